This design comes from an exercise in tuning for small area, a short achievable clock period and few clock cycles per item on the open sky130 flow, not from production work. At most, simulation tests tie the RTL to the original design; equivalence was not proved. Runs are listed by start time; runs that overlapped did not see each other's results, and the first one shown may already differ from the original design. Not every run is shown, and edits may drop behaviour that the tests do not exercise. Only the layout flow was run in runs 1, 2, 5, 9, 10 and 13 to 16; the RTL was not checked for function there.

==> design/flow/design.v <==
module sr_mix (
    input  wire [63:0] x,
    output wire [63:0] y
);
    localparam [63:0] C1 = 64'hBF58476D1CE4E5B9;
    localparam [63:0] C2 = 64'h94D049BB133111EB;
    wire [63:0] a = x ^ (x >> 30);
    wire [63:0] b = a * C1;
    wire [63:0] c = b ^ (b >> 27);
    wire [63:0] d = c * C2;
    assign y = d ^ (d >> 31);
endmodule
module fp_narrow #(
    parameter integer EB   = 8,
    parameter integer MB   = 7,
    parameter integer BIAS = 127,
    parameter integer E4M3 = 0
) (
    input  wire [31:0] x,
    input  wire        rnd,
    input  wire        sat,
    input  wire [15:0] r,
    output reg  [15:0] code,
    output reg  [2:0]  flags       
);
    localparam integer W     = EB + MB + 1;
    localparam integer EMIN  = 1 - BIAS;                       
    localparam integer ETOP  = E4M3 ? 15 : (1 << EB) - 2;      
    localparam integer MTOP  = E4M3 ? 6 : (1 << MB) - 1;       
    localparam [15:0] NAN_CODE = E4M3 ? 16'h007F : ((((1 << EB) - 1) << MB) | (1 << (MB - 1)));
    localparam [15:0] INF_CODE = (((1 << EB) - 1) << MB);
    localparam [15:0] MAX_CODE = (ETOP << MB) | MTOP;
    wire        s    = x[31];
    wire [7:0]  ex   = x[30:23];
    wire [22:0] man  = x[22:0];
    wire [15:0] sbit = s ? (16'd1 << (W - 1)) : 16'd0;
    wire [23:0] sig  = {ex != 8'd0, man};
    wire [8:0]  eeff = (ex == 8'd0) ? 9'd1 : {1'b0, ex};
    integer e_src, e, sh, ef;
    reg [39:0]  wide;
    reg [39:0]  shifted;
    reg [23:0]  lostmask;
    reg         lost;
    reg [15:0]  frac;
    reg [24:0]  n;
    reg [24:0]  n2;
    reg [16:0]  srsum;
    reg         up, inexact, below;
    reg [15:0]  mf;
    always @* begin
        code    = 16'd0;
        flags   = 3'b000;
        e_src   = eeff - 127;
        e       = (e_src > EMIN) ? e_src : EMIN;
        sh      = 23 - MB + (e - e_src);
        wide    = {sig, 16'd0};
        if (sh >= 40)
            shifted = 40'd0;
        else
            shifted = wide >> sh;
        n       = {9'd0, shifted[39:16]};
        frac    = shifted[15:0];
        if (sh <= 16)
            lostmask = 24'd0;
        else if (sh >= 40)
            lostmask = 24'hFFFFFF;
        else
            lostmask = (24'd1 << (sh - 16)) - 24'd1;
        lost    = (sig & lostmask) != 24'd0;
        inexact = (frac != 16'd0) || lost;
        below   = (ex == 8'd0) || (e_src < EMIN);
        srsum   = {1'b0, frac} + {1'b0, r};
        if (rnd)
            up = srsum[16];
        else
            up = frac[15] && ((frac[14:0] != 15'd0) || lost || n[0]);
        n2 = n + {24'd0, up};
        ef = 0;
        mf = 16'd0;
        if (ex == 8'hFF) begin
            if (man != 23'd0)
                code = NAN_CODE;
            else if (E4M3)
                code = 16'h007F;
            else
                code = sbit | INF_CODE;
        end else if (sig == 24'd0) begin
            code = sbit;
        end else begin
            if (inexact)
                flags = {1'b0, below, 1'b1};
            if (n2 == 25'd0) begin
                code = sbit;
            end else begin
                if (n2 >= (25'd1 << (MB + 1))) begin
                    n2 = n2 >> 1;
                    e  = e + 1;
                end
                if (n2 >= (25'd1 << MB)) begin
                    ef = e + BIAS;
                    mf = n2[15:0] - (16'd1 << MB);
                end else begin
                    ef = 0;
                    mf = n2[15:0];
                end
                if (ef > ETOP || (ef == ETOP && mf > MTOP)) begin
                    flags = {1'b1, flags[1], 1'b1};
                    if (!E4M3 && !sat)
                        code = sbit | INF_CODE;
                    else
                        code = sbit | MAX_CODE;
                end else begin
                    code = sbit | (ef[15:0] << MB) | mf;
                end
            end
        end
    end
endmodule
module sr_convert (
    input  wire        clk,
    input  wire        rst,
    input  wire        in_valid,
    output wire        in_ready,
    input  wire [31:0] in_value,
    input  wire [1:0]  in_fmt,       
    input  wire        in_rnd,       
    input  wire        in_sat,
    input  wire [63:0] in_seed,
    input  wire [63:0] in_step,
    input  wire [31:0] in_tensor,
    input  wire [7:0]  in_tag,
    input  wire [47:0] in_coord,
    output reg         out_valid,
    input  wire        out_ready,
    output reg  [15:0] out_code,
    output reg  [2:0]  out_flags     
);
    localparam [63:0] GOLDEN = 64'h9E3779B97F4A7C15;
    localparam [1:0] S_IDLE = 2'd0;
    localparam [1:0] S_HASH = 2'd1;
    localparam [1:0] S_CONV = 2'd2;
    localparam [1:0] S_OUT  = 2'd3;
    reg [1:0]  state;
    reg [1:0]  round;
    reg [31:0] value;
    reg [1:0]  fmt;
    reg        rnd;
    reg        sat;
    reg [63:0] step;
    reg [31:0] tensor;
    reg [7:0]  tag;
    reg [47:0] coord;
    reg [63:0] h;
    assign in_ready = (state == S_IDLE);
    reg [63:0] operand;
    always @* begin
        case (round)
            2'd0:    operand = 64'd0;
            2'd1:    operand = step;
            2'd2:    operand = {tensor, tag, 24'd0};
            default: operand = {16'd0, coord};
        endcase
    end
    wire [63:0] mixed;
    sr_mix u_mix (.x(h ^ operand), .y(mixed));
    wire [15:0] code_bf16, code_fp16, code_e4m3, code_e5m2;
    wire [2:0]  flags_bf16, flags_fp16, flags_e4m3, flags_e5m2;
    fp_narrow #(.EB(8), .MB(7),  .BIAS(127), .E4M3(0)) u_bf16 (
        .x(value), .rnd(rnd), .sat(sat), .r(h[15:0]), .code(code_bf16), .flags(flags_bf16));
    fp_narrow #(.EB(5), .MB(10), .BIAS(15),  .E4M3(0)) u_fp16 (
        .x(value), .rnd(rnd), .sat(sat), .r(h[15:0]), .code(code_fp16), .flags(flags_fp16));
    fp_narrow #(.EB(4), .MB(3),  .BIAS(7),   .E4M3(1)) u_e4m3 (
        .x(value), .rnd(rnd), .sat(sat), .r(h[15:0]), .code(code_e4m3), .flags(flags_e4m3));
    fp_narrow #(.EB(5), .MB(2),  .BIAS(15),  .E4M3(0)) u_e5m2 (
        .x(value), .rnd(rnd), .sat(sat), .r(h[15:0]), .code(code_e5m2), .flags(flags_e5m2));
    reg [15:0] conv_code;
    reg [2:0]  conv_flags;
    always @* begin
        case (fmt)
            2'd0:    begin conv_code = code_bf16; conv_flags = flags_bf16; end
            2'd1:    begin conv_code = code_fp16; conv_flags = flags_fp16; end
            2'd2:    begin conv_code = code_e4m3; conv_flags = flags_e4m3; end
            default: begin conv_code = code_e5m2; conv_flags = flags_e5m2; end
        endcase
    end
    always @(posedge clk) begin
        if (rst) begin
            state     <= S_IDLE;
            round     <= 2'd0;
            out_valid <= 1'b0;
        end else begin
            case (state)
                S_IDLE: begin
                    if (in_valid) begin
                        value  <= in_value;
                        fmt    <= in_fmt;
                        rnd    <= in_rnd;
                        sat    <= in_sat;
                        step   <= in_step;
                        tensor <= in_tensor;
                        tag    <= in_tag;
                        coord  <= in_coord;
                        h      <= in_seed ^ GOLDEN;
                        round  <= 2'd0;
                        state  <= S_HASH;
                    end
                end
                S_HASH: begin
                    h     <= mixed;
                    round <= round + 2'd1;
                    if (round == 2'd3)
                        state <= S_CONV;
                end
                S_CONV: begin
                    out_code  <= conv_code;
                    out_flags <= conv_flags;
                    out_valid <= 1'b1;
                    state     <= S_OUT;
                end
                default: begin
                    if (out_ready) begin
                        out_valid <= 1'b0;
                        state     <= S_IDLE;
                    end
                end
            endcase
        end
    end
endmodule
==> design/flow/run.sh <==
#!/bin/bash
# synth_recipe.tcl (not shown) runs the flow's synth.tcl, then flattens the netlist and writes it again
# the make line also repeats each setting of config.mk as NAME=value (left out here)
make -C /OpenROAD-flow-scripts/flow DESIGN_CONFIG=/design/flow/config.mk WORK_HOME=/design/flow/orfs CLKGATE_MAP_FILE= SYNTH_SCRIPT=/design/flow/synth_recipe.tcl finish
==> design/flow/config.mk <==
export PLATFORM = sky130hd
export DESIGN_NAME = sr_convert
export DESIGN_NICKNAME = sr_convert
export VERILOG_FILES = /design/flow/design.v
export SDC_FILE = /design/flow/constraint.sdc
export NUM_CORES = 4
export LEC_CHECK = 0
export CAP_MARGIN = 20
export CORE_MARGIN = 2
export CORE_UTILIZATION = 40
export SLEW_MARGIN = 20
==> design/flow/constraint.sdc <==
create_clock -name core_clock -period 25.0 [get_ports {clk}]
set_input_delay 5.0000 -clock core_clock [delete_from_list [all_inputs] [get_ports {clk}]]
set_output_delay 5.0000 -clock core_clock [all_outputs]
set_load 0.01 [all_outputs]
==> impl_metrics.csv, run 1 <==
group,metric,value,unit
floorplan,initial_core_util,40.2,%
logic_synthesis,synth-main-ff-cell,"edfxtp_1",
min_path,holdPathEnd,"state[1]",
sta,finalMaxSlewViolations,0,
clock_tree,cts_buffers,35,
floorplan,die-area,265000,um2
clock_tree,clkTransAtPathRegs,0.07,ns
grt,grt_pass1_wl,673,mm
grt,grt_overflow,0,
floorplan,rows,187,
clock_tree,cts_max_level,2,
layout,layout_commonest_cell,"inv_1",
setup_path,cp-start-kind,"flip-flop",
sta,final.min_clock_period,23.59,ns
logic_synthesis,yosysWarnings,5,
grt,grt_pass1_vias,90634,
sta,clock_skew,0.0527,ns
logic_synthesis,synth.distinct_cells,130,
drt,drt-pass1-iter-count,8,
sta,setup_slack,1.41,ns
logic_synthesis,synth_area_leaders,"fa_1 (33%), ha_1 (15%), inv_1 (10%)",
min_path,holdCritPathClass,"flip-flop to flip-flop",
grt,grt.total_usage,35.7,%
sta,fmax,0.0424,GHz
logic_synthesis,netlist.area_leader.share,32.9,%
clock_tree,insertion_delay,0.67,ns
sta,setup_viol,0,
clock_tree,cts_buffer_depth,3,
logic_synthesis,synth_top_area_cell,"fa_1",
status,status,"finished clean",
setup_path,worst_path_max_delay_cell,"a311oi_1",
logic_synthesis,avgSynthCellArea,8.92,um2
grt,use_met2,55.1,%
floorplan,io_pins,277,
clock_tree,cts-root-buf,"clkbuf_16",
setup_path,timing.rr.end,"h[32]",
place,placement.io_buffers,276,
min_path,hold_start,"state[1]",
setup_path,r2r_start,"round[0]",
drt,drt-vias-per-instance,5.87,
grt,met3_usage,8.30,%
grt,grt_max_degree,65,
clock_tree,clkSinkCount,276,
layout,final_cell_mix,"inv_1 (2,767), fa_1 (1,716), ha_1 (1,244)",
sta,rsz0062_at_grt,"false",
setup_path,critPathMostFrequentCell,"fa_1",
drt,antenna_left,0,
logic_synthesis,synth_edf_count,271,
logic_synthesis,ys_async_sr_fraction,0,%
sta,hold_viol_final,0,
setup_path,slowest_delay,0.89,ns
drt,initialDrtViolationCount,11146,
setup_path,required,25.41,ns
sta,worstMarginPinSlew,1.26,ns
min_path,hold_depth,2,
grt,antenna_found_initial,27,
setup_path,critPathArrivalTime,24.00,ns
place,routabilityCongestion,1.07,
clock_tree,post_cts_buffers,0,
layout,areaGrowthSynthToFinish,9.05,%
logic_synthesis,yosysSeqAreaShare,7.90,%
clock_tree,cts-hold-fix-buffers,0,
logic_synthesis,synthCells,11695,
sta,whs,0.537,ns
setup_path,r2r.worst_path.cells,81,
floorplan,die_x,515,um
grt,grt_busiest_layer,"met2",
setup_path,path_class,"flip-flop to flip-flop",
drt,routed_wl,474,mm
run,maxCapViolations,0,
drt,num_vias,90467,
setup_path,critPathCaptureType,"flip-flop",
logic_synthesis,synth_seq_cells,276,
setup_path,crit_fanout,64,
clock_tree,cts_tree,"built",
floorplan,dieHeight,515,um
logic_synthesis,netlist_area,104000,um2
layout,layout-drive-gt1-share,5.21,%
place,pre_cts_slack,1.54,ns
setup_path,worst-r2r-setup-slack,1.41,ns
place,dp_hpwl,404,mm
sta,period_share,94.4,%
sta,fin_tns_setup,0,ns
sta,relSlewSlack,15.0,%
grt,gr-usage-met1,45.6,%
clock_tree,ctsResizeCount,0,
floorplan,core,259000,um2
drt,detail_route.wl_per_cell,30.7,um
drt,drc_errors,0,
layout,fin_nets,15182,
==> critical path, delay by kind of cell (launching register included) <==
kind	cells	cell delay, ns
XOR/XNOR	8	2.29
AO/OA/AOI/OAI	25	7.08
flip-flops	1	0.48
buffers and inverters	17	2.36
adder cells (fa/ha/maj)	23	9.95
AND/OR/NAND/NOR	8	1.11
==> sequential cells by signal, summed over array words and instances (netlist names), 2 cells and up <==
signal,flops
coord,48
fmt,2
h,64
out_code,16
out_flags,3
round,2
state,2
step,64
tag,8
tensor,32
value,32
==> per-stage QoR <==
step	util [%]	instances	instance area, um2
2_1_floorplan	-	11727	104000
3_3_place_gp	43.3	15325	112000
3_5_place_dp	43.3	15326	112000
4_1_cts	43.8	15390	114000
5_1_grt	43.8	15403	114000
6_report	43.8	15415	114000
==> cell usage after synthesis (27+ instances only) <==
library cell / n
o2111ai_1: 35
a21oi_1: 450
edfxtp_1: 271
buf_1: 36
a31oi_1: 103
or4_1: 46
a21o_1: 112
nand2b_1: 65
a2111oi_0: 28
or2_2: 37
a211o_1: 27
o211ai_1: 70
clkbuf_1: 278
a221o_1: 36
nor2_1: 590
inv_1: 2768
a211oi_1: 79
and3_1: 90
nand3_1: 237
o21a_1: 58
xor2_1: 139
nand2_1: 610
nor3_1: 246
and2_1: 55
mux2_2: 55
mux4_2: 38
nor2b_1: 65
buf_2: 40
o21ai_0: 415
o31ai_1: 46
o22ai_1: 33
or3_1: 83
mux2i_1: 175
nand4_1: 124
ha_1: 1249
xnor2_1: 479
nor4_1: 118
a22oi_1: 40
fa_1: 1716
==> how the worst max path moves through the flow <==
stage / from / slack [ns] / depth (start not counted) / to
2_1_floorplan: round[0] / 4.30 / 79 / h[32]
3_5_place_dp: round[0] / 1.54 / 81 / h[32]
4_1_cts: round[0] / 1.52 / 81 / h[32]
3_3_place_gp: round[0] / 1.70 / 81 / h[32]
5_1_grt: round[0] / 0.31 / 82 / h[32]
6_report: round[0] / 1.41 / 81 / h[32]
==> layer usage <==
| layer | vias to the layer above | part of all wire (%) |
|---|---|---|
| met5 | - | 0.046 |
| met4 | 34 | 7.3 |
| met3 | 1126 | 10 |
| met2 | 5036 | 44 |
| met1 | 45156 | 39 |
| li1 | 39115 | - |
==> kinds of logic (layout without fill, tap and decap cells) <==
family | Yosys count | in the layout | synth area share, %
xor gates and xnor gates | 620 | 620 | 5.23
DFF | 276 | 276 | 7.90
AOI/OAI and AO/OA | 1885 | 1885 | 12.2
adders and majority gates | 2966 | 2966 | 47.9
buffers and inverters | 3151 | 3412 | 11.5
other | 2 | 59 | 0.00720
muxes | 272 | 272 | 3.14
and+or+nand+nor | 2523 | 2523 | 12.2
==> layout make-up <==
cell class / count / area, um2
tap: 3402 / 4260
clock buffer: 45 / 975
antenna: 25 / 62.6
inverter: 2779 / 10400
timing repair buffer: 569 / 4960
sequential: 276 / 8240
fill: 25849 / 146000
clock inverter: 19 / 214
multi-input combinational: 8300 / 84600
Power of run 1 is not shown: default switching activity piles up to over one toggle a cycle in this logic, so the estimate is an artifact.
--- run 2: outline of the changes from run 1 ---
design/flow/design.v: 229 -> 5402 lines; modules unchanged: 0
  sr_mul1: new, 2665 lines, shown in part
  sr_mul2: new, 2461 lines, not shown
  fp_narrow: edited, 106 -> 85 lines
  sr_convert: edited, 111 -> 191 lines
  removed: sr_mix
==> module sr_mul1 as of run 2, first 125 of 2665 lines <==
module sr_mul1 (
    input  wire [63:0] a,
    output wire [63:0] p
);
    wire [63:0] na = ~a;
    wire t1;
    wire t2;
    wire t3;
    wire t4;
    wire t5;
    wire t6;
    wire t7;
    wire t8;
    wire t9;
    wire t10;
    wire t11;
    wire t12;
    wire t13;
    wire t14;
    wire t15;
    wire t16;
    wire t17;
    wire t18;
    wire t19;
    wire t20;
    wire t21;
    wire t22;
    wire t23;
    wire t24;
    wire t25;
    wire t26;
    wire t27;
    wire t28;
    wire t29;
    wire t30;
    wire t31;
    wire t32;
    wire t33;
    wire t34;
    wire t35;
    wire t36;
    wire t37;
    wire t38;
    wire t39;
    wire t40;
    wire t41;
    wire t42;
    wire t43;
    wire t44;
    wire t45;
    wire t46;
    wire t47;
    wire t48;
    wire t49;
    wire t50;
    wire t51;
    wire t52;
    wire t53;
    wire t54;
    wire t55;
    wire t56;
    wire t57;
    wire t58;
    wire t59;
    wire t60;
    wire t61;
    wire t62;
    wire t63;
    wire t64;
    wire t65;
    wire t66;
    wire t67;
    wire t68;
    wire t69;
    wire t70;
    wire t71;
    wire t72;
    wire t73;
    wire t74;
    wire t75;
    wire t76;
    wire t77;
    wire t78;
    wire t79;
    wire t80;
    wire t81;
    wire t82;
    wire t83;
    wire t84;
    wire t85;
    wire t86;
    wire t87;
    wire t88;
    wire t89;
    wire t90;
    wire t91;
    wire t92;
    wire t93;
    wire t94;
    wire t95;
    wire t96;
    wire t97;
    wire t98;
    wire t99;
    wire t100;
    wire t101;
    wire t102;
    wire t103;
    wire t104;
    wire t105;
    wire t106;
    wire t107;
    wire t108;
    wire t109;
    wire t110;
    wire t111;
    wire t112;
    wire t113;
    wire t114;
    wire t115;
    wire t116;
    wire t117;
    wire t118;
    wire t119;
    wire t120;
==> module fp_narrow as of run 2 <==
module fp_narrow (
    input  wire [31:0] x,
    input  wire [1:0]  fmt,
    input  wire        rnd,
    input  wire        sat,
    output reg  [18:0] lo,        
    output reg  [18:0] hi,
    output reg  [15:0] frac
);
    wire        s    = x[31];
    wire [7:0]  ex   = x[30:23];
    wire [22:0] man  = x[22:0];
    wire        exz  = (ex == 8'd0);
    wire [23:0] sig  = {~exz, man};
    wire [7:0]  eeff = exz ? 8'd1 : ex;
    wire f_bf = (fmt == 2'd0);
    wire f_fp = (fmt == 2'd1);
    wire f_e4 = (fmt == 2'd2);
    wire f_e5 = (fmt == 2'd3);
    wire [6:0] off = f_bf ? 7'd0 : f_e4 ? 7'd120 : 7'd112;
    wire [9:0] eb = {2'b00, eeff} - {3'b000, off};
    wire       normal = ~eb[9] & (eb != 10'd0);
    wire [3:0] tbase = f_bf ? 4'd3 : f_fp ? 4'd0 : f_e4 ? 4'd7 : 4'd8;
    wire [9:0] tsub  = {6'd0, tbase} + 10'd1 - eb;       
    wire [4:0] t     = normal ? {1'b0, tbase} : ((tsub > 10'd31) ? 5'd31 : tsub[4:0]);
    wire [26:0] wide = {sig, 3'b000};
    wire [26:0] win  = wide >> t;
    wire [26:0] lostmask = (27'd1 << t) - 27'd1;
    wire        lost = |(wide & lostmask);
    wire [10:0] n    = win[26:16];
    wire [15:0] f    = win[15:0];
    wire        inexact = (f != 16'd0) | lost;
    wire        below   = ~normal | exz;
    wire [7:0]  ef = (normal & ~exz) ? eb[7:0] : 8'd0;
    reg  [14:0] mag;
    reg         ov_lo, ov_hi;
    always @* begin
        case (fmt)
            2'd0:    mag = {ef, n[6:0]};
            2'd1:    mag = {ef[4:0], n[9:0]};
            2'd2:    mag = {8'd0, ef[3:0], n[2:0]};
            default: mag = {8'd0, ef[4:0], n[1:0]};
        endcase
        if (f_e4) begin
            ov_lo = normal & ((eb[8:0] > 9'd15) | ((eb[8:0] == 9'd15) & (n[2:0] == 3'd7)));
            ov_hi = normal & ((eb[8:0] > 9'd15) | ((eb[8:0] == 9'd15) & (n[2:1] == 2'd3)));
        end else if (f_bf) begin
            ov_lo = 1'b0;
            ov_hi = (eb[7:0] == 8'd254) & (n[6:0] == 7'h7F);
        end else begin
            ov_lo = normal & (eb[8:0] > 9'd30);
            ov_hi = normal & ((eb[8:0] > 9'd30) |
                    ((eb[8:0] == 9'd30) & (f_fp ? (n[9:0] == 10'h3FF) : (n[1:0] == 2'd3))));
        end
    end
    wire [14:0] mag1 = mag + 15'd1;
    wire        wide16 = f_bf | f_fp;
    wire [15:0] sbit   = wide16 ? {s, 15'd0} : {8'd0, s, 7'd0};
    wire [15:0] ovcode = (sat | f_e4) ?
                         (f_bf ? 16'h7F7F : f_fp ? 16'h7BFF : f_e4 ? 16'h007E : 16'h007B) :
                         (f_bf ? 16'h7F80 : f_fp ? 16'h7C00 : 16'h007C);
    wire [15:0] c_lo = sbit | (ov_lo ? ovcode : {1'b0, mag});
    wire [15:0] c_hi = sbit | (ov_hi ? ovcode : {1'b0, mag1});
    wire [18:0] r_lo = {ov_lo, inexact & below, inexact | ov_lo, c_lo};
    wire [18:0] r_hi = {ov_hi, inexact & below, inexact | ov_hi, c_hi};
    wire        isnan = (ex == 8'hFF) & (man != 23'd0);
    wire        isinf = (ex == 8'hFF) & (man == 23'd0);
    wire        iszero = exz & (man == 23'd0);
    wire [15:0] nancode = f_bf ? 16'h7FC0 : f_fp ? 16'h7E00 : f_e4 ? 16'h007F : 16'h007E;
    wire [15:0] infcode = f_e4 ? 16'h007F : (sbit | (f_bf ? 16'h7F80 : f_fp ? 16'h7C00 : 16'h007C));
    wire up_rne = f[15] & ((f[14:0] != 15'd0) | lost | n[0]);
    always @* begin
        if (isnan) begin
            lo = {3'b000, nancode}; hi = lo; frac = 16'd0;
        end else if (isinf) begin
            lo = {3'b000, infcode}; hi = lo; frac = 16'd0;
        end else if (iszero) begin
            lo = {3'b000, sbit}; hi = lo; frac = 16'd0;
        end else if (!rnd) begin
            lo = up_rne ? r_hi : r_lo; hi = lo; frac = 16'd0;
        end else begin
            lo = r_lo; hi = r_hi; frac = f;
        end
    end
endmodule
==> module sr_convert as of run 2 <==
module sr_convert (
    input  wire        clk,
    input  wire        rst,
    input  wire        in_valid,
    output wire        in_ready,
    input  wire [31:0] in_value,
    input  wire [1:0]  in_fmt,       
    input  wire        in_rnd,       
    input  wire        in_sat,
    input  wire [63:0] in_seed,
    input  wire [63:0] in_step,
    input  wire [31:0] in_tensor,
    input  wire [7:0]  in_tag,
    input  wire [47:0] in_coord,
    output reg         out_valid,
    input  wire        out_ready,
    output reg  [15:0] out_code,
    output reg  [2:0]  out_flags     
);
    localparam [63:0] GOLDEN = 64'h9E3779B97F4A7C15;
    localparam [2:0] M_F  = 3'd0;    
    localparam [2:0] M_R1 = 3'd1;    
    localparam [2:0] M_W1 = 3'd2;
    localparam [2:0] M_R2 = 3'd3;    
    localparam [2:0] M_W2 = 3'd4;
    localparam [2:0] M_R3 = 3'd5;    
    localparam [2:0] M_W3 = 3'd6;
    localparam [1:0] T_NONE = 2'd0;
    localparam [1:0] T_ITEM = 2'd1;
    localparam [1:0] T_H2   = 2'd2;
    localparam [1:0] T_H3   = 2'd3;
    reg [63:0] k_seed, k_step;
    reg [39:0] k_tt;                 
    reg [63:0] h2, h3;
    reg        v2, v3;               
    wire [39:0] in_tt = {in_tensor, in_tag};
    wire [7:0] eqs_in, eqp_in;
    wire [4:0] eqt_in;
    genvar g;
    generate
        for (g = 0; g < 8; g = g + 1) begin : g_eq
            assign eqs_in[g] = (in_seed[8*g+7:8*g] == k_seed[8*g+7:8*g]);
            assign eqp_in[g] = (in_step[8*g+7:8*g] == k_step[8*g+7:8*g]);
        end
        for (g = 0; g < 5; g = g + 1) begin : g_eqt
            assign eqt_in[g] = (in_tt[8*g+7:8*g] == k_tt[8*g+7:8*g]);
        end
    endgenerate
    reg        r0_valid;
    reg [31:0] r0_value;
    reg [1:0]  r0_fmt;
    reg        r0_rnd, r0_sat;
    reg [47:0] r0_coord;
    reg [7:0]  r0_eqs, r0_eqp;
    reg [4:0]  r0_eqt;
    reg        r0_fix;               
    wire V2 = r0_fix | (v2 & (&r0_eqs) & (&r0_eqp));
    wire V3 = r0_fix | (v3 & (&r0_eqs) & (&r0_eqp) & (&r0_eqt));
    reg [2:0] mode;
    reg       sel_f, sel_r1, sel_r2, sel_r3;
    reg [1:0]  r1_tag;
    reg [63:0] r1_b;
    reg [18:0] r1_lo, r1_hi;
    reg [15:0] r1_frac;
    reg [18:0] ob0, ob1;
    reg [1:0]  ocnt;
    reg        ord, owr;
    wire r1_item  = (r1_tag == T_ITEM);
    wire space_ok = ({2'b0, out_valid} + {1'b0, ocnt} + {2'b0, r1_item}) <= 3'd2;
    wire miss     = r0_rnd & ~V3;
    wire leave    = r0_valid & (mode == M_F) & space_ok & ~miss;
    assign in_ready = ~r0_valid | leave;
    always @(posedge clk) begin
        if (in_ready) begin
            k_seed   <= in_seed;
            k_step   <= in_step;
            k_tt     <= in_tt;
            r0_value <= in_value;
            r0_fmt   <= in_fmt;
            r0_rnd   <= in_rnd;
            r0_sat   <= in_sat;
            r0_coord <= in_coord;
            r0_eqs   <= eqs_in;
            r0_eqp   <= eqp_in;
            r0_eqt   <= eqt_in;
        end
        if (rst) begin
            r0_valid <= 1'b0;
            r0_fix   <= 1'b0;
            v2       <= 1'b0;
            v3       <= 1'b0;
        end else if (in_ready) begin
            r0_valid <= in_valid;
            r0_fix   <= 1'b0;
            v2       <= V2;
            v3       <= V3;
        end else if (mode == M_W3) begin
            r0_fix   <= 1'b1;
            v2       <= 1'b1;
            v3       <= 1'b1;
        end
    end
    reg [2:0] mode_n;
    always @* begin
        case (mode)
            M_F:     mode_n = (r0_valid & miss) ? (V2 ? M_R3 : M_R1) : M_F;
            M_R1:    mode_n = M_W1;
            M_W1:    mode_n = M_R2;
            M_R2:    mode_n = M_W2;
            M_W2:    mode_n = M_R3;
            M_R3:    mode_n = M_W3;
            default: mode_n = M_F;
        endcase
        if (rst) mode_n = M_F;
    end
    always @(posedge clk) begin
        mode   <= mode_n;
        sel_f  <= (mode_n == M_F);
        sel_r1 <= (mode_n == M_R1);
        sel_r2 <= (mode_n == M_R2);
        sel_r3 <= (mode_n == M_R3);
    end
    wire [63:0] x = ({64{sel_f}}  & (h3 ^ {16'd0, r0_coord}))
                  | ({64{sel_r1}} & (k_seed ^ GOLDEN))
                  | ({64{sel_r2}} & (h2 ^ k_step))
                  | ({64{sel_r3}} & (h2 ^ {k_tt, 24'd0}));
    wire [63:0] a = x ^ (x >> 30);
    wire [63:0] b;
    sr_mul1 u_mul1 (.a(a), .p(b));
    wire [18:0] cv_lo, cv_hi;
    wire [15:0] cv_frac;
    fp_narrow u_conv (
        .x(r0_value), .fmt(r0_fmt), .rnd(r0_rnd), .sat(r0_sat),
        .lo(cv_lo), .hi(cv_hi), .frac(cv_frac));
    always @(posedge clk) begin
        if (rst)
            r1_tag <= T_NONE;
        else
            case (mode)
                M_F:        r1_tag <= leave ? T_ITEM : T_NONE;
                M_R1, M_R2: r1_tag <= T_H2;
                M_R3:       r1_tag <= T_H3;
                default:    r1_tag <= T_NONE;
            endcase
        r1_b    <= b;
        r1_lo   <= cv_lo;
        r1_hi   <= cv_hi;
        r1_frac <= cv_frac;
    end
    wire [63:0] c = r1_b ^ (r1_b >> 27);
    wire [63:0] d;
    sr_mul2 u_mul2 (.a(c), .p(d));
    wire [63:0] y = d ^ (d >> 31);
    always @(posedge clk) begin
        if (r1_tag == T_H2) h2 <= y;
        if (r1_tag == T_H3) h3 <= y;
    end
    wire [16:0] srsum = {1'b0, y[15:0]} + {1'b0, r1_frac};
    wire [18:0] res   = srsum[16] ? r1_hi : r1_lo;
    wire ld = ~out_valid | out_ready;
    always @(posedge clk) begin
        if (r1_item) begin
            if (owr) ob1 <= res;
            else     ob0 <= res;
        end
        if (ld) begin
            if (ocnt != 2'd0)
                {out_flags, out_code} <= ord ? ob1 : ob0;
            else
                {out_flags, out_code} <= res;
        end
        if (rst) begin
            out_valid <= 1'b0;
            ocnt      <= 2'd0;
            ord       <= 1'b0;
            owr       <= 1'b0;
        end else if (ld) begin
            if (ocnt != 2'd0) begin
                out_valid <= 1'b1;
                ord       <= ~ord;
                if (r1_item) owr  <= ~owr;
                else         ocnt <= ocnt - 2'd1;
            end else begin
                out_valid <= r1_item;
            end
        end else if (r1_item) begin
            owr  <= ~owr;
            ocnt <= ocnt + 2'd1;
        end
    end
endmodule
==> run 2 against run 1 <==
Net effect:
- global-route usage decreased by 7.5 points
- highest routed layer unchanged
- final cell count is 48% lower
- first-iteration DRC count decreased by 60%
- via count fell by 52%
- worst hold slack lost 0.079 ns
- sequential share of layout area grew 16 points
- setup slack improved by 13 ns
==> impl_metrics.csv, run 2 <==
group,metric,value,unit
floorplan,io_pins,277,
drt,initialDrtViolationCount,4492,
grt,grt.total_usage,28.2,%
place,dp_hpwl,182,mm
status,status,"finished clean",
clock_tree,cts-hold-fix-buffers,0,
logic_synthesis,synth_most_common_cell,"inv_1",
drt,detail_route.wl_per_cell,27.8,um
drt,drt-pass1-iter-count,5,
floorplan,core,156000,um2
run,maxCapViolations,0,
logic_synthesis,synth_area_leaders,"fa_1 (39%), edfxtp_1 (22%), inv_1 (8.1%)",
min_path,hold_depth,0,
sta,worstMarginPinSlew,1.20,ns
layout,layout-drive-gt1-share,6.34,%
logic_synthesis,synth_common_cells,"inv_1 (1,363), fa_1 (1,214), edfxtp_1 (458), xnor2_1 (365), xor2_1 (265)",
clock_tree,post_cts_buffers,0,
sta,rsz0062_at_grt,"false",
setup_path,slowest_delay,0.92,ns
setup_path,worst-r2r-setup-slack,14.38,ns
sta,relSlewSlack,19.7,%
setup_path,critPathArrivalTime,11.07,ns
logic_synthesis,netlist.area_leader.share,38.7,%
drt,routed_wl,223,mm
logic_synthesis,synthCells,5518,
place,placement.io_buffers,276,
sta,setup_viol,0,
clock_tree,clkTransAtPathRegs,0.06,ns
sta,fmax,0.0941,GHz
clock_tree,insertion_delay,0.71,ns
layout,fin_nets,7526,
setup_path,cp-start-kind,"flip-flop",
clock_tree,cts-root-buf,"clkbuf_16",
drt,num_vias,43304,
setup_path,crit_fanout,17,
logic_synthesis,synth_top_area_cell,"fa_1",
drt,drc_errors,0,
layout,areaGrowthSynthToFinish,13.9,%
sta,hold_viol_final,0,
logic_synthesis,ys_async_sr_fraction,0,%
min_path,holdCritPathClass,"flip-flop to flip-flop",
setup_path,critPathCaptureType,"flip-flop",
setup_path,required,25.45,ns
grt,grt_pass1_wl,325,mm
grt,grt_overflow,0,
sta,period_share,42.5,%
grt,antenna_found_initial,21,
grt,grt_max_degree,148,
setup_path,path_class,"flip-flop to flip-flop",
logic_synthesis,yosysSeqAreaShare,26.2,%
floorplan,die-area,160000,um2
drt,antenna_left,0,
clock_tree,cts_max_level,3,
floorplan,die_x,400,um
layout,layout_commonest_cell,"inv_1",
logic_synthesis,avgSynthCellArea,11.4,um2
grt,grt_pass1_vias,46296,
logic_synthesis,yosysWarnings,2,
sta,finalMaxSlewViolations,0,
floorplan,rows,145,
drt,drt-vias-per-instance,5.40,
floorplan,dieHeight,400,um
logic_synthesis,synth_seq_cells,592,
logic_synthesis,netlist_area,62800,um2
logic_synthesis,synth.distinct_cells,100,
sta,final.min_clock_period,10.62,ns
clock_tree,clkSinkCount,592,
sta,clock_skew,0.0350,ns
logic_synthesis,synth_edf_count,458,
sta,fin_tns_setup,0,ns
setup_path,critPathMostFrequentCell,"fa_1",
setup_path,worst_path_max_delay_cell,"clkinv_1",
logic_synthesis,synth-main-ff-cell,"edfxtp_1",
setup_path,r2r.worst_path.cells,32,
floorplan,initial_core_util,40.3,%
clock_tree,cts_buffers,69,
clock_tree,cts_buffer_depth,3,
layout,final_cell_mix,"inv_1 (1,362), fa_1 (1,214), edfxtp_1 (458)",
layout,final_util,45.9,%
place,routabilityCongestion,1.02,
clock_tree,ctsResizeCount,0,
clock_tree,cts_tree,"built",
==> run 2: cell types whose count changed in the layout (fill, tap and decap cells not counted), moves of 139 or more <==
cell and change:
fa_1 -502, ha_1 -1090, nand3_1 -177, nand2_1 -440, buf_4 -151, edfxtp_1 +187
mux2i_1 -139, inv_1 -1405, nor2_1 -401, nor3_1 -197, a21oi_1 -320, o21ai_0 -282
==> run 2: layer usage <==
layer	GRT usage (%)	up-vias	wire, um
met5	0	-	82
met4	12.9	14	12200
met3	8.00	541	22700
met2	44.4	2272	102000
met1	36.2	22380	85800
li1	-	18097	-
==> run 2: area by class of cell <==
class,instances,area (um2)
Clock inverter,31,428
Inverter,1364,5120
Clock buffer,97,1990
Sequential cell,592,16400
Timing Repair Buffer,419,3850
Multi-Input combinational cell,3456,41100
Fill cell,14384,84500
Tap cell,2058,2570
Antenna cell,8,20.0
==> run 2: path summary, 6_finish.rpt <==
| check | startpoint | to |
|---|---|---|
| setup reg to reg | r1_b[40] | out_code[6] |
| setup / recovery | r1_b[40] | out_code[6] |
| hold / removal | r1_lo[15] | ob1[15] |
| hold reg to reg | r1_lo[15] | ob1[15] |
==> run 2: kinds of logic after synthesis <==
| kind of cell | count (synthesis) | synth area share [%] |
|---|---|---|
| adders and majority gates | 1368 | 41.7 |
| and+or+nand+nor | 707 | 5.62 |
| AOI/OAI and AO/OA | 687 | 7.66 |
| xor gates and xnor gates | 630 | 8.78 |
| buffers and inverters | 1470 | 8.95 |
| DFF | 592 | 26.2 |
| other | 1 | 0.00597 |
| muxes | 63 | 1.08 |
==> run 2: metrics by stage <==
step           hold slack, ns  cell area, um2  instances  worst slack [ns]
6_report                0.458           71500       8025             14.38
4_1_cts                 0.463           71500       8015             14.60
3_5_place_dp            0.447           69100       7887             14.62
5_1_grt                 0.491           71500       8018             13.97
2_1_floorplan           0.465           62800       5518             12.63
3_3_place_gp            0.440           69000       7887             14.73
==> run 2: critical path, delay by kind of cell, from the launching register on <==
| family | cells | cell delay [ns] |
|---|---|---|
| adders and majority gates | 8 | 3.43 |
| and+or+nand+nor | 8 | 1.50 |
| AOI/OAI and AO/OA | 7 | 2.04 |
| xor gates and xnor gates | 3 | 0.85 |
| buffers and inverters | 5 | 1.38 |
| DFF | 1 | 0.69 |
| muxes | 1 | 0.45 |
Power of run 2 is left out for the same reason.
--- run 3: outline of the changes from run 2 ---
design/flow/design.v: 5402 -> 5404 lines; modules unchanged: 1
  sr_mul1: edited, 2665 -> 2665 lines, shown in part
  sr_mul2: edited, 2461 -> 2461 lines, not shown
  sr_convert: edited, 191 -> 193 lines
==> module sr_mul1, changes in run 3, first 44 of 1868 lines <==
@@ -1,8 +1,8 @@
 module sr_mul1 (
     input  wire [63:0] a,
+    input  wire [63:0] na,
     output wire [63:0] p
 );
-    wire [63:0] na = ~a;
     wire t1;
     wire t2;
     wire t3;
@@ -1331,16 +1331,16 @@
     wire t1326;
     wire t1327;
     wire t1328;
-    assign t1 = 1'b1 ^ a[3] ^ na[0];
-    assign t2 = (1'b1 & a[3]) | (1'b1 & na[0]) | (a[3] & na[0]);
+    assign t1 = a[3] ^ na[0] ^ 1'b1;
+    assign t2 = (a[3] & na[0]) | (a[3] & 1'b1) | (na[0] & 1'b1);
     assign t3 = a[4] ^ na[1] ^ t2;
     assign t4 = (a[4] & na[1]) | (a[4] & t2) | (na[1] & t2);
     assign t5 = a[5] ^ na[2] ^ t4;
     assign t6 = (a[5] & na[2]) | (a[5] & t4) | (na[2] & t4);
-    assign t7 = 1'b1 ^ a[6] ^ na[3];
-    assign t8 = (1'b1 & a[6]) | (1'b1 & na[3]) | (a[6] & na[3]);
-    assign t9 = na[0] ^ t7 ^ t6;
-    assign t10 = (na[0] & t7) | (na[0] & t6) | (t7 & t6);
+    assign t7 = a[6] ^ na[3] ^ na[0];
+    assign t8 = (a[6] & na[3]) | (a[6] & na[0]) | (na[3] & na[0]);
+    assign t9 = 1'b1 ^ t7 ^ t6;
+    assign t10 = (1'b1 & t7) | (1'b1 & t6) | (t7 & t6);
     assign t11 = a[7] ^ na[4] ^ na[1];
     assign t12 = (a[7] & na[4]) | (a[7] & na[1]) | (na[4] & na[1]);
     assign t13 = t8 ^ t11 ^ t10;
@@ -1349,10 +1349,10 @@
     assign t16 = (a[8] & na[5]) | (a[8] & na[2]) | (na[5] & na[2]);
     assign t17 = t12 ^ t15 ^ t14;
     assign t18 = (t12 & t15) | (t12 & t14) | (t15 & t14);
-    assign t19 = 1'b1 ^ a[9] ^ na[6];
-    assign t20 = (1'b1 & a[9]) | (1'b1 & na[6]) | (a[9] & na[6]);
-    assign t21 = na[3] ^ na[0] ^ t16;
-    assign t22 = (na[3] & na[0]) | (na[3] & t16) | (na[0] & t16);
+    assign t19 = a[9] ^ na[6] ^ na[3];
+    assign t20 = (a[9] & na[6]) | (a[9] & na[3]) | (na[6] & na[3]);
+    assign t21 = na[0] ^ 1'b1 ^ t16;
==> module sr_convert, changes in run 3 <==
@@ -124,9 +124,10 @@
                   | ({64{sel_r1}} & (k_seed ^ GOLDEN))
                   | ({64{sel_r2}} & (h2 ^ k_step))
                   | ({64{sel_r3}} & (h2 ^ {k_tt, 24'd0}));
-    wire [63:0] a = x ^ (x >> 30);
+    wire [63:0] a  = x ^ (x >> 30);
+    wire [63:0] na = ~(x ^ (x >> 30));
     wire [63:0] b;
-    sr_mul1 u_mul1 (.a(a), .p(b));
+    sr_mul1 u_mul1 (.a(a), .na(na), .p(b));
     wire [18:0] cv_lo, cv_hi;
     wire [15:0] cv_frac;
     fp_narrow u_conv (
@@ -147,9 +148,10 @@
         r1_hi   <= cv_hi;
         r1_frac <= cv_frac;
     end
-    wire [63:0] c = r1_b ^ (r1_b >> 27);
+    wire [63:0] c  = r1_b ^ (r1_b >> 27);
+    wire [63:0] nc = ~(r1_b ^ (r1_b >> 27));
     wire [63:0] d;
-    sr_mul2 u_mul2 (.a(c), .p(d));
+    sr_mul2 u_mul2 (.a(c), .na(nc), .p(d));
     wire [63:0] y = d ^ (d >> 31);
     always @(posedge clk) begin
         if (r1_tag == T_H2) h2 <= y;
removed: design/flow/run.sh
==> design/flow/flow/run.sh (new file) <==
#!/bin/bash
# Layout flow: the standard flow (standard.sh), with timing repair asked to
# leave SETUP_MARGIN ns of setup slack at the design's own clock period, so that
# the layout is optimised for the period it reaches rather than only for the
# period it is checked at. The constraints (constraint.sdc) are not changed.
# Each tool's full output stays in orfs/logs/; make's output goes to flow.log.
set -euo pipefail
MARGIN=$(cat flow/setup_margin)
bash standard.sh SETUP_SLACK_MARGIN="$MARGIN" finish > flow.log 2>&1
==> design/flow/flow/setup_margin (new file) <==
19
==> design/flow/standard.sh (new file) <==
#!/bin/bash
# synth_recipe.tcl (not shown) runs the flow's synth.tcl, then flattens the netlist and writes it again
# the make line also repeats each setting of config.mk as NAME=value (left out here)
make -C /OpenROAD-flow-scripts/flow DESIGN_CONFIG=/design/flow/config.mk WORK_HOME=/design/flow/orfs CLKGATE_MAP_FILE= SYNTH_SCRIPT=/design/flow/synth_recipe.tcl "${@:-finish}"
==> run 3 against run 2 <==
Net effect:
- still clean
- first-iteration DRC count up 5.4%
- via count up 8.2%
- wire length grew 15%
- design area is 15% higher
- die area down 0.82%
- clock skew rose by 0.0066 ns
- setup slack improved by 2.5 ns
- largest cell class unchanged
==> impl_metrics.csv, run 3 <==
group,metric,value,unit
status,status,"finished clean",
logic_synthesis,synth-main-ff-cell,"edfxtp_1",
logic_synthesis,synth_edf_count,458,
grt,grt_max_degree,83,
layout,final_cell_mix,"inv_1 (1,172), fa_1 (1,048), buf_4 (543)",
logic_synthesis,synth_common_cells,"inv_1 (1,306), fa_1 (1,218), edfxtp_1 (458), xnor2_1 (365), xor2_1 (252)",
logic_synthesis,synthCells,5445,
clock_tree,cts_buffers,68,
drt,m1WireLength,93.3,mm
place,placed_cells,7758,
floorplan,initial_core_util,40.4,%
layout,layout_commonest_cell,"inv_1",
clock_tree,clkTransAtPathRegs,0.06,ns
sta,setup_viol,0,
grt,grt.total_usage,32.6,%
grt,grt_pass1_vias,49630,
setup_path,path_class,"flip-flop to flip-flop",
drt,num_vias,46864,
sta,finalMaxSlewViolations,0,
logic_synthesis,yosysWarnings,2,
sta,fin_tns_setup,0,ns
setup_path,required,25.45,ns
sta,final.min_clock_period,8.13,ns
sta,whs,0.452,ns
drt,drc_errors,0,
setup_path,critPathArrivalTime,8.58,ns
logic_synthesis,netlist_area,62300,um2
place,placement.io_buffers,276,
min_path,hold_start,"r1_lo[17]",
logic_synthesis,synth_seq_cells,592,
clock_tree,cts_max_level,3,
floorplan,io_pins,277,
setup_path,critPathCaptureType,"flip-flop",
logic_synthesis,yosysSeqAreaShare,26.4,%
setup_path,timing.rr.end,"out_code[2]",
sta,worstMarginPinSlew,1.22,ns
layout,layout-drive-gt1-share,27.6,%
logic_synthesis,avgSynthCellArea,11.4,um2
setup_path,r2r_start,"r1_b[55]",
min_path,holdCritPathClass,"flip-flop to flip-flop",
sta,period_share,32.5,%
logic_synthesis,synth.distinct_cells,99,
run,maxCapViolations,0,
setup_path,path_buf_inv,7,
clock_tree,cts-root-buf,"clkbuf_16",
setup_path,worst_path_max_delay_cell,"fa_1",
grt,antenna_found_initial,26,
drt,detail_route.wl_per_cell,30.1,um
grt,grt_overflow,0,
clock_tree,insertion_delay,0.71,ns
drt,met3WireLength,27.2,mm
floorplan,die_x,399,um
setup_path,worstSetupPathDepth,30,
setup_path,worst-r2r-setup-slack,16.87,ns
sta,hold_viol_final,0,
layout,fillCellCount,13113,
sta,rsz0062_at_grt,"true",
setup_path,cp-start-kind,"flip-flop",
drt,met2_length,118,mm
floorplan,core,154000,um2
setup_path,crit_fanout,5,
drt,initialDrtViolationCount,4733,
clock_tree,clkSinkCount,592,
setup_path,startpoint,"r1_b[55]",
floorplan,die-area,159000,um2
setup_path,slowest_delay,0.49,ns
grt,grt_pass1_wl,362,mm
logic_synthesis,netlist.area_leader.share,39.1,%
setup_path,r2r.worst_path.cells,30,
logic_synthesis,synth_area_leaders,"fa_1 (39%), edfxtp_1 (22%), inv_1 (7.9%)",
place,dp_hpwl,193,mm
drt,drt-vias-per-instance,5.47,
logic_synthesis,synth_most_common_cell,"inv_1",
sta,relSlewSlack,18.6,%
layout,areaGrowthSynthToFinish,32.6,%
floorplan,dieHeight,399,um
clock_tree,cts_tree,"built",
layout,stdcell_count,8571,
drt,drt-pass1-iter-count,8,
sta,fmax,0.123,GHz
drt,routed_wl,258,mm
logic_synthesis,synth_top_area_cell,"fa_1",
floorplan,rows,144,
layout,fin_nets,8074,
sta,clock_skew,0.0415,ns
place,routabilityCongestion,1.03,
clock_tree,cts_buffer_depth,3,
setup_path,endpoint,"out_code[2]",
drt,highest_layer,"met5",
setup_path,cp_top_family,"adder cells",
layout,final_util,53.5,%
setup_path,critPathMostFrequentCell,"fa_1",
drt,antenna_left,0,
logic_synthesis,ys_async_sr_fraction,0,%
-- run 3: cell count changes in the layout (fill, tap and decap cells not counted), moves of 71 or more --
cell	change
buf_12	+74
buf_6	+117
inv_1	-190
buf_4	+402
xnor2_1	-71
fa_1	-166
fa_2	+170
-- run 3: worst reg2reg max path, delay by kind of cell, from the launching register on --
kind,cells,cell delay [ns]
simple gates,4,0.45
fa+ha+maj,9,3.41
compound gates,6,1.51
xor+xnor,3,0.73
flops,1,0.39
buf+inv,7,1.05
mux,1,0.33
-- run 3: repair_timing --
action,4_1_cts,5_1_grt
hold buffers,0,0
setup buffers,495,151
setup endpoints to repair,300,257
gates resized for setup,972,313
gates cloned,18,7
pin swaps,266,219
-- run 3: area by class of cell --
| cell class | count | area (um2) | share of cell area (%) |
|---|---|---|---|
| inverters | 1306 | 5200 | 6.29 |
| clock buffers | 87 | 1800 | 2.18 |
| flip-flops and latches | 592 | 16600 | 20.1 |
| repair buffers | 1036 | 10300 | 12.4 |
| well taps | 2044 | 2560 | 3.10 |
| diodes | 16 | 40.0 | 0.0485 |
| clock inverters | 37 | 408 | 0.494 |
| multi-input cells | 3453 | 45800 | 55.4 |
-- run 3: how the worst min path moves through the flow --
stage / endpoint / slack, ns / depth (start not counted)
6_report: ob0[17] / 0.45 / 0
5_1_grt: ob0[17] / 0.48 / 0
4_1_cts: ob0[17] / 0.46 / 0
3_5_place_dp: ob0[17] / 0.44 / 0
3_3_place_gp: ob0[17] / 0.44 / 0
2_1_floorplan: r0_fix / 0.48 / 2
-- run 3: kinds of logic (layout without fill, tap and decap cells) --
group / count (synthesis) / count (layout) / synth area share [%]
buffers and inverters: 1405 / 2466 / 8.52
adders and majority gates: 1361 / 1361 / 42.0
and+or+nand+nor: 721 / 726 / 5.56
AOI/OAI and AO/OA: 676 / 676 / 7.57
xor gates and xnor gates: 620 / 620 / 8.77
DFF: 592 / 592 / 26.4
muxes: 69 / 69 / 1.18
other: 1 / 17 / 0.00602
-- run 3: metal layers --
layer,track usage [%],vias up
met3,10.1,803
met2,51.0,2676
met5,0,-
li1,-,19130
met4,18.7,28
met1,39.9,24227
-- run 3: metrics by stage --
stage                     setup slack, ns  cell area [um2]
after floorplan                     17.10            64000
after global placement              15.00            69500
after detailed placement            15.00            69500
after CTS                           17.00            79900
after global routing                16.66            82600
final                               16.87            82600
Testbench counts for the RTL of run 3, summed over its fixed seeds: cycles 12,893, items 12,000.
Power of run 3 is left out for the same reason.
==> run 4: changes to the inputs <==
==> design/flow/run.sh (new file) <==
#!/bin/bash
# synth_recipe.tcl (not shown) runs the flow's synth.tcl, then flattens the netlist and writes it again
# the make line also repeats each setting of config.mk as NAME=value (left out here)
make -C /OpenROAD-flow-scripts/flow DESIGN_CONFIG=/design/flow/config.mk WORK_HOME=/design/flow/orfs CLKGATE_MAP_FILE= SYNTH_SCRIPT=/design/flow/synth_recipe.tcl finish
removed: design/flow/flow/run.sh
removed: design/flow/flow/setup_margin
removed: design/flow/standard.sh
==> run 4 against run 3 <==
Net effect:
- global-route usage shrank 1.1 points
- die area is the same
- register-to-register slack lost 2.3 ns
- non-clock buffer count shrank 616
- fmax shrank 22%
- clock-buffer cell count shrank 4
- critical path depth grew 5
- synthesized cell count is the same
- critical path type unchanged
- wire length shrank 4.9%
==> impl_metrics.csv, run 4 <==
group,metric,value,unit
logic_synthesis,synth_seq_cells,592,
logic_synthesis,synth_area_leaders,"fa_1 (39%), edfxtp_1 (22%), inv_1 (7.9%)",
clock_tree,ctsResizeCount,0,
logic_synthesis,ys_async_sr_fraction,0,%
floorplan,dieHeight,399,um
logic_synthesis,synth_common_cells,"inv_1 (1,306), fa_1 (1,218), edfxtp_1 (458), xnor2_1 (365), xor2_1 (252)",
floorplan,die-area,159000,um2
grt,grt_pass1_vias,46121,
layout,layout-drive-gt1-share,5.77,%
sta,fin_tns_setup,0,ns
layout,areaGrowthSynthToFinish,13.9,%
floorplan,rows,144,
sta,final.min_clock_period,10.42,ns
layout,final_cell_mix,"inv_1 (1,306), fa_1 (1,218), edfxtp_1 (458)",
place,dp_hpwl,204,mm
clock_tree,cts_max_level,3,
logic_synthesis,synth-main-ff-cell,"edfxtp_1",
sta,hold_viol_final,0,
drt,drt-pass1-iter-count,6,
place,routabilityCongestion,1.04,
setup_path,endpoint,"out_code[10]",
logic_synthesis,yosysWarnings,2,
sta,setup_viol,0,
setup_path,worstSetupPathDepth,35,
sta,period_share,41.7,%
setup_path,crit_fanout,17,
sta,finalMaxSlewViolations,0,
layout,fillCellCount,14282,
setup_path,r2r.worst_path.cells,35,
logic_synthesis,synth_top_area_cell,"fa_1",
clock_tree,cts_buffer_depth,3,
place,placement.io_buffers,276,
sta,fmax,0.0959,GHz
setup_path,critPathArrivalTime,10.87,ns
logic_synthesis,synthCells,5445,
grt,grt_max_degree,167,
clock_tree,clkTransAtPathRegs,0.07,ns
logic_synthesis,netlist_area,62300,um2
setup_path,worst-r2r-setup-slack,14.58,ns
min_path,holdCritPathClass,"flip-flop to flip-flop",
logic_synthesis,synth_most_common_cell,"inv_1",
layout,stdcell_count,7946,
grt,grt.total_usage,31.5,%
grt,grt_overflow,0,
drt,num_vias,43132,
floorplan,core,154000,um2
status,status,"finished clean",
grt,grt_pass1_wl,348,mm
run,maxCapViolations,0,
logic_synthesis,synth.distinct_cells,99,
floorplan,initial_core_util,40.4,%
logic_synthesis,synth_edf_count,458,
setup_path,worst_path_max_delay_cell,"o21a_1",
grt,antenna_found_initial,25,
setup_path,path_buf_inv,5,
drt,antenna_left,0,
sta,relSlewSlack,13.5,%
setup_path,r2r_start,"r1_b[51]",
drt,routed_wl,245,mm
drt,drt-vias-per-instance,5.43,
drt,drc_errors,0,
setup_path,required,25.45,ns
layout,layout_commonest_cell,"inv_1",
clock_tree,insertion_delay,0.70,ns
clock_tree,post_cts_buffers,0,
sta,clock_skew,0.0450,ns
logic_synthesis,netlist.area_leader.share,39.1,%
drt,detail_route.wl_per_cell,30.9,um
setup_path,critPathCaptureType,"flip-flop",
logic_synthesis,yosysSeqAreaShare,26.4,%
setup_path,cp_top_family,"adder cells",
floorplan,die_x,399,um
drt,initialDrtViolationCount,4472,
sta,worstMarginPinSlew,1.29,ns
clock_tree,cts_buffers,68,
setup_path,cp-start-kind,"flip-flop",
setup_path,timing.rr.end,"out_code[10]",
clock_tree,clkSinkCount,592,
setup_path,startpoint,"r1_b[51]",
setup_path,path_class,"flip-flop to flip-flop",
place,placed_cells,7810,
clock_tree,cts-hold-fix-buffers,0,
clock_tree,cts-root-buf,"clkbuf_16",
sta,rsz0062_at_grt,"false",
setup_path,slowest_delay,0.84,ns
clock_tree,cts_tree,"built",
floorplan,io_pins,277,
layout,fin_nets,7453,
logic_synthesis,avgSynthCellArea,11.4,um2
[run 4: layer usage]
layer | share of wire, % | vias up | GRT usage, %
met5 | 0.058 | - | 0
met4 | 5.0 | 22 | 13.7
met2 | 46 | 2122 | 49.6
met1 | 39 | 22642 | 41.1
li1 | - | 17899 | -
met3 | 9.1 | 447 | 8.07
[run 4: kinds of logic (layout without fill, tap and decap cells)]
| kind of cell | Yosys count | in the layout | synth area share [%] |
|---|---|---|---|
| mux | 69 | 69 | 1.18 |
| compound gates | 676 | 676 | 7.57 |
| buf+inv | 1405 | 1850 | 8.52 |
| xor+xnor | 620 | 620 | 8.77 |
| simple gates | 721 | 721 | 5.56 |
| flops | 592 | 592 | 26.4 |
| other cells | 1 | 13 | 0.00602 |
| fa+ha+maj | 1361 | 1361 | 42.0 |
[run 4: worst min path at each step]
stage,from,endpoint,slack (ns),cells after the start
detailed placement,r1_lo[15],ob0[15],0.44,0
finish,r1_lo[17],ob1[17],0.46,0
global route,r1_lo[17],ob1[17],0.47,0
CTS,r1_lo[15],ob1[15],0.45,0
floorplan,r0_valid,r0_valid,0.47,2
global placement,r1_lo[17],ob1[17],0.43,0
[run 4: area by class of cell]
cell class | instances | area (um2) | share of cell area (%)
flip-flops and latches | 592 | 16400 | 23.2
repair buffers | 420 | 3860 | 5.44
well taps | 2044 | 2560 | 3.60
clock inverters | 41 | 546 | 0.769
inverters | 1306 | 4900 | 6.91
clock buffers | 83 | 1780 | 2.51
multi-input cells | 3448 | 40800 | 57.6
diodes | 12 | 30.0 | 0.0423
[run 4: stage by stage]
stage | hold slack, ns | utilization, % | setup WS [ns] | instance area [um2]
after floorplan | 0.465 | - | 12.62 | 62300
after global placement | 0.434 | 44.4 | 14.79 | 68600
after detailed placement | 0.440 | 44.4 | 14.68 | 68600
after CTS | 0.455 | 45.9 | 14.65 | 70900
after global routing | 0.465 | 45.9 | 14.07 | 70900
final | 0.460 | 46.0 | 14.58 | 71000
[run 4: worst reg2reg max path, delay by kind of cell, from the launching register on]
kind            cells  cell delay, ns
fa+ha+maj           7            3.17
compound gates     11            2.69
xor+xnor            3            1.26
simple gates        8            1.24
buf+inv             5            0.77
flops               1            0.61
mux                 1            0.47
Power of run 4 is left out for the same reason.
==> run 5: changes to the inputs <==
--- a/design/flow/design.v
+++ b/design/flow/design.v
@@ -5229,78 +5229,101 @@
     output reg  [2:0]  out_flags     
 );
     localparam [63:0] GOLDEN = 64'h9E3779B97F4A7C15;
-    localparam [2:0] M_F  = 3'd0;    
-    localparam [2:0] M_R1 = 3'd1;    
-    localparam [2:0] M_W1 = 3'd2;
-    localparam [2:0] M_R2 = 3'd3;    
-    localparam [2:0] M_W2 = 3'd4;
-    localparam [2:0] M_R3 = 3'd5;    
-    localparam [2:0] M_W3 = 3'd6;
+    localparam [3:0] M_F  = 4'd0;    
+    localparam [3:0] M_R1 = 4'd1;    
+    localparam [3:0] M_W1 = 4'd2;
+    localparam [3:0] M_P2 = 4'd3;
+    localparam [3:0] M_R2 = 4'd4;    
+    localparam [3:0] M_W2 = 4'd5;
+    localparam [3:0] M_P3 = 4'd6;
+    localparam [3:0] M_R3 = 4'd7;    
+    localparam [3:0] M_W3 = 4'd8;
     localparam [1:0] T_NONE = 2'd0;
     localparam [1:0] T_ITEM = 2'd1;
     localparam [1:0] T_H2   = 2'd2;
     localparam [1:0] T_H3   = 2'd3;
+    function [63:0] xs30(input [63:0] v);
+        xs30 = v ^ (v >> 30);
+    endfunction
     reg [63:0] k_seed, k_step;
     reg [39:0] k_tt;                 
-    reg [63:0] h2, h3;
+    reg [63:0] h2, h3a;
     reg        v2, v3;               
-    wire [39:0] in_tt = {in_tensor, in_tag};
-    wire [7:0] eqs_in, eqp_in;
-    wire [4:0] eqt_in;
-    genvar g;
-    generate
-        for (g = 0; g < 8; g = g + 1) begin : g_eq
-            assign eqs_in[g] = (in_seed[8*g+7:8*g] == k_seed[8*g+7:8*g]);
-            assign eqp_in[g] = (in_step[8*g+7:8*g] == k_step[8*g+7:8*g]);
-        end
-        for (g = 0; g < 5; g = g + 1) begin : g_eqt
-            assign eqt_in[g] = (in_tt[8*g+7:8*g] == k_tt[8*g+7:8*g]);
-        end
-    endgenerate
     reg        r0_valid;
     reg [31:0] r0_value;
     reg [1:0]  r0_fmt;
     reg        r0_rnd, r0_sat;
-    reg [47:0] r0_coord;
-    reg [7:0]  r0_eqs, r0_eqp;
-    reg [4:0]  r0_eqt;
+    reg [47:0] r0_acoord;            
+    reg        r0_eq2, r0_eq3;       
     reg        r0_fix;               
-    wire V2 = r0_fix | (v2 & (&r0_eqs) & (&r0_eqp));
-    wire V3 = r0_fix | (v3 & (&r0_eqs) & (&r0_eqp) & (&r0_eqt));
-    reg [2:0] mode;
-    reg       sel_f, sel_r1, sel_r2, sel_r3;
+    reg        rdy;
+    reg [3:0]  mode;
+    reg        sel_f;
+    reg [63:0] pa;                   
     reg [1:0]  r1_tag;
     reg [63:0] r1_b;
     reg [18:0] r1_lo, r1_hi;
     reg [15:0] r1_frac;
-    reg [18:0] ob0, ob1;
-    reg [1:0]  ocnt;
-    reg        ord, owr;
-    wire r1_item  = (r1_tag == T_ITEM);
-    wire space_ok = ({2'b0, out_valid} + {1'b0, ocnt} + {2'b0, r1_item}) <= 3'd2;
-    wire miss     = r0_rnd & ~V3;
-    wire leave    = r0_valid & (mode == M_F) & space_ok & ~miss;
-    assign in_ready = ~r0_valid | leave;
+    reg        r2_item;
+    reg [15:0] r2_r;
+    reg [18:0] r2_lo, r2_hi;
+    reg [15:0] r2_frac;
+    reg [18:0] ob0, ob1, ob2;        
+    reg [1:0]  ocnt, ord, owr;
+    assign in_ready = rdy;
+    wire V2 = r0_fix | (v2 & r0_eq2);
+    wire V3 = r0_fix | (v3 & r0_eq3);
+    wire miss = r0_rnd & ~V3;
+    wire r1_item = (r1_tag == T_ITEM);
+    wire [2:0] occ = {2'b00, out_valid} + {1'b0, ocnt};
+    wire space_ok = (occ + {2'b00, r1_item} + {2'b00, r2_item}) <= 3'd3;
+    wire leave = r0_valid & (mode == M_F) & space_ok & ~miss;
+    wire eq2_in = (in_seed == k_seed) & (in_step == k_step);
+    wire eq3_in = eq2_in & ({in_tensor, in_tag} == k_tt);
+    reg [3:0] mode_n;
+    always @* begin
+        case (mode)
+            M_F:     mode_n = (r0_valid & miss) ? (V2 ? M_R3 : M_R1) : M_F;
+            M_R1:    mode_n = M_W1;
+            M_W1:    mode_n = M_P2;
+            M_P2:    mode_n = M_R2;
+            M_R2:    mode_n = M_W2;
+            M_W2:    mode_n = M_P3;
+            M_P3:    mode_n = M_R3;
+            M_R3:    mode_n = M_W3;
+            default: mode_n = M_F;
+        endcase
+        if (rst) mode_n = M_F;
+    end
+    wire r0_valid_n = ~rst & (rdy ? in_valid : r0_valid);
+    wire r0_rnd_n   = rdy ? in_rnd : r0_rnd;
+    wire V3_n       = ~rst & (rdy ? (V3 & eq3_in) : ((mode == M_W3) | V3));
+    wire r1_item_n  = (mode == M_F) & leave;
+    wire ld  = ~out_valid | out_ready;
+    wire deq = out_valid & out_ready;
+    wire [2:0] occ_n = occ - {2'b00, deq} + {2'b00, r2_item};
+    wire space_n = (occ_n + {2'b00, r1_item_n} + {2'b00, r1_item}) <= 3'd3;
+    wire rdy_n = ~r0_valid_n | ((mode_n == M_F) & space_n & ~(r0_rnd_n & ~V3_n));
     always @(posedge clk) begin
-        if (in_ready) begin
-            k_seed   <= in_seed;
-            k_step   <= in_step;
-            k_tt     <= in_tt;
-            r0_value <= in_value;
-            r0_fmt   <= in_fmt;
-            r0_rnd   <= in_rnd;
-            r0_sat   <= in_sat;
-            r0_coord <= in_coord;
-            r0_eqs   <= eqs_in;
-            r0_eqp   <= eqp_in;
-            r0_eqt   <= eqt_in;
+        rdy <= rdy_n;
+        if (rdy) begin
+            k_seed    <= in_seed;
+            k_step    <= in_step;
+            k_tt      <= {in_tensor, in_tag};
+            r0_value  <= in_value;
+            r0_fmt    <= in_fmt;
+            r0_rnd    <= in_rnd;
+            r0_sat    <= in_sat;
+            r0_acoord <= in_coord ^ (in_coord >> 30);
+            r0_eq2    <= eq2_in;
+            r0_eq3    <= eq3_in;
         end
         if (rst) begin
             r0_valid <= 1'b0;
             r0_fix   <= 1'b0;
             v2       <= 1'b0;
             v3       <= 1'b0;
-        end else if (in_ready) begin
+        end else if (rdy) begin
             r0_valid <= in_valid;
             r0_fix   <= 1'b0;
             v2       <= V2;
@@ -5311,32 +5334,17 @@
             v3       <= 1'b1;
         end
     end
-    reg [2:0] mode_n;
-    always @* begin
-        case (mode)
-            M_F:     mode_n = (r0_valid & miss) ? (V2 ? M_R3 : M_R1) : M_F;
-            M_R1:    mode_n = M_W1;
-            M_W1:    mode_n = M_R2;
-            M_R2:    mode_n = M_W2;
-            M_W2:    mode_n = M_R3;
-            M_R3:    mode_n = M_W3;
-            default: mode_n = M_F;
+    always @(posedge clk) begin
+        mode  <= mode_n;
+        sel_f <= (mode_n == M_F);
+        case (mode_n)
+            M_R1:    pa <= xs30(k_seed ^ GOLDEN);
+            M_R2:    pa <= xs30(h2 ^ k_step);
+            default: pa <= xs30(h2 ^ {k_tt, 24'd0});
         endcase
-        if (rst) mode_n = M_F;
     end
-    always @(posedge clk) begin
-        mode   <= mode_n;
-        sel_f  <= (mode_n == M_F);
-        sel_r1 <= (mode_n == M_R1);
-        sel_r2 <= (mode_n == M_R2);
-        sel_r3 <= (mode_n == M_R3);
-    end
-    wire [63:0] x = ({64{sel_f}}  & (h3 ^ {16'd0, r0_coord}))
-                  | ({64{sel_r1}} & (k_seed ^ GOLDEN))
-                  | ({64{sel_r2}} & (h2 ^ k_step))
-                  | ({64{sel_r3}} & (h2 ^ {k_tt, 24'd0}));
-    wire [63:0] a  = x ^ (x >> 30);
-    wire [63:0] na = ~(x ^ (x >> 30));
+    wire [63:0] a  = sel_f ? (h3a ^ {16'd0, r0_acoord}) : pa;
+    wire [63:0] na = ~(sel_f ? (h3a ^ {16'd0, r0_acoord}) : pa);
     wire [63:0] b;
     sr_mul1 u_mul1 (.a(a), .na(na), .p(b));
     wire [18:0] cv_lo, cv_hi;
@@ -5365,39 +5373,54 @@
     sr_mul2 u_mul2 (.a(c), .na(nc), .p(d));
     wire [63:0] y = d ^ (d >> 31);
     always @(posedge clk) begin
-        if (r1_tag == T_H2) h2 <= y;
-        if (r1_tag == T_H3) h3 <= y;
+        if (r1_tag == T_H2) h2  <= y;
+        if (r1_tag == T_H3) h3a <= xs30(y);
+        r2_item <= ~rst & r1_item;
+        r2_r    <= y[15:0];
+        r2_lo   <= r1_lo;
+        r2_hi   <= r1_hi;
+        r2_frac <= r1_frac;
+    end
+    wire [16:0] srsum = {1'b0, r2_r} + {1'b0, r2_frac};
+    wire [18:0] res   = srsum[16] ? r2_hi : r2_lo;
+    reg [18:0] obr;
+    always @* begin
+        case (ord)
+            2'd0:    obr = ob0;
+            2'd1:    obr = ob1;
+            default: obr = ob2;
+        endcase
     end
-    wire [16:0] srsum = {1'b0, y[15:0]} + {1'b0, r1_frac};
-    wire [18:0] res   = srsum[16] ? r1_hi : r1_lo;
-    wire ld = ~out_valid | out_ready;
+    wire [1:0] ord_inc = (ord == 2'd2) ? 2'd0 : ord + 2'd1;
+    wire [1:0] owr_inc = (owr == 2'd2) ? 2'd0 : owr + 2'd1;
     always @(posedge clk) begin
-        if (r1_item) begin
-            if (owr) ob1 <= res;
-            else     ob0 <= res;
+        if (r2_item) begin
+            if (owr == 2'd0) ob0 <= res;
+            if (owr == 2'd1) ob1 <= res;
+            if (owr == 2'd2) ob2 <= res;
         end
         if (ld) begin
             if (ocnt != 2'd0)
-                {out_flags, out_code} <= ord ? ob1 : ob0;
+                {out_flags, out_code} <= obr;
             else
                 {out_flags, out_code} <= res;
         end
         if (rst) begin
             out_valid <= 1'b0;
             ocnt      <= 2'd0;
-            ord       <= 1'b0;
-            owr       <= 1'b0;
+            ord       <= 2'd0;
+            owr       <= 2'd0;
         end else if (ld) begin
             if (ocnt != 2'd0) begin
                 out_valid <= 1'b1;
-                ord       <= ~ord;
-                if (r1_item) owr  <= ~owr;
+                ord       <= ord_inc;
+                if (r2_item) owr  <= owr_inc;
                 else         ocnt <= ocnt - 2'd1;
             end else begin
-                out_valid <= r1_item;
+                out_valid <= r2_item;
             end
-        end else if (r1_item) begin
-            owr  <= ~owr;
+        end else if (r2_item) begin
+            owr  <= owr_inc;
             ocnt <= ocnt + 2'd1;
         end
     end
==> design/flow/flow/run.sh (new file) <==
#!/bin/bash
# Layout flow: the standard flow (standard.sh), with timing repair asked to
# leave SETUP_MARGIN ns of setup slack at the design's own clock period, so that
# the layout is optimised for the period it reaches rather than only for the
# period it is checked at. The constraints (constraint.sdc) are not changed.
# Each tool's full output stays in orfs/logs/; make's output goes to flow.log.
set -euo pipefail
MARGIN=$(cat flow/setup_margin)
bash standard.sh SETUP_SLACK_MARGIN="$MARGIN" finish > flow.log 2>&1
==> design/flow/flow/setup_margin (new file) <==
19
==> design/flow/standard.sh (new file) <==
#!/bin/bash
# synth_recipe.tcl (not shown) runs the flow's synth.tcl, then flattens the netlist and writes it again
# the make line also repeats each setting of config.mk as NAME=value (left out here)
make -C /OpenROAD-flow-scripts/flow DESIGN_CONFIG=/design/flow/config.mk WORK_HOME=/design/flow/orfs CLKGATE_MAP_FILE= SYNTH_SCRIPT=/design/flow/synth_recipe.tcl "${@:-finish}"
removed: design/flow/run.sh
==> run 5 against run 4 <==
Net effect:
- critical path depth is 6 lower
- design area is 30% higher
- via count rose by 22%
- first-iteration DRC count increased by 41%
- clock-buffer cell count grew 23
- synthesized cell count grew 11%
- sequential share of layout area down 2.2 points
- global-route usage up 1.1 points
- final cell count is 19% higher
==> impl_metrics.csv, run 5 <==
group,metric,value,unit
status,status,"finished clean",
setup_path,path_class,"flip-flop to flip-flop",
logic_synthesis,synth.distinct_cells,106,
setup_path,r2r.worst_path.cells,29,
logic_synthesis,netlist_area,68200,um2
logic_synthesis,synthCells,6034,
sta,period_share,28.1,%
floorplan,rows,151,
floorplan,initial_core_util,40.3,%
sta,fin_tns_setup,0,ns
layout,fin_nets,8773,
drt,drt-pass1-iter-count,7,
sta,hold_viol_final,0,
setup_path,worst_path_max_delay_cell,"fa_2",
drt,drt-vias-per-instance,5.57,
clock_tree,insertion_delay,0.76,ns
setup_path,critPathCaptureType,"flip-flop",
place,routabilityCongestion,1.02,
run,maxCapViolations,0,
drt,met2_length,126,mm
logic_synthesis,synth_edf_count,457,
setup_path,crit_fanout,3,
grt,grt_pass1_vias,54183,
floorplan,die-area,174000,um2
place,dp_hpwl,205,mm
sta,fmax,0.142,GHz
grt,antenna_found_initial,11,
grt,grt.total_usage,32.6,%
layout,final_cell_mix,"inv_1 (1,215), fa_1 (1,034), buf_4 (602)",
layout,fillCellCount,14296,
grt,grt_pass1_wl,400,mm
clock_tree,clkSinkCount,726,
sta,final.min_clock_period,7.03,ns
logic_synthesis,ys_async_sr_fraction,0,%
layout,layout_commonest_cell,"inv_1",
floorplan,dieHeight,417,um
drt,detail_route.wl_per_cell,30.0,um
clock_tree,cts_buffers,83,
grt,grt_max_degree,77,
layout,layout-drive-gt1-share,30.6,%
min_path,hold_depth,0,
layout,areaGrowthSynthToFinish,35.0,%
min_path,holdCritPathClass,"flip-flop to flip-flop",
floorplan,core,169000,um2
logic_synthesis,avgSynthCellArea,11.3,um2
clock_tree,clkTransAtPathRegs,0.06,ns
floorplan,die_x,417,um
drt,drc_errors,0,
place,placement.io_buffers,276,
setup_path,required,25.47,ns
logic_synthesis,netlist.area_leader.share,35.9,%
drt,antenna_left,0,
floorplan,io_pins,277,
grt,grt_overflow,0,
logic_synthesis,synth_seq_cells,726,
sta,setup_viol,0,
drt,initialDrtViolationCount,6327,
clock_tree,cts_max_level,3,
setup_path,timing.rr.end,"h3a[2]",
setup_path,r2r_start,"r1_b[51]",
drt,routed_wl,283,mm
sta,rsz0062_at_grt,"true",
clock_tree,cts_buffer_depth,3,
setup_path,worst-r2r-setup-slack,17.97,ns
clock_tree,cts_tree,"built",
sta,finalMaxSlewViolations,0,
drt,highest_layer,"met5",
logic_synthesis,synth_top_area_cell,"fa_1",
logic_synthesis,yosysSeqAreaShare,28.0,%
logic_synthesis,synth-main-ff-cell,"edfxtp_1",
logic_synthesis,yosysWarnings,2,
clock_tree,cts-root-buf,"clkbuf_16",
min_path,holdPathEnd,"r2_lo[11]",
sta,clock_skew,0.0793,ns
setup_path,cp-start-kind,"flip-flop",
drt,num_vias,52624,
drt,met3WireLength,30.6,mm
logic_synthesis,synth_area_leaders,"fa_1 (36%), edfxtp_1 (20%), dfxtp_1 (7.9%)",
drt,m1WireLength,110,mm
logic_synthesis,synth_most_common_cell,"inv_1",
logic_synthesis,synth_common_cells,"inv_1 (1,352), fa_1 (1,221), edfxtp_1 (457), xnor2_1 (358), xor2_1 (346)",
setup_path,slowest_delay,0.60,ns
min_path,hold_start,"r1_lo[11]",
sta,relSlewSlack,26.4,%
clock_tree,cts-hold-fix-buffers,0,
sta,worstMarginPinSlew,1.07,ns
setup_path,critPathArrivalTime,7.50,ns
## run 5: cell types whose count changed in the layout (fill, tap and decap cells not counted), moves of 84 or more
cell,previous run,this run
buf_4,142,602
fa_2,0,187
fa_1,1218,1034
buf_6,1,139
clkdlybuf4s50_1,276,168
buf_12,1,96
inv_1,1306,1215
dfxtp_1,131,215
## run 5: kinds of logic after synthesis
kind of cell / share of synthesized area, %
AND/OR/NAND/NOR: 5.25
other: 0.00550
multiplexers: 1.08
buffers and inverters: 8.41
AO/OA/AOI/OAI: 9.61
flip-flops: 28.0
adder cells (fa/ha/maj): 38.5
XOR/XNOR: 9.08
## run 5: critical path: cells and delay by family (launching register included)
family | cells | cell delay, ns
AO/OA/AOI/OAI | 9 | 1.73
adder cells (fa/ha/maj) | 6 | 2.68
AND/OR/NAND/NOR | 2 | 0.30
XOR/XNOR | 4 | 0.80
buffers and inverters | 8 | 0.89
flip-flops | 1 | 0.38
## run 5: final cells by class
cell class | count | area, um2 | area share, %
multi-input combinational | 3822 | 50100 | 54.5
timing repair buffer | 1162 | 11600 | 12.6
sequential | 726 | 19300 | 20.9
clock inverter | 49 | 623 | 0.677
clock buffer | 106 | 2240 | 2.44
tap | 2218 | 2780 | 3.02
inverter | 1355 | 5370 | 5.84
antenna | 3 | 7.51 | 0.00816
## run 5: worst max-delay path by stage
stage / startpoint / end / slack, ns / cells after the start
2_1_floorplan: rdy / in_ready / 18.00 / 0
3_3_place_gp: sel_f / r1_b[55] / 15.63 / 27
3_5_place_dp: sel_f / r1_b[55] / 15.57 / 27
4_1_cts: r1_b[28] / h3a[2] / 18.15 / 28
5_1_grt: r1_b[51] / h3a[2] / 17.86 / 29
6_report: r1_b[51] / h3a[2] / 17.97 / 29
## run 5: repair_timing
action / CTS / global route
setup endpoints to repair: 338 / 281
pin swaps: 272 / 214
resized for setup: 1218 / 423
cloned: 32 / 3
setup buffers: 583 / 173
hold endpoints to repair: 0 / 0
## run 5: through the flow
stage                     hold WS (ns)  utilization, %  std cells  setup slack [ns]  instance area, um2
after detailed placement         0.312            44.9       8492             15.57               76100
final                            0.324            54.3       9441             17.97               92000
after CTS                        0.321            52.5       9262             18.15               88900
after global placement           0.312            44.9       8492             15.63               76100
after floorplan                  0.310               -       6034             18.00               70600
after global routing             0.326            54.3       9439             17.86               92000
## run 5: routing by layer
metal  up-vias  track usage [%]
li1      21559                -
met1     27161             43.8
met2      3106             49.6
met3       788             8.22
met4        10             14.9
met5         -                0
Power of run 5 is left out for the same reason.
==> run 6: changes to the inputs <==
--- a/design/flow/design.v
+++ b/design/flow/design.v
@@ -5262,12 +5262,14 @@
     reg [63:0] pa;                   
     reg [1:0]  r1_tag;
     reg [63:0] r1_b;
-    reg [18:0] r1_lo, r1_hi;
-    reg [15:0] r1_frac;
+    reg [31:0] r1_value;
+    reg [1:0]  r1_fmt;
+    reg        r1_rnd, r1_sat;
     reg        r2_item;
     reg [15:0] r2_r;
-    reg [18:0] r2_lo, r2_hi;
-    reg [15:0] r2_frac;
+    reg [31:0] r2_value;
+    reg [1:0]  r2_fmt;
+    reg        r2_rnd, r2_sat;
     reg [18:0] ob0, ob1, ob2;        
     reg [1:0]  ocnt, ord, owr;
     assign in_ready = rdy;
@@ -5347,11 +5349,6 @@
     wire [63:0] na = ~(sel_f ? (h3a ^ {16'd0, r0_acoord}) : pa);
     wire [63:0] b;
     sr_mul1 u_mul1 (.a(a), .na(na), .p(b));
-    wire [18:0] cv_lo, cv_hi;
-    wire [15:0] cv_frac;
-    fp_narrow u_conv (
-        .x(r0_value), .fmt(r0_fmt), .rnd(r0_rnd), .sat(r0_sat),
-        .lo(cv_lo), .hi(cv_hi), .frac(cv_frac));
     always @(posedge clk) begin
         if (rst)
             r1_tag <= T_NONE;
@@ -5362,10 +5359,11 @@
                 M_R3:       r1_tag <= T_H3;
                 default:    r1_tag <= T_NONE;
             endcase
-        r1_b    <= b;
-        r1_lo   <= cv_lo;
-        r1_hi   <= cv_hi;
-        r1_frac <= cv_frac;
+        r1_b     <= b;
+        r1_value <= r0_value;
+        r1_fmt   <= r0_fmt;
+        r1_rnd   <= r0_rnd;
+        r1_sat   <= r0_sat;
     end
     wire [63:0] c  = r1_b ^ (r1_b >> 27);
     wire [63:0] nc = ~(r1_b ^ (r1_b >> 27));
@@ -5376,13 +5374,19 @@
         if (r1_tag == T_H2) h2  <= y;
         if (r1_tag == T_H3) h3a <= xs30(y);
         r2_item <= ~rst & r1_item;
-        r2_r    <= y[15:0];
-        r2_lo   <= r1_lo;
-        r2_hi   <= r1_hi;
-        r2_frac <= r1_frac;
+        r2_r     <= y[15:0];
+        r2_value <= r1_value;
+        r2_fmt   <= r1_fmt;
+        r2_rnd   <= r1_rnd;
+        r2_sat   <= r1_sat;
     end
-    wire [16:0] srsum = {1'b0, r2_r} + {1'b0, r2_frac};
-    wire [18:0] res   = srsum[16] ? r2_hi : r2_lo;
+    wire [18:0] cv_lo, cv_hi;
+    wire [15:0] cv_frac;
+    fp_narrow u_conv (
+        .x(r2_value), .fmt(r2_fmt), .rnd(r2_rnd), .sat(r2_sat),
+        .lo(cv_lo), .hi(cv_hi), .frac(cv_frac));
+    wire [16:0] srsum = {1'b0, r2_r} + {1'b0, cv_frac};
+    wire [18:0] res   = srsum[16] ? cv_hi : cv_lo;
     reg [18:0] obr;
     always @* begin
         case (ord)
==> design/flow/flow/setup_margin (replaced) <==
18
==> run 6 against run 5 <==
Net effect:
- via count shrank 6.7%
- clock-buffer cell count rose by 3
- final cell count shrank 5.3%
- setup slack lost 0.26 ns
- still clean
- die area fell by 3.4%
- core utilization is 2.9 points lower
- wire length down 6.4%
- highest routed layer unchanged
- synthesized cell count shrank 4.5%
- global-route usage fell by 0.94 points
==> impl_metrics.csv, run 6 <==
group,metric,value,unit
status,status,"finished clean",
setup_path,path_buf_inv,8,
logic_synthesis,synth_common_cells,"inv_1 (1,334), fa_1 (1,221), xnor2_1 (502), edfxtp_1 (457), dfxtp_1 (237)",
logic_synthesis,yosysSeqAreaShare,28.1,%
drt,num_vias,49076,
logic_synthesis,synth.distinct_cells,91,
drt,drt-vias-per-instance,5.49,
layout,layout-drive-gt1-share,21.5,%
clock_tree,cts_max_level,3,
drt,detail_route.wl_per_cell,29.7,um
floorplan,io_pins,277,
run,maxCapViolations,0,
clock_tree,cts_buffers,77,
sta,fmax,0.137,GHz
layout,final_cell_mix,"inv_1 (1,238), fa_1 (1,117), buf_4 (525)",
layout,fin_nets,8323,
grt,grt.total_usage,31.6,%
floorplan,core,163000,um2
sta,setup_viol,0,
clock_tree,cts_tree,"built",
logic_synthesis,synthCells,5764,
layout,areaGrowthSynthToFinish,27.6,%
logic_synthesis,netlist_area,65800,um2
logic_synthesis,synth_top_area_cell,"fa_1",
logic_synthesis,synth_seq_cells,694,
drt,drc_errors,0,
logic_synthesis,synth_area_leaders,"fa_1 (37%), edfxtp_1 (21%), inv_1 (7.6%)",
sta,rsz0062_at_grt,"true",
grt,antenna_found_initial,10,
sta,worstMarginPinSlew,1.03,ns
floorplan,initial_core_util,40.4,%
logic_synthesis,yosysWarnings,2,
logic_synthesis,synth_most_common_cell,"inv_1",
setup_path,critPathCaptureType,"flip-flop",
layout,layout_commonest_cell,"inv_1",
clock_tree,cts-root-buf,"clkbuf_16",
sta,finalMaxSlewViolations,0,
drt,antenna_left,0,
setup_path,worst_path_max_delay_cell,"fa_2",
sta,hold_viol_final,0,
sta,fin_tns_setup,0,ns
floorplan,die_x,410,um
setup_path,slowest_delay,0.55,ns
setup_path,required,25.42,ns
logic_synthesis,ys_async_sr_fraction,0,%
drt,initialDrtViolationCount,5383,
grt,grt_pass1_wl,375,mm
logic_synthesis,synth_edf_count,457,
floorplan,die-area,168000,um2
floorplan,dieHeight,410,um
logic_synthesis,synth-main-ff-cell,"edfxtp_1",
setup_path,crit_fanout,6,
drt,routed_wl,265,mm
setup_path,critPathArrivalTime,7.72,ns
place,placement.io_buffers,276,
grt,grt_max_degree,154,
grt,grt_overflow,0,
sta,relSlewSlack,31.2,%
clock_tree,cts_buffer_depth,3,
floorplan,rows,148,
clock_tree,clkTransAtPathRegs,0.06,ns
sta,final.min_clock_period,7.29,ns
setup_path,cp-start-kind,"flip-flop",
sta,period_share,29.2,%
place,routabilityCongestion,1.04,
setup_path,cp_top_family,"compound AO/OA/AOI/OAI gates",
setup_path,path_class,"flip-flop to flip-flop",
clock_tree,clkSinkCount,694,
clock_tree,cts-hold-fix-buffers,0,
drt,drt-pass1-iter-count,6,
logic_synthesis,netlist.area_leader.share,37.1,%
min_path,holdCritPathClass,"flip-flop to flip-flop",
logic_synthesis,avgSynthCellArea,11.4,um2
grt,grt_pass1_vias,51027,
place,dp_hpwl,199,mm
sta,clock_skew,0.0623,ns
clock_tree,insertion_delay,0.71,ns
run 6: stage by stage:
| stage | util [%] | instance area (um2) | instances | setup WS (ns) | hold WS, ns |
|---|---|---|---|---|---|
| 3_5_place_dp | 44.8 | 73100 | 8226 | 15.25 | 0.312 |
| 2_1_floorplan | - | 67200 | 5764 | 17.99 | 0.310 |
| 3_3_place_gp | 44.8 | 73100 | 8225 | 15.14 | 0.310 |
| 4_1_cts | 49.9 | 81500 | 8771 | 17.72 | 0.275 |
| 5_1_grt | 51.5 | 84000 | 8941 | 17.49 | 0.287 |
| 6_report | 51.5 | 84000 | 8945 | 17.71 | 0.271 |
run 6: cell families after synthesis:
logic type | after synthesis | share of synthesized area, %
compound gates | 760 | 7.83
xor+xnor | 714 | 9.54
fa+ha+maj | 1366 | 39.9
buf+inv | 1441 | 8.25
flops | 694 | 28.1
mux | 72 | 1.13
other cells | 1 | 0.00570
simple gates | 716 | 5.30
run 6: routing by layer:
metal | routed length, um | vias to the layer above | global-route usage (%)
li1 | - | 20091 | -
met1 | 102000 | 25316 | 41.5
met2 | 116000 | 2963 | 47.3
met3 | 30900 | 698 | 9.67
met4 | 16200 | 8 | 15.9
met5 | 52 | - | 0
run 6: path summary, 6_finish.rpt:
path / startpoint / end / slack [ns] / cells after the start
max: r2_fmt[0] / out_code[1] / 17.71 / 39
min reg2reg: r1_value[6] / r2_value[6] / 0.27 / 0
min: r1_value[6] / r2_value[6] / 0.27 / 0
max reg2reg: r2_fmt[0] / out_code[1] / 17.71 / 39
run 6: area by class of cell:
type | instances | area, um2
diodes | 4 | 10.0
clock buffers | 109 | 2220
fillers | 14236 | 79100
multi-input cells | 3633 | 45300
well taps | 2175 | 2720
flip-flops and latches | 694 | 18600
inverters | 1334 | 5270
repair buffers | 961 | 9320
clock inverters | 35 | 568
run 6: timing repair:
| item | 4_1_cts | 5_1_grt |
|---|---|---|
| resized for setup | 516 | 262 |
| setup buffers | 391 | 169 |
| pin swaps | 150 | 128 |
| setup endpoints to repair | 315 | 153 |
| gates cloned | 10 | 1 |
Testbench counts for the RTL of run 6, summed over its fixed seeds: cycles 12,959, items 12,000.
Power of run 6 is left out for the same reason.
==> run 7: changes to the inputs <==
==> design/flow/flow/run.sh (replaced) <==
#!/bin/bash
# Layout flow: the standard flow (standard.sh) in two parts.
#  1. The standard synthesis, unchanged.
#  2. fa_invert.py: removes the inverters that Yosys's adder extraction leaves
#     around full adder cells, using FA(~a, ~b, ~c) = ~FA(a, b, c); registers
#     and all other cells stay as they are.
#  3. The rest of the standard flow, with timing repair asked to leave
#     SETUP_MARGIN ns (flow/setup_margin) of setup slack at the design's own
#     clock period, so that the layout is optimised for the period it reaches
#     rather than only for the period it is checked at. The constraints
#     (constraint.sdc) are not changed.
# Each tool's full output stays in orfs/logs/; each step's output also goes to
# a log file of its own here.
set -euo pipefail
W=$(pwd)
MARGIN=$(cat flow/setup_margin)
RES="$W/orfs/results/$FLOW_PLATFORM/sr_convert/base"
bash standard.sh SETUP_SLACK_MARGIN="$MARGIN" "$RES/1_2_yosys.v" > synth.log 2>&1
cp "$RES/1_2_yosys.v" "$W/1_2_yosys_standard.v"
python3 flow/fa_invert.py "$RES/1_2_yosys.v" > fa_invert.log 2>&1
bash standard.sh SETUP_SLACK_MARGIN="$MARGIN" finish > flow.log 2>&1
==> design/flow/flow/fa_invert.py (new file) <==
#!/usr/bin/env python3
"""Removes inverters around the full adder cells of a Yosys netlist.

A full adder commutes with complementing all of its inputs and outputs:
FA(~a, ~b, ~c) = (~sum, ~carry). Yosys's adder extraction leaves many full
adders with inverters on their inputs or outputs. For a full adder, this
takes the inverters' inputs instead of its inverted inputs (and an inverter
on each input that was not inverted), and the complemented outputs, which
then cancel the inverters that follow. A change is made only when it lowers
the count of inverters; the process repeats until no change does. Registers and every other cell are left as they are.

usage: fa_invert.py netlist.v [out.v]
"""
import re
import sys

OUT_PINS = {"X", "Y", "Q", "Q_N", "SUM", "COUT", "HI", "LO"}
INV_RE = re.compile(r"^sky130_fd_sc_hd__(inv|clkinv)_\d+$")
FA_RE = re.compile(r"^sky130_fd_sc_hd__fa_\d+$")
CELL_RE = re.compile(r"^  (sky130_fd_sc_hd__\w+) (\S+)\s+\(\n(.*?)\n  \);\n", re.S | re.M)
PIN_RE = re.compile(r"\.(\w+)\((.*)\)")


def main():
    src = open(sys.argv[1]).read()
    dst = sys.argv[2] if len(sys.argv) > 2 else sys.argv[1]
    m0 = CELL_RE.search(src)
    header = src[:m0.start()]
    end = src.rindex("endmodule")
    body = src[m0.start():end]
    footer = src[end:]

    cells = []
    pos = 0
    for m in CELL_RE.finditer(body):
        assert body[pos:m.start()].strip() == "", body[pos:m.start()][:200]
        pos = m.end()
        pins = []
        for line in m.group(3).split("\n"):
            pm = PIN_RE.search(line)
            pins.append([pm.group(1), pm.group(2).strip()])
        cells.append({"type": m.group(1), "name": m.group(2), "pins": pins, "dead": False})
    assert body[pos:].strip() == ""

    ports = set()
    for m in re.finditer(r"^\s*(input|output)\s+(\[(\d+):(\d+)\]\s+)?(\S+);", header, re.M):
        name = m.group(5)
        if m.group(2):
            hi, lo = int(m.group(3)), int(m.group(4))
            for i in range(min(hi, lo), max(hi, lo) + 1):
                ports.add("%s[%d]" % (name, i))
        else:
            ports.add(name)

    driver = {}
    loads = {}

    def add_pin(ci, pi):
        p, n = cells[ci]["pins"][pi]
        if p in OUT_PINS:
            driver[n] = (ci, pi)
        else:
            loads.setdefault(n, set()).add((ci, pi))

    def del_pin(ci, pi):
        p, n = cells[ci]["pins"][pi]
        if p in OUT_PINS:
            if driver.get(n) == (ci, pi):
                del driver[n]
        else:
            loads[n].discard((ci, pi))

    def set_net(ci, pi, net):
        del_pin(ci, pi)
        cells[ci]["pins"][pi][1] = net
        add_pin(ci, pi)

    for ci in range(len(cells)):
        for pi in range(len(cells[ci]["pins"])):
            add_pin(ci, pi)

    def pin_index(ci, pin):
        for pi, (p, _) in enumerate(cells[ci]["pins"]):
            if p == pin:
                return pi
        raise KeyError(pin)

    def is_inv(ci):
        return not cells[ci]["dead"] and INV_RE.match(cells[ci]["type"])

    def inv_in(ci):
        return cells[ci]["pins"][pin_index(ci, "A")][1]

    def inv_out(ci):
        return cells[ci]["pins"][pin_index(ci, "Y")][1]

    def inverted_source(net):
        """The net whose complement net is, when an inverter drives net."""
        d = driver.get(net)
        if d and is_inv(d[0]):
            return inv_in(d[0])
        return None

    def nloads(net):
        return len(loads.get(net, ())) + (1 if net in ports else 0)

    def existing_inverter(net):
        for (ci, pi) in loads.get(net, ()):
            if is_inv(ci) and cells[ci]["pins"][pi][0] == "A":
                return ci
        return None

    new_wires = []
    counter = [0]

    def new_net():
        counter[0] += 1
        n = "_fainv%d_" % counter[0]
        new_wires.append(n)
        return n

    def new_inverter(a, y):
        counter[0] += 1
        cells.append({"type": "sky130_fd_sc_hd__inv_1", "name": "_fainv_c%d_" % counter[0],
                      "pins": [["A", a], ["Y", y]], "dead": False})
        ci = len(cells) - 1
        add_pin(ci, 0)
        add_pin(ci, 1)
        return ci

    def kill(ci):
        for pi in range(len(cells[ci]["pins"])):
            del_pin(ci, pi)
        cells[ci]["dead"] = True

    def const(net):
        return "'" in net

    def gain(ci):
        ins = [cells[ci]["pins"][pin_index(ci, p)][1] for p in ("A", "B", "CIN")]
        if any(const(n) for n in ins):
            return None
        srcs = [inverted_source(n) for n in ins]
        removed = added = 0
        counted = set()
        for n, s in zip(ins, srcs):
            if s is not None:
                # this pin is the inverter's only load
                if nloads(n) == ins.count(n) and n not in counted:
                    removed += 1
                    counted.add(n)
            elif existing_inverter(n) is None:
                added += 1
        for p in ("SUM", "COUT"):
            o = cells[ci]["pins"][pin_index(ci, p)][1]
            rest = 1 if o in ports else 0
            for (lc, lp) in loads.get(o, ()):
                if is_inv(lc) and inv_out(lc) not in ports:
                    removed += 1
                else:
                    rest += 1
            if rest:
                added += 1
        return removed - added

    def apply(ci):
        for p in ("A", "B", "CIN"):
            pi = pin_index(ci, p)
            n = cells[ci]["pins"][pi][1]
            s = inverted_source(n)
            if s is not None:
                d = driver[n][0]
                set_net(ci, pi, s)
                if nloads(n) == 0:
                    kill(d)
            else:
                e = existing_inverter(n)
                if e is None:
                    w = new_net()
                    new_inverter(n, w)
                else:
                    w = inv_out(e)
                set_net(ci, pi, w)
        for p in ("SUM", "COUT"):
            pi = pin_index(ci, p)
            o = cells[ci]["pins"][pi][1]
            o2 = new_net()
            set_net(ci, pi, o2)
            for (lc, lp) in list(loads.get(o, ())):
                if is_inv(lc) and inv_out(lc) not in ports:
                    w = inv_out(lc)
                    for (wc, wp) in list(loads.get(w, ())):
                        set_net(wc, wp, o2)
                    kill(lc)
            if nloads(o):
                new_inverter(o2, o)

    ninv0 = sum(1 for c in range(len(cells)) if is_inv(c))
    fas = [ci for ci in range(len(cells)) if FA_RE.match(cells[ci]["type"])]
    changed = True
    rounds = 0
    while changed and rounds < 50:
        changed = False
        rounds += 1
        for ci in fas:
            g = gain(ci)
            if g is not None and g > 0:
                apply(ci)
                changed = True
    ninv1 = sum(1 for c in range(len(cells)) if is_inv(c))

    out = [header.rstrip("\n") + "\n"]
    for w in new_wires:
        out.append("  wire %s;\n" % w)
    for c in cells:
        if c["dead"]:
            continue
        out.append("  %s %s (\n" % (c["type"], c["name"]))
        out.append(",\n".join("    .%s(%s)" % (p, n + " " if n.startswith("\\") else n)
                               for p, n in c["pins"]))
        out.append("\n  );\n")
    out.append(footer)
    open(dst, "w").write("".join(out))
    print("fa_invert: inverters %d -> %d in %d rounds" % (ninv0, ninv1, rounds))


if __name__ == "__main__":
    main()
==> design/flow/flow/setup_margin (replaced) <==
17
==> run 7 against run 6 <==
Net effect:
- design area down 11%
- clock-buffer cell count down 4
- sequential share of layout area up 2.5 points
- clock skew down 0.017 ns
- area after synthesis down 4.4%
- synthesized cell count down 13%
- highest routed layer unchanged
- setup slack worse by 0.57 ns
- core utilization down 3.5 points
- first-iteration DRC count down 3.8%
==> impl_metrics.csv, run 7 <==
group,metric,value,unit
status,status,"finished clean",
logic_synthesis,synthCells,4995,
place,routabilityCongestion,1.02,
setup_path,critPathArrivalTime,8.25,ns
layout,fillCellCount,13822,
place,dp_hpwl,198,mm
setup_path,worst_path_max_delay_cell,"xnor2_1",
drt,drc_errors,0,
sta,relSlewSlack,27.0,%
grt,grt.total_usage,31.3,%
clock_tree,cts-hold-fix-buffers,0,
drt,routed_wl,251,mm
logic_synthesis,yosysWarnings,2,
floorplan,dieHeight,401,um
layout,layout_commonest_cell,"fa_1",
grt,antenna_found_initial,8,
setup_path,path_class,"flip-flop to flip-flop",
grt,grt_pass1_vias,46263,
setup_path,critPathMostFrequentCell,"fa_1",
clock_tree,insertion_delay,0.69,ns
setup_path,crit_chain,"xor2_1 -> buf_4 -> inv_1 -> fa_1 -> fa_1 -> fa_1 -> fa_1 -> fa_1 -> fa_1 -> fa_1 -> ha_1 -> and3_1 -> a221oi_1 -> o21ai_2 -> a31o_2 -> a21o_1 -> a21oi_1 -> xnor2_2 -> xnor2_1 -> xor2_1",
setup_path,required,25.38,ns
grt,grt_overflow,0,
sta,clock_skew,0.0451,ns
sta,finalMaxSlewViolations,0,
clock_tree,cts_buffers,76,
sta,fmax,0.127,GHz
sta,final.min_clock_period,7.87,ns
setup_path,path_buf_inv,2,
clock_tree,cts-root-buf,"clkbuf_16",
setup_path,cp_top_family,"adder cells",
floorplan,rows,145,
floorplan,die_x,401,um
drt,antenna_left,0,
grt,grt_pass1_wl,354,mm
layout,areaGrowthSynthToFinish,19.1,%
setup_path,crit_fanout,7,
clock_tree,cts_tree,"built",
drt,detail_route.wl_per_cell,32.4,um
floorplan,core,156000,um2
clock_tree,cts_max_level,3,
layout,fin_nets,7243,
drt,num_vias,44201,
drt,drt-pass1-iter-count,6,
clock_tree,cts_buffer_depth,3,
setup_path,cp-start-kind,"flip-flop",
setup_path,critPathCaptureType,"flip-flop",
drt,initialDrtViolationCount,5180,
floorplan,io_pins,277,
sta,setup_viol,0,
layout,antenna-diode-count,0,
setup_path,slowest_delay,0.68,ns
place,placement.io_buffers,276,
sta,rsz0062_at_grt,"false",
clock_tree,clkSinkCount,694,
min_path,holdCritPathClass,"flip-flop to flip-flop",
drt,drt-vias-per-instance,5.71,
sta,fin_tns_setup,0,ns
run,maxCapViolations,0,
layout,final_cell_mix,"fa_1 (1,214), inv_1 (520), xnor2_1 (482)",
layout,layout-drive-gt1-share,13.5,%
sta,hold_viol_final,0,
logic_synthesis,netlist_area,62900,um2
sta,worstMarginPinSlew,1.09,ns
floorplan,die-area,161000,um2
floorplan,initial_core_util,40.3,%
logic_synthesis,avgSynthCellArea,12.6,um2
grt,grt_max_degree,75,
sta,period_share,31.5,%
clock_tree,clkTransAtPathRegs,0.06,ns
run 7: changes by cell type in the layout (fill, tap and decap cells not counted), sizes merged:
cell	delta
clkbuf	-3
buf	-306
o21a	-1
clkinv	+1
clkdlybuf4s15	-1
diode	-4
clkinvlp	-20
inv	-745
bufinv	-3
clkdlybuf4s50	+1
nor2	-2
bufbuf	-2
run 7: routing by layer:
metal  track usage [%]  vias up  wire (um)
met5                 0        -         70
met4              15.3       10      15300
met3              7.90      583      25500
met2              47.4     2680     111000
met1              42.1    23031      98900
li1                  -    17897          -
run 7: through the flow:
step                      std cells  util [%]  instance area (um2)  hold WS [ns]  worst slack, ns
after floorplan                4995         -                63200         0.310            17.04
after global placement         7365      44.4                69400         0.310            15.68
after detailed placement       7365      44.4                69400         0.312            15.50
after CTS                      7630      47.1                73500         0.326            16.99
after global routing           7743      48.0                75000         0.331            16.88
final                          7743      48.0                75000         0.326            17.13
run 7: layout make-up:
type	instances	area, um2	area share, %
Clock buffer	105	2200	2.93
Tap cell	2058	2570	3.43
Multi-Input combinational cell	3630	42900	57.3
Timing Repair Buffer	654	6040	8.05
Clock inverter	37	448	0.597
Inverter	565	2280	3.04
Sequential cell	694	18500	24.7
run 7: worst register-to-register path, cell delays in order, from the launching register on:
cell	delay [ns]
dfxtp_1	0.62
xor2_1	0.20
buf_4	0.25
inv_1	0.28
fa_1	0.52
fa_1	0.47
fa_1	0.57
fa_1	0.45
fa_1	0.43
fa_1	0.46
fa_1	0.40
ha_1	0.33
and3_1	0.19
a221oi_1	0.43
o21ai_2	0.20
a31o_2	0.30
a21o_1	0.17
a21oi_1	0.22
xnor2_2	0.23
xnor2_1	0.68
xor2_1	0.20
run 7: worst paths after layout:
check / from / to / slack (ns) / depth (start not counted)
setup / recovery: r1_b[62] / h3a[21] / 17.13 / 20
hold / removal: r1_value[16] / r2_value[16] / 0.33 / 0
setup reg to reg: r1_b[62] / h3a[21] / 17.13 / 20
hold reg to reg: r1_value[16] / r2_value[16] / 0.33 / 0
run 7: repair_timing:
item	CTS	global route
resized for setup	104	152
endpoints found under the setup margin	149	128
setup buffers	122	112
pin swaps	10	19
cloned	1	1
Power of run 7 is left out for the same reason.
==> run 8: changes to the inputs <==
==> design/flow/flow/run.sh (replaced) <==
#!/bin/bash
# Layout flow: the standard flow (standard.sh), with timing repair asked to
# leave SETUP_MARGIN ns of setup slack at the design's own clock period, so that
# the layout is optimised for the period it reaches rather than only for the
# period it is checked at. The constraints (constraint.sdc) are not changed.
# Each tool's full output stays in orfs/logs/; make's output goes to flow.log.
set -euo pipefail
MARGIN=$(cat flow/setup_margin)
bash standard.sh SETUP_SLACK_MARGIN="$MARGIN" finish > flow.log 2>&1
removed: design/flow/flow/fa_invert.py
==> run 8 against run 7 <==
Net effect:
- setup slack lost 0.028 ns
- worst hold slack lost 0.043 ns
- critical path depth grew 3
- wire length grew 0.16%
- design area grew 3.1%
- highest routed layer unchanged
- flip-flop and latch count is the same
- clock skew grew 0.028 ns
==> impl_metrics.csv, run 8 <==
group,metric,value,unit
status,status,"finished clean",
drt,routed_wl,251,mm
layout,fin_nets,7948,
setup_path,worst_path_max_delay_cell,"xnor2_1",
layout,multi_input_area,43000,um2
grt,met3_usage,7.83,%
logic_synthesis,synth_seq_cells,694,
drt,drc_errors,0,
floorplan,die-area,168000,um2
setup_path,cp-start-kind,"flip-flop",
place,routabilityCongestion,1.02,
layout,fillCellCount,14953,
logic_synthesis,synthCells,5764,
clock_tree,clkSinkCount,694,
clock_tree,cts_tree,"built",
floorplan,io_pins,277,
logic_synthesis,synth_area_leaders,"fa_1 (37%), edfxtp_1 (21%), inv_1 (7.6%)",
sta,setup_viol,0,
layout,layout_commonest_cell,"inv_1",
logic_synthesis,synth_edf_count,457,
floorplan,rows,148,
setup_path,path_buf_inv,3,
floorplan,dieHeight,410,um
logic_synthesis,synthSimpleGateAreaFrac,5.30,%
logic_synthesis,synth_xor_area_share,9.54,%
sta,clock_skew,0.0730,ns
logic_synthesis,synth-main-ff-cell,"edfxtp_1",
drt,initialDrtViolationCount,4886,
logic_synthesis,synth.distinct_cells,91,
setup_path,r2r_start,"r1_b[59]",
clock_tree,cts_buffers,75,
clock_tree,cts_max_level,3,
setup_path,worst-r2r-setup-slack,17.11,ns
logic_synthesis,synth_comb_area_leader,"adder cells",
layout,antenna-diode-count,0,
setup_path,timing.rr.end,"h3a[17]",
sta,fin_tns_setup,0,ns
layout,areaGrowthSynthToFinish,17.5,%
floorplan,die_x,410,um
drt,num_vias,46579,
place,dp_hpwl,200,mm
clock_tree,cts-hold-fix-buffers,0,
setup_path,slowest_delay,1.10,ns
min_path,holdCritPathClass,"flip-flop to flip-flop",
setup_path,critPathArrivalTime,8.29,ns
logic_synthesis,synth_most_common_cell,"inv_1",
layout,layout-drive-gt1-share,10.8,%
drt,antenna_left,0,
grt,use_met2,45.5,%
logic_synthesis,avgSynthCellArea,11.4,um2
min_path,holdPathEnd,"r2_value[22]",
grt,grt_busiest_layer,"met2",
logic_synthesis,ys_async_sr_fraction,0,%
sta,worstMarginPinSlew,1.31,ns
drt,drt-vias-per-instance,5.44,
logic_synthesis,synth_top_area_cell,"fa_1",
clock_tree,cts_buffer_depth,3,
sta,finalMaxSlewViolations,0,
sta,relSlewSlack,11.8,%
grt,grt_pass1_wl,357,mm
floorplan,initial_core_util,40.4,%
logic_synthesis,netlist.area_leader.share,37.1,%
setup_path,worstSetupPathDepth,23,
setup_path,r2r.worst_path.cells,23,
drt,detail_route.wl_per_cell,29.3,um
grt,grt_max_degree,69,
setup_path,critPathCaptureType,"flip-flop",
logic_synthesis,synth_compound_area_share,7.83,%
place,placement.io_buffers,276,
drt,drt-pass1-iter-count,6,
min_path,hold_start,"r1_value[22]",
logic_synthesis,yosysWarnings,2,
grt,grt_pass1_vias,48502,
layout,final_cell_mix,"inv_1 (1,289), fa_1 (1,210), xnor2_1 (480)",
clock_tree,insertion_delay,0.71,ns
min_path,hold_depth,0,
grt,gr-usage-met1,40.2,%
sta,final.min_clock_period,7.89,ns
logic_synthesis,synth_common_cells,"inv_1 (1,334), fa_1 (1,221), xnor2_1 (502), edfxtp_1 (457), dfxtp_1 (237)",
grt,grt_overflow,0,
setup_path,path_class,"flip-flop to flip-flop",
setup_path,cp_top_family,"adder cells",
layout,ff_latch_area,18500,um2
logic_synthesis,synth_mux_area_share,1.13,%
grt,grt.total_usage,30.0,%
setup_path,critPathMostFrequentCell,"fa_1",
sta,rsz0062_at_grt,"false",
logic_synthesis,netlist_area,65800,um2
setup_path,required,25.40,ns
sta,period_share,31.6,%
setup_path,crit_chain,"xor2_1 -> buf_4 -> fa_2 -> inv_1 -> fa_1 -> fa_1 -> inv_1 -> fa_1 -> fa_1 -> ha_1 -> and3_1 -> a221o_1 -> a21oi_1 -> o21bai_1 -> a21oi_1 -> o221ai_1 -> a21bo_2 -> nor2_4 -> o21ai_4 -> a21oi_1 -> xnor2_2 -> xnor2_1 -> xor2_1",
sta,hold_viol_final,0,
logic_synthesis,yosysSeqAreaShare,28.1,%
clock_tree,clkTransAtPathRegs,0.08,ns
clock_tree,cts-root-buf,"clkbuf_16",
setup_path,crit_fanout,7,
run,maxCapViolations,0,
logic_synthesis,synth_fa_ha_area_share,39.9,%
sta,fmax,0.127,GHz
floorplan,core,163000,um2
grt,antenna_found_initial,3,
run 8: cell count changes in the layout (fill, tap and decap cells not counted), sizes merged:
cell           change
bufinv             -4
dlymetal6s2s       +1
clkinv             +7
clkbuf             -4
nor2               +1
clkdlybuf4s50      -1
buf               -63
inv              +765
run 8: kinds of logic (layout without fill, tap and decap cells):
kind of cell	after synthesis	after routing
other	1	1
and+or+nand+nor	716	717
muxes	72	73
DFF	694	694
buffers and inverters	1441	2062
AOI/OAI and AO/OA	760	760
adders and majority gates	1366	1366
xor gates and xnor gates	714	714
run 8: worst max path at each step:
stage | from | end | slack, ns
6_report | r1_b[59] | h3a[17] | 17.11
5_1_grt | sel_f | r1_b[61] | 16.97
4_1_cts | r1_b[42] | h3a[32] | 16.91
3_5_place_dp | sel_f | r1_b[61] | 15.46
3_3_place_gp | sel_f | r1_b[61] | 15.50
2_1_floorplan | r1_b[41] | h3a[1] | 17.01
run 8: per-stage QoR:
stage | cells | hold slack, ns | setup slack [ns] | area (um2) | utilization [%]
2_1_floorplan | 5764 | 0.310 | 17.01 | 66100 | -
3_3_place_gp | 8251 | 0.310 | 15.50 | 72400 | 44.4
3_5_place_dp | 8251 | 0.312 | 15.46 | 72400 | 44.4
4_1_cts | 8505 | 0.274 | 16.91 | 76400 | 46.8
5_1_grt | 8562 | 0.291 | 16.97 | 77300 | 47.4
6_report | 8562 | 0.283 | 17.11 | 77300 | 47.4
run 8: timing repair:
item / in CTS / in global routing
setup buffers: 114 / 55
pin swaps: 13 / 18
setup endpoints to repair: 162 / 147
hold endpoints to repair: 0 / 0
resized for setup: 129 / 112
gates cloned: 2 / 2
run 8: area by class of cell:
cell class | count | share of cell area [%]
Clock inverter | 36 | 0.537
Multi-Input combinational cell | 3631 | 55.6
Timing Repair Buffer | 590 | 7.04
Tap cell | 2175 | 3.52
Clock buffer | 102 | 2.63
Inverter | 1334 | 6.68
Sequential cell | 694 | 24.0
run 8: routing by layer:
metal  wire length (um)  up-vias
li1                   -    19304
met2             111000     2553
met4              14400        6
met1              99200    24120
met5                 41        -
met3              26200      596
Power of run 8 is left out for the same reason.
==> run 9: changes to the inputs <==
--- a/design/flow/design.v
+++ b/design/flow/design.v
@@ -5259,7 +5259,6 @@
     reg        rdy;
     reg [3:0]  mode;
     reg        sel_f;
-    reg [63:0] pa;                   
     reg [1:0]  r1_tag;
     reg [63:0] r1_b;
     reg [31:0] r1_value;
@@ -5339,14 +5338,9 @@
     always @(posedge clk) begin
         mode  <= mode_n;
         sel_f <= (mode_n == M_F);
-        case (mode_n)
-            M_R1:    pa <= xs30(k_seed ^ GOLDEN);
-            M_R2:    pa <= xs30(h2 ^ k_step);
-            default: pa <= xs30(h2 ^ {k_tt, 24'd0});
-        endcase
     end
-    wire [63:0] a  = sel_f ? (h3a ^ {16'd0, r0_acoord}) : pa;
-    wire [63:0] na = ~(sel_f ? (h3a ^ {16'd0, r0_acoord}) : pa);
+    wire [63:0] a  = h3a ^ {16'd0, r0_acoord & {48{sel_f}}};
+    wire [63:0] na = ~a;
     wire [63:0] b;
     sr_mul1 u_mul1 (.a(a), .na(na), .p(b));
     always @(posedge clk) begin
@@ -5372,7 +5366,14 @@
     wire [63:0] y = d ^ (d >> 31);
     always @(posedge clk) begin
         if (r1_tag == T_H2) h2  <= y;
-        if (r1_tag == T_H3) h3a <= xs30(y);
+        if (r1_tag == T_H3)
+            h3a <= xs30(y);
+        else if (mode_n == M_R1)
+            h3a <= xs30(k_seed ^ GOLDEN);
+        else if (mode_n == M_R2)
+            h3a <= xs30(h2 ^ k_step);
+        else if (mode_n == M_R3)
+            h3a <= xs30(h2 ^ {k_tt, 24'd0});
         r2_item <= ~rst & r1_item;
         r2_r     <= y[15:0];
         r2_value <= r1_value;
==> design/flow/flow/run.sh (replaced) <==
#!/bin/bash
# Layout flow: the standard flow (standard.sh) in two parts.
#  1. The standard synthesis, unchanged.
#  2. fa_invert.py: removes the inverters that Yosys's adder extraction leaves
#     around full adder cells, using FA(~a, ~b, ~c) = ~FA(a, b, c); registers
#     and all other cells stay as they are.
#  3. The rest of the standard flow, with timing repair asked to leave
#     SETUP_MARGIN ns (flow/setup_margin) of setup slack at the design's own
#     clock period, so that the layout is optimised for the period it reaches
#     rather than only for the period it is checked at. The constraints
#     (constraint.sdc) are not changed.
# Each tool's full output stays in orfs/logs/; each step's output also goes to
# a log file of its own here.
set -euo pipefail
W=$(pwd)
MARGIN=$(cat flow/setup_margin)
RES="$W/orfs/results/$FLOW_PLATFORM/sr_convert/base"
bash standard.sh SETUP_SLACK_MARGIN="$MARGIN" "$RES/1_2_yosys.v" > synth.log 2>&1
cp "$RES/1_2_yosys.v" "$W/1_2_yosys_standard.v"
python3 flow/fa_invert.py "$RES/1_2_yosys.v" > fa_invert.log 2>&1
bash standard.sh SETUP_SLACK_MARGIN="$MARGIN" finish > flow.log 2>&1
==> design/flow/flow/fa_invert.py: back to that of run 7 <==
==> run 9 against run 8 <==
Net effect:
- core utilization fell by 0.44 points
- setup slack better by 0.068 ns
- first-iteration DRC count fell by 3.4%
- flip-flop and latch count fell by 64
- synthesized cell count down 12%
- still clean on timing, DRC and antenna
- critical path type unchanged
- register-to-register slack improved by 0.07 ns
- wire length fell by 4.7%
- non-clock buffer count is 53 lower
==> impl_metrics.csv, run 9 <==
group,metric,value,unit
setup_path,crit_fanout,13,
floorplan,core,154000,um2
drt,drc_errors,0,
grt,grt.total_usage,30.5,%
place,placement.io_buffers,276,
clock_tree,insertion_delay,0.70,ns
logic_synthesis,avgSynthCellArea,12.3,um2
drt,detail_route.wl_per_cell,31.3,um
min_path,holdCritPathClass,"flip-flop to flip-flop",
sta,rsz0062_at_grt,"true",
sta,final.min_clock_period,7.83,ns
clock_tree,cts_buffer_depth,3,
clock_tree,cts_buffers,69,
sta,relSlewSlack,24.9,%
sta,hold_viol_final,0,
place,routabilityCongestion,1.03,
grt,grt_pass1_wl,339,mm
sta,period_share,31.3,%
drt,antenna_left,0,
drt,initialDrtViolationCount,4722,
layout,layout_commonest_cell,"fa_1",
grt,grt_pass1_vias,44914,
clock_tree,cts-root-buf,"clkbuf_16",
drt,drt-pass1-iter-count,6,
layout,fin_nets,7173,
sta,finalMaxSlewViolations,0,
clock_tree,clkSinkCount,630,
sta,worstMarginPinSlew,1.12,ns
run,maxCapViolations,0,
setup_path,required,25.40,ns
place,dp_hpwl,192,mm
setup_path,critPathCaptureType,"flip-flop",
logic_synthesis,netlist_area,62100,um2
floorplan,initial_core_util,40.3,%
layout,areaGrowthSynthToFinish,16.5,%
drt,num_vias,42843,
sta,setup_viol,0,
sta,fmax,0.128,GHz
grt,grt_overflow,0,
sta,clock_skew,0.0569,ns
layout,fillCellCount,14045,
logic_synthesis,yosysWarnings,2,
floorplan,rows,144,
clock_tree,clkTransAtPathRegs,0.07,ns
clock_tree,cts_max_level,3,
logic_synthesis,synthCells,5044,
grt,antenna_found_initial,12,
grt,grt_max_degree,70,
layout,layout-drive-gt1-share,10.9,%
setup_path,critPathArrivalTime,8.22,ns
drt,drt-vias-per-instance,5.60,
setup_path,path_class,"flip-flop to flip-flop",
layout,final_cell_mix,"fa_1 (1,219), inv_1 (567), edfxtp_1 (457)",
setup_path,cp-start-kind,"flip-flop",
drt,routed_wl,239,mm
floorplan,io_pins,277,
floorplan,dieHeight,398,um
floorplan,die_x,398,um
clock_tree,cts_tree,"built",
clock_tree,cts-hold-fix-buffers,0,
sta,fin_tns_setup,0,ns
status,status,"finished clean",
floorplan,die-area,159000,um2
run 9: cell types whose count changed in the layout (fill, tap and decap cells not counted), moves of 31 or more:
cell	previous run	this run
a21oi_1	175	221
a211oi_1	20	53
nand2_1	168	250
dfxtp_1	217	153
nand4_1	73	42
inv_1	1289	567
xnor2_1	480	442
run 9: path summary, 6_finish.rpt:
check / start / endpoint / slack (ns) / cells past startpoint
max: r1_b[31] / h3a[9] / 17.17 / 21
min reg2reg: r1_value[3] / r2_value[3] / 0.30 / 0
max reg2reg: r1_b[31] / h3a[9] / 17.17 / 21
min: r1_value[3] / r2_value[3] / 0.30 / 0
run 9: stage by stage:
step	cells	utilization, %	area (um2)	setup slack (ns)	hold WS [ns]
global placement	7389	44.2	68200	15.81	0.312
detailed placement	7391	44.3	68300	15.68	0.312
CTS	7564	46.2	71300	16.99	0.303
global route	7653	47.0	72400	16.87	0.321
finish	7654	47.0	72400	17.17	0.303
floorplan	5044	-	62200	16.74	0.310
run 9: timing repair:
item / in CTS / in global routing
setup buffers: 43 / 86
resized for setup: 93 / 94
hold endpoints to repair: 0 / 0
setup endpoints to repair: 204 / 140
pin swaps: 8 / 15
cloned: 4 / 0
run 9: layout make-up:
class                           count  area, um2  share of cell area, %
Antenna cell                        4       10.0                 0.0138
Clock inverter                     29        405                  0.560
Tap cell                         2044       2560                   3.53
Clock buffer                       97       1930                   2.67
Inverter                          601       2370                   3.28
Sequential cell                   630      17200                   23.8
Multi-Input combinational cell   3712      43100                   59.5
Timing Repair Buffer              537       4810                   6.65
run 9: critical path, cell delays in order, from the launching register on:
cell      delay [ns]
dfxtp_1         0.44
xor2_2          0.10
buf_4           0.27
fa_1            0.76
inv_1           0.18
fa_1            0.47
fa_1            0.50
fa_1            0.62
inv_1           0.07
fa_1            0.43
ha_1            0.33
nand2b_1        0.13
o21bai_1        0.09
a2111o_1        0.39
a221o_1         0.34
a41oi_2         0.33
o31a_1          0.22
o21ai_0         0.16
xnor2_1         0.84
xnor2_1         0.46
xnor2_1         0.26
a21oi_1         0.09
run 9: per-layer routing:
layer / vias up / global-route usage (%) / routed length (um)
met2: 2253 / 47.0 / 109000
met4: 4 / 12.2 / 11600
met5: - / 0 / 31
met3: 518 / 7.27 / 23100
li1: 17595 / - / -
met1: 22473 / 41.7 / 95900
Power of run 9 is left out for the same reason.
==> run 10: changes to the inputs <==
--- a/design/flow/design.v
+++ b/design/flow/design.v
@@ -5281,10 +5281,14 @@
     wire leave = r0_valid & (mode == M_F) & space_ok & ~miss;
     wire eq2_in = (in_seed == k_seed) & (in_step == k_step);
     wire eq3_in = eq2_in & ({in_tensor, in_tag} == k_tt);
+    wire V2_cap  = V2 & eq2_in;
+    wire V3_cap  = V3 & eq3_in;
+    wire miss_in = rdy & in_valid & in_rnd & ~V3_cap;
     reg [3:0] mode_n;
     always @* begin
         case (mode)
-            M_F:     mode_n = (r0_valid & miss) ? (V2 ? M_R3 : M_R1) : M_F;
+            M_F:     mode_n = miss_in ? (V2_cap ? M_R3 : M_R1) :
+                              (r0_valid & miss) ? (V2 ? M_R3 : M_R1) : M_F;
             M_R1:    mode_n = M_W1;
             M_W1:    mode_n = M_P2;
             M_P2:    mode_n = M_R2;
@@ -5298,7 +5302,7 @@
     end
     wire r0_valid_n = ~rst & (rdy ? in_valid : r0_valid);
     wire r0_rnd_n   = rdy ? in_rnd : r0_rnd;
-    wire V3_n       = ~rst & (rdy ? (V3 & eq3_in) : ((mode == M_W3) | V3));
+    wire V3_n       = ~rst & (rdy ? V3_cap : ((mode == M_W3) | V3));
     wire r1_item_n  = (mode == M_F) & leave;
     wire ld  = ~out_valid | out_ready;
     wire deq = out_valid & out_ready;
@@ -5369,11 +5373,11 @@
         if (r1_tag == T_H3)
             h3a <= xs30(y);
         else if (mode_n == M_R1)
-            h3a <= xs30(k_seed ^ GOLDEN);
+            h3a <= xs30((rdy ? in_seed : k_seed) ^ GOLDEN);
         else if (mode_n == M_R2)
             h3a <= xs30(h2 ^ k_step);
         else if (mode_n == M_R3)
-            h3a <= xs30(h2 ^ {k_tt, 24'd0});
+            h3a <= xs30(h2 ^ {(rdy ? {in_tensor, in_tag} : k_tt), 24'd0});
         r2_item <= ~rst & r1_item;
         r2_r     <= y[15:0];
         r2_value <= r1_value;
--- a/design/flow/flow/run.sh
+++ b/design/flow/flow/run.sh
@@ -8,7 +8,9 @@
 #     SETUP_MARGIN ns (flow/setup_margin) of setup slack at the design's own
 #     clock period, so that the layout is optimised for the period it reaches
 #     rather than only for the period it is checked at. The constraints
-#     (constraint.sdc) are not changed.
+#     (constraint.sdc) are not changed. Every port still gets a buffer, as
+#     in the standard flow, but a plain buf_1 (which repair may resize) in
+#     place of the delay cell the resizer picks by default.
 # Each tool's full output stays in orfs/logs/; each step's output also goes to
 # a log file of its own here.
 set -euo pipefail
@@ -18,4 +20,5 @@
 bash standard.sh SETUP_SLACK_MARGIN="$MARGIN" "$RES/1_2_yosys.v" > synth.log 2>&1
 cp "$RES/1_2_yosys.v" "$W/1_2_yosys_standard.v"
 python3 flow/fa_invert.py "$RES/1_2_yosys.v" > fa_invert.log 2>&1
-bash standard.sh SETUP_SLACK_MARGIN="$MARGIN" finish > flow.log 2>&1
+bash standard.sh SETUP_SLACK_MARGIN="$MARGIN" \
+    "BUFFER_PORTS_ARGS=-buffer_cell sky130_fd_sc_hd__buf_1" finish > flow.log 2>&1
==> run 10 against run 9 <==
Net effect:
- via count up 4.2%
- area after synthesis up 0.61%
- sequential share of layout area down 1.6 points
- core utilization about the same
- wire length up 0.54%
- flip-flop and latch count unchanged
- final cell count up 2.9%
- non-clock buffer count up 44
- die area up 0.60%
- worst hold slack better by 0.021 ns
==> impl_metrics.csv, run 10 <==
group,metric,value,unit
drt,initialDrtViolationCount,5575,
grt,grt_pass1_wl,341,mm
grt,grt_pass1_vias,46282,
setup_path,r2r_start,"r1_b[27]",
clock_tree,cts-root-buf,"clkbuf_16",
floorplan,io_pins,277,
floorplan,dieHeight,399,um
clock_tree,cts-hold-fix-buffers,0,
logic_synthesis,netlist_area,62500,um2
layout,multi_input_area,45400,um2
floorplan,die_x,399,um
setup_path,worst_path_max_delay_cell,"xnor2_1",
sta,fmax,0.117,GHz
status,status,"finished clean",
layout,layout-drive-gt1-share,13.9,%
setup_path,required,25.40,ns
place,postPlaceCellArea,67200,um2
clock_tree,clkTransAtPathRegs,0.06,ns
sta,rsz0062_at_grt,"true",
layout,ff_latch_area,16200,um2
sta,fin_tns_setup,0,ns
floorplan,die-area,159000,um2
floorplan,core,156000,um2
clock_tree,cts_tree,"built",
grt,grt_overflow,0,
sta,relSlewSlack,28.3,%
place,routabilityCongestion,1.01,
place,pre_cts_slack,14.06,ns
setup_path,cp_top_family,"simple AND/OR/NAND/NOR gates",
drt,num_vias,44653,
layout,fillCellCount,14115,
place,placement.io_buffers,276,
sta,clock_skew,0.0331,ns
layout,areaGrowthSynthToFinish,16.8,%
setup_path,cp-start-kind,"primary input",
setup_path,path_buf_inv,7,
floorplan,rows,145,
drt,drt-pass1-iter-count,6,
logic_synthesis,avgSynthCellArea,11.9,um2
grt,antenna_found_initial,7,
setup_path,startpoint,"in_step[6]",
drt,routed_wl,241,mm
setup_path,path_class,"primary input to flip-flop",
setup_path,critPathArrivalTime,8.93,ns
floorplan,initial_core_util,40.2,%
layout,layout_commonest_cell,"fa_1",
clock_tree,cts_max_level,3,
setup_path,timing.rr.end,"h3a[13]",
sta,finalMaxSlewViolations,0,
run,maxCapViolations,0,
layout,final_cell_mix,"fa_1 (1,219), inv_1 (617), xnor2_1 (384)",
sta,final.min_clock_period,8.53,ns
logic_synthesis,yosysWarnings,2,
setup_path,r2r.worst_path.cells,26,
layout,fin_nets,7384,
place,dp_hpwl,188,mm
clock_tree,cts_buffers,71,
logic_synthesis,synthCells,5240,
sta,hold_viol_final,0,
sta,setup_viol,0,
grt,grt_max_degree,139,
sta,worstMarginPinSlew,1.07,ns
drt,detail_route.wl_per_cell,30.5,um
setup_path,crit_fanout,8,
drt,antenna_left,0,
clock_tree,insertion_delay,0.69,ns
sta,setup_slack,16.47,ns
clock_tree,cts_buffer_depth,3,
drt,drt-vias-per-instance,5.67,
setup_path,worst-r2r-setup-slack,16.81,ns
setup_path,crit_chain,"buf_1 -> xnor2_1 -> nand4_1 -> nor4_1 -> nand4_1 -> nor4_4 -> buf_4 -> nor3b_4 -> nor2_1 -> o41a_1 -> or2_4 -> nor2_4 -> buf_12 -> buf_12 -> buf_16 -> buf_8 -> buf_6 -> a21oi_2 -> xnor2_1 -> a211oi_1 -> a21oi_1",
setup_path,worstSetupPathDepth,21,
grt,grt.total_usage,30.4,%
layout,fin_area,73000,um2
min_path,holdCritPathClass,"flip-flop to flip-flop",
sta,period_share,34.1,%
drt,drc_errors,0,
setup_path,critPathCaptureType,"flip-flop",
setup_path,endpoint,"h3a[32]",
clock_tree,clkSinkCount,630,
setup_path,slowest_delay,0.54,ns
==> run 10: worst min-delay path by stage <==
| stage | from | to | cells past startpoint |
|---|---|---|---|
| after floorplan | r1_fmt[0] | r2_fmt[0] | 0 |
| after global placement | r1_value[1] | r2_value[1] | 0 |
| after detailed placement | r1_value[1] | r2_value[1] | 0 |
| after CTS | r1_value[3] | r2_value[3] | 0 |
| after global routing | r1_value[2] | r2_value[2] | 0 |
| final | r1_fmt[1] | r2_fmt[1] | 0 |
==> run 10: cell type report <==
class,count,share of cell area [%]
inverters,636,3.36
repair buffers,581,5.53
flip-flops and latches,630,22.1
clock inverters,36,0.529
well taps,2058,3.53
multi-input cells,3842,62.1
diodes,2,0.00685
clock buffers,94,2.81
==> run 10: metal layers <==
layer | part of all wire [%] | GRT usage (%)
met5 | 0.016 | 0
met4 | 5.6 | 13.4
met3 | 11 | 8.51
met2 | 45 | 46.1
met1 | 39 | 40.8
==> run 10: through the flow <==
step | cells | util [%] | hold WS (ns)
final | 7879 | 46.9 | 0.324
after global routing | 7879 | 46.9 | 0.330
after CTS | 7786 | 45.8 | 0.326
after detailed placement | 7584 | 43.2 | 0.312
after global placement | 7584 | 43.2 | 0.311
after floorplan | 5240 | - | 0.310
==> run 10: repair_timing <==
item                                    CTS  global route
setup buffers                            57            84
cloned                                   15             5
gates resized for setup                 209           206
pin swaps                                73            67
endpoints found under the setup margin  252           225
Power of run 10 is left out for the same reason.
==> run 11: changes to the inputs <==
--- a/design/flow/design.v
+++ b/design/flow/design.v
@@ -5368,16 +5368,21 @@
     wire [63:0] d;
     sr_mul2 u_mul2 (.a(c), .na(nc), .p(d));
     wire [63:0] y = d ^ (d >> 31);
-    always @(posedge clk) begin
-        if (r1_tag == T_H2) h2  <= y;
+    reg [63:0] hnext;
+    always @* begin
         if (r1_tag == T_H3)
-            h3a <= xs30(y);
+            hnext = y;
         else if (mode_n == M_R1)
-            h3a <= xs30((rdy ? in_seed : k_seed) ^ GOLDEN);
+            hnext = (rdy ? in_seed : k_seed) ^ GOLDEN;
         else if (mode_n == M_R2)
-            h3a <= xs30(h2 ^ k_step);
-        else if (mode_n == M_R3)
-            h3a <= xs30(h2 ^ {(rdy ? {in_tensor, in_tag} : k_tt), 24'd0});
+            hnext = h2 ^ k_step;
+        else
+            hnext = h2 ^ {(rdy ? {in_tensor, in_tag} : k_tt), 24'd0};
+    end
+    always @(posedge clk) begin
+        if (r1_tag == T_H2) h2  <= y;
+        if (r1_tag == T_H3 || mode_n == M_R1 || mode_n == M_R2 || mode_n == M_R3)
+            h3a <= xs30(hnext);
         r2_item <= ~rst & r1_item;
         r2_r     <= y[15:0];
         r2_value <= r1_value;
--- a/design/flow/config.mk
+++ b/design/flow/config.mk
@@ -7,5 +7,7 @@
 export LEC_CHECK = 0
 export CAP_MARGIN = 20
 export CORE_MARGIN = 2
-export CORE_UTILIZATION = 40
+export CORE_UTILIZATION = 55
+export CTS_CLUSTER_DIAMETER = 100
+export CTS_CLUSTER_SIZE = 20
 export SLEW_MARGIN = 20
==> run 11 against run 10 <==
Net effect:
- setup slack better by 0.54 ns
- area after synthesis shrank 1.6%
- worst hold slack improved by 0.0030 ns
- wire length down 6.5%
==> impl_metrics.csv, run 11 <==
group,metric,value,unit
floorplan,core,111000,um2
grt,grt_overflow,0,
layout,fin_nets,7174,
sta,relSlewSlack,27.2,%
setup_path,r2r_start,"r1_b[43]",
setup_path,r2r.worst_path.cells,27,
run,maxCapViolations,0,
status,status,"finished clean",
setup_path,cp-start-kind,"primary input",
place,placement.io_buffers,276,
drt,drc_errors,0,
sta,final.min_clock_period,7.99,ns
clock_tree,insertion_delay,0.66,ns
clock_tree,clkTransAtPathRegs,0.09,ns
drt,initialDrtViolationCount,4339,
place,dp_hpwl,180,mm
min_path,hold_start,"r1_fmt[1]",
clock_tree,cts-root-buf,"clkbuf_16",
drt,routed_wl,225,mm
setup_path,crit_fanout,17,
sta,worstMarginPinSlew,1.06,ns
setup_path,critPathArrivalTime,8.38,ns
grt,grt.total_usage,39.9,%
layout,layout-drive-gt1-share,11.5,%
logic_synthesis,synthCells,5106,
place,routabilityCongestion,1.00,
setup_path,path_buf_inv,2,
floorplan,die-area,115000,um2
sta,clock_skew,0.0408,ns
grt,grt_pass1_wl,324,mm
sta,fin_tns_setup,0,ns
floorplan,initial_core_util,55.5,%
min_path,hold_depth,0,
grt,antenna_found_initial,7,
floorplan,io_pins,277,
layout,fillCellCount,9225,
sta,period_share,32.0,%
setup_path,worst-r2r-setup-slack,17.10,ns
sta,finalMaxSlewViolations,0,
layout,final_cell_mix,"fa_1 (1,215), inv_1 (569), edfxtp_1 (353)",
layout,layout_commonest_cell,"fa_1",
sta,setup_viol,0,
clock_tree,cts-hold-fix-buffers,0,
sta,rsz0062_at_grt,"true",
grt,met3_usage,10.8,%
grt,grt_busiest_layer,"met2",
clock_tree,cts_tree,"built",
drt,drt-vias-per-instance,6.07,
clock_tree,cts_buffers,40,
floorplan,die_x,338,um
drt,antenna_left,0,
sta,setup_slack,17.01,ns
setup_path,timing.rr.end,"h3a[12]",
drt,num_vias,42962,
setup_path,slowest_delay,0.40,ns
setup_path,path_class,"primary input to flip-flop",
min_path,holdPathEnd,"r2_fmt[1]",
grt,grt_max_degree,133,
logic_synthesis,netlist_area,61500,um2
sta,hold_viol_final,0,
setup_path,critPathCaptureType,"flip-flop",
drt,detail_route.wl_per_cell,31.8,um
min_path,holdCritPathClass,"flip-flop to flip-flop",
logic_synthesis,yosysWarnings,2,
clock_tree,cts_max_level,2,
layout,areaGrowthSynthToFinish,11.6,%
grt,gr-usage-met1,54.1,%
place,pre_cts_slack,14.65,ns
setup_path,worst_path_max_delay_cell,"o21ai_1",
clock_tree,cts_buffer_depth,3,
clock_tree,clkSinkCount,630,
setup_path,required,25.38,ns
logic_synthesis,avgSynthCellArea,12.0,um2
floorplan,dieHeight,338,um
grt,use_met2,60.2,%
setup_path,cp_top_family,"simple AND/OR/NAND/NOR gates",
setup_path,crit_chain,"buf_1 -> xor2_1 -> nor4_2 -> nand4_1 -> nor4_2 -> and4_4 -> and2_1 -> nand2b_1 -> nand2b_1 -> a311oi_2 -> nand3b_1 -> buf_12 -> mux2_2 -> o21ai_1 -> xnor2_1",
layout,final_util,61.9,%
grt,grt_pass1_vias,44781,
drt,drt-pass1-iter-count,5,
sta,fmax,0.125,GHz
floorplan,rows,122,
run 11: metal layers:
metal / wire length (um) / up-vias / part of all wire [%]
met4: 13200 / 6 / 5.9
met1: 86700 / 22045 / 39
met5: 149 / - / 0.066
met2: 100000 / 2600 / 45
li1: - / 17687 / -
met3: 24500 / 624 / 11
run 11: worst max path at each step:
stage,from,end,slack [ns],cells after the start
2_1_floorplan,in_step[43],h3a[0],16.92,12
3_3_place_gp,r2_fmt[0],ob0[11],14.75,34
3_5_place_dp,r2_fmt[0],ob0[11],14.65,34
4_1_cts,r1_b[51],h3a[12],17.00,26
5_1_grt,in_seed[8],h3a[30],16.97,18
6_report,in_step[61],h3a[13],17.01,15
run 11: area by class of cell:
class | count | area [um2] | area share (%)
Multi-Input combinational cell | 3739 | 43600 | 63.6
Sequential cell | 630 | 16200 | 23.6
Timing Repair Buffer | 539 | 3320 | 4.84
Inverter | 602 | 2380 | 3.47
Tap cell | 1488 | 1860 | 2.71
Clock buffer | 65 | 1100 | 1.61
Clock inverter | 9 | 159 | 0.232
Antenna cell | 5 | 12.5 | 0.0182
run 11: timing repair:
item                                   CTS  global route
resized for setup                      123            95
gates cloned                             3             1
pin swaps                               13            16
setup endpoints to repair              241           190
setup buffers                           80            38
endpoints found under the hold margin    0             0
run 11: stage by stage:
stage	cell area [um2]	instances	hold WS, ns
floorplan	61600	5106	0.310
global route	68600	7074	0.333
CTS	67900	7033	0.324
detailed placement	65400	6876	0.312
global placement	65400	6876	0.310
finish	68600	7077	0.327
Testbench counts for the RTL of run 11, summed over its fixed seeds: cycles 12,708, items 12,000.
Power of run 11 is left out for the same reason.
==> run 12: changes to the inputs <==
==> design/flow/flow/setup_margin (replaced) <==
18
==> run 12 against run 11 <==
Net effect:
- still clean
- sequential share of layout area decreased by 2.3 points
- final cell count increased by 6.3%
- setup slack improved by 0.094 ns
- critical endpoint is now h3a[7]
==> impl_metrics.csv, run 12 <==
group,metric,value,unit
floorplan,die-area,115000,um2
drt,antenna_left,0,
setup_path,critPathArrivalTime,8.32,ns
sta,worstMarginPinSlew,1.03,ns
setup_path,endpoint,"h3a[7]",
grt,grt_pass1_wl,340,mm
clock_tree,insertion_delay,0.66,ns
logic_synthesis,synthCells,5106,
drt,met3WireLength,28.9,mm
sta,fmax,0.127,GHz
grt,grt_max_degree,124,
clock_tree,cts_max_level,2,
setup_path,crit_fanout,7,
layout,fin_nets,7620,
layout,final_cell_mix,"fa_1 (1,101), inv_1 (523), buf_4 (521)",
drt,routed_wl,241,mm
floorplan,die_x,338,um
clock_tree,cts_buffer_depth,3,
grt,grt.total_usage,42.0,%
floorplan,dieHeight,338,um
logic_synthesis,avgSynthCellArea,12.0,um2
sta,setup_viol,0,
layout,final_util,69.0,%
setup_path,required,25.42,ns
drt,highest_layer,"met5",
setup_path,path_class,"primary input to flip-flop",
place,dp_hpwl,177,mm
grt,antenna_found_initial,7,
place,placed_cells,6853,
setup_path,r2r_start,"r1_b[34]",
sta,period_share,31.6,%
drt,initialDrtViolationCount,5310,
sta,clock_skew,0.0519,ns
floorplan,core,111000,um2
grt,grt_overflow,0,
place,routabilityCongestion,1.04,
run,maxCapViolations,0,
drt,detail_route.wl_per_cell,32.1,um
sta,whs,0.325,ns
clock_tree,clkTransAtPathRegs,0.10,ns
drt,m1WireLength,88.5,mm
min_path,hold_start,"r1_value[10]",
floorplan,initial_core_util,55.5,%
sta,fin_tns_setup,0,ns
drt,drt-vias-per-instance,6.11,
layout,layout_commonest_cell,"fa_1",
sta,finalMaxSlewViolations,0,
floorplan,io_pins,277,
status,status,"finished clean",
sta,final.min_clock_period,7.90,ns
min_path,holdCritPathClass,"flip-flop to flip-flop",
layout,stdcell_count,7522,
logic_synthesis,netlist_area,61500,um2
clock_tree,cts_buffers,40,
layout,layout-drive-gt1-share,26.0,%
setup_path,cp-start-kind,"primary input",
clock_tree,cts-root-buf,"clkbuf_16",
sta,relSlewSlack,31.0,%
setup_path,timing.rr.end,"h3a[17]",
clock_tree,cts_tree,"built",
clock_tree,cts-hold-fix-buffers,0,
clock_tree,clkSinkCount,630,
drt,met2_length,105,mm
layout,fillCellCount,8222,
grt,grt_pass1_vias,46918,
drt,drc_errors,0,
sta,hold_viol_final,0,
drt,num_vias,45962,
place,placement.io_buffers,276,
setup_path,worst-r2r-setup-slack,17.79,ns
logic_synthesis,yosysWarnings,2,
floorplan,rows,122,
layout,areaGrowthSynthToFinish,24.4,%
sta,rsz0062_at_grt,"true",
setup_path,r2r.worst_path.cells,24,
drt,drt-pass1-iter-count,5,
setup_path,startpoint,"in_step[53]",
setup_path,critPathCaptureType,"flip-flop",
-- run 12: through the flow --
stage | area [um2] | setup WS, ns
2_1_floorplan | 62500 | 16.92
3_3_place_gp | 65800 | 14.55
3_5_place_dp | 65800 | 14.63
4_1_cts | 73000 | 17.26
5_1_grt | 76500 | 17.02
6_report | 76500 | 17.10
-- run 12: what timing repair did --
action / 4_1_cts / 5_1_grt
cloned: 26 / 6
pin swaps: 152 / 246
setup endpoints to repair: 324 / 262
setup buffers: 353 / 206
gates resized for setup: 582 / 427
-- run 12: per-layer routing --
metal,vias up,track usage [%]
met4,8,24.4
met2,3152,61.9
li1,18603,-
met5,-,0
met3,843,12.6
met1,23356,55.4
-- run 12: layout make-up --
class	count	area, um2	area share [%]
timing repair buffer	983	8150	10.6
inverter	602	2520	3.29
clock buffer	62	1080	1.42
antenna	5	12.5	0.0164
multi-input combinational	3741	46500	60.8
tap	1488	1860	2.43
sequential	630	16300	21.2
clock inverter	11	151	0.198
-- run 12: critical path, cell delays in order --
cell and delay, ns:
buf_6 0.11, xor2_4 0.15, nor4_4 0.32, nand4_1 0.30, nor4_2 0.38, and4_4 0.32
and2_4 0.17, nand2b_4 0.06, nand2b_4 0.08, a311oi_4 0.10, nand3b_1 0.23, buf_4 0.17
buf_12 0.13, buf_12 0.11, buf_16 0.13, mux2i_1 0.18, nand2_1 0.09, o21ai_2 0.15
xnor2_1 0.13
-- run 12: worst min-delay path by stage --
stage / endpoint / slack [ns] / depth (start not counted)
5_1_grt: r2_value[10] / 0.33 / 0
3_5_place_dp: r2_value[11] / 0.31 / 0
6_report: r2_value[10] / 0.32 / 0
4_1_cts: r2_value[15] / 0.33 / 0
3_3_place_gp: r2_value[7] / 0.31 / 0
2_1_floorplan: r2_fmt[0] / 0.31 / 0
Power of run 12 is left out for the same reason.
==> run 13: changes to the inputs <==
--- a/design/flow/design.v
+++ b/design/flow/design.v
@@ -5281,13 +5281,13 @@
     wire leave = r0_valid & (mode == M_F) & space_ok & ~miss;
     wire eq2_in = (in_seed == k_seed) & (in_step == k_step);
     wire eq3_in = eq2_in & ({in_tensor, in_tag} == k_tt);
-    wire V2_cap  = V2 & eq2_in;
     wire V3_cap  = V3 & eq3_in;
-    wire miss_in = rdy & in_valid & in_rnd & ~V3_cap;
+    wire miss_tt = rdy & in_valid & in_rnd & V2 & ({in_tensor, in_tag} != k_tt);
     reg [3:0] mode_n;
+    reg       r3_chk;            
     always @* begin
         case (mode)
-            M_F:     mode_n = miss_in ? (V2_cap ? M_R3 : M_R1) :
+            M_F:     mode_n = miss_tt ? M_R3 :
                               (r0_valid & miss) ? (V2 ? M_R3 : M_R1) : M_F;
             M_R1:    mode_n = M_W1;
             M_W1:    mode_n = M_P2;
@@ -5295,7 +5295,7 @@
             M_R2:    mode_n = M_W2;
             M_W2:    mode_n = M_P3;
             M_P3:    mode_n = M_R3;
-            M_R3:    mode_n = M_W3;
+            M_R3:    mode_n = (r3_chk & ~V2) ? M_R1 : M_W3;
             default: mode_n = M_F;
         endcase
         if (rst) mode_n = M_F;
@@ -5340,8 +5340,9 @@
         end
     end
     always @(posedge clk) begin
-        mode  <= mode_n;
-        sel_f <= (mode_n == M_F);
+        mode   <= mode_n;
+        sel_f  <= (mode_n == M_F);
+        r3_chk <= (mode == M_F);
     end
     wire [63:0] a  = h3a ^ {16'd0, r0_acoord & {48{sel_f}}};
     wire [63:0] na = ~a;
@@ -5354,7 +5355,7 @@
             case (mode)
                 M_F:        r1_tag <= leave ? T_ITEM : T_NONE;
                 M_R1, M_R2: r1_tag <= T_H2;
-                M_R3:       r1_tag <= T_H3;
+                M_R3:       r1_tag <= (r3_chk & ~V2) ? T_NONE : T_H3;
                 default:    r1_tag <= T_NONE;
             endcase
         r1_b     <= b;
@@ -5373,7 +5374,7 @@
         if (r1_tag == T_H3)
             hnext = y;
         else if (mode_n == M_R1)
-            hnext = (rdy ? in_seed : k_seed) ^ GOLDEN;
+            hnext = k_seed ^ GOLDEN;
         else if (mode_n == M_R2)
             hnext = h2 ^ k_step;
         else
==> design/flow/flow/setup_margin (replaced) <==
17
==> run 13 against run 12 <==
Net effect:
- worst hold slack worse by 0.00080 ns
- final cell count is 6.6% lower
- critical path depth is 1 lower
- global-route usage is 1.9 points lower
- register-to-register slack worse by 0.61 ns
- design area is 9.8% lower
- sequential share of layout area is 3.2 points higher
- highest routed layer unchanged
- first-iteration DRC count is 8.0% lower
==> impl_metrics.csv, run 13 <==
group,metric,value,unit
clock_tree,cts_max_level,2,
floorplan,die_x,337,um
layout,fin_nets,7127,
logic_synthesis,yosysWarnings,2,
grt,use_met2,59.0,%
grt,antenna_found_initial,9,
sta,worstMarginPinSlew,1.20,ns
sta,final.min_clock_period,7.95,ns
layout,areaGrowthSynthToFinish,13.2,%
drt,drc_errors,0,
drt,initialDrtViolationCount,4886,
clock_tree,clkSinkCount,631,
grt,gr-usage-met1,54.0,%
floorplan,io_pins,277,
sta,setup_viol,0,
floorplan,rows,122,
clock_tree,insertion_delay,0.70,ns
layout,fillCellCount,8914,
sta,fin_tns_setup,0,ns
clock_tree,cts_buffers,43,
drt,drt-pass1-iter-count,6,
sta,period_share,31.8,%
logic_synthesis,synthCells,4972,
setup_path,worst-r2r-setup-slack,17.18,ns
run,maxCapViolations,0,
layout,final_cell_mix,"fa_1 (1,213), inv_1 (553), edfxtp_1 (417)",
clock_tree,cts-root-buf,"clkbuf_16",
setup_path,path_class,"primary input to flip-flop",
layout,layout-drive-gt1-share,12.5,%
sta,finalMaxSlewViolations,0,
setup_path,startpoint,"in_tag[5]",
layout,ff_latch_area,16900,um2
clock_tree,cts_tree,"built",
status,status,"finished clean",
logic_synthesis,netlist_area,61000,um2
grt,grt.total_usage,40.1,%
setup_path,crit_fanout,6,
floorplan,core,110000,um2
grt,grt_overflow,0,
floorplan,initial_core_util,55.2,%
sta,hold_viol_final,0,
sta,fmax,0.126,GHz
sta,relSlewSlack,19.1,%
setup_path,critPathArrivalTime,8.39,ns
grt,grt_pass1_wl,315,mm
sta,clock_skew,0.0564,ns
drt,detail_route.wl_per_cell,32.0,um
setup_path,critPathCaptureType,"flip-flop",
drt,antenna_left,0,
layout,layout_commonest_cell,"fa_1",
grt,grt_max_degree,75,
grt,grt_busiest_layer,"met2",
min_path,hold_start,"r1_value[1]",
setup_path,r2r_start,"r1_b[32]",
min_path,holdCritPathClass,"flip-flop to flip-flop",
drt,drt-vias-per-instance,6.08,
clock_tree,cts-hold-fix-buffers,0,
logic_synthesis,avgSynthCellArea,12.3,um2
floorplan,dieHeight,337,um
place,dp_hpwl,176,mm
place,placement.io_buffers,276,
floorplan,die-area,114000,um2
grt,grt_pass1_vias,43700,
place,routabilityCongestion,1.00,
sta,rsz0062_at_grt,"true",
drt,routed_wl,225,mm
grt,met3_usage,13.5,%
drt,num_vias,42713,
setup_path,cp-start-kind,"primary input",
layout,multi_input_area,42600,um2
clock_tree,clkTransAtPathRegs,0.09,ns
clock_tree,cts_buffer_depth,3,
setup_path,required,25.44,ns
[run 13: timing repair]
item / 4_1_cts / 5_1_grt
pin swaps: 10 / 16
cloned: 2 / 8
endpoints found under the hold margin: 0 / 0
setup endpoints to repair: 242 / 154
setup buffers: 66 / 105
resized for setup: 116 / 183
[run 13: metrics by stage]
step | instance area [um2] | utilization, % | instances | setup slack [ns] | hold slack (ns)
2_1_floorplan | 61000 | - | 4972 | 17.00 | 0.310
3_3_place_gp | 64900 | 58.8 | 6767 | 15.38 | 0.310
3_5_place_dp | 64900 | 58.8 | 6767 | 15.16 | 0.313
4_1_cts | 67400 | 61.1 | 6911 | 17.00 | 0.312
5_1_grt | 69000 | 62.5 | 7026 | 16.94 | 0.319
6_report | 69000 | 62.6 | 7027 | 17.05 | 0.324
[run 13: final timing paths]
| path | cells after the start | to |
|---|---|---|
| max | 18 | h3a[30] |
| min | 0 | r2_value[1] |
| max reg2reg | 29 | h3a[28] |
| min reg2reg | 0 | r2_value[1] |
[run 13: area by class of cell]
type | instances | share of cell area, %
multi-input combinational | 3640 | 61.7
inverter | 591 | 3.41
timing repair buffer | 598 | 5.69
clock inverter | 12 | 0.308
sequential | 631 | 24.5
tap | 1488 | 2.70
clock buffer | 64 | 1.70
antenna | 3 | 0.0109
[run 13: per-layer routing]
metal	part of all wire (%)	wire length [um]
met1	38	85100
met2	44	98400
met3	12	27800
met4	5.8	13100
met5	0.099	223
[run 13: worst max-delay path: stages]
cell	delay [ns]
buf_1	0.14
xor2_2	0.26
nor4_2	0.10
nand4_1	0.18
nor4_4	0.05
buf_4	0.16
o31ai_1	0.32
and3b_1	0.31
a21oi_2	0.07
nor2_1	0.36
nand2b_4	0.23
clkbuf_16	0.23
buf_12	0.13
mux2i_2	0.27
xnor2_1	0.10
o21ai_0	0.15
o21ai_1	0.11
xor2_1	0.19
Power of run 13 is left out for the same reason.
==> run 14: changes to the inputs <==
==> design/flow/flow/setup_margin (replaced) <==
18
==> run 14 against run 13 <==
Net effect:
- die area unchanged
- wire length up 8.5%
- largest cell class unchanged
- core utilization up 8.4 points
- register-to-register slack better by 0.42 ns
- synthesized cell count unchanged
- critical endpoint is now h3a[18]
- area after synthesis unchanged
- final cell count up 7.7%
- still clean
- non-clock buffer count up 519
- design area up 14%
- flip-flop and latch count unchanged
- global-route usage up 2.9 points
- setup slack better by 0.11 ns
==> impl_metrics.csv, run 14 <==
group,metric,value,unit
clock_tree,cts_tree,"built",
setup_path,critPathCaptureType,"flip-flop",
setup_path,timing.rr.end,"h3a[1]",
layout,stdcell_count,7569,
setup_path,slowest_delay,0.36,ns
floorplan,initial_core_util,55.2,%
clock_tree,cts-root-buf,"clkbuf_16",
grt,grt_max_degree,72,
setup_path,crit_chain,"buf_1 -> xor2_2 -> nor4_4 -> nand4_1 -> nor4_4 -> buf_4 -> o31ai_4 -> and3b_2 -> a21oi_4 -> nor2_4 -> buf_6 -> nor2_4 -> buf_4 -> buf_12 -> nand3_2 -> a211oi_1 -> a21oi_1 -> xnor2_1",
layout,areaGrowthSynthToFinish,28.5,%
setup_path,crit_fanout,6,
clock_tree,insertion_delay,0.67,ns
grt,grt_pass1_vias,47344,
clock_tree,cts_buffers,41,
drt,initialDrtViolationCount,5571,
sta,worstMarginPinSlew,1.16,ns
sta,clock_skew,0.0477,ns
place,placement.io_buffers,276,
logic_synthesis,avgSynthCellArea,12.3,um2
layout,fillCellCount,7808,
setup_path,startpoint,"in_tensor[24]",
floorplan,die_x,337,um
layout,final_cell_mix,"fa_1 (1,075), buf_4 (615), inv_1 (503)",
clock_tree,cts_max_level,2,
floorplan,rows,122,
sta,fin_tns_setup,0,ns
logic_synthesis,yosysWarnings,2,
setup_path,endpoint,"h3a[18]",
place,placed_cells,6759,
grt,grt_overflow,0,
floorplan,io_pins,277,
setup_path,cp_top_family,"simple AND/OR/NAND/NOR gates",
layout,layout-drive-gt1-share,29.7,%
drt,detail_route.wl_per_cell,32.2,um
drt,routed_wl,244,mm
sta,hold_viol_final,0,
drt,antenna_left,0,
drt,drt-vias-per-instance,6.12,
run,maxCapViolations,0,
setup_path,worst-r2r-setup-slack,17.60,ns
sta,fmax,0.128,GHz
clock_tree,cts-hold-fix-buffers,0,
clock_tree,cts_buffer_depth,3,
sta,setup_viol,0,
sta,period_share,31.4,%
setup_path,r2r.worst_path.cells,27,
sta,finalMaxSlewViolations,0,
setup_path,path_buf_inv,5,
status,status,"finished clean",
setup_path,critPathArrivalTime,8.27,ns
layout,layout_commonest_cell,"fa_1",
setup_path,cp-start-kind,"primary input",
setup_path,path_class,"primary input to flip-flop",
grt,antenna_found_initial,10,
setup_path,r2r_start,"r1_b[58]",
floorplan,die-area,114000,um2
clock_tree,clkSinkCount,631,
sta,whs,0.328,ns
drt,num_vias,46289,
logic_synthesis,synthCells,4972,
logic_synthesis,netlist_area,61000,um2
sta,rsz0062_at_grt,"true",
floorplan,dieHeight,337,um
sta,final.min_clock_period,7.84,ns
setup_path,worst_path_max_delay_cell,"a211oi_1",
setup_path,required,25.43,ns
place,routabilityCongestion,1.02,
floorplan,core,110000,um2
layout,fin_nets,7653,
drt,drc_errors,0,
grt,grt.total_usage,43.0,%
layout,final_util,71.0,%
setup_path,worstSetupPathDepth,18,
grt,grt_pass1_wl,338,mm
drt,drt-pass1-iter-count,6,
clock_tree,clkTransAtPathRegs,0.09,ns
min_path,holdCritPathClass,"flip-flop to flip-flop",
sta,relSlewSlack,22.4,%
place,dp_hpwl,175,mm
-- run 14: layout make-up --
type / count / area [um2] / share of cell area, %
Sequential cell: 631 / 16900 / 21.6
Clock buffer: 63 / 1110 / 1.41
Timing Repair Buffer: 1117 / 9490 / 12.1
Multi-Input combinational cell: 3649 / 46200 / 59.0
Clock inverter: 13 / 201 / 0.257
Tap cell: 1488 / 1860 / 2.38
Antenna cell: 17 / 42.5 / 0.0543
Inverter: 591 / 2470 / 3.15
-- run 14: per-layer routing --
layer  part of all wire [%]  vias to the layer above  global-route usage, %
met5                  0.016                        -                  0.340
met4                    6.9                        2                   22.7
met3                     14                      874                   16.2
met2                     43                     3322                   62.2
met1                     36                    23568                   56.4
li1                       -                    18523                      -
-- run 14: worst min path at each step --
stage / startpoint / end / slack [ns] / cells past startpoint
detailed placement: r1_value[30] / r2_value[30] / 0.31 / 0
global placement: r1_value[13] / r2_value[13] / 0.31 / 0
floorplan: r1_fmt[0] / r2_fmt[0] / 0.31 / 0
global route: r1_fmt[1] / r2_fmt[1] / 0.33 / 0
finish: r1_value[25] / r2_value[25] / 0.33 / 0
CTS: r1_fmt[1] / r2_fmt[1] / 0.33 / 0
-- run 14: worst reg2reg max path, cell delays in order, from the launching register on --
cell        delay, ns
dfxtp_4          0.37
xnor2_2          0.18
buf_6            0.14
clkinvlp_4       0.23
buf_6            0.21
fa_2             0.55
inv_2            0.05
fa_1             0.47
fa_1             0.55
inv_2            0.05
fa_1             0.52
fa_1             0.45
fa_1             0.53
ha_4             0.31
nand2_4          0.06
nor3_1           0.38
and3_1           0.27
a211o_1          0.16
o21ai_2          0.07
buf_6            0.14
o31a_1           0.38
nor2_2           0.21
nor2_4           0.07
xnor2_4          0.18
buf_12           0.16
xor2_4           0.19
a21oi_2          0.10
xor2_1           0.21
-- run 14: what timing repair did --
action,4_1_cts,5_1_grt
endpoints found under the hold margin,0,0
cloned,25,6
pin swaps,174,290
gates resized for setup,805,454
setup buffers,412,274
endpoints found under the setup margin,321,261
-- run 14: through the flow --
step                setup WS, ns  cell area (um2)
CTS                        17.26            74000
global route               17.04            78300
finish                     17.16            78400
floorplan                  17.23            61900
global placement           14.96            65300
detailed placement         14.77            65400
Power of run 14 is left out for the same reason.
==> run 15: changes to the inputs <==
--- a/design/flow/design.v
+++ b/design/flow/design.v
@@ -5248,6 +5248,7 @@
     reg [63:0] k_seed, k_step;
     reg [39:0] k_tt;                 
     reg [63:0] h2, h3a;
+    reg [63:0] pa;
     reg        v2, v3;               
     reg        r0_valid;
     reg [31:0] r0_value;
@@ -5344,7 +5345,7 @@
         sel_f  <= (mode_n == M_F);
         r3_chk <= (mode == M_F);
     end
-    wire [63:0] a  = h3a ^ {16'd0, r0_acoord & {48{sel_f}}};
+    wire [63:0] a  = sel_f ? (h3a ^ {16'd0, r0_acoord}) : pa;
     wire [63:0] na = ~a;
     wire [63:0] b;
     sr_mul1 u_mul1 (.a(a), .na(na), .p(b));
@@ -5369,21 +5370,21 @@
     wire [63:0] d;
     sr_mul2 u_mul2 (.a(c), .na(nc), .p(d));
     wire [63:0] y = d ^ (d >> 31);
-    reg [63:0] hnext;
+    reg [63:0] pnext;
     always @* begin
-        if (r1_tag == T_H3)
-            hnext = y;
+        if (rdy)
+            pnext = h2 ^ {in_tensor, in_tag, 24'd0};
         else if (mode_n == M_R1)
-            hnext = k_seed ^ GOLDEN;
+            pnext = k_seed ^ GOLDEN;
         else if (mode_n == M_R2)
-            hnext = h2 ^ k_step;
+            pnext = h2 ^ k_step;
         else
-            hnext = h2 ^ {(rdy ? {in_tensor, in_tag} : k_tt), 24'd0};
+            pnext = h2 ^ {k_tt, 24'd0};
     end
     always @(posedge clk) begin
         if (r1_tag == T_H2) h2  <= y;
-        if (r1_tag == T_H3 || mode_n == M_R1 || mode_n == M_R2 || mode_n == M_R3)
-            h3a <= xs30(hnext);
+        if (r1_tag == T_H3) h3a <= xs30(y);
+        pa <= xs30(pnext);
         r2_item <= ~rst & r1_item;
         r2_r     <= y[15:0];
         r2_value <= r1_value;
==> run 15 against run 14 <==
Net effect:
- still clean on timing, DRC and antenna
- core utilization fell by 1.5 points
- setup slack got worse by 0.019 ns
- clock-buffer cell count rose by 6
- final cell count rose by 0.41%
- sequential share of layout area rose by 1.9 points
- clock skew fell by 0.0068 ns
- die area rose by 4.0%
==> impl_metrics.csv, run 15 <==
group,metric,value,unit
drt,antenna_left,0,
setup_path,r2r_start,"sel_f",
place,placement.io_buffers,276,
clock_tree,clkSinkCount,695,
sta,rsz0062_at_grt,"true",
sta,relSlewSlack,33.2,%
floorplan,die_x,344,um
layout,layout-drive-gt1-share,26.9,%
layout,stdcell_count,7600,
grt,grt_pass1_vias,48677,
drt,detail_route.wl_per_cell,33.4,um
logic_synthesis,yosysWarnings,2,
setup_path,r2r.worst_path.cells,29,
logic_synthesis,synthCells,5108,
sta,whs,0.318,ns
grt,grt_max_degree,149,
clock_tree,cts_tree,"built",
setup_path,worst-r2r-setup-slack,17.44,ns
min_path,hold_start,"r1_value[13]",
floorplan,core,114000,um2
sta,finalMaxSlewViolations,0,
sta,clock_skew,0.0409,ns
layout,final_cell_mix,"fa_1 (1,091), buf_4 (548), inv_1 (488)",
drt,drt-pass1-iter-count,8,
logic_synthesis,avgSynthCellArea,12.4,um2
floorplan,dieHeight,344,um
min_path,hold_depth,0,
sta,final.min_clock_period,7.86,ns
floorplan,die-area,118000,um2
clock_tree,cts-root-buf,"clkbuf_16",
drt,drc_errors,0,
floorplan,rows,124,
clock_tree,cts-hold-fix-buffers,0,
floorplan,initial_core_util,55.5,%
grt,grt_overflow,0,
clock_tree,clkTransAtPathRegs,0.09,ns
place,routabilityCongestion,1.05,
place,dp_hpwl,186,mm
place,placed_cells,6888,
sta,setup_viol,0,
sta,hold_viol_final,0,
grt,grt.total_usage,43.5,%
grt,grt_pass1_wl,356,mm
sta,fmax,0.127,GHz
clock_tree,insertion_delay,0.68,ns
sta,worstMarginPinSlew,0.994,ns
status,status,"finished clean",
drt,drt-vias-per-instance,6.19,
floorplan,io_pins,277,
sta,period_share,31.4,%
layout,fin_nets,7668,
setup_path,critPathArrivalTime,8.44,ns
clock_tree,cts_buffers,41,
clock_tree,cts_buffer_depth,3,
layout,areaGrowthSynthToFinish,25.4,%
setup_path,timing.rr.end,"r1_b[63]",
logic_synthesis,netlist_area,63400,um2
drt,routed_wl,254,mm
min_path,holdPathEnd,"r2_value[13]",
setup_path,crit_fanout,6,
min_path,holdCritPathClass,"flip-flop to flip-flop",
setup_path,critPathCaptureType,"flip-flop",
setup_path,cp-start-kind,"primary input",
layout,layout_commonest_cell,"fa_1",
clock_tree,cts_max_level,2,
setup_path,required,25.58,ns
drt,initialDrtViolationCount,5620,
setup_path,path_class,"primary input to flip-flop",
drt,num_vias,47052,
grt,antenna_found_initial,13,
run,maxCapViolations,0,
sta,fin_tns_setup,0,ns
[run 15: worst max-delay path, cell delays in order]
cell	delay, ns
buf_12	0.11
xor2_4	0.15
nor4_4	0.41
nand4_1	0.22
nor4_4	0.37
o31ai_2	0.11
and3b_2	0.24
nor2_4	0.12
a31oi_4	0.11
nor2_4	0.20
buf_12	0.14
buf_8	0.11
buf_16	0.15
mux2i_2	0.24
xnor2_1	0.09
a211oi_1	0.24
a21oi_1	0.12
xnor2_1	0.31
[run 15: area by class of cell]
class | count | area (um2)
antenna | 9 | 22.5
tap | 1512 | 1890
timing repair buffer | 1018 | 8620
multi-input combinational | 3714 | 46600
clock inverter | 7 | 98.8
fill | 8185 | 34800
clock buffer | 69 | 1150
inverter | 576 | 2440
sequential | 695 | 18700
[run 15: timing repair]
item	4_1_cts	5_1_grt
pin swaps	222	220
gates resized for setup	747	337
cloned	24	4
endpoints found under the setup margin	328	214
setup buffers	461	138
[run 15: routing by layer]
| metal | up-vias | GRT usage [%] | routed length, um |
|---|---|---|---|
| met5 | - | 0 | 106 |
| met4 | 10 | 28.2 | 22600 |
| met3 | 961 | 12.6 | 30800 |
| met2 | 3287 | 63.4 | 109000 |
| met1 | 23977 | 57.1 | 91600 |
| li1 | 18817 | - | - |
[run 15: per-stage QoR]
stage	setup WS, ns	cell area [um2]	utilization [%]
2_1_floorplan	17.32	64900	-
3_3_place_gp	14.97	68000	59.5
3_5_place_dp	14.97	68000	59.5
4_1_cts	17.22	76800	67.1
5_1_grt	17.08	79500	69.5
6_report	17.14	79500	69.5
[run 15: worst max path at each step]
stage	from	end	depth (start not counted)
2_1_floorplan	in_tensor[27]	pa[30]	15
3_3_place_gp	in_tensor[4]	pa[13]	17
3_5_place_dp	in_tensor[4]	pa[13]	17
4_1_cts	in_tensor[14]	pa[0]	18
5_1_grt	in_tensor[4]	pa[6]	18
6_report	in_tensor[4]	pa[0]	18
Power of run 15 is left out for the same reason.
==> run 16: changes to the inputs <==
==> design/flow/flow/setup_margin (replaced) <==
17
==> run 16 against run 15 <==
Net effect:
- non-clock buffer count shrank 390
- worst hold slack lost 0.0024 ns
- global-route usage shrank 3.0 points
- area after synthesis is the same
- die area is the same
- clock-buffer cell count is the same
- clock skew grew 0.032 ns
- synthesized cell count is the same
- register-to-register slack lost 0.38 ns
- fmax shrank 1.7%
==> impl_metrics.csv, run 16 <==
group,metric,value,unit
grt,grt_pass1_vias,45546,
setup_path,required,25.58,ns
place,placement.io_buffers,276,
clock_tree,clkSinkCount,695,
setup_path,crit_chain,"buf_1 -> xor2_1 -> nor4_1 -> nand4_1 -> nor4_1 -> nand3_1 -> nor4_2 -> and2_1 -> a21oi_1 -> o21ai_0 -> nand3_1 -> nand2_1",
layout,layout_commonest_cell,"fa_1",
drt,routed_wl,235,mm
min_path,hold_start,"r1_value[8]",
grt,antenna_found_initial,5,
sta,worstMarginPinSlew,1.08,ns
logic_synthesis,netlist_area,63400,um2
sta,fin_tns_setup,0,ns
logic_synthesis,synthCells,5108,
layout,areaGrowthSynthToFinish,13.4,%
sta,clock_skew,0.0726,ns
status,status,"finished clean",
logic_synthesis,yosysWarnings,2,
setup_path,worst_path_max_delay_cell,"nor4_1",
run,maxCapViolations,0,
clock_tree,clkTransAtPathRegs,0.09,ns
grt,grt_max_degree,78,
sta,hold_viol_final,0,
clock_tree,cts_buffers,43,
drt,drt-pass1-iter-count,6,
setup_path,r2r.worst_path.cells,28,
layout,layout-drive-gt1-share,13.3,%
grt,grt_overflow,0,
floorplan,die_x,344,um
clock_tree,cts_tree,"built",
min_path,holdCritPathClass,"flip-flop to flip-flop",
sta,finalMaxSlewViolations,0,
clock_tree,insertion_delay,0.69,ns
layout,fillCellCount,9205,
setup_path,critPathArrivalTime,8.57,ns
layout,fin_nets,7280,
clock_tree,cts-root-buf,"clkbuf_16",
floorplan,io_pins,277,
drt,num_vias,44370,
setup_path,timing.rr.end,"r1_b[63]",
setup_path,r2r_start,"sel_f",
drt,drc_errors,0,
logic_synthesis,avgSynthCellArea,12.4,um2
setup_path,critPathCaptureType,"flip-flop",
drt,antenna_left,0,
setup_path,path_class,"primary input to flip-flop",
floorplan,core,114000,um2
grt,grt.total_usage,40.4,%
setup_path,slowest_delay,0.73,ns
layout,final_cell_mix,"fa_1 (1,205), inv_1 (531), edfxtp_1 (457)",
place,dp_hpwl,184,mm
setup_path,crit_fanout,2,
drt,detail_route.wl_per_cell,32.6,um
clock_tree,cts_buffer_depth,3,
floorplan,die-area,118000,um2
floorplan,initial_core_util,55.5,%
sta,period_share,32.0,%
sta,rsz0062_at_grt,"true",
min_path,hold_depth,0,
floorplan,rows,124,
sta,relSlewSlack,27.2,%
place,routabilityCongestion,1.03,
grt,grt_pass1_wl,332,mm
floorplan,dieHeight,344,um
sta,fmax,0.125,GHz
drt,drt-vias-per-instance,6.15,
sta,setup_viol,0,
sta,final.min_clock_period,7.99,ns
clock_tree,cts_max_level,2,
setup_path,worst-r2r-setup-slack,17.06,ns
drt,initialDrtViolationCount,5657,
setup_path,cp-start-kind,"primary input",
min_path,holdPathEnd,"r2_value[8]",
run 16: critical path: cells and delay by family:
kind                      cells  cell delay (ns)
AOI/OAI and AO/OA             2             0.24
xor gates and xnor gates      1             0.11
buffers and inverters         1             0.21
and+or+nand+nor               8             3.00
run 16: timing repair:
item,in CTS,in global routing
setup buffers,114,84
setup endpoints to repair,236,188
hold buffers,0,0
pin swaps,23,44
cloned,4,5
resized for setup,200,167
run 16: final cells by class:
class / count / area (um2) / area share [%]
clock buffers: 69 / 1180 / 1.65
inverters: 576 / 2330 / 3.24
multi-input cells: 3714 / 43500 / 60.5
well taps: 1512 / 1890 / 2.63
clock inverters: 11 / 158 / 0.219
repair buffers: 628 / 4250 / 5.91
diodes: 6 / 15.0 / 0.0209
flip-flops and latches: 695 / 18600 / 25.8
run 16: worst max-delay path by stage:
stage / startpoint / to / slack, ns
2_1_floorplan: sel_f / r1_b[63] / 17.01
3_3_place_gp: in_tensor[21] / pa[21] / 14.82
3_5_place_dp: in_tensor[21] / pa[21] / 14.52
4_1_cts: sel_f / r1_b[63] / 16.84
5_1_grt: sel_f / r1_b[63] / 16.76
6_report: in_step[36] / rdy / 17.01
run 16: stage by stage:
stage | area, um2 | setup slack (ns) | hold WS (ns) | util, % | cells
3_5_place_dp | 67300 | 14.52 | 0.312 | 58.9 | 6918
4_1_cts | 70500 | 16.84 | 0.313 | 61.7 | 7116
5_1_grt | 71900 | 16.76 | 0.319 | 62.9 | 7208
3_3_place_gp | 67300 | 14.82 | 0.310 | 58.9 | 6918
2_1_floorplan | 63700 | 17.01 | 0.310 | - | 5108
6_report | 71900 | 17.01 | 0.316 | 62.9 | 7211
run 16: layer usage:
metal / GRT usage (%) / routed length [um] / up-vias
met5: 0 / 13 / -
met4: 21.1 / 15700 / 2
met3: 10.8 / 26600 / 663
met2: 60.8 / 104000 / 2869
met1: 54.3 / 88200 / 22814
li1: - / - / 18022
Power of run 16 is left out for the same reason.

[static timing again, ports no longer ideal]
The results above use ideal ports. As a check the final layouts listed here were re-extracted and re-timed, cells and wires unchanged.
Step 1: set_driving_cell puts a clkbuf_16 on clk and a buf_2 on each other input, an assumption about the parent block.
Step 2 also shifts input and output timing later by t, the mid clock arrival at the registers, as if the neighbouring blocks saw the same clock.
a / b / c = ideal ports / drivers / drivers and shift; a / b = the first two.
run	t, ns	setup WS [ns]	worst register clock-pin slew, ns
run 1	0.726	1.409 / 1.409 / 1.409	0.07 / 0.07
run 2	0.770	14.376 / 14.376 / 14.376	0.07 / 0.07
run 3	0.773	16.868 / 16.868 / 16.868	0.07 / 0.07
run 4	0.755	14.577 / 14.577 / 14.577	0.08 / 0.08
run 5	0.802	17.967 / 17.967 / 17.347	0.08 / 0.08
run 6	0.764	17.707 / 17.707 / 17.338	0.07 / 0.07
run 7	0.756	17.135 / 17.135 / 16.439	0.08 / 0.08
run 8	0.774	17.106 / 17.106 / 16.756	0.09 / 0.09
run 9	0.756	17.174 / 17.174 / 16.522	0.07 / 0.07
run 10	0.752	16.470 / 16.511 / 15.759	0.07 / 0.07
run 11	0.720	17.007 / 17.063 / 16.343	0.09 / 0.09
run 12	0.711	17.101 / 17.133 / 16.422	0.10 / 0.10
run 13	0.753	17.047 / 17.107 / 16.354	0.10 / 0.10
run 14	0.730	17.160 / 17.195 / 16.465	0.09 / 0.09
run 15	0.736	17.141 / 17.172 / 16.436	0.09 / 0.09
run 16	0.726	17.007 / 17.058 / 16.334	0.10 / 0.10
After both steps setup and hold are still met in every run listed. The setup slack of run 10, which loses most, moves by +0.041 ns with the drivers and by -0.711 ns with both steps.
